Source: an optimization exercise on an open RTL-to-GDS flow (aim: small area, a short achievable clock period and few clock cycles). Production flows keep margins and buffers that such runs may drop. The RTL was checked by simulation tests, not by an equivalence proof against the original design. Order is by start time. A run may have started before the one above it ended, and the first run may already hold edits. The series may have gaps, and a smaller design here may also do less where the tests do not look.

### design/flow/config.mk
export PLATFORM = sky130hd
export DESIGN_NAME = tbcrc_unit
export DESIGN_NICKNAME = tbcrc_unit
export VERILOG_FILES = /design/flow/design.v
export SDC_FILE = /design/flow/constraint.sdc
export NUM_CORES = 4
export LEC_CHECK = 0
export CAP_MARGIN = 20
export CORE_MARGIN = 2
export CORE_UTILIZATION = 40
export PLACE_DENSITY = 0.6
export SLEW_MARGIN = 20
### design/flow/constraint.sdc
create_clock -name core_clock -period 44.0 [get_ports {clk}]
set_input_delay 8.8000 -clock core_clock [delete_from_list [all_inputs] [get_ports {clk}]]
set_output_delay 8.8000 -clock core_clock [all_outputs]
set_load 0.01 [all_outputs]
### design/flow/design.v
module tbcrc_unit (
    input  wire        clk,
    input  wire        rst,
    input  wire        in_valid,
    output wire        in_ready,
    input  wire        in_first,
    input  wire        in_last,
    input  wire        in_combine,
    input  wire [1:0]  in_poly,
    input  wire [2:0]  in_nbytes,
    input  wire [63:0] in_data,
    output reg         out_valid,
    output reg  [23:0] out_crc
);
    localparam [1:0] P_CRC24A = 2'd0;
    localparam [1:0] P_CRC24B = 2'd1;
    localparam [1:0] P_CRC24C = 2'd2;
    localparam [1:0] P_CRC16  = 2'd3;
    localparam [1:0] S_IDLE = 2'd0;
    localparam [1:0] S_SQR  = 2'd1;
    localparam [1:0] S_FIN  = 2'd2;
    function [23:0] gen_low(input [1:0] sel);
        case (sel)
            P_CRC24A: gen_low = 24'h864CFB;
            P_CRC24B: gen_low = 24'h800063;
            P_CRC24C: gen_low = 24'hB2B117;
            default:  gen_low = 24'h001021;
        endcase
    endfunction
    function [23:0] deg_mask(input [1:0] sel);
        deg_mask = (sel == P_CRC16) ? 24'h00FFFF : 24'hFFFFFF;
    endfunction
    function [23:0] crc_bit(input [23:0] acc, input b, input [1:0] sel);
        reg fb;
        reg [23:0] r;
        begin
            fb = ((sel == P_CRC16) ? acc[15] : acc[23]) ^ b;
            r  = (acc << 1) & deg_mask(sel);
            if (fb)
                r = r ^ gen_low(sel);
            crc_bit = r;
        end
    endfunction
    function [23:0] mulmod(input [23:0] a, input [23:0] b, input [1:0] sel);
        reg [47:0] prod;
        reg [24:0] g;
        integer i;
        begin
            prod = 48'd0;
            for (i = 0; i < 24; i = i + 1)
                if (b[i])
                    prod = prod ^ ({24'd0, a} << i);
            g = {1'b1, gen_low(sel)};
            if (sel == P_CRC16) begin
                for (i = 46; i >= 16; i = i - 1)
                    if (prod[i])
                        prod = prod ^ ({31'd0, g[16:0]} << (i - 16));
            end else begin
                for (i = 46; i >= 24; i = i - 1)
                    if (prod[i])
                        prod = prod ^ ({23'd0, g} << (i - 24));
            end
            mulmod = prod[23:0] & deg_mask(sel);
        end
    endfunction
    reg  [1:0]  state;
    reg  [23:0] acc;
    reg  [1:0]  sel_r;
    reg  [23:0] pw;        
    reg  [23:0] len_r;     
    reg  [4:0]  cnt;
    reg  [23:0] rem_r;
    reg         last_r;
    wire        accept  = in_valid && in_ready;
    wire [1:0]  sel_in  = in_first ? in_poly : sel_r;
    wire [23:0] acc_in  = in_first ? 24'd0 : acc;
    assign in_ready = (state == S_IDLE);
    reg [23:0] data_crc;
    reg [6:0]  nbits;
    integer k;
    always @(*) begin
        nbits = (in_nbytes == 3'd0) ? 7'd64 : {1'b0, in_nbytes, 3'b000};
        data_crc = acc_in;
        for (k = 0; k < 64; k = k + 1)
            if (k < nbits)
                data_crc = crc_bit(data_crc, in_data[63 - k], sel_in);
    end
    wire [23:0] pw_sq   = mulmod(pw, pw, sel_r);
    wire [23:0] pw_next = len_r[23] ? crc_bit(pw_sq, 1'b0, sel_r) : pw_sq;
    wire [23:0] comb    = mulmod(acc, pw, sel_r) ^ rem_r;
    always @(posedge clk) begin
        if (rst) begin
            state     <= S_IDLE;
            out_valid <= 1'b0;
            out_crc   <= 24'd0;
            acc       <= 24'd0;
            sel_r     <= P_CRC24A;
            pw        <= 24'd1;
            len_r     <= 24'd0;
            cnt       <= 5'd0;
            rem_r     <= 24'd0;
            last_r    <= 1'b0;
        end else begin
            out_valid <= 1'b0;
            case (state)
                S_IDLE: begin
                    if (accept) begin
                        sel_r <= sel_in;
                        if (!in_combine) begin
                            acc <= data_crc;
                            if (in_last) begin
                                out_valid <= 1'b1;
                                out_crc   <= data_crc;
                            end
                        end else begin
                            acc    <= acc_in;
                            rem_r  <= in_data[23:0] & deg_mask(sel_in);
                            len_r  <= in_data[55:32];
                            last_r <= in_last;
                            pw     <= 24'd1;
                            cnt    <= 5'd24;
                            state  <= S_SQR;
                        end
                    end
                end
                S_SQR: begin
                    pw    <= pw_next;
                    len_r <= len_r << 1;
                    cnt   <= cnt - 5'd1;
                    if (cnt == 5'd1)
                        state <= S_FIN;
                end
                S_FIN: begin
                    acc   <= comb;
                    state <= S_IDLE;
                    if (last_r) begin
                        out_valid <= 1'b1;
                        out_crc   <= comb;
                    end
                end
                default: state <= S_IDLE;
            endcase
        end
    end
endmodule
### design/flow/run.sh
#!/bin/bash
# synth_recipe.tcl (not shown) runs the flow's synth.tcl, then flattens the netlist and writes it again
# the make line also repeats each setting of config.mk as NAME=value (left out here)
make -C /OpenROAD-flow-scripts/flow DESIGN_CONFIG=/design/flow/config.mk WORK_HOME=/design/flow/orfs CLKGATE_MAP_FILE= SYNTH_SCRIPT=/design/flow/synth_recipe.tcl finish
==> metrics.csv, run 1 <==
stage;metric;value;unit
floorplanning;die_x;392;um
routing;vias;63806;
sta;finalSetupTns;0;ns
finish;nNetsFinal;8690;
floorplanning;num_rows;142;
yosys;seq_area_frac_synth;0.0436;
global_route;grt_max_degree;126;
clocking;hold_buffers;0;
clocking;tritoncts;done;
global_route;first_global_vias;59147;
clocking;clockBufferDepth;2;
global_route;grt_antenna_before_repair;11;
finish;drive_gt1_frac;0.124;
yosys;synth.distinct_cells;190;
critical_path;crit_top_cell;or4_4;
floorplanning;die_y;392;um
routing;wl_per_cell;22.9;um
yosys;syn_inst;8799;
critical_path;crit_arrival;43.36;ns
critical_path;critical_path.slowest_cell;or4_4;
routing;wl;244;mm
routing;avgViaCountPerCell;5.99;
sta;fmax;23.3;MHz
yosys;yosysWarningCount;1;
global_route;track_usage;0.303;
min_path;hp-class;reg -> reg;
sta;worst_pin_slew;1.15;ns
routing;dr.first_iter.drc_count;7369;
yosys;synthArstFlopShare;0;
yosys;syn_area_per_cell;6.84;um^2
global_route;overflow;0;
critical_path;crit_type;in -> reg;
clocking;cts.reportedPaths.clkPinSlew;0.06;ns
yosys;synth_edf_count;0;
job;max_cap_viol_count;0;
finish;final_cell_mix;1840 x xnor2_1, 1418 x nand2_1, 921 x nor2_1;
routing;dr.pass1.iters;7;
clocking;clock-sinks;131;
placement;gp_congestion;0.983;
critical_path;r2r-end;out_crc[23];
min_path;hp-start;last_r;
yosys;synth_ff_type;dfxtp_1;
critical_path;crit_path_start_kind;input pin;
floorplanning;core_area;0.150;mm^2
min_path;hold-path-cell-count;2;
critical_path;r2r_slack;8.25;ns
clocking;cts-root-buf;clkbuf_16;
finish;n_fill_cell;15836;
clocking;numCtsBuffers;17;
finish;area_delta_synth_final;5.50;%
floorplanning;die_area;0.154;mm^2
placement;place_hpwl;175;mm
routing;drcViolationCount;0;
sta;fin_crit_sh;0.977;
sta;setup_viol;0;
critical_path;crit_fanout;13;
sta;finalHoldViolCount;0;
floorplanning;io_pins;101;
sta;min_period;42.97;ns
critical_path;r2r_cells;128;
finish;mostFrequentLayoutCell;xnor2_1;
clocking;insertion_delay;0.46;ns
sta;slew_headroom;0.231;
critical_path;worstReg2RegStart;sel_r[0];
global_route;grt_pass1_wl;368;mm
yosys;synth-seq-cells;131;
critical_path;cp.required;44.39;ns
sta;hold_slack;0.455;ns
yosys;synth_area;0.0602;mm^2
sta;clock_skew;0.00889;ns
floorplanning;initial_core_util;0.402;
placement;port_buffers;100;
min_path;min_to;last_r;
routing;drtAntennaViolNets;0;
yosys;synth_nets;8876;
status;status;no timing/DRC/antenna violations;
critical_path;cpPeakStageDelay;0.56;ns
critical_path;end_kind;flop;
clocking;h-tree-depth;4;
sta;slew_viol_final;0;
-- worst max-delay path by stage --
| stage | start | end | slack [ns] | depth (start not counted) |
|---|---|---|---|---|
| floorplan | in_data[63] | acc[15] | 2.38 | 132 |
| global placement | in_data[63] | acc[11] | 0.25 | 129 |
| detailed placement | in_data[63] | acc[11] | -0.39 | 128 |
| CTS | in_data[63] | out_crc[23] | 0.02 | 127 |
| global route | in_data[63] | acc[10] | -0.26 | 127 |
| finish | in_data[63] | out_crc[23] | 1.03 | 128 |
-- routing by layer --
layer | share of wire | global-route usage | vias to the layer above | wire length, um
li1 | - | - | 29478 | -
met5 | 0.00016 | 0 | - | 38
met4 | 0.050 | 0.145 | 6 | 12200
met1 | 0.42 | 0.406 | 30298 | 102000
met2 | 0.45 | 0.482 | 3397 | 109000
met3 | 0.086 | 0.0328 | 627 | 21100
-- synthesized netlist by cell type, drive strengths merged, types with 83 or more instances --
cell type	number	area share
dfxtp	131	0.044
a21oi	644	0.056
and2	103	0.011
mux2i	105	0.019
xnor2	1873	0.28
clkbuf	541	0.061
o22ai	83	0.0091
a31oi	93	0.011
a211oi	97	0.014
inv	93	0.0058
nand2	1439	0.091
xor2	555	0.082
buf	164	0.016
nor2	962	0.062
nor3	195	0.019
nand3	148	0.014
o21ai	433	0.038
-- flip-flops by register name, indices dropped and copies added, names as in the netlist --
register	flops
last_r	1
rem_r	24
sel_r	2
out_valid	1
cnt	5
acc	24
pw	24
len_r	24
out_crc	24
state	2
-- per-stage QoR --
| stage | setup slack, ns | std cells | area, um^2 | util |
|---|---|---|---|---|
| detailed placement | -0.389 | 10577 | 61900 | 0.414 |
| CTS | 0.0221 | 10607 | 62600 | 0.418 |
| finish | 1.03 | 10645 | 63500 | 0.424 |
| global placement | 0.250 | 10577 | 61900 | 0.414 |
| floorplan | 2.38 | 8799 | 60200 | - |
| global route | -0.257 | 10644 | 63500 | 0.424 |
-- cell type report --
class | instances | area (um^2) | share of cell area
Timing Repair Buffer | 509 | 4160 | 0.0655
Sequential cell | 131 | 2640 | 0.0415
Clock buffer | 20 | 478 | 0.00753
Antenna cell | 5 | 12.5 | 0.000197
Inverter | 98 | 377 | 0.00593
Clock inverter | 10 | 150 | 0.00236
Tap cell | 2016 | 2520 | 0.0397
Multi-Input combinational cell | 7856 | 53200 | 0.837
-- cells by family (layout without fill, tap and decap cells) --
family | count (synthesis) | after routing | synth area share
XOR/XNOR | 2460 | 2460 | 0.370
multiplexers | 143 | 143 | 0.0265
other | 0 | 5 | 0
AND/OR/NAND/NOR | 3250 | 3250 | 0.248
adder cells (fa/ha/maj) | 2 | 2 | 0.000416
AO/OA/AOI/OAI | 2001 | 2001 | 0.226
buffers and inverters | 812 | 637 | 0.0859
flip-flops | 131 | 131 | 0.0436
-- worst max-delay path, delay by kind of cell --
| family | cells | cell delay [ns] |
|---|---|---|
| compound gates | 52 | 13.27 |
| xor+xnor | 16 | 3.85 |
| simple gates | 40 | 11.66 |
| mux | 15 | 4.72 |
| buf+inv | 5 | 1.00 |
-- timing repair --
item,4_1_cts,5_1_grt
setup buffers,0,32
endpoints found under the setup margin,1,48
pin swaps,0,38
resized for setup,2,122
Testbench counts, summed over its fixed seeds: cycles 59,089.
Power of run 1 is not shown: default switching activity piles up to over one toggle a cycle in this logic, so the estimate is an artifact.
==> run 2, diff against run 1 <==
==> design/flow/design.v (replaced) <==
module tbcrc_unit (
    input  wire        clk,
    input  wire        rst,
    input  wire        in_valid,
    output wire        in_ready,
    input  wire        in_first,
    input  wire        in_last,
    input  wire        in_combine,
    input  wire [1:0]  in_poly,
    input  wire [2:0]  in_nbytes,
    input  wire [63:0] in_data,
    output reg         out_valid,
    output reg  [23:0] out_crc
);
    function [23:0] tab_a(input [1:0] sel, input [6:0] idx);
        case ({sel, idx})
            {2'd0, 7'd1}: tab_a = 24'h000002;
            {2'd0, 7'd2}: tab_a = 24'h000004;
            {2'd0, 7'd3}: tab_a = 24'h000008;
            {2'd0, 7'd4}: tab_a = 24'h000010;
            {2'd0, 7'd5}: tab_a = 24'h000020;
            {2'd0, 7'd6}: tab_a = 24'h000040;
            {2'd0, 7'd7}: tab_a = 24'h000080;
            {2'd0, 7'd8}: tab_a = 24'h000100;
            {2'd0, 7'd9}: tab_a = 24'h000200;
            {2'd0, 7'd10}: tab_a = 24'h000400;
            {2'd0, 7'd11}: tab_a = 24'h000800;
            {2'd0, 7'd12}: tab_a = 24'h001000;
            {2'd0, 7'd13}: tab_a = 24'h002000;
            {2'd0, 7'd14}: tab_a = 24'h004000;
            {2'd0, 7'd15}: tab_a = 24'h008000;
            {2'd0, 7'd16}: tab_a = 24'h010000;
            {2'd0, 7'd17}: tab_a = 24'h020000;
            {2'd0, 7'd18}: tab_a = 24'h040000;
            {2'd0, 7'd19}: tab_a = 24'h080000;
            {2'd0, 7'd20}: tab_a = 24'h100000;
            {2'd0, 7'd21}: tab_a = 24'h200000;
            {2'd0, 7'd22}: tab_a = 24'h400000;
            {2'd0, 7'd23}: tab_a = 24'h800000;
            {2'd0, 7'd24}: tab_a = 24'h864cfb;
            {2'd0, 7'd25}: tab_a = 24'h8ad50d;
            {2'd0, 7'd26}: tab_a = 24'h93e6e1;
            {2'd0, 7'd27}: tab_a = 24'ha18139;
            {2'd0, 7'd28}: tab_a = 24'hc54e89;
            {2'd0, 7'd29}: tab_a = 24'h0cd1e9;
            {2'd0, 7'd30}: tab_a = 24'h19a3d2;
            {2'd0, 7'd31}: tab_a = 24'h3347a4;
            {2'd0, 7'd33}: tab_a = 24'hdef23c;
            {2'd0, 7'd34}: tab_a = 24'h3d145a;
            {2'd0, 7'd35}: tab_a = 24'he020f2;
            {2'd0, 7'd36}: tab_a = 24'hc5bf56;
            {2'd0, 7'd37}: tab_a = 24'hd2713b;
            {2'd0, 7'd38}: tab_a = 24'h4af9d4;
            {2'd0, 7'd39}: tab_a = 24'hc59986;
            {2'd0, 7'd40}: tab_a = 24'h11e898;
            {2'd0, 7'd41}: tab_a = 24'h60d642;
            {2'd0, 7'd42}: tab_a = 24'h1121ba;
            {2'd0, 7'd43}: tab_a = 24'hd2fb9a;
            {2'd0, 7'd44}: tab_a = 24'h442a88;
            {2'd0, 7'd45}: tab_a = 24'h0fc7be;
            {2'd0, 7'd46}: tab_a = 24'h965f79;
            {2'd0, 7'd47}: tab_a = 24'h368c22;
            {2'd0, 7'd48}: tab_a = 24'heacc65;
            {2'd0, 7'd49}: tab_a = 24'h446835;
            {2'd0, 7'd50}: tab_a = 24'h595fbc;
            {2'd0, 7'd51}: tab_a = 24'h605bc6;
            {2'd0, 7'd52}: tab_a = 24'h77253a;
            {2'd0, 7'd53}: tab_a = 24'h77d3f5;
            {2'd0, 7'd54}: tab_a = 24'h4cc669;
            {2'd0, 7'd55}: tab_a = 24'hd9b3a4;
            {2'd0, 7'd56}: tab_a = 24'h377d84;
            {2'd0, 7'd57}: tab_a = 24'hc4840f;
            {2'd0, 7'd58}: tab_a = 24'h83c0bb;
            {2'd0, 7'd59}: tab_a = 24'h942610;
            {2'd0, 7'd60}: tab_a = 24'h360c7a;
            {2'd0, 7'd61}: tab_a = 24'h7124ab;
            {2'd0, 7'd62}: tab_a = 24'h21eae7;
            {2'd0, 7'd63}: tab_a = 24'h72ee61;
            {2'd0, 7'd65}: tab_a = 24'hde2e52;
            {2'd0, 7'd66}: tab_a = 24'h37a1ae;
            {2'd0, 7'd67}: tab_a = 24'hab3d85;
            {2'd0, 7'd68}: tab_a = 24'h85c31e;
            {2'd0, 7'd69}: tab_a = 24'h437eb7;
            {2'd0, 7'd70}: tab_a = 24'h3713ab;
            {2'd0, 7'd71}: tab_a = 24'hb12c5c;
            {2'd0, 7'd72}: tab_a = 24'h000002;
            {2'd0, 7'd73}: tab_a = 24'h3a105f;
            {2'd0, 7'd74}: tab_a = 24'h6f435c;
            {2'd0, 7'd75}: tab_a = 24'hd037f1;
            {2'd0, 7'd76}: tab_a = 24'h8dcac7;
            {2'd0, 7'd77}: tab_a = 24'h86fd6e;
            {2'd0, 7'd78}: tab_a = 24'h6e2756;
            {2'd0, 7'd79}: tab_a = 24'he41443;
            {2'd0, 7'd80}: tab_a = 24'h000004;
            {2'd0, 7'd81}: tab_a = 24'h7420be;
            {2'd0, 7'd82}: tab_a = 24'hde86b8;
            {2'd0, 7'd83}: tab_a = 24'h262319;
            {2'd0, 7'd84}: tab_a = 24'h9dd975;
            {2'd0, 7'd85}: tab_a = 24'h8bb627;
            {2'd0, 7'd86}: tab_a = 24'hdc4eac;
            {2'd0, 7'd87}: tab_a = 24'h4e647d;
            {2'd0, 7'd88}: tab_a = 24'h000008;
            {2'd0, 7'd89}: tab_a = 24'he8417c;
            {2'd0, 7'd90}: tab_a = 24'h3b418b;
            {2'd0, 7'd91}: tab_a = 24'h4c4632;
            {2'd0, 7'd92}: tab_a = 24'hbdfe11;
            {2'd0, 7'd93}: tab_a = 24'h9120b5;
            {2'd0, 7'd94}: tab_a = 24'h3ed1a3;
            {2'd0, 7'd95}: tab_a = 24'h9cc8fa;
            {2'd0, 7'd96}: tab_a = 24'h36eb3d;
            {2'd0, 7'd97}: tab_a = 24'h000100;
            {2'd0, 7'd98}: tab_a = 24'h010000;
            {2'd0, 7'd99}: tab_a = 24'h864cfb;
            {2'd0, 7'd100}: tab_a = 24'h668f48;
            {2'd0, 7'd101}: tab_a = 24'h8309d7;
            {2'd0, 7'd102}: tab_a = 24'h360952;
            {2'd0, 7'd103}: tab_a = 24'hd9fe8c;
            {2'd1, 7'd1}: tab_a = 24'h000002;
            {2'd1, 7'd2}: tab_a = 24'h000004;
            {2'd1, 7'd3}: tab_a = 24'h000008;
            {2'd1, 7'd4}: tab_a = 24'h000010;
            {2'd1, 7'd5}: tab_a = 24'h000020;
            {2'd1, 7'd6}: tab_a = 24'h000040;
            {2'd1, 7'd7}: tab_a = 24'h000080;
            {2'd1, 7'd8}: tab_a = 24'h000100;
            {2'd1, 7'd9}: tab_a = 24'h000200;
            {2'd1, 7'd10}: tab_a = 24'h000400;
            {2'd1, 7'd11}: tab_a = 24'h000800;
            {2'd1, 7'd12}: tab_a = 24'h001000;
            {2'd1, 7'd13}: tab_a = 24'h002000;
            {2'd1, 7'd14}: tab_a = 24'h004000;
            {2'd1, 7'd15}: tab_a = 24'h008000;
            {2'd1, 7'd16}: tab_a = 24'h010000;
            {2'd1, 7'd17}: tab_a = 24'h020000;
            {2'd1, 7'd18}: tab_a = 24'h040000;
            {2'd1, 7'd19}: tab_a = 24'h080000;
            {2'd1, 7'd20}: tab_a = 24'h100000;
            {2'd1, 7'd21}: tab_a = 24'h200000;
            {2'd1, 7'd22}: tab_a = 24'h400000;
            {2'd1, 7'd23}: tab_a = 24'h800000;
            {2'd1, 7'd24}: tab_a = 24'h800063;
            {2'd1, 7'd25}: tab_a = 24'h8000a5;
            {2'd1, 7'd26}: tab_a = 24'h800129;
            {2'd1, 7'd27}: tab_a = 24'h800231;
            {2'd1, 7'd28}: tab_a = 24'h800401;
            {2'd1, 7'd29}: tab_a = 24'h800861;
            {2'd1, 7'd30}: tab_a = 24'h8010a1;
            {2'd1, 7'd31}: tab_a = 24'h802121;
            {2'd1, 7'd33}: tab_a = 24'hed3863;
            {2'd1, 7'd34}: tab_a = 24'h7cf204;
            {2'd1, 7'd35}: tab_a = 24'h147704;
            {2'd1, 7'd36}: tab_a = 24'hfab491;
            {2'd1, 7'd37}: tab_a = 24'h9afd17;
            {2'd1, 7'd38}: tab_a = 24'hd3255b;
            {2'd1, 7'd39}: tab_a = 24'hcdc4b9;
            {2'd1, 7'd40}: tab_a = 24'hebdda1;
            {2'd1, 7'd41}: tab_a = 24'hc96301;
            {2'd1, 7'd42}: tab_a = 24'h0298fe;
            {2'd1, 7'd43}: tab_a = 24'h795018;
            {2'd1, 7'd44}: tab_a = 24'hf25f65;
            {2'd1, 7'd45}: tab_a = 24'h7fb0c2;
            {2'd1, 7'd46}: tab_a = 24'h24b6e8;
            {2'd1, 7'd47}: tab_a = 24'hfb9aaf;
            {2'd1, 7'd48}: tab_a = 24'he89f89;
            {2'd1, 7'd49}: tab_a = 24'h8bc075;
            {2'd1, 7'd50}: tab_a = 24'hb5c201;
            {2'd1, 7'd51}: tab_a = 24'hf91845;
            {2'd1, 7'd52}: tab_a = 24'hc14db7;
            {2'd1, 7'd53}: tab_a = 24'h90230f;
            {2'd1, 7'd54}: tab_a = 24'hfac649;
            {2'd1, 7'd55}: tab_a = 24'h1afd37;
            {2'd1, 7'd56}: tab_a = 24'hbe1d19;
            {2'd1, 7'd57}: tab_a = 24'h31369c;
            {2'd1, 7'd58}: tab_a = 24'h7faa84;
            {2'd1, 7'd59}: tab_a = 24'hb3d7b1;
            {2'd1, 7'd60}: tab_a = 24'h1865c8;
            {2'd1, 7'd61}: tab_a = 24'h2a7562;
            {2'd1, 7'd62}: tab_a = 24'hbf9bfd;
            {2'd1, 7'd63}: tab_a = 24'h146d42;
            {2'd1, 7'd65}: tab_a = 24'h84022d;
            {2'd1, 7'd66}: tab_a = 24'h002050;
            {2'd1, 7'd67}: tab_a = 24'h8102a3;
            {2'd1, 7'd68}: tab_a = 24'h801029;
            {2'd1, 7'd69}: tab_a = 24'h00c0e0;
            {2'd1, 7'd70}: tab_a = 24'h040204;
            {2'd1, 7'd71}: tab_a = 24'h203030;
            {2'd1, 7'd72}: tab_a = 24'h000002;
            {2'd1, 7'd73}: tab_a = 24'h880439;
            {2'd1, 7'd74}: tab_a = 24'h0040a0;
            {2'd1, 7'd75}: tab_a = 24'h820525;
            {2'd1, 7'd76}: tab_a = 24'h802031;
            {2'd1, 7'd77}: tab_a = 24'h0181c0;
            {2'd1, 7'd78}: tab_a = 24'h080408;
            {2'd1, 7'd79}: tab_a = 24'h406060;
            {2'd1, 7'd80}: tab_a = 24'h000004;
            {2'd1, 7'd81}: tab_a = 24'h900811;
            {2'd1, 7'd82}: tab_a = 24'h008140;
            {2'd1, 7'd83}: tab_a = 24'h840a29;
            {2'd1, 7'd84}: tab_a = 24'h804001;
            {2'd1, 7'd85}: tab_a = 24'h030380;
            {2'd1, 7'd86}: tab_a = 24'h100810;
            {2'd1, 7'd87}: tab_a = 24'h80c0c0;
            {2'd1, 7'd88}: tab_a = 24'h000008;
            {2'd1, 7'd89}: tab_a = 24'ha01041;
            {2'd1, 7'd90}: tab_a = 24'h010280;
            {2'd1, 7'd91}: tab_a = 24'h881431;
            {2'd1, 7'd92}: tab_a = 24'h808061;
            {2'd1, 7'd93}: tab_a = 24'h060700;
            {2'd1, 7'd94}: tab_a = 24'h201020;
            {2'd1, 7'd95}: tab_a = 24'h8181e3;
            {2'd1, 7'd96}: tab_a = 24'h040420;
            {2'd1, 7'd97}: tab_a = 24'h000100;
            {2'd1, 7'd98}: tab_a = 24'h010000;
            {2'd1, 7'd99}: tab_a = 24'h800063;
            {2'd1, 7'd100}: tab_a = 24'h804221;
            {2'd1, 7'd101}: tab_a = 24'hc20021;
            {2'd1, 7'd102}: tab_a = 24'h801025;
            {2'd1, 7'd103}: tab_a = 24'h900421;
            {2'd2, 7'd1}: tab_a = 24'h000002;
            {2'd2, 7'd2}: tab_a = 24'h000004;
            {2'd2, 7'd3}: tab_a = 24'h000008;
            {2'd2, 7'd4}: tab_a = 24'h000010;
            {2'd2, 7'd5}: tab_a = 24'h000020;
            {2'd2, 7'd6}: tab_a = 24'h000040;
            {2'd2, 7'd7}: tab_a = 24'h000080;
            {2'd2, 7'd8}: tab_a = 24'h000100;
            {2'd2, 7'd9}: tab_a = 24'h000200;
            {2'd2, 7'd10}: tab_a = 24'h000400;
            {2'd2, 7'd11}: tab_a = 24'h000800;
            {2'd2, 7'd12}: tab_a = 24'h001000;
            {2'd2, 7'd13}: tab_a = 24'h002000;
            {2'd2, 7'd14}: tab_a = 24'h004000;
            {2'd2, 7'd15}: tab_a = 24'h008000;
            {2'd2, 7'd16}: tab_a = 24'h010000;
            {2'd2, 7'd17}: tab_a = 24'h020000;
            {2'd2, 7'd18}: tab_a = 24'h040000;
            {2'd2, 7'd19}: tab_a = 24'h080000;
            {2'd2, 7'd20}: tab_a = 24'h100000;
            {2'd2, 7'd21}: tab_a = 24'h200000;
            {2'd2, 7'd22}: tab_a = 24'h400000;
            {2'd2, 7'd23}: tab_a = 24'h800000;
            {2'd2, 7'd24}: tab_a = 24'hb2b117;
            {2'd2, 7'd25}: tab_a = 24'hd7d339;
            {2'd2, 7'd26}: tab_a = 24'h1d1765;
            {2'd2, 7'd27}: tab_a = 24'h3a2eca;
            {2'd2, 7'd28}: tab_a = 24'h745d94;
            {2'd2, 7'd29}: tab_a = 24'he8bb28;
            {2'd2, 7'd30}: tab_a = 24'h63c747;
            {2'd2, 7'd31}: tab_a = 24'hc78e8e;
            {2'd2, 7'd33}: tab_a = 24'hefccce;
            {2'd2, 7'd34}: tab_a = 24'hdaa210;
            {2'd2, 7'd35}: tab_a = 24'h401871;
            {2'd2, 7'd36}: tab_a = 24'h82950d;
            {2'd2, 7'd37}: tab_a = 24'h2f54e9;
            {2'd2, 7'd38}: tab_a = 24'h4909a5;
            {2'd2, 7'd39}: tab_a = 24'h754dba;
            {2'd2, 7'd40}: tab_a = 24'h0fa3d8;
            {2'd2, 7'd41}: tab_a = 24'h6e56e4;
            {2'd2, 7'd42}: tab_a = 24'hc91813;
            {2'd2, 7'd43}: tab_a = 24'he4c031;
            {2'd2, 7'd44}: tab_a = 24'hee1ce8;
            {2'd2, 7'd45}: tab_a = 24'h6f61fa;
            {2'd2, 7'd46}: tab_a = 24'hfb99db;
            {2'd2, 7'd47}: tab_a = 24'he705b4;
            {2'd2, 7'd48}: tab_a = 24'h26669a;
            {2'd2, 7'd49}: tab_a = 24'h699cf4;
            {2'd2, 7'd50}: tab_a = 24'h4b19fa;
            {2'd2, 7'd51}: tab_a = 24'h3fee33;
            {2'd2, 7'd52}: tab_a = 24'h648d1e;
            {2'd2, 7'd53}: tab_a = 24'h4a2ab1;
            {2'd2, 7'd54}: tab_a = 24'h68b223;
            {2'd2, 7'd55}: tab_a = 24'hdb3a3c;
            {2'd2, 7'd56}: tab_a = 24'h4221cb;
            {2'd2, 7'd57}: tab_a = 24'had4aba;
            {2'd2, 7'd58}: tab_a = 24'hcc12d7;
            {2'd2, 7'd59}: tab_a = 24'hc7aaf4;
            {2'd2, 7'd60}: tab_a = 24'h178818;
            {2'd2, 7'd61}: tab_a = 24'h4a4dae;
            {2'd2, 7'd62}: tab_a = 24'ha574c6;
            {2'd2, 7'd63}: tab_a = 24'h13dbec;
            {2'd2, 7'd65}: tab_a = 24'hbad9f4;
            {2'd2, 7'd66}: tab_a = 24'he5d061;
            {2'd2, 7'd67}: tab_a = 24'h86a6ba;
            {2'd2, 7'd68}: tab_a = 24'he7be3f;
            {2'd2, 7'd69}: tab_a = 24'hfeb2b0;
            {2'd2, 7'd70}: tab_a = 24'h1ae221;
            {2'd2, 7'd71}: tab_a = 24'h85d02c;
            {2'd2, 7'd72}: tab_a = 24'h2c55b6;
            {2'd2, 7'd73}: tab_a = 24'h448a8d;
            {2'd2, 7'd74}: tab_a = 24'hcd85ad;
            {2'd2, 7'd75}: tab_a = 24'h03e6de;
            {2'd2, 7'd76}: tab_a = 24'h7405de;
            {2'd2, 7'd77}: tab_a = 24'hbc9f88;
            {2'd2, 7'd78}: tab_a = 24'h1e44f4;
            {2'd2, 7'd79}: tab_a = 24'h39d4bf;
            {2'd2, 7'd80}: tab_a = 24'h031561;
            {2'd2, 7'd81}: tab_a = 24'h54f6ae;
            {2'd2, 7'd82}: tab_a = 24'h23883b;
            {2'd2, 7'd83}: tab_a = 24'h67d470;
            {2'd2, 7'd84}: tab_a = 24'h5b1c84;
            {2'd2, 7'd85}: tab_a = 24'h03bb94;
            {2'd2, 7'd86}: tab_a = 24'hd5c0c5;
            {2'd2, 7'd87}: tab_a = 24'h9b811e;
            {2'd2, 7'd88}: tab_a = 24'hf27c54;
            {2'd2, 7'd89}: tab_a = 24'hc5d631;
            {2'd2, 7'd90}: tab_a = 24'hcc8a17;
            {2'd2, 7'd91}: tab_a = 24'hfebefb;
            {2'd2, 7'd92}: tab_a = 24'ha12673;
            {2'd2, 7'd93}: tab_a = 24'hc84d39;
            {2'd2, 7'd94}: tab_a = 24'h46b9f6;
            {2'd2, 7'd95}: tab_a = 24'hd5686d;
            {2'd2, 7'd96}: tab_a = 24'h62a59e;
            {2'd2, 7'd97}: tab_a = 24'h000100;
            {2'd2, 7'd98}: tab_a = 24'h010000;
            {2'd2, 7'd99}: tab_a = 24'hb2b117;
            {2'd2, 7'd100}: tab_a = 24'h3dac0b;
            {2'd2, 7'd101}: tab_a = 24'ha56504;
            {2'd2, 7'd102}: tab_a = 24'he597d4;
            {2'd2, 7'd103}: tab_a = 24'h748093;
            {2'd3, 7'd1}: tab_a = 24'h000002;
            {2'd3, 7'd2}: tab_a = 24'h000004;
            {2'd3, 7'd3}: tab_a = 24'h000008;
            {2'd3, 7'd4}: tab_a = 24'h000010;
            {2'd3, 7'd5}: tab_a = 24'h000020;
            {2'd3, 7'd6}: tab_a = 24'h000040;
            {2'd3, 7'd7}: tab_a = 24'h000080;
            {2'd3, 7'd8}: tab_a = 24'h000100;
            {2'd3, 7'd9}: tab_a = 24'h000200;
            {2'd3, 7'd10}: tab_a = 24'h000400;
            {2'd3, 7'd11}: tab_a = 24'h000800;
            {2'd3, 7'd12}: tab_a = 24'h001000;
            {2'd3, 7'd13}: tab_a = 24'h002000;
            {2'd3, 7'd14}: tab_a = 24'h004000;
            {2'd3, 7'd15}: tab_a = 24'h008000;
            {2'd3, 7'd16}: tab_a = 24'h010000;
            {2'd3, 7'd17}: tab_a = 24'h020000;
            {2'd3, 7'd18}: tab_a = 24'h040000;
            {2'd3, 7'd19}: tab_a = 24'h080000;
            {2'd3, 7'd20}: tab_a = 24'h100000;
            {2'd3, 7'd21}: tab_a = 24'h200000;
            {2'd3, 7'd22}: tab_a = 24'h400000;
            {2'd3, 7'd23}: tab_a = 24'h800000;
            {2'd3, 7'd24}: tab_a = 24'h102100;
            {2'd3, 7'd25}: tab_a = 24'h204200;
            {2'd3, 7'd26}: tab_a = 24'h408400;
            {2'd3, 7'd27}: tab_a = 24'h810800;
            {2'd3, 7'd28}: tab_a = 24'h123100;
            {2'd3, 7'd29}: tab_a = 24'h246200;
            {2'd3, 7'd30}: tab_a = 24'h48c400;
            {2'd3, 7'd31}: tab_a = 24'h918800;
            {2'd3, 7'd33}: tab_a = 24'h407e00;
            {2'd3, 7'd34}: tab_a = 24'h55f700;
            {2'd3, 7'd35}: tab_a = 24'h449200;
            {2'd3, 7'd36}: tab_a = 24'h5b4100;
            {2'd3, 7'd37}: tab_a = 24'h5c0400;
            {2'd3, 7'd38}: tab_a = 24'h1cf500;
            {2'd3, 7'd39}: tab_a = 24'hae0500;
            {2'd3, 7'd40}: tab_a = 24'h955b00;
            {2'd3, 7'd41}: tab_a = 24'h125400;
            {2'd3, 7'd42}: tab_a = 24'h6aec00;
            {2'd3, 7'd43}: tab_a = 24'h24f200;
            {2'd3, 7'd44}: tab_a = 24'h22df00;
            {2'd3, 7'd45}: tab_a = 24'h8e5100;
            {2'd3, 7'd46}: tab_a = 24'h121600;
            {2'd3, 7'd47}: tab_a = 24'h67c900;
            {2'd3, 7'd48}: tab_a = 24'h5dcf00;
            {2'd3, 7'd49}: tab_a = 24'hd2da00;
            {2'd3, 7'd50}: tab_a = 24'he9e400;
            {2'd3, 7'd51}: tab_a = 24'hb60000;
            {2'd3, 7'd52}: tab_a = 24'h14da00;
            {2'd3, 7'd53}: tab_a = 24'he43200;
            {2'd3, 7'd54}: tab_a = 24'hd1e300;
            {2'd3, 7'd55}: tab_a = 24'h3ada00;
            {2'd3, 7'd56}: tab_a = 24'h0fd000;
            {2'd3, 7'd57}: tab_a = 24'he47000;
            {2'd3, 7'd58}: tab_a = 24'hdcc600;
            {2'd3, 7'd59}: tab_a = 24'h43e700;
            {2'd3, 7'd60}: tab_a = 24'hffd500;
            {2'd3, 7'd61}: tab_a = 24'h83c500;
            {2'd3, 7'd62}: tab_a = 24'h78d000;
            {2'd3, 7'd63}: tab_a = 24'h30f400;
            {2'd3, 7'd65}: tab_a = 24'h333100;
            {2'd3, 7'd66}: tab_a = 24'h45a000;
            {2'd3, 7'd67}: tab_a = 24'h6f4500;
            {2'd3, 7'd68}: tab_a = 24'h7b6100;
            {2'd3, 7'd69}: tab_a = 24'hf03100;
            {2'd3, 7'd70}: tab_a = 24'h6dd800;
            {2'd3, 7'd71}: tab_a = 24'hac6100;
            {2'd3, 7'd72}: tab_a = 24'h091f00;
            {2'd3, 7'd73}: tab_a = 24'h9c2500;
            {2'd3, 7'd74}: tab_a = 24'he49b00;
            {2'd3, 7'd75}: tab_a = 24'hc6d300;
            {2'd3, 7'd76}: tab_a = 24'ha8f900;
            {2'd3, 7'd77}: tab_a = 24'h127600;
            {2'd3, 7'd78}: tab_a = 24'h9c6700;
            {2'd3, 7'd79}: tab_a = 24'h975600;
            {2'd3, 7'd80}: tab_a = 24'h7bdc00;
            {2'd3, 7'd81}: tab_a = 24'h4c9f00;
            {2'd3, 7'd82}: tab_a = 24'h75a600;
            {2'd3, 7'd83}: tab_a = 24'hf10c00;
            {2'd3, 7'd84}: tab_a = 24'h9c9800;
            {2'd3, 7'd85}: tab_a = 24'h583500;
            {2'd3, 7'd86}: tab_a = 24'hdead00;
            {2'd3, 7'd87}: tab_a = 24'hf59400;
            {2'd3, 7'd88}: tab_a = 24'h87f100;
            {2'd3, 7'd89}: tab_a = 24'h587700;
            {2'd3, 7'd90}: tab_a = 24'had6000;
            {2'd3, 7'd91}: tab_a = 24'h489b00;
            {2'd3, 7'd92}: tab_a = 24'h639700;
            {2'd3, 7'd93}: tab_a = 24'h3fa700;
            {2'd3, 7'd94}: tab_a = 24'hc00b00;
            {2'd3, 7'd95}: tab_a = 24'h435500;
            {2'd3, 7'd96}: tab_a = 24'h45a000;
            {2'd3, 7'd97}: tab_a = 24'h000100;
            {2'd3, 7'd98}: tab_a = 24'h010000;
            {2'd3, 7'd99}: tab_a = 24'h102100;
            {2'd3, 7'd100}: tab_a = 24'h333100;
            {2'd3, 7'd101}: tab_a = 24'h373000;
            {2'd3, 7'd102}: tab_a = 24'h76b400;
            {2'd3, 7'd103}: tab_a = 24'haa5100;
            default: tab_a = 24'h000001;
        endcase
    endfunction
    function [23:0] tab_b(input [1:0] sel, input [5:0] idx);
        case ({sel, idx})
            {2'd0, 6'd1}: tab_b = 24'h668f48;
            {2'd0, 6'd2}: tab_b = 24'h36eb3d;
            {2'd0, 6'd3}: tab_b = 24'h295c35;
            {2'd0, 6'd4}: tab_b = 24'h6243da;
            {2'd0, 6'd5}: tab_b = 24'h084f97;
            {2'd0, 6'd6}: tab_b = 24'hb22b31;
            {2'd0, 6'd7}: tab_b = 24'h6cb4d6;
            {2'd0, 6'd8}: tab_b = 24'hcb800e;
            {2'd0, 6'd9}: tab_b = 24'hc4152c;
            {2'd0, 6'd10}: tab_b = 24'hd15ed7;
            {2'd0, 6'd11}: tab_b = 24'hd7ecee;
            {2'd0, 6'd12}: tab_b = 24'h01cd94;
            {2'd0, 6'd13}: tab_b = 24'h82ee2c;
            {2'd0, 6'd14}: tab_b = 24'h3b20e3;
            {2'd0, 6'd15}: tab_b = 24'hf79053;
            {2'd0, 6'd16}: tab_b = 24'h7db43e;
            {2'd0, 6'd17}: tab_b = 24'h891b39;
            {2'd0, 6'd18}: tab_b = 24'hb937a7;
            {2'd0, 6'd19}: tab_b = 24'hbee5bb;
            {2'd0, 6'd20}: tab_b = 24'had6d98;
            {2'd0, 6'd21}: tab_b = 24'h43c948;
            {2'd0, 6'd22}: tab_b = 24'hc8d7a6;
            {2'd0, 6'd23}: tab_b = 24'h1ddd91;
            {2'd0, 6'd24}: tab_b = 24'heb2303;
            {2'd0, 6'd25}: tab_b = 24'he237e7;
            {2'd0, 6'd26}: tab_b = 24'hc9da18;
            {2'd0, 6'd27}: tab_b = 24'h5ce0c3;
            {2'd0, 6'd28}: tab_b = 24'hade6ba;
            {2'd0, 6'd29}: tab_b = 24'hfea372;
            {2'd0, 6'd30}: tab_b = 24'hce8435;
            {2'd0, 6'd31}: tab_b = 24'hadf0bd;
            {2'd0, 6'd33}: tab_b = 24'h0893eb;
            {2'd0, 6'd34}: tab_b = 24'hdbea27;
            {2'd0, 6'd35}: tab_b = 24'hc631b1;
            {2'd0, 6'd36}: tab_b = 24'hec11c0;
            {2'd0, 6'd37}: tab_b = 24'ha720f2;
            {2'd0, 6'd38}: tab_b = 24'h26e1cc;
            {2'd0, 6'd39}: tab_b = 24'hc7682a;
            {2'd0, 6'd40}: tab_b = 24'h6ec0ed;
            {2'd0, 6'd41}: tab_b = 24'h878c48;
            {2'd0, 6'd42}: tab_b = 24'hd0dc62;
            {2'd0, 6'd43}: tab_b = 24'h27b223;
            {2'd0, 6'd44}: tab_b = 24'ha51f0c;
            {2'd0, 6'd45}: tab_b = 24'h9e8685;
            {2'd0, 6'd46}: tab_b = 24'h422db3;
            {2'd0, 6'd47}: tab_b = 24'h416afb;
            {2'd0, 6'd48}: tab_b = 24'he7b0ee;
            {2'd0, 6'd49}: tab_b = 24'h432551;
            {2'd0, 6'd50}: tab_b = 24'h8c2e44;
            {2'd0, 6'd51}: tab_b = 24'he771c7;
            {2'd0, 6'd52}: tab_b = 24'hd60413;
            {2'd0, 6'd53}: tab_b = 24'h2b7b46;
            {2'd0, 6'd54}: tab_b = 24'h85c663;
            {2'd0, 6'd55}: tab_b = 24'h92009f;
            {2'd0, 6'd56}: tab_b = 24'h8c52f7;
            {2'd0, 6'd57}: tab_b = 24'h33cb55;
            {2'd0, 6'd58}: tab_b = 24'h6ca9c1;
            {2'd0, 6'd59}: tab_b = 24'hfc61a3;
            {2'd0, 6'd60}: tab_b = 24'h4fce76;
            {2'd0, 6'd61}: tab_b = 24'h235f8e;
            {2'd0, 6'd62}: tab_b = 24'he56e2c;
            {2'd0, 6'd63}: tab_b = 24'h99f561;
            {2'd1, 6'd1}: tab_b = 24'h804221;
            {2'd1, 6'd2}: tab_b = 24'h040420;
            {2'd1, 6'd3}: tab_b = 24'h000052;
            {2'd1, 6'd4}: tab_b = 24'h942421;
            {2'd1, 6'd5}: tab_b = 24'hc94223;
            {2'd1, 6'd6}: tab_b = 24'h001104;
            {2'd1, 6'd7}: tab_b = 24'h630908;
            {2'd1, 6'd8}: tab_b = 24'h562108;
            {2'd1, 6'd9}: tab_b = 24'h057348;
            {2'd1, 6'd10}: tab_b = 24'h34c72c;
            {2'd1, 6'd11}: tab_b = 24'hc61491;
            {2'd1, 6'd12}: tab_b = 24'h810073;
            {2'd1, 6'd13}: tab_b = 24'h943425;
            {2'd1, 6'd14}: tab_b = 24'h684b0a;
            {2'd1, 6'd15}: tab_b = 24'hd21125;
            {2'd1, 6'd16}: tab_b = 24'h662840;
            {2'd1, 6'd17}: tab_b = 24'hc6e32d;
            {2'd1, 6'd18}: tab_b = 24'h81770b;
            {2'd1, 6'd19}: tab_b = 24'ha4c35f;
            {2'd1, 6'd20}: tab_b = 24'h5b30b2;
            {2'd1, 6'd21}: tab_b = 24'hc85655;
            {2'd1, 6'd22}: tab_b = 24'h356c4a;
            {2'd1, 6'd23}: tab_b = 24'h494203;
            {2'd1, 6'd24}: tab_b = 24'h005304;
            {2'd1, 6'd25}: tab_b = 24'he70d09;
            {2'd1, 6'd26}: tab_b = 24'hd6217b;
            {2'd1, 6'd27}: tab_b = 24'h115748;
            {2'd1, 6'd28}: tab_b = 24'h7d852e;
            {2'd1, 6'd29}: tab_b = 24'h4605b4;
            {2'd1, 6'd30}: tab_b = 24'h62095a;
            {2'd1, 6'd31}: tab_b = 24'h42150c;
            {2'd1, 6'd33}: tab_b = 24'h6dd5c8;
            {2'd1, 6'd34}: tab_b = 24'h2da7e8;
            {2'd1, 6'd35}: tab_b = 24'hc4a9a9;
            {2'd1, 6'd36}: tab_b = 24'h89a7ab;
            {2'd1, 6'd37}: tab_b = 24'h6bac2e;
            {2'd1, 6'd38}: tab_b = 24'h6570c0;
            {2'd1, 6'd39}: tab_b = 24'h8f4007;
            {2'd1, 6'd40}: tab_b = 24'h8593ed;
            {2'd1, 6'd41}: tab_b = 24'h11e838;
            {2'd1, 6'd42}: tab_b = 24'he9deb7;
            {2'd1, 6'd43}: tab_b = 24'h198eb8;
            {2'd1, 6'd44}: tab_b = 24'hac3601;
            {2'd1, 6'd45}: tab_b = 24'h070aca;
            {2'd1, 6'd46}: tab_b = 24'h15ea34;
            {2'd1, 6'd47}: tab_b = 24'h553b6a;
            {2'd1, 6'd48}: tab_b = 24'h8122b3;
            {2'd1, 6'd49}: tab_b = 24'hae6339;
            {2'd1, 6'd50}: tab_b = 24'h8252c9;
            {2'd1, 6'd51}: tab_b = 24'h6ea276;
            {2'd1, 6'd52}: tab_b = 24'h6c96bc;
            {2'd1, 6'd53}: tab_b = 24'h515286;
            {2'd1, 6'd54}: tab_b = 24'h0697c0;
            {2'd1, 6'd55}: tab_b = 24'hebac0e;
            {2'd1, 6'd56}: tab_b = 24'h88a529;
            {2'd1, 6'd57}: tab_b = 24'h22e7ce;
            {2'd1, 6'd58}: tab_b = 24'hc13a65;
            {2'd1, 6'd59}: tab_b = 24'h184fb2;
            {2'd1, 6'd60}: tab_b = 24'h0272b8;
            {2'd1, 6'd61}: tab_b = 24'hfcfe59;
            {2'd1, 6'd62}: tab_b = 24'ha37627;
            {2'd1, 6'd63}: tab_b = 24'h029906;
            {2'd2, 6'd1}: tab_b = 24'h3dac0b;
            {2'd2, 6'd2}: tab_b = 24'h62a59e;
            {2'd2, 6'd3}: tab_b = 24'h86a6ba;
            {2'd2, 6'd4}: tab_b = 24'h60cbc0;
            {2'd2, 6'd5}: tab_b = 24'h79c74f;
            {2'd2, 6'd6}: tab_b = 24'h1ae221;
            {2'd2, 6'd7}: tab_b = 24'h02a5d3;
            {2'd2, 6'd8}: tab_b = 24'hab2049;
            {2'd2, 6'd9}: tab_b = 24'h448a8d;
            {2'd2, 6'd10}: tab_b = 24'h4af052;
            {2'd2, 6'd11}: tab_b = 24'h849321;
            {2'd2, 6'd12}: tab_b = 24'h7405de;
            {2'd2, 6'd13}: tab_b = 24'h3bea77;
            {2'd2, 6'd14}: tab_b = 24'h99310b;
            {2'd2, 6'd15}: tab_b = 24'h39d4bf;
            {2'd2, 6'd16}: tab_b = 24'h84609e;
            {2'd2, 6'd17}: tab_b = 24'hd38351;
            {2'd2, 6'd18}: tab_b = 24'h23883b;
            {2'd2, 6'd19}: tab_b = 24'he0a18f;
            {2'd2, 6'd20}: tab_b = 24'hdc697b;
            {2'd2, 6'd21}: tab_b = 24'h03bb94;
            {2'd2, 6'd22}: tab_b = 24'h52b53a;
            {2'd2, 6'd23}: tab_b = 24'h1cf4e1;
            {2'd2, 6'd24}: tab_b = 24'hf27c54;
            {2'd2, 6'd25}: tab_b = 24'h42a3ce;
            {2'd2, 6'd26}: tab_b = 24'h4bffe8;
            {2'd2, 6'd27}: tab_b = 24'hfebefb;
            {2'd2, 6'd28}: tab_b = 24'h26538c;
            {2'd2, 6'd29}: tab_b = 24'h4f38c6;
            {2'd2, 6'd30}: tab_b = 24'h46b9f6;
            {2'd2, 6'd31}: tab_b = 24'h521d92;
            {2'd2, 6'd33}: tab_b = 24'h765e2e;
            {2'd2, 6'd34}: tab_b = 24'h8775fb;
            {2'd2, 6'd35}: tab_b = 24'ha1cd6a;
            {2'd2, 6'd36}: tab_b = 24'h8775ef;
            {2'd2, 6'd37}: tab_b = 24'hd7936e;
            {2'd2, 6'd38}: tab_b = 24'h000040;
            {2'd2, 6'd39}: tab_b = 24'h765eac;
            {2'd2, 6'd40}: tab_b = 24'h8774ff;
            {2'd2, 6'd41}: tab_b = 24'ha1cf62;
            {2'd2, 6'd42}: tab_b = 24'h8771ff;
            {2'd2, 6'd43}: tab_b = 24'hd79b4e;
            {2'd2, 6'd44}: tab_b = 24'h001000;
            {2'd2, 6'd45}: tab_b = 24'h767e2c;
            {2'd2, 6'd46}: tab_b = 24'h8735ff;
            {2'd2, 6'd47}: tab_b = 24'ha14d62;
            {2'd2, 6'd48}: tab_b = 24'h8675ff;
            {2'd2, 6'd49}: tab_b = 24'hd5934e;
            {2'd2, 6'd50}: tab_b = 24'h040000;
            {2'd2, 6'd51}: tab_b = 24'h7e5e2c;
            {2'd2, 6'd52}: tab_b = 24'h9775ff;
            {2'd2, 6'd53}: tab_b = 24'h81cd62;
            {2'd2, 6'd54}: tab_b = 24'hc775ff;
            {2'd2, 6'd55}: tab_b = 24'h57934e;
            {2'd2, 6'd56}: tab_b = 24'hb2b117;
            {2'd2, 6'd57}: tab_b = 24'ha18d15;
            {2'd2, 6'd58}: tab_b = 24'h9a629a;
            {2'd2, 6'd59}: tab_b = 24'h9be3a8;
            {2'd2, 6'd60}: tab_b = 24'hf3286b;
            {2'd2, 6'd61}: tab_b = 24'h3f2866;
            {2'd2, 6'd62}: tab_b = 24'h63c747;
            {2'd2, 6'd63}: tab_b = 24'hb1d0a2;
            {2'd3, 6'd1}: tab_b = 24'h333100;
            {2'd3, 6'd2}: tab_b = 24'h45a000;
            {2'd3, 6'd3}: tab_b = 24'h6f4500;
            {2'd3, 6'd4}: tab_b = 24'h7b6100;
            {2'd3, 6'd5}: tab_b = 24'hf03100;
            {2'd3, 6'd6}: tab_b = 24'h6dd800;
            {2'd3, 6'd7}: tab_b = 24'hac6100;
            {2'd3, 6'd8}: tab_b = 24'h091f00;
            {2'd3, 6'd9}: tab_b = 24'h9c2500;
            {2'd3, 6'd10}: tab_b = 24'he49b00;
            {2'd3, 6'd11}: tab_b = 24'hc6d300;
            {2'd3, 6'd12}: tab_b = 24'ha8f900;
            {2'd3, 6'd13}: tab_b = 24'h127600;
            {2'd3, 6'd14}: tab_b = 24'h9c6700;
            {2'd3, 6'd15}: tab_b = 24'h975600;
            {2'd3, 6'd16}: tab_b = 24'h7bdc00;
            {2'd3, 6'd17}: tab_b = 24'h4c9f00;
            {2'd3, 6'd18}: tab_b = 24'h75a600;
            {2'd3, 6'd19}: tab_b = 24'hf10c00;
            {2'd3, 6'd20}: tab_b = 24'h9c9800;
            {2'd3, 6'd21}: tab_b = 24'h583500;
            {2'd3, 6'd22}: tab_b = 24'hdead00;
            {2'd3, 6'd23}: tab_b = 24'hf59400;
            {2'd3, 6'd24}: tab_b = 24'h87f100;
            {2'd3, 6'd25}: tab_b = 24'h587700;
            {2'd3, 6'd26}: tab_b = 24'had6000;
            {2'd3, 6'd27}: tab_b = 24'h489b00;
            {2'd3, 6'd28}: tab_b = 24'h639700;
            {2'd3, 6'd29}: tab_b = 24'h3fa700;
            {2'd3, 6'd30}: tab_b = 24'hc00b00;
            {2'd3, 6'd31}: tab_b = 24'h435500;
            {2'd3, 6'd33}: tab_b = 24'h462800;
            {2'd3, 6'd34}: tab_b = 24'h8c5000;
            {2'd3, 6'd35}: tab_b = 24'h088100;
            {2'd3, 6'd36}: tab_b = 24'h110200;
            {2'd3, 6'd37}: tab_b = 24'h220400;
            {2'd3, 6'd38}: tab_b = 24'h440800;
            {2'd3, 6'd39}: tab_b = 24'h881000;
            {2'd3, 6'd40}: tab_b = 24'h000100;
            {2'd3, 6'd41}: tab_b = 24'h000200;
            {2'd3, 6'd42}: tab_b = 24'h000400;
            {2'd3, 6'd43}: tab_b = 24'h000800;
            {2'd3, 6'd44}: tab_b = 24'h001000;
            {2'd3, 6'd45}: tab_b = 24'h002000;
            {2'd3, 6'd46}: tab_b = 24'h004000;
            {2'd3, 6'd47}: tab_b = 24'h008000;
            {2'd3, 6'd48}: tab_b = 24'h010000;
            {2'd3, 6'd49}: tab_b = 24'h020000;
            {2'd3, 6'd50}: tab_b = 24'h040000;
            {2'd3, 6'd51}: tab_b = 24'h080000;
            {2'd3, 6'd52}: tab_b = 24'h100000;
            {2'd3, 6'd53}: tab_b = 24'h200000;
            {2'd3, 6'd54}: tab_b = 24'h400000;
            {2'd3, 6'd55}: tab_b = 24'h800000;
            {2'd3, 6'd56}: tab_b = 24'h102100;
            {2'd3, 6'd57}: tab_b = 24'h204200;
            {2'd3, 6'd58}: tab_b = 24'h408400;
            {2'd3, 6'd59}: tab_b = 24'h810800;
            {2'd3, 6'd60}: tab_b = 24'h123100;
            {2'd3, 6'd61}: tab_b = 24'h246200;
            {2'd3, 6'd62}: tab_b = 24'h48c400;
            {2'd3, 6'd63}: tab_b = 24'h918800;
            default: tab_b = 24'h000001;
        endcase
    endfunction
    function [23:0] tab_red(input [1:0] sel, input [4:0] idx);
        case ({sel, idx})
            {2'd0, 5'd0}: tab_red = 24'h864cfb;
            {2'd0, 5'd1}: tab_red = 24'h8ad50d;
            {2'd0, 5'd2}: tab_red = 24'h93e6e1;
            {2'd0, 5'd3}: tab_red = 24'ha18139;
            {2'd0, 5'd4}: tab_red = 24'hc54e89;
            {2'd0, 5'd5}: tab_red = 24'h0cd1e9;
            {2'd0, 5'd6}: tab_red = 24'h19a3d2;
            {2'd0, 5'd7}: tab_red = 24'h3347a4;
            {2'd0, 5'd8}: tab_red = 24'h668f48;
            {2'd0, 5'd9}: tab_red = 24'hcd1e90;
            {2'd0, 5'd10}: tab_red = 24'h1c71db;
            {2'd0, 5'd11}: tab_red = 24'h38e3b6;
            {2'd0, 5'd12}: tab_red = 24'h71c76c;
            {2'd0, 5'd13}: tab_red = 24'he38ed8;
            {2'd0, 5'd14}: tab_red = 24'h41514b;
            {2'd0, 5'd15}: tab_red = 24'h82a296;
            {2'd0, 5'd16}: tab_red = 24'h8309d7;
            {2'd0, 5'd17}: tab_red = 24'h805f55;
            {2'd0, 5'd18}: tab_red = 24'h86f251;
            {2'd0, 5'd19}: tab_red = 24'h8ba859;
            {2'd0, 5'd20}: tab_red = 24'h911c49;
            {2'd0, 5'd21}: tab_red = 24'ha47469;
            {2'd0, 5'd22}: tab_red = 24'hcea429;
            {2'd1, 5'd0}: tab_red = 24'h800063;
            {2'd1, 5'd1}: tab_red = 24'h8000a5;
            {2'd1, 5'd2}: tab_red = 24'h800129;
            {2'd1, 5'd3}: tab_red = 24'h800231;
            {2'd1, 5'd4}: tab_red = 24'h800401;
            {2'd1, 5'd5}: tab_red = 24'h800861;
            {2'd1, 5'd6}: tab_red = 24'h8010a1;
            {2'd1, 5'd7}: tab_red = 24'h802121;
            {2'd1, 5'd8}: tab_red = 24'h804221;
            {2'd1, 5'd9}: tab_red = 24'h808421;
            {2'd1, 5'd10}: tab_red = 24'h810821;
            {2'd1, 5'd11}: tab_red = 24'h821021;
            {2'd1, 5'd12}: tab_red = 24'h842021;
            {2'd1, 5'd13}: tab_red = 24'h884021;
            {2'd1, 5'd14}: tab_red = 24'h908021;
            {2'd1, 5'd15}: tab_red = 24'ha10021;
            {2'd1, 5'd16}: tab_red = 24'hc20021;
            {2'd1, 5'd17}: tab_red = 24'h040021;
            {2'd1, 5'd18}: tab_red = 24'h080042;
            {2'd1, 5'd19}: tab_red = 24'h100084;
            {2'd1, 5'd20}: tab_red = 24'h200108;
            {2'd1, 5'd21}: tab_red = 24'h400210;
            {2'd1, 5'd22}: tab_red = 24'h800420;
            {2'd2, 5'd0}: tab_red = 24'hb2b117;
            {2'd2, 5'd1}: tab_red = 24'hd7d339;
            {2'd2, 5'd2}: tab_red = 24'h1d1765;
            {2'd2, 5'd3}: tab_red = 24'h3a2eca;
            {2'd2, 5'd4}: tab_red = 24'h745d94;
            {2'd2, 5'd5}: tab_red = 24'he8bb28;
            {2'd2, 5'd6}: tab_red = 24'h63c747;
            {2'd2, 5'd7}: tab_red = 24'hc78e8e;
            {2'd2, 5'd8}: tab_red = 24'h3dac0b;
            {2'd2, 5'd9}: tab_red = 24'h7b5816;
            {2'd2, 5'd10}: tab_red = 24'hf6b02c;
            {2'd2, 5'd11}: tab_red = 24'h5fd14f;
            {2'd2, 5'd12}: tab_red = 24'hbfa29e;
            {2'd2, 5'd13}: tab_red = 24'hcdf42b;
            {2'd2, 5'd14}: tab_red = 24'h295941;
            {2'd2, 5'd15}: tab_red = 24'h52b282;
            {2'd2, 5'd16}: tab_red = 24'ha56504;
            {2'd2, 5'd17}: tab_red = 24'hf87b1f;
            {2'd2, 5'd18}: tab_red = 24'h424729;
            {2'd2, 5'd19}: tab_red = 24'h848e52;
            {2'd2, 5'd20}: tab_red = 24'hbbadb3;
            {2'd2, 5'd21}: tab_red = 24'hc5ea71;
            {2'd2, 5'd22}: tab_red = 24'h3965f5;
            {2'd3, 5'd0}: tab_red = 24'h102100;
            {2'd3, 5'd1}: tab_red = 24'h204200;
            {2'd3, 5'd2}: tab_red = 24'h408400;
            {2'd3, 5'd3}: tab_red = 24'h810800;
            {2'd3, 5'd4}: tab_red = 24'h123100;
            {2'd3, 5'd5}: tab_red = 24'h246200;
            {2'd3, 5'd6}: tab_red = 24'h48c400;
            {2'd3, 5'd7}: tab_red = 24'h918800;
            {2'd3, 5'd8}: tab_red = 24'h333100;
            {2'd3, 5'd9}: tab_red = 24'h666200;
            {2'd3, 5'd10}: tab_red = 24'hccc400;
            {2'd3, 5'd11}: tab_red = 24'h89a900;
            {2'd3, 5'd12}: tab_red = 24'h037300;
            {2'd3, 5'd13}: tab_red = 24'h06e600;
            {2'd3, 5'd14}: tab_red = 24'h0dcc00;
            {2'd3, 5'd15}: tab_red = 24'h1b9800;
            {2'd3, 5'd16}: tab_red = 24'h373000;
            {2'd3, 5'd17}: tab_red = 24'h6e6000;
            {2'd3, 5'd18}: tab_red = 24'hdcc000;
            {2'd3, 5'd19}: tab_red = 24'ha9a100;
            {2'd3, 5'd20}: tab_red = 24'h436300;
            {2'd3, 5'd21}: tab_red = 24'h86c600;
            {2'd3, 5'd22}: tab_red = 24'h1dad00;
            default: tab_red = 24'h000001;
        endcase
    endfunction
    function [23:0] tab_dat(input [1:0] sel, input [5:0] idx);
        case ({sel, idx})
            {2'd0, 6'd0}: tab_dat = 24'h864cfb;
            {2'd0, 6'd1}: tab_dat = 24'h8ad50d;
            {2'd0, 6'd2}: tab_dat = 24'h93e6e1;
            {2'd0, 6'd3}: tab_dat = 24'ha18139;
            {2'd0, 6'd4}: tab_dat = 24'hc54e89;
            {2'd0, 6'd5}: tab_dat = 24'h0cd1e9;
            {2'd0, 6'd6}: tab_dat = 24'h19a3d2;
            {2'd0, 6'd7}: tab_dat = 24'h3347a4;
            {2'd0, 6'd8}: tab_dat = 24'h668f48;
            {2'd0, 6'd9}: tab_dat = 24'hcd1e90;
            {2'd0, 6'd10}: tab_dat = 24'h1c71db;
            {2'd0, 6'd11}: tab_dat = 24'h38e3b6;
            {2'd0, 6'd12}: tab_dat = 24'h71c76c;
            {2'd0, 6'd13}: tab_dat = 24'he38ed8;
            {2'd0, 6'd14}: tab_dat = 24'h41514b;
            {2'd0, 6'd15}: tab_dat = 24'h82a296;
            {2'd0, 6'd16}: tab_dat = 24'h8309d7;
            {2'd0, 6'd17}: tab_dat = 24'h805f55;
            {2'd0, 6'd18}: tab_dat = 24'h86f251;
            {2'd0, 6'd19}: tab_dat = 24'h8ba859;
            {2'd0, 6'd20}: tab_dat = 24'h911c49;
            {2'd0, 6'd21}: tab_dat = 24'ha47469;
            {2'd0, 6'd22}: tab_dat = 24'hcea429;
            {2'd0, 6'd23}: tab_dat = 24'h1b04a9;
            {2'd0, 6'd24}: tab_dat = 24'h360952;
            {2'd0, 6'd25}: tab_dat = 24'h6c12a4;
            {2'd0, 6'd26}: tab_dat = 24'hd82548;
            {2'd0, 6'd27}: tab_dat = 24'h36066b;
            {2'd0, 6'd28}: tab_dat = 24'h6c0cd6;
            {2'd0, 6'd29}: tab_dat = 24'hd819ac;
            {2'd0, 6'd30}: tab_dat = 24'h367fa3;
            {2'd0, 6'd31}: tab_dat = 24'h6cff46;
            {2'd0, 6'd32}: tab_dat = 24'hd9fe8c;
            {2'd0, 6'd33}: tab_dat = 24'h35b1e3;
            {2'd0, 6'd34}: tab_dat = 24'h6b63c6;
            {2'd0, 6'd35}: tab_dat = 24'hd6c78c;
            {2'd0, 6'd36}: tab_dat = 24'h2bc3e3;
            {2'd0, 6'd37}: tab_dat = 24'h5787c6;
            {2'd0, 6'd38}: tab_dat = 24'haf0f8c;
            {2'd0, 6'd39}: tab_dat = 24'hd853e3;
            {2'd0, 6'd40}: tab_dat = 24'h36eb3d;
            {2'd0, 6'd41}: tab_dat = 24'h6dd67a;
            {2'd0, 6'd42}: tab_dat = 24'hdbacf4;
            {2'd0, 6'd43}: tab_dat = 24'h311513;
            {2'd0, 6'd44}: tab_dat = 24'h622a26;
            {2'd0, 6'd45}: tab_dat = 24'hc4544c;
            {2'd0, 6'd46}: tab_dat = 24'h0ee463;
            {2'd0, 6'd47}: tab_dat = 24'h1dc8c6;
            {2'd0, 6'd48}: tab_dat = 24'h3b918c;
            {2'd0, 6'd49}: tab_dat = 24'h772318;
            {2'd0, 6'd50}: tab_dat = 24'hee4630;
            {2'd0, 6'd51}: tab_dat = 24'h5ac09b;
            {2'd0, 6'd52}: tab_dat = 24'hb58136;
            {2'd0, 6'd53}: tab_dat = 24'hed4e97;
            {2'd0, 6'd54}: tab_dat = 24'h5cd1d5;
            {2'd0, 6'd55}: tab_dat = 24'hb9a3aa;
            {2'd0, 6'd56}: tab_dat = 24'hf50baf;
            {2'd0, 6'd57}: tab_dat = 24'h6c5ba5;
            {2'd0, 6'd58}: tab_dat = 24'hd8b74a;
            {2'd0, 6'd59}: tab_dat = 24'h37226f;
            {2'd0, 6'd60}: tab_dat = 24'h6e44de;
            {2'd0, 6'd61}: tab_dat = 24'hdc89bc;
            {2'd0, 6'd62}: tab_dat = 24'h3f5f83;
            {2'd0, 6'd63}: tab_dat = 24'h7ebf06;
            {2'd1, 6'd0}: tab_dat = 24'h800063;
            {2'd1, 6'd1}: tab_dat = 24'h8000a5;
            {2'd1, 6'd2}: tab_dat = 24'h800129;
            {2'd1, 6'd3}: tab_dat = 24'h800231;
            {2'd1, 6'd4}: tab_dat = 24'h800401;
            {2'd1, 6'd5}: tab_dat = 24'h800861;
            {2'd1, 6'd6}: tab_dat = 24'h8010a1;
            {2'd1, 6'd7}: tab_dat = 24'h802121;
            {2'd1, 6'd8}: tab_dat = 24'h804221;
            {2'd1, 6'd9}: tab_dat = 24'h808421;
            {2'd1, 6'd10}: tab_dat = 24'h810821;
            {2'd1, 6'd11}: tab_dat = 24'h821021;
            {2'd1, 6'd12}: tab_dat = 24'h842021;
            {2'd1, 6'd13}: tab_dat = 24'h884021;
            {2'd1, 6'd14}: tab_dat = 24'h908021;
            {2'd1, 6'd15}: tab_dat = 24'ha10021;
            {2'd1, 6'd16}: tab_dat = 24'hc20021;
            {2'd1, 6'd17}: tab_dat = 24'h040021;
            {2'd1, 6'd18}: tab_dat = 24'h080042;
            {2'd1, 6'd19}: tab_dat = 24'h100084;
            {2'd1, 6'd20}: tab_dat = 24'h200108;
            {2'd1, 6'd21}: tab_dat = 24'h400210;
            {2'd1, 6'd22}: tab_dat = 24'h800420;
            {2'd1, 6'd23}: tab_dat = 24'h800823;
            {2'd1, 6'd24}: tab_dat = 24'h801025;
            {2'd1, 6'd25}: tab_dat = 24'h802029;
            {2'd1, 6'd26}: tab_dat = 24'h804031;
            {2'd1, 6'd27}: tab_dat = 24'h808001;
            {2'd1, 6'd28}: tab_dat = 24'h810061;
            {2'd1, 6'd29}: tab_dat = 24'h8200a1;
            {2'd1, 6'd30}: tab_dat = 24'h840121;
            {2'd1, 6'd31}: tab_dat = 24'h880221;
            {2'd1, 6'd32}: tab_dat = 24'h900421;
            {2'd1, 6'd33}: tab_dat = 24'ha00821;
            {2'd1, 6'd34}: tab_dat = 24'hc01021;
            {2'd1, 6'd35}: tab_dat = 24'h002021;
            {2'd1, 6'd36}: tab_dat = 24'h004042;
            {2'd1, 6'd37}: tab_dat = 24'h008084;
            {2'd1, 6'd38}: tab_dat = 24'h010108;
            {2'd1, 6'd39}: tab_dat = 24'h020210;
            {2'd1, 6'd40}: tab_dat = 24'h040420;
            {2'd1, 6'd41}: tab_dat = 24'h080840;
            {2'd1, 6'd42}: tab_dat = 24'h101080;
            {2'd1, 6'd43}: tab_dat = 24'h202100;
            {2'd1, 6'd44}: tab_dat = 24'h404200;
            {2'd1, 6'd45}: tab_dat = 24'h808400;
            {2'd1, 6'd46}: tab_dat = 24'h810863;
            {2'd1, 6'd47}: tab_dat = 24'h8210a5;
            {2'd1, 6'd48}: tab_dat = 24'h842129;
            {2'd1, 6'd49}: tab_dat = 24'h884231;
            {2'd1, 6'd50}: tab_dat = 24'h908401;
            {2'd1, 6'd51}: tab_dat = 24'ha10861;
            {2'd1, 6'd52}: tab_dat = 24'hc210a1;
            {2'd1, 6'd53}: tab_dat = 24'h042121;
            {2'd1, 6'd54}: tab_dat = 24'h084242;
            {2'd1, 6'd55}: tab_dat = 24'h108484;
            {2'd1, 6'd56}: tab_dat = 24'h210908;
            {2'd1, 6'd57}: tab_dat = 24'h421210;
            {2'd1, 6'd58}: tab_dat = 24'h842420;
            {2'd1, 6'd59}: tab_dat = 24'h884823;
            {2'd1, 6'd60}: tab_dat = 24'h909025;
            {2'd1, 6'd61}: tab_dat = 24'ha12029;
            {2'd1, 6'd62}: tab_dat = 24'hc24031;
            {2'd1, 6'd63}: tab_dat = 24'h048001;
            {2'd2, 6'd0}: tab_dat = 24'hb2b117;
            {2'd2, 6'd1}: tab_dat = 24'hd7d339;
            {2'd2, 6'd2}: tab_dat = 24'h1d1765;
            {2'd2, 6'd3}: tab_dat = 24'h3a2eca;
            {2'd2, 6'd4}: tab_dat = 24'h745d94;
            {2'd2, 6'd5}: tab_dat = 24'he8bb28;
            {2'd2, 6'd6}: tab_dat = 24'h63c747;
            {2'd2, 6'd7}: tab_dat = 24'hc78e8e;
            {2'd2, 6'd8}: tab_dat = 24'h3dac0b;
            {2'd2, 6'd9}: tab_dat = 24'h7b5816;
            {2'd2, 6'd10}: tab_dat = 24'hf6b02c;
            {2'd2, 6'd11}: tab_dat = 24'h5fd14f;
            {2'd2, 6'd12}: tab_dat = 24'hbfa29e;
            {2'd2, 6'd13}: tab_dat = 24'hcdf42b;
            {2'd2, 6'd14}: tab_dat = 24'h295941;
            {2'd2, 6'd15}: tab_dat = 24'h52b282;
            {2'd2, 6'd16}: tab_dat = 24'ha56504;
            {2'd2, 6'd17}: tab_dat = 24'hf87b1f;
            {2'd2, 6'd18}: tab_dat = 24'h424729;
            {2'd2, 6'd19}: tab_dat = 24'h848e52;
            {2'd2, 6'd20}: tab_dat = 24'hbbadb3;
            {2'd2, 6'd21}: tab_dat = 24'hc5ea71;
            {2'd2, 6'd22}: tab_dat = 24'h3965f5;
            {2'd2, 6'd23}: tab_dat = 24'h72cbea;
            {2'd2, 6'd24}: tab_dat = 24'he597d4;
            {2'd2, 6'd25}: tab_dat = 24'h799ebf;
            {2'd2, 6'd26}: tab_dat = 24'hf33d7e;
            {2'd2, 6'd27}: tab_dat = 24'h54cbeb;
            {2'd2, 6'd28}: tab_dat = 24'ha997d6;
            {2'd2, 6'd29}: tab_dat = 24'he19ebb;
            {2'd2, 6'd30}: tab_dat = 24'h718c61;
            {2'd2, 6'd31}: tab_dat = 24'he318c2;
            {2'd2, 6'd32}: tab_dat = 24'h748093;
            {2'd2, 6'd33}: tab_dat = 24'he90126;
            {2'd2, 6'd34}: tab_dat = 24'h60b35b;
            {2'd2, 6'd35}: tab_dat = 24'hc166b6;
            {2'd2, 6'd36}: tab_dat = 24'h307c7b;
            {2'd2, 6'd37}: tab_dat = 24'h60f8f6;
            {2'd2, 6'd38}: tab_dat = 24'hc1f1ec;
            {2'd2, 6'd39}: tab_dat = 24'h3152cf;
            {2'd2, 6'd40}: tab_dat = 24'h62a59e;
            {2'd2, 6'd41}: tab_dat = 24'hc54b3c;
            {2'd2, 6'd42}: tab_dat = 24'h38276f;
            {2'd2, 6'd43}: tab_dat = 24'h704ede;
            {2'd2, 6'd44}: tab_dat = 24'he09dbc;
            {2'd2, 6'd45}: tab_dat = 24'h738a6f;
            {2'd2, 6'd46}: tab_dat = 24'he714de;
            {2'd2, 6'd47}: tab_dat = 24'h7c98ab;
            {2'd2, 6'd48}: tab_dat = 24'hf93156;
            {2'd2, 6'd49}: tab_dat = 24'h40d3bb;
            {2'd2, 6'd50}: tab_dat = 24'h81a776;
            {2'd2, 6'd51}: tab_dat = 24'hb1fffb;
            {2'd2, 6'd52}: tab_dat = 24'hd14ee1;
            {2'd2, 6'd53}: tab_dat = 24'h102cd5;
            {2'd2, 6'd54}: tab_dat = 24'h2059aa;
            {2'd2, 6'd55}: tab_dat = 24'h40b354;
            {2'd2, 6'd56}: tab_dat = 24'h8166a8;
            {2'd2, 6'd57}: tab_dat = 24'hb07c47;
            {2'd2, 6'd58}: tab_dat = 24'hd24999;
            {2'd2, 6'd59}: tab_dat = 24'h162225;
            {2'd2, 6'd60}: tab_dat = 24'h2c444a;
            {2'd2, 6'd61}: tab_dat = 24'h588894;
            {2'd2, 6'd62}: tab_dat = 24'hb11128;
            {2'd2, 6'd63}: tab_dat = 24'hd09347;
            {2'd3, 6'd0}: tab_dat = 24'h102100;
            {2'd3, 6'd1}: tab_dat = 24'h204200;
            {2'd3, 6'd2}: tab_dat = 24'h408400;
            {2'd3, 6'd3}: tab_dat = 24'h810800;
            {2'd3, 6'd4}: tab_dat = 24'h123100;
            {2'd3, 6'd5}: tab_dat = 24'h246200;
            {2'd3, 6'd6}: tab_dat = 24'h48c400;
            {2'd3, 6'd7}: tab_dat = 24'h918800;
            {2'd3, 6'd8}: tab_dat = 24'h333100;
            {2'd3, 6'd9}: tab_dat = 24'h666200;
            {2'd3, 6'd10}: tab_dat = 24'hccc400;
            {2'd3, 6'd11}: tab_dat = 24'h89a900;
            {2'd3, 6'd12}: tab_dat = 24'h037300;
            {2'd3, 6'd13}: tab_dat = 24'h06e600;
            {2'd3, 6'd14}: tab_dat = 24'h0dcc00;
            {2'd3, 6'd15}: tab_dat = 24'h1b9800;
            {2'd3, 6'd16}: tab_dat = 24'h373000;
            {2'd3, 6'd17}: tab_dat = 24'h6e6000;
            {2'd3, 6'd18}: tab_dat = 24'hdcc000;
            {2'd3, 6'd19}: tab_dat = 24'ha9a100;
            {2'd3, 6'd20}: tab_dat = 24'h436300;
            {2'd3, 6'd21}: tab_dat = 24'h86c600;
            {2'd3, 6'd22}: tab_dat = 24'h1dad00;
            {2'd3, 6'd23}: tab_dat = 24'h3b5a00;
            {2'd3, 6'd24}: tab_dat = 24'h76b400;
            {2'd3, 6'd25}: tab_dat = 24'hed6800;
            {2'd3, 6'd26}: tab_dat = 24'hcaf100;
            {2'd3, 6'd27}: tab_dat = 24'h85c300;
            {2'd3, 6'd28}: tab_dat = 24'h1ba700;
            {2'd3, 6'd29}: tab_dat = 24'h374e00;
            {2'd3, 6'd30}: tab_dat = 24'h6e9c00;
            {2'd3, 6'd31}: tab_dat = 24'hdd3800;
            {2'd3, 6'd32}: tab_dat = 24'haa5100;
            {2'd3, 6'd33}: tab_dat = 24'h448300;
            {2'd3, 6'd34}: tab_dat = 24'h890600;
            {2'd3, 6'd35}: tab_dat = 24'h022d00;
            {2'd3, 6'd36}: tab_dat = 24'h045a00;
            {2'd3, 6'd37}: tab_dat = 24'h08b400;
            {2'd3, 6'd38}: tab_dat = 24'h116800;
            {2'd3, 6'd39}: tab_dat = 24'h22d000;
            {2'd3, 6'd40}: tab_dat = 24'h45a000;
            {2'd3, 6'd41}: tab_dat = 24'h8b4000;
            {2'd3, 6'd42}: tab_dat = 24'h06a100;
            {2'd3, 6'd43}: tab_dat = 24'h0d4200;
            {2'd3, 6'd44}: tab_dat = 24'h1a8400;
            {2'd3, 6'd45}: tab_dat = 24'h350800;
            {2'd3, 6'd46}: tab_dat = 24'h6a1000;
            {2'd3, 6'd47}: tab_dat = 24'hd42000;
            {2'd3, 6'd48}: tab_dat = 24'hb86100;
            {2'd3, 6'd49}: tab_dat = 24'h60e300;
            {2'd3, 6'd50}: tab_dat = 24'hc1c600;
            {2'd3, 6'd51}: tab_dat = 24'h93ad00;
            {2'd3, 6'd52}: tab_dat = 24'h377b00;
            {2'd3, 6'd53}: tab_dat = 24'h6ef600;
            {2'd3, 6'd54}: tab_dat = 24'hddec00;
            {2'd3, 6'd55}: tab_dat = 24'habf900;
            {2'd3, 6'd56}: tab_dat = 24'h47d300;
            {2'd3, 6'd57}: tab_dat = 24'h8fa600;
            {2'd3, 6'd58}: tab_dat = 24'h0f6d00;
            {2'd3, 6'd59}: tab_dat = 24'h1eda00;
            {2'd3, 6'd60}: tab_dat = 24'h3db400;
            {2'd3, 6'd61}: tab_dat = 24'h7b6800;
            {2'd3, 6'd62}: tab_dat = 24'hf6d000;
            {2'd3, 6'd63}: tab_dat = 24'hfd8100;
            default: tab_dat = 24'h000001;
        endcase
    endfunction
    function [23:0] mulmod(input [23:0] a, input [23:0] b, input [1:0] sel);
        reg [46:0] prod;
        reg [23:0] r;
        integer i;
        begin
            prod = 47'd0;
            for (i = 0; i < 24; i = i + 1)
                if (b[i])
                    prod = prod ^ ({23'd0, a} << i);
            r = prod[23:0];
            for (i = 0; i < 23; i = i + 1)
                if (prod[24 + i])
                    r = r ^ tab_red(sel, i[4:0]);
            mulmod = r;
        end
    endfunction
    function [23:0] datacrc(input [63:0] d, input [1:0] sel);
        reg [23:0] r;
        integer i;
        begin
            r = 24'd0;
            for (i = 0; i < 64; i = i + 1)
                if (d[i])
                    r = r ^ tab_dat(sel, i[5:0]);
            datacrc = r;
        end
    endfunction
    reg        r_v;
    reg        r_first, r_last, r_comb;
    reg [1:0]  r_poly;
    reg [2:0]  r_nb;
    reg [63:0] r_d;
    reg [2:0]  r_nz;       
    reg [1:0]  done;       
    reg [1:0]  sel;        
    reg [23:0] acc;
    wire [23:0] len = r_d[55:32];
    wire [1:0]  cur_sel = r_first ? r_poly : sel;
    wire [2:0]  rem_p = r_nz & {1'b1, ~done};
    wire        pk0 = rem_p[0];
    wire        pk1 = ~rem_p[0] & rem_p[1];
    wire        pk2 = ~rem_p[0] & ~rem_p[1] & rem_p[2];
    wire        more = (rem_p[0] & rem_p[1]) | (rem_p[0] & rem_p[2]) | (rem_p[1] & rem_p[2]);
    wire        fin = r_first | ~r_comb | ~more;
    assign in_ready = ~r_v | fin;
    wire [6:0] ia = ~r_comb ? {2'd3, 2'b00, r_nb} :
                    pk0     ? {2'd0, len[4:0]} :
                    pk1     ? {2'd1, len[14:10]} :
                    pk2     ? {2'd2, 1'b0, len[23:20]} : 7'd0;
    wire [5:0] ib = ~r_comb ? 6'd0 :
                    pk0     ? {1'b0, len[9:5]} :
                    pk1     ? {1'b1, len[19:15]} : 6'd0;
    wire [23:0] ta = tab_a(cur_sel, ia);
    wire [23:0] tb = tab_b(cur_sel, ib);
    wire [23:0] prod = mulmod(mulmod(acc, ta, cur_sel), tb, cur_sel);
    wire [2:0]  shb = 3'd0 - r_nb;                  
    wire [63:0] dal = r_d >> {shb, 3'b000};
    wire [23:0] vd  = datacrc(dal, cur_sel);
    wire [23:0] vr  = (cur_sel == 2'd3) ? {r_d[15:0], 8'd0} : r_d[23:0];
    wire [23:0] v   = r_comb ? vr : vd;
    wire [23:0] res = r_first ? v : (fin ? (prod ^ v) : prod);
    always @(posedge clk) begin
        if (in_ready) begin
            r_first <= in_first;
            r_last  <= in_last;
            r_comb  <= in_combine;
            r_poly  <= in_poly;
            r_nb    <= in_nbytes;
            r_d     <= in_data;
            r_nz    <= {|in_data[55:52], |in_data[51:42], |in_data[41:32]};
        end
        if (r_v) begin
            acc <= res;
            sel <= cur_sel;
        end
        out_crc <= (cur_sel == 2'd3) ? {8'd0, res[23:8]} : res;
        if (rst) begin
            r_v       <= 1'b0;
            done      <= 2'd0;
            out_valid <= 1'b0;
        end else begin
            if (in_ready)
                r_v <= in_valid;
            out_valid <= r_v & fin & r_last;
            if (in_ready)
                done <= 2'd0;
            else
                done <= done | {pk1, pk0};
        end
    end
endmodule
==> run 2 against run 1 <==
Effect of this change:
- the flow now stops in synthesis
==> metrics.csv, run 2 <==
stage;metric;value;unit;change
status;stop_stage;synthesis;;
status;stop_error;ERROR: TCL interpreter returned an error: Source files actually used in the design:;;
status;status;did not finish;;
yosys;yosysWarningCount;1;;unchanged
Testbench counts for the RTL of run 2, summed over its fixed seeds: cycles 8,818.
==> run 3, diff against run 2 <==
--- a/design/flow/config.mk
+++ b/design/flow/config.mk
@@ -5,6 +5,7 @@
 export SDC_FILE = /design/flow/constraint.sdc
 export NUM_CORES = 4
 export LEC_CHECK = 0
+export ABC_CLOCK_PERIOD_IN_PS = 9000
 export CAP_MARGIN = 20
 export CORE_MARGIN = 2
 export CORE_UTILIZATION = 40
==> run 3 against run 2 <==
Effect of this change:
- the run again fails in synthesis
==> metrics.csv, run 3 <==
stage;metric;value;unit;change
status;stop_stage;synthesis;;
status;stop_error;ERROR: TCL interpreter returned an error: Source files actually used in the design:;;
status;status;did not finish;;
yosys;yosysWarningCount;1;;unchanged
==> run 4, diff against run 3 <==
==> design/flow/design.v (replaced) <==
module tbcrc_unit (
    input  wire        clk,
    input  wire        rst,
    input  wire        in_valid,
    output wire        in_ready,
    input  wire        in_first,
    input  wire        in_last,
    input  wire        in_combine,
    input  wire [1:0]  in_poly,
    input  wire [2:0]  in_nbytes,
    input  wire [63:0] in_data,
    output reg         out_valid,
    output reg  [23:0] out_crc
);
    function [23:0] tab_a(input [1:0] sel, input [6:0] idx);
        case ({sel, idx})
            {2'd0, 7'd1}: tab_a = 24'h000002;
            {2'd0, 7'd2}: tab_a = 24'h000004;
            {2'd0, 7'd3}: tab_a = 24'h000008;
            {2'd0, 7'd4}: tab_a = 24'h000010;
            {2'd0, 7'd5}: tab_a = 24'h000020;
            {2'd0, 7'd6}: tab_a = 24'h000040;
            {2'd0, 7'd7}: tab_a = 24'h000080;
            {2'd0, 7'd8}: tab_a = 24'h000100;
            {2'd0, 7'd9}: tab_a = 24'h000200;
            {2'd0, 7'd10}: tab_a = 24'h000400;
            {2'd0, 7'd11}: tab_a = 24'h000800;
            {2'd0, 7'd12}: tab_a = 24'h001000;
            {2'd0, 7'd13}: tab_a = 24'h002000;
            {2'd0, 7'd14}: tab_a = 24'h004000;
            {2'd0, 7'd15}: tab_a = 24'h008000;
            {2'd0, 7'd16}: tab_a = 24'h010000;
            {2'd0, 7'd17}: tab_a = 24'h020000;
            {2'd0, 7'd18}: tab_a = 24'h040000;
            {2'd0, 7'd19}: tab_a = 24'h080000;
            {2'd0, 7'd20}: tab_a = 24'h100000;
            {2'd0, 7'd21}: tab_a = 24'h200000;
            {2'd0, 7'd22}: tab_a = 24'h400000;
            {2'd0, 7'd23}: tab_a = 24'h800000;
            {2'd0, 7'd24}: tab_a = 24'h864cfb;
            {2'd0, 7'd25}: tab_a = 24'h8ad50d;
            {2'd0, 7'd26}: tab_a = 24'h93e6e1;
            {2'd0, 7'd27}: tab_a = 24'ha18139;
            {2'd0, 7'd28}: tab_a = 24'hc54e89;
            {2'd0, 7'd29}: tab_a = 24'h0cd1e9;
            {2'd0, 7'd30}: tab_a = 24'h19a3d2;
            {2'd0, 7'd31}: tab_a = 24'h3347a4;
            {2'd0, 7'd65}: tab_a = 24'hde2e52;
            {2'd0, 7'd66}: tab_a = 24'h37a1ae;
            {2'd0, 7'd67}: tab_a = 24'hab3d85;
            {2'd0, 7'd68}: tab_a = 24'h85c31e;
            {2'd0, 7'd69}: tab_a = 24'h437eb7;
            {2'd0, 7'd70}: tab_a = 24'h3713ab;
            {2'd0, 7'd71}: tab_a = 24'hb12c5c;
            {2'd0, 7'd72}: tab_a = 24'h000002;
            {2'd0, 7'd73}: tab_a = 24'h3a105f;
            {2'd0, 7'd74}: tab_a = 24'h6f435c;
            {2'd0, 7'd75}: tab_a = 24'hd037f1;
            {2'd0, 7'd76}: tab_a = 24'h8dcac7;
            {2'd0, 7'd77}: tab_a = 24'h86fd6e;
            {2'd0, 7'd78}: tab_a = 24'h6e2756;
            {2'd0, 7'd79}: tab_a = 24'he41443;
            {2'd0, 7'd80}: tab_a = 24'h000004;
            {2'd0, 7'd81}: tab_a = 24'h7420be;
            {2'd0, 7'd82}: tab_a = 24'hde86b8;
            {2'd0, 7'd83}: tab_a = 24'h262319;
            {2'd0, 7'd84}: tab_a = 24'h9dd975;
            {2'd0, 7'd85}: tab_a = 24'h8bb627;
            {2'd0, 7'd86}: tab_a = 24'hdc4eac;
            {2'd0, 7'd87}: tab_a = 24'h4e647d;
            {2'd0, 7'd88}: tab_a = 24'h000008;
            {2'd0, 7'd89}: tab_a = 24'he8417c;
            {2'd0, 7'd90}: tab_a = 24'h3b418b;
            {2'd0, 7'd91}: tab_a = 24'h4c4632;
            {2'd0, 7'd92}: tab_a = 24'hbdfe11;
            {2'd0, 7'd93}: tab_a = 24'h9120b5;
            {2'd0, 7'd94}: tab_a = 24'h3ed1a3;
            {2'd0, 7'd95}: tab_a = 24'h9cc8fa;
            {2'd1, 7'd1}: tab_a = 24'h000002;
            {2'd1, 7'd2}: tab_a = 24'h000004;
            {2'd1, 7'd3}: tab_a = 24'h000008;
            {2'd1, 7'd4}: tab_a = 24'h000010;
            {2'd1, 7'd5}: tab_a = 24'h000020;
            {2'd1, 7'd6}: tab_a = 24'h000040;
            {2'd1, 7'd7}: tab_a = 24'h000080;
            {2'd1, 7'd8}: tab_a = 24'h000100;
            {2'd1, 7'd9}: tab_a = 24'h000200;
            {2'd1, 7'd10}: tab_a = 24'h000400;
            {2'd1, 7'd11}: tab_a = 24'h000800;
            {2'd1, 7'd12}: tab_a = 24'h001000;
            {2'd1, 7'd13}: tab_a = 24'h002000;
            {2'd1, 7'd14}: tab_a = 24'h004000;
            {2'd1, 7'd15}: tab_a = 24'h008000;
            {2'd1, 7'd16}: tab_a = 24'h010000;
            {2'd1, 7'd17}: tab_a = 24'h020000;
            {2'd1, 7'd18}: tab_a = 24'h040000;
            {2'd1, 7'd19}: tab_a = 24'h080000;
            {2'd1, 7'd20}: tab_a = 24'h100000;
            {2'd1, 7'd21}: tab_a = 24'h200000;
            {2'd1, 7'd22}: tab_a = 24'h400000;
            {2'd1, 7'd23}: tab_a = 24'h800000;
            {2'd1, 7'd24}: tab_a = 24'h800063;
            {2'd1, 7'd25}: tab_a = 24'h8000a5;
            {2'd1, 7'd26}: tab_a = 24'h800129;
            {2'd1, 7'd27}: tab_a = 24'h800231;
            {2'd1, 7'd28}: tab_a = 24'h800401;
            {2'd1, 7'd29}: tab_a = 24'h800861;
            {2'd1, 7'd30}: tab_a = 24'h8010a1;
            {2'd1, 7'd31}: tab_a = 24'h802121;
            {2'd1, 7'd65}: tab_a = 24'h84022d;
            {2'd1, 7'd66}: tab_a = 24'h002050;
            {2'd1, 7'd67}: tab_a = 24'h8102a3;
            {2'd1, 7'd68}: tab_a = 24'h801029;
            {2'd1, 7'd69}: tab_a = 24'h00c0e0;
            {2'd1, 7'd70}: tab_a = 24'h040204;
            {2'd1, 7'd71}: tab_a = 24'h203030;
            {2'd1, 7'd72}: tab_a = 24'h000002;
            {2'd1, 7'd73}: tab_a = 24'h880439;
            {2'd1, 7'd74}: tab_a = 24'h0040a0;
            {2'd1, 7'd75}: tab_a = 24'h820525;
            {2'd1, 7'd76}: tab_a = 24'h802031;
            {2'd1, 7'd77}: tab_a = 24'h0181c0;
            {2'd1, 7'd78}: tab_a = 24'h080408;
            {2'd1, 7'd79}: tab_a = 24'h406060;
            {2'd1, 7'd80}: tab_a = 24'h000004;
            {2'd1, 7'd81}: tab_a = 24'h900811;
            {2'd1, 7'd82}: tab_a = 24'h008140;
            {2'd1, 7'd83}: tab_a = 24'h840a29;
            {2'd1, 7'd84}: tab_a = 24'h804001;
            {2'd1, 7'd85}: tab_a = 24'h030380;
            {2'd1, 7'd86}: tab_a = 24'h100810;
            {2'd1, 7'd87}: tab_a = 24'h80c0c0;
            {2'd1, 7'd88}: tab_a = 24'h000008;
            {2'd1, 7'd89}: tab_a = 24'ha01041;
            {2'd1, 7'd90}: tab_a = 24'h010280;
            {2'd1, 7'd91}: tab_a = 24'h881431;
            {2'd1, 7'd92}: tab_a = 24'h808061;
            {2'd1, 7'd93}: tab_a = 24'h060700;
            {2'd1, 7'd94}: tab_a = 24'h201020;
            {2'd1, 7'd95}: tab_a = 24'h8181e3;
            {2'd2, 7'd1}: tab_a = 24'h000002;
            {2'd2, 7'd2}: tab_a = 24'h000004;
            {2'd2, 7'd3}: tab_a = 24'h000008;
            {2'd2, 7'd4}: tab_a = 24'h000010;
            {2'd2, 7'd5}: tab_a = 24'h000020;
            {2'd2, 7'd6}: tab_a = 24'h000040;
            {2'd2, 7'd7}: tab_a = 24'h000080;
            {2'd2, 7'd8}: tab_a = 24'h000100;
            {2'd2, 7'd9}: tab_a = 24'h000200;
            {2'd2, 7'd10}: tab_a = 24'h000400;
            {2'd2, 7'd11}: tab_a = 24'h000800;
            {2'd2, 7'd12}: tab_a = 24'h001000;
            {2'd2, 7'd13}: tab_a = 24'h002000;
            {2'd2, 7'd14}: tab_a = 24'h004000;
            {2'd2, 7'd15}: tab_a = 24'h008000;
            {2'd2, 7'd16}: tab_a = 24'h010000;
            {2'd2, 7'd17}: tab_a = 24'h020000;
            {2'd2, 7'd18}: tab_a = 24'h040000;
            {2'd2, 7'd19}: tab_a = 24'h080000;
            {2'd2, 7'd20}: tab_a = 24'h100000;
            {2'd2, 7'd21}: tab_a = 24'h200000;
            {2'd2, 7'd22}: tab_a = 24'h400000;
            {2'd2, 7'd23}: tab_a = 24'h800000;
            {2'd2, 7'd24}: tab_a = 24'hb2b117;
            {2'd2, 7'd25}: tab_a = 24'hd7d339;
            {2'd2, 7'd26}: tab_a = 24'h1d1765;
            {2'd2, 7'd27}: tab_a = 24'h3a2eca;
            {2'd2, 7'd28}: tab_a = 24'h745d94;
            {2'd2, 7'd29}: tab_a = 24'he8bb28;
            {2'd2, 7'd30}: tab_a = 24'h63c747;
            {2'd2, 7'd31}: tab_a = 24'hc78e8e;
            {2'd2, 7'd65}: tab_a = 24'hbad9f4;
            {2'd2, 7'd66}: tab_a = 24'he5d061;
            {2'd2, 7'd67}: tab_a = 24'h86a6ba;
            {2'd2, 7'd68}: tab_a = 24'he7be3f;
            {2'd2, 7'd69}: tab_a = 24'hfeb2b0;
            {2'd2, 7'd70}: tab_a = 24'h1ae221;
            {2'd2, 7'd71}: tab_a = 24'h85d02c;
            {2'd2, 7'd72}: tab_a = 24'h2c55b6;
            {2'd2, 7'd73}: tab_a = 24'h448a8d;
            {2'd2, 7'd74}: tab_a = 24'hcd85ad;
            {2'd2, 7'd75}: tab_a = 24'h03e6de;
            {2'd2, 7'd76}: tab_a = 24'h7405de;
            {2'd2, 7'd77}: tab_a = 24'hbc9f88;
            {2'd2, 7'd78}: tab_a = 24'h1e44f4;
            {2'd2, 7'd79}: tab_a = 24'h39d4bf;
            {2'd2, 7'd80}: tab_a = 24'h031561;
            {2'd2, 7'd81}: tab_a = 24'h54f6ae;
            {2'd2, 7'd82}: tab_a = 24'h23883b;
            {2'd2, 7'd83}: tab_a = 24'h67d470;
            {2'd2, 7'd84}: tab_a = 24'h5b1c84;
            {2'd2, 7'd85}: tab_a = 24'h03bb94;
            {2'd2, 7'd86}: tab_a = 24'hd5c0c5;
            {2'd2, 7'd87}: tab_a = 24'h9b811e;
            {2'd2, 7'd88}: tab_a = 24'hf27c54;
            {2'd2, 7'd89}: tab_a = 24'hc5d631;
            {2'd2, 7'd90}: tab_a = 24'hcc8a17;
            {2'd2, 7'd91}: tab_a = 24'hfebefb;
            {2'd2, 7'd92}: tab_a = 24'ha12673;
            {2'd2, 7'd93}: tab_a = 24'hc84d39;
            {2'd2, 7'd94}: tab_a = 24'h46b9f6;
            {2'd2, 7'd95}: tab_a = 24'hd5686d;
            {2'd3, 7'd1}: tab_a = 24'h000002;
            {2'd3, 7'd2}: tab_a = 24'h000004;
            {2'd3, 7'd3}: tab_a = 24'h000008;
            {2'd3, 7'd4}: tab_a = 24'h000010;
            {2'd3, 7'd5}: tab_a = 24'h000020;
            {2'd3, 7'd6}: tab_a = 24'h000040;
            {2'd3, 7'd7}: tab_a = 24'h000080;
            {2'd3, 7'd8}: tab_a = 24'h000100;
            {2'd3, 7'd9}: tab_a = 24'h000200;
            {2'd3, 7'd10}: tab_a = 24'h000400;
            {2'd3, 7'd11}: tab_a = 24'h000800;
            {2'd3, 7'd12}: tab_a = 24'h001000;
            {2'd3, 7'd13}: tab_a = 24'h002000;
            {2'd3, 7'd14}: tab_a = 24'h004000;
            {2'd3, 7'd15}: tab_a = 24'h008000;
            {2'd3, 7'd16}: tab_a = 24'h010000;
            {2'd3, 7'd17}: tab_a = 24'h020000;
            {2'd3, 7'd18}: tab_a = 24'h040000;
            {2'd3, 7'd19}: tab_a = 24'h080000;
            {2'd3, 7'd20}: tab_a = 24'h100000;
            {2'd3, 7'd21}: tab_a = 24'h200000;
            {2'd3, 7'd22}: tab_a = 24'h400000;
            {2'd3, 7'd23}: tab_a = 24'h800000;
            {2'd3, 7'd24}: tab_a = 24'h102100;
            {2'd3, 7'd25}: tab_a = 24'h204200;
            {2'd3, 7'd26}: tab_a = 24'h408400;
            {2'd3, 7'd27}: tab_a = 24'h810800;
            {2'd3, 7'd28}: tab_a = 24'h123100;
            {2'd3, 7'd29}: tab_a = 24'h246200;
            {2'd3, 7'd30}: tab_a = 24'h48c400;
            {2'd3, 7'd31}: tab_a = 24'h918800;
            {2'd3, 7'd65}: tab_a = 24'h333100;
            {2'd3, 7'd66}: tab_a = 24'h45a000;
            {2'd3, 7'd67}: tab_a = 24'h6f4500;
            {2'd3, 7'd68}: tab_a = 24'h7b6100;
            {2'd3, 7'd69}: tab_a = 24'hf03100;
            {2'd3, 7'd70}: tab_a = 24'h6dd800;
            {2'd3, 7'd71}: tab_a = 24'hac6100;
            {2'd3, 7'd72}: tab_a = 24'h091f00;
            {2'd3, 7'd73}: tab_a = 24'h9c2500;
            {2'd3, 7'd74}: tab_a = 24'he49b00;
            {2'd3, 7'd75}: tab_a = 24'hc6d300;
            {2'd3, 7'd76}: tab_a = 24'ha8f900;
            {2'd3, 7'd77}: tab_a = 24'h127600;
            {2'd3, 7'd78}: tab_a = 24'h9c6700;
            {2'd3, 7'd79}: tab_a = 24'h975600;
            {2'd3, 7'd80}: tab_a = 24'h7bdc00;
            {2'd3, 7'd81}: tab_a = 24'h4c9f00;
            {2'd3, 7'd82}: tab_a = 24'h75a600;
            {2'd3, 7'd83}: tab_a = 24'hf10c00;
            {2'd3, 7'd84}: tab_a = 24'h9c9800;
            {2'd3, 7'd85}: tab_a = 24'h583500;
            {2'd3, 7'd86}: tab_a = 24'hdead00;
            {2'd3, 7'd87}: tab_a = 24'hf59400;
            {2'd3, 7'd88}: tab_a = 24'h87f100;
            {2'd3, 7'd89}: tab_a = 24'h587700;
            {2'd3, 7'd90}: tab_a = 24'had6000;
            {2'd3, 7'd91}: tab_a = 24'h489b00;
            {2'd3, 7'd92}: tab_a = 24'h639700;
            {2'd3, 7'd93}: tab_a = 24'h3fa700;
            {2'd3, 7'd94}: tab_a = 24'hc00b00;
            {2'd3, 7'd95}: tab_a = 24'h435500;
            default: tab_a = 24'h000001;
        endcase
    endfunction
    function [23:0] tab_b(input [1:0] sel, input [6:0] idx);
        case ({sel, idx})
            {2'd0, 7'd1}: tab_b = 24'h668f48;
            {2'd0, 7'd2}: tab_b = 24'h36eb3d;
            {2'd0, 7'd3}: tab_b = 24'h295c35;
            {2'd0, 7'd4}: tab_b = 24'h6243da;
            {2'd0, 7'd5}: tab_b = 24'h084f97;
            {2'd0, 7'd6}: tab_b = 24'hb22b31;
            {2'd0, 7'd7}: tab_b = 24'h6cb4d6;
            {2'd0, 7'd8}: tab_b = 24'hcb800e;
            {2'd0, 7'd9}: tab_b = 24'hc4152c;
            {2'd0, 7'd10}: tab_b = 24'hd15ed7;
            {2'd0, 7'd11}: tab_b = 24'hd7ecee;
            {2'd0, 7'd12}: tab_b = 24'h01cd94;
            {2'd0, 7'd13}: tab_b = 24'h82ee2c;
            {2'd0, 7'd14}: tab_b = 24'h3b20e3;
            {2'd0, 7'd15}: tab_b = 24'hf79053;
            {2'd0, 7'd16}: tab_b = 24'h7db43e;
            {2'd0, 7'd17}: tab_b = 24'h891b39;
            {2'd0, 7'd18}: tab_b = 24'hb937a7;
            {2'd0, 7'd19}: tab_b = 24'hbee5bb;
            {2'd0, 7'd20}: tab_b = 24'had6d98;
            {2'd0, 7'd21}: tab_b = 24'h43c948;
            {2'd0, 7'd22}: tab_b = 24'hc8d7a6;
            {2'd0, 7'd23}: tab_b = 24'h1ddd91;
            {2'd0, 7'd24}: tab_b = 24'heb2303;
            {2'd0, 7'd25}: tab_b = 24'he237e7;
            {2'd0, 7'd26}: tab_b = 24'hc9da18;
            {2'd0, 7'd27}: tab_b = 24'h5ce0c3;
            {2'd0, 7'd28}: tab_b = 24'hade6ba;
            {2'd0, 7'd29}: tab_b = 24'hfea372;
            {2'd0, 7'd30}: tab_b = 24'hce8435;
            {2'd0, 7'd31}: tab_b = 24'hadf0bd;
            {2'd0, 7'd64}: tab_b = 24'h8309d7;
            {2'd0, 7'd67}: tab_b = 24'h000001;
            {2'd0, 7'd68}: tab_b = 24'h000100;
            {2'd0, 7'd69}: tab_b = 24'h010000;
            {2'd0, 7'd70}: tab_b = 24'h864cfb;
            {2'd0, 7'd71}: tab_b = 24'h668f48;
            {2'd1, 7'd1}: tab_b = 24'h804221;
            {2'd1, 7'd2}: tab_b = 24'h040420;
            {2'd1, 7'd3}: tab_b = 24'h000052;
            {2'd1, 7'd4}: tab_b = 24'h942421;
            {2'd1, 7'd5}: tab_b = 24'hc94223;
            {2'd1, 7'd6}: tab_b = 24'h001104;
            {2'd1, 7'd7}: tab_b = 24'h630908;
            {2'd1, 7'd8}: tab_b = 24'h562108;
            {2'd1, 7'd9}: tab_b = 24'h057348;
            {2'd1, 7'd10}: tab_b = 24'h34c72c;
            {2'd1, 7'd11}: tab_b = 24'hc61491;
            {2'd1, 7'd12}: tab_b = 24'h810073;
            {2'd1, 7'd13}: tab_b = 24'h943425;
            {2'd1, 7'd14}: tab_b = 24'h684b0a;
            {2'd1, 7'd15}: tab_b = 24'hd21125;
            {2'd1, 7'd16}: tab_b = 24'h662840;
            {2'd1, 7'd17}: tab_b = 24'hc6e32d;
            {2'd1, 7'd18}: tab_b = 24'h81770b;
            {2'd1, 7'd19}: tab_b = 24'ha4c35f;
            {2'd1, 7'd20}: tab_b = 24'h5b30b2;
            {2'd1, 7'd21}: tab_b = 24'hc85655;
            {2'd1, 7'd22}: tab_b = 24'h356c4a;
            {2'd1, 7'd23}: tab_b = 24'h494203;
            {2'd1, 7'd24}: tab_b = 24'h005304;
            {2'd1, 7'd25}: tab_b = 24'he70d09;
            {2'd1, 7'd26}: tab_b = 24'hd6217b;
            {2'd1, 7'd27}: tab_b = 24'h115748;
            {2'd1, 7'd28}: tab_b = 24'h7d852e;
            {2'd1, 7'd29}: tab_b = 24'h4605b4;
            {2'd1, 7'd30}: tab_b = 24'h62095a;
            {2'd1, 7'd31}: tab_b = 24'h42150c;
            {2'd1, 7'd64}: tab_b = 24'hc20021;
            {2'd1, 7'd67}: tab_b = 24'h000001;
            {2'd1, 7'd68}: tab_b = 24'h000100;
            {2'd1, 7'd69}: tab_b = 24'h010000;
            {2'd1, 7'd70}: tab_b = 24'h800063;
            {2'd1, 7'd71}: tab_b = 24'h804221;
            {2'd2, 7'd1}: tab_b = 24'h3dac0b;
            {2'd2, 7'd2}: tab_b = 24'h62a59e;
            {2'd2, 7'd3}: tab_b = 24'h86a6ba;
            {2'd2, 7'd4}: tab_b = 24'h60cbc0;
            {2'd2, 7'd5}: tab_b = 24'h79c74f;
            {2'd2, 7'd6}: tab_b = 24'h1ae221;
            {2'd2, 7'd7}: tab_b = 24'h02a5d3;
            {2'd2, 7'd8}: tab_b = 24'hab2049;
            {2'd2, 7'd9}: tab_b = 24'h448a8d;
            {2'd2, 7'd10}: tab_b = 24'h4af052;
            {2'd2, 7'd11}: tab_b = 24'h849321;
            {2'd2, 7'd12}: tab_b = 24'h7405de;
            {2'd2, 7'd13}: tab_b = 24'h3bea77;
            {2'd2, 7'd14}: tab_b = 24'h99310b;
            {2'd2, 7'd15}: tab_b = 24'h39d4bf;
            {2'd2, 7'd16}: tab_b = 24'h84609e;
            {2'd2, 7'd17}: tab_b = 24'hd38351;
            {2'd2, 7'd18}: tab_b = 24'h23883b;
            {2'd2, 7'd19}: tab_b = 24'he0a18f;
            {2'd2, 7'd20}: tab_b = 24'hdc697b;
            {2'd2, 7'd21}: tab_b = 24'h03bb94;
            {2'd2, 7'd22}: tab_b = 24'h52b53a;
            {2'd2, 7'd23}: tab_b = 24'h1cf4e1;
            {2'd2, 7'd24}: tab_b = 24'hf27c54;
            {2'd2, 7'd25}: tab_b = 24'h42a3ce;
            {2'd2, 7'd26}: tab_b = 24'h4bffe8;
            {2'd2, 7'd27}: tab_b = 24'hfebefb;
            {2'd2, 7'd28}: tab_b = 24'h26538c;
            {2'd2, 7'd29}: tab_b = 24'h4f38c6;
            {2'd2, 7'd30}: tab_b = 24'h46b9f6;
            {2'd2, 7'd31}: tab_b = 24'h521d92;
            {2'd2, 7'd64}: tab_b = 24'ha56504;
            {2'd2, 7'd67}: tab_b = 24'h000001;
            {2'd2, 7'd68}: tab_b = 24'h000100;
            {2'd2, 7'd69}: tab_b = 24'h010000;
            {2'd2, 7'd70}: tab_b = 24'hb2b117;
            {2'd2, 7'd71}: tab_b = 24'h3dac0b;
            {2'd3, 7'd1}: tab_b = 24'h333100;
            {2'd3, 7'd2}: tab_b = 24'h45a000;
            {2'd3, 7'd3}: tab_b = 24'h6f4500;
            {2'd3, 7'd4}: tab_b = 24'h7b6100;
            {2'd3, 7'd5}: tab_b = 24'hf03100;
            {2'd3, 7'd6}: tab_b = 24'h6dd800;
            {2'd3, 7'd7}: tab_b = 24'hac6100;
            {2'd3, 7'd8}: tab_b = 24'h091f00;
            {2'd3, 7'd9}: tab_b = 24'h9c2500;
            {2'd3, 7'd10}: tab_b = 24'he49b00;
            {2'd3, 7'd11}: tab_b = 24'hc6d300;
            {2'd3, 7'd12}: tab_b = 24'ha8f900;
            {2'd3, 7'd13}: tab_b = 24'h127600;
            {2'd3, 7'd14}: tab_b = 24'h9c6700;
            {2'd3, 7'd15}: tab_b = 24'h975600;
            {2'd3, 7'd16}: tab_b = 24'h7bdc00;
            {2'd3, 7'd17}: tab_b = 24'h4c9f00;
            {2'd3, 7'd18}: tab_b = 24'h75a600;
            {2'd3, 7'd19}: tab_b = 24'hf10c00;
            {2'd3, 7'd20}: tab_b = 24'h9c9800;
            {2'd3, 7'd21}: tab_b = 24'h583500;
            {2'd3, 7'd22}: tab_b = 24'hdead00;
            {2'd3, 7'd23}: tab_b = 24'hf59400;
            {2'd3, 7'd24}: tab_b = 24'h87f100;
            {2'd3, 7'd25}: tab_b = 24'h587700;
            {2'd3, 7'd26}: tab_b = 24'had6000;
            {2'd3, 7'd27}: tab_b = 24'h489b00;
            {2'd3, 7'd28}: tab_b = 24'h639700;
            {2'd3, 7'd29}: tab_b = 24'h3fa700;
            {2'd3, 7'd30}: tab_b = 24'hc00b00;
            {2'd3, 7'd31}: tab_b = 24'h435500;
            {2'd3, 7'd64}: tab_b = 24'h373000;
            {2'd3, 7'd67}: tab_b = 24'h000001;
            {2'd3, 7'd68}: tab_b = 24'h000100;
            {2'd3, 7'd69}: tab_b = 24'h010000;
            {2'd3, 7'd70}: tab_b = 24'h102100;
            {2'd3, 7'd71}: tab_b = 24'h333100;
            default: tab_b = 24'h000001;
        endcase
    endfunction
    function [23:0] tab_n(input [1:0] sel, input [2:0] idx);
        case ({sel, idx})
            {2'd0, 3'd0}: tab_n = 24'h36eb3d;
            {2'd0, 3'd1}: tab_n = 24'h000100;
            {2'd0, 3'd2}: tab_n = 24'h010000;
            {2'd0, 3'd3}: tab_n = 24'h864cfb;
            {2'd0, 3'd4}: tab_n = 24'h668f48;
            {2'd0, 3'd5}: tab_n = 24'h8309d7;
            {2'd0, 3'd6}: tab_n = 24'h360952;
            {2'd0, 3'd7}: tab_n = 24'hd9fe8c;
            {2'd1, 3'd0}: tab_n = 24'h040420;
            {2'd1, 3'd1}: tab_n = 24'h000100;
            {2'd1, 3'd2}: tab_n = 24'h010000;
            {2'd1, 3'd3}: tab_n = 24'h800063;
            {2'd1, 3'd4}: tab_n = 24'h804221;
            {2'd1, 3'd5}: tab_n = 24'hc20021;
            {2'd1, 3'd6}: tab_n = 24'h801025;
            {2'd1, 3'd7}: tab_n = 24'h900421;
            {2'd2, 3'd0}: tab_n = 24'h62a59e;
            {2'd2, 3'd1}: tab_n = 24'h000100;
            {2'd2, 3'd2}: tab_n = 24'h010000;
            {2'd2, 3'd3}: tab_n = 24'hb2b117;
            {2'd2, 3'd4}: tab_n = 24'h3dac0b;
            {2'd2, 3'd5}: tab_n = 24'ha56504;
            {2'd2, 3'd6}: tab_n = 24'he597d4;
            {2'd2, 3'd7}: tab_n = 24'h748093;
            {2'd3, 3'd0}: tab_n = 24'h45a000;
            {2'd3, 3'd1}: tab_n = 24'h000100;
            {2'd3, 3'd2}: tab_n = 24'h010000;
            {2'd3, 3'd3}: tab_n = 24'h102100;
            {2'd3, 3'd4}: tab_n = 24'h333100;
            {2'd3, 3'd5}: tab_n = 24'h373000;
            {2'd3, 3'd6}: tab_n = 24'h76b400;
            {2'd3, 3'd7}: tab_n = 24'haa5100;
            default: tab_n = 24'h000001;
        endcase
    endfunction
    function [23:0] frob10(input [23:0] x, input [1:0] sel);
        reg [23:0] r0, r1, r2, r3;
        begin
            r0 = 24'd0;
            r0 = r0 ^ ({24{x[0]}} & 24'h000001);
            r0 = r0 ^ ({24{x[1]}} & 24'hdef23c);
            r0 = r0 ^ ({24{x[2]}} & 24'h3d145a);
            r0 = r0 ^ ({24{x[3]}} & 24'he020f2);
            r0 = r0 ^ ({24{x[4]}} & 24'hc5bf56);
            r0 = r0 ^ ({24{x[5]}} & 24'hd2713b);
            r0 = r0 ^ ({24{x[6]}} & 24'h4af9d4);
            r0 = r0 ^ ({24{x[7]}} & 24'hc59986);
            r0 = r0 ^ ({24{x[8]}} & 24'h11e898);
            r0 = r0 ^ ({24{x[9]}} & 24'h60d642);
            r0 = r0 ^ ({24{x[10]}} & 24'h1121ba);
            r0 = r0 ^ ({24{x[11]}} & 24'hd2fb9a);
            r0 = r0 ^ ({24{x[12]}} & 24'h442a88);
            r0 = r0 ^ ({24{x[13]}} & 24'h0fc7be);
            r0 = r0 ^ ({24{x[14]}} & 24'h965f79);
            r0 = r0 ^ ({24{x[15]}} & 24'h368c22);
            r0 = r0 ^ ({24{x[16]}} & 24'heacc65);
            r0 = r0 ^ ({24{x[17]}} & 24'h446835);
            r0 = r0 ^ ({24{x[18]}} & 24'h595fbc);
            r0 = r0 ^ ({24{x[19]}} & 24'h605bc6);
            r0 = r0 ^ ({24{x[20]}} & 24'h77253a);
            r0 = r0 ^ ({24{x[21]}} & 24'h77d3f5);
            r0 = r0 ^ ({24{x[22]}} & 24'h4cc669);
            r0 = r0 ^ ({24{x[23]}} & 24'hd9b3a4);
            r1 = 24'd0;
            r1 = r1 ^ ({24{x[0]}} & 24'h000001);
            r1 = r1 ^ ({24{x[1]}} & 24'hed3863);
            r1 = r1 ^ ({24{x[2]}} & 24'h7cf204);
            r1 = r1 ^ ({24{x[3]}} & 24'h147704);
            r1 = r1 ^ ({24{x[4]}} & 24'hfab491);
            r1 = r1 ^ ({24{x[5]}} & 24'h9afd17);
            r1 = r1 ^ ({24{x[6]}} & 24'hd3255b);
            r1 = r1 ^ ({24{x[7]}} & 24'hcdc4b9);
            r1 = r1 ^ ({24{x[8]}} & 24'hebdda1);
            r1 = r1 ^ ({24{x[9]}} & 24'hc96301);
            r1 = r1 ^ ({24{x[10]}} & 24'h0298fe);
            r1 = r1 ^ ({24{x[11]}} & 24'h795018);
            r1 = r1 ^ ({24{x[12]}} & 24'hf25f65);
            r1 = r1 ^ ({24{x[13]}} & 24'h7fb0c2);
            r1 = r1 ^ ({24{x[14]}} & 24'h24b6e8);
            r1 = r1 ^ ({24{x[15]}} & 24'hfb9aaf);
            r1 = r1 ^ ({24{x[16]}} & 24'he89f89);
            r1 = r1 ^ ({24{x[17]}} & 24'h8bc075);
            r1 = r1 ^ ({24{x[18]}} & 24'hb5c201);
            r1 = r1 ^ ({24{x[19]}} & 24'hf91845);
            r1 = r1 ^ ({24{x[20]}} & 24'hc14db7);
            r1 = r1 ^ ({24{x[21]}} & 24'h90230f);
            r1 = r1 ^ ({24{x[22]}} & 24'hfac649);
            r1 = r1 ^ ({24{x[23]}} & 24'h1afd37);
            r2 = 24'd0;
            r2 = r2 ^ ({24{x[0]}} & 24'h000001);
            r2 = r2 ^ ({24{x[1]}} & 24'hefccce);
            r2 = r2 ^ ({24{x[2]}} & 24'hdaa210);
            r2 = r2 ^ ({24{x[3]}} & 24'h401871);
            r2 = r2 ^ ({24{x[4]}} & 24'h82950d);
            r2 = r2 ^ ({24{x[5]}} & 24'h2f54e9);
            r2 = r2 ^ ({24{x[6]}} & 24'h4909a5);
            r2 = r2 ^ ({24{x[7]}} & 24'h754dba);
            r2 = r2 ^ ({24{x[8]}} & 24'h0fa3d8);
            r2 = r2 ^ ({24{x[9]}} & 24'h6e56e4);
            r2 = r2 ^ ({24{x[10]}} & 24'hc91813);
            r2 = r2 ^ ({24{x[11]}} & 24'he4c031);
            r2 = r2 ^ ({24{x[12]}} & 24'hee1ce8);
            r2 = r2 ^ ({24{x[13]}} & 24'h6f61fa);
            r2 = r2 ^ ({24{x[14]}} & 24'hfb99db);
            r2 = r2 ^ ({24{x[15]}} & 24'he705b4);
            r2 = r2 ^ ({24{x[16]}} & 24'h26669a);
            r2 = r2 ^ ({24{x[17]}} & 24'h699cf4);
            r2 = r2 ^ ({24{x[18]}} & 24'h4b19fa);
            r2 = r2 ^ ({24{x[19]}} & 24'h3fee33);
            r2 = r2 ^ ({24{x[20]}} & 24'h648d1e);
            r2 = r2 ^ ({24{x[21]}} & 24'h4a2ab1);
            r2 = r2 ^ ({24{x[22]}} & 24'h68b223);
            r2 = r2 ^ ({24{x[23]}} & 24'hdb3a3c);
            r3 = 24'd0;
            r3 = r3 ^ ({24{x[0]}} & 24'h000001);
            r3 = r3 ^ ({24{x[1]}} & 24'h407e00);
            r3 = r3 ^ ({24{x[2]}} & 24'h55f700);
            r3 = r3 ^ ({24{x[3]}} & 24'h449200);
            r3 = r3 ^ ({24{x[4]}} & 24'h5b4100);
            r3 = r3 ^ ({24{x[5]}} & 24'h5c0400);
            r3 = r3 ^ ({24{x[6]}} & 24'h1cf500);
            r3 = r3 ^ ({24{x[7]}} & 24'hae0500);
            r3 = r3 ^ ({24{x[8]}} & 24'h955b00);
            r3 = r3 ^ ({24{x[9]}} & 24'h125400);
            r3 = r3 ^ ({24{x[10]}} & 24'h6aec00);
            r3 = r3 ^ ({24{x[11]}} & 24'h24f200);
            r3 = r3 ^ ({24{x[12]}} & 24'h22df00);
            r3 = r3 ^ ({24{x[13]}} & 24'h8e5100);
            r3 = r3 ^ ({24{x[14]}} & 24'h121600);
            r3 = r3 ^ ({24{x[15]}} & 24'h67c900);
            r3 = r3 ^ ({24{x[16]}} & 24'h5dcf00);
            r3 = r3 ^ ({24{x[17]}} & 24'hd2da00);
            r3 = r3 ^ ({24{x[18]}} & 24'he9e400);
            r3 = r3 ^ ({24{x[19]}} & 24'hb60000);
            r3 = r3 ^ ({24{x[20]}} & 24'h14da00);
            r3 = r3 ^ ({24{x[21]}} & 24'he43200);
            r3 = r3 ^ ({24{x[22]}} & 24'hd1e300);
            r3 = r3 ^ ({24{x[23]}} & 24'h3ada00);
            case (sel)
                2'd0: frob10 = r0;
                2'd1: frob10 = r1;
                2'd2: frob10 = r2;
                default: frob10 = r3;
            endcase
        end
    endfunction
    function [23:0] reduce_hi(input [22:0] x, input [1:0] sel);
        reg [23:0] r0, r1, r2, r3;
        begin
            r0 = 24'd0;
            r0 = r0 ^ ({24{x[0]}} & 24'h864cfb);
            r0 = r0 ^ ({24{x[1]}} & 24'h8ad50d);
            r0 = r0 ^ ({24{x[2]}} & 24'h93e6e1);
            r0 = r0 ^ ({24{x[3]}} & 24'ha18139);
            r0 = r0 ^ ({24{x[4]}} & 24'hc54e89);
            r0 = r0 ^ ({24{x[5]}} & 24'h0cd1e9);
            r0 = r0 ^ ({24{x[6]}} & 24'h19a3d2);
            r0 = r0 ^ ({24{x[7]}} & 24'h3347a4);
            r0 = r0 ^ ({24{x[8]}} & 24'h668f48);
            r0 = r0 ^ ({24{x[9]}} & 24'hcd1e90);
            r0 = r0 ^ ({24{x[10]}} & 24'h1c71db);
            r0 = r0 ^ ({24{x[11]}} & 24'h38e3b6);
            r0 = r0 ^ ({24{x[12]}} & 24'h71c76c);
            r0 = r0 ^ ({24{x[13]}} & 24'he38ed8);
            r0 = r0 ^ ({24{x[14]}} & 24'h41514b);
            r0 = r0 ^ ({24{x[15]}} & 24'h82a296);
            r0 = r0 ^ ({24{x[16]}} & 24'h8309d7);
            r0 = r0 ^ ({24{x[17]}} & 24'h805f55);
            r0 = r0 ^ ({24{x[18]}} & 24'h86f251);
            r0 = r0 ^ ({24{x[19]}} & 24'h8ba859);
            r0 = r0 ^ ({24{x[20]}} & 24'h911c49);
            r0 = r0 ^ ({24{x[21]}} & 24'ha47469);
            r0 = r0 ^ ({24{x[22]}} & 24'hcea429);
            r1 = 24'd0;
            r1 = r1 ^ ({24{x[0]}} & 24'h800063);
            r1 = r1 ^ ({24{x[1]}} & 24'h8000a5);
            r1 = r1 ^ ({24{x[2]}} & 24'h800129);
            r1 = r1 ^ ({24{x[3]}} & 24'h800231);
            r1 = r1 ^ ({24{x[4]}} & 24'h800401);
            r1 = r1 ^ ({24{x[5]}} & 24'h800861);
            r1 = r1 ^ ({24{x[6]}} & 24'h8010a1);
            r1 = r1 ^ ({24{x[7]}} & 24'h802121);
            r1 = r1 ^ ({24{x[8]}} & 24'h804221);
            r1 = r1 ^ ({24{x[9]}} & 24'h808421);
            r1 = r1 ^ ({24{x[10]}} & 24'h810821);
            r1 = r1 ^ ({24{x[11]}} & 24'h821021);
            r1 = r1 ^ ({24{x[12]}} & 24'h842021);
            r1 = r1 ^ ({24{x[13]}} & 24'h884021);
            r1 = r1 ^ ({24{x[14]}} & 24'h908021);
            r1 = r1 ^ ({24{x[15]}} & 24'ha10021);
            r1 = r1 ^ ({24{x[16]}} & 24'hc20021);
            r1 = r1 ^ ({24{x[17]}} & 24'h040021);
            r1 = r1 ^ ({24{x[18]}} & 24'h080042);
            r1 = r1 ^ ({24{x[19]}} & 24'h100084);
            r1 = r1 ^ ({24{x[20]}} & 24'h200108);
            r1 = r1 ^ ({24{x[21]}} & 24'h400210);
            r1 = r1 ^ ({24{x[22]}} & 24'h800420);
            r2 = 24'd0;
            r2 = r2 ^ ({24{x[0]}} & 24'hb2b117);
            r2 = r2 ^ ({24{x[1]}} & 24'hd7d339);
            r2 = r2 ^ ({24{x[2]}} & 24'h1d1765);
            r2 = r2 ^ ({24{x[3]}} & 24'h3a2eca);
            r2 = r2 ^ ({24{x[4]}} & 24'h745d94);
            r2 = r2 ^ ({24{x[5]}} & 24'he8bb28);
            r2 = r2 ^ ({24{x[6]}} & 24'h63c747);
            r2 = r2 ^ ({24{x[7]}} & 24'hc78e8e);
            r2 = r2 ^ ({24{x[8]}} & 24'h3dac0b);
            r2 = r2 ^ ({24{x[9]}} & 24'h7b5816);
            r2 = r2 ^ ({24{x[10]}} & 24'hf6b02c);
            r2 = r2 ^ ({24{x[11]}} & 24'h5fd14f);
            r2 = r2 ^ ({24{x[12]}} & 24'hbfa29e);
            r2 = r2 ^ ({24{x[13]}} & 24'hcdf42b);
            r2 = r2 ^ ({24{x[14]}} & 24'h295941);
            r2 = r2 ^ ({24{x[15]}} & 24'h52b282);
            r2 = r2 ^ ({24{x[16]}} & 24'ha56504);
            r2 = r2 ^ ({24{x[17]}} & 24'hf87b1f);
            r2 = r2 ^ ({24{x[18]}} & 24'h424729);
            r2 = r2 ^ ({24{x[19]}} & 24'h848e52);
            r2 = r2 ^ ({24{x[20]}} & 24'hbbadb3);
            r2 = r2 ^ ({24{x[21]}} & 24'hc5ea71);
            r2 = r2 ^ ({24{x[22]}} & 24'h3965f5);
            r3 = 24'd0;
            r3 = r3 ^ ({24{x[0]}} & 24'h102100);
            r3 = r3 ^ ({24{x[1]}} & 24'h204200);
            r3 = r3 ^ ({24{x[2]}} & 24'h408400);
            r3 = r3 ^ ({24{x[3]}} & 24'h810800);
            r3 = r3 ^ ({24{x[4]}} & 24'h123100);
            r3 = r3 ^ ({24{x[5]}} & 24'h246200);
            r3 = r3 ^ ({24{x[6]}} & 24'h48c400);
            r3 = r3 ^ ({24{x[7]}} & 24'h918800);
            r3 = r3 ^ ({24{x[8]}} & 24'h333100);
            r3 = r3 ^ ({24{x[9]}} & 24'h666200);
            r3 = r3 ^ ({24{x[10]}} & 24'hccc400);
            r3 = r3 ^ ({24{x[11]}} & 24'h89a900);
            r3 = r3 ^ ({24{x[12]}} & 24'h037300);
            r3 = r3 ^ ({24{x[13]}} & 24'h06e600);
            r3 = r3 ^ ({24{x[14]}} & 24'h0dcc00);
            r3 = r3 ^ ({24{x[15]}} & 24'h1b9800);
            r3 = r3 ^ ({24{x[16]}} & 24'h373000);
            r3 = r3 ^ ({24{x[17]}} & 24'h6e6000);
            r3 = r3 ^ ({24{x[18]}} & 24'hdcc000);
            r3 = r3 ^ ({24{x[19]}} & 24'ha9a100);
            r3 = r3 ^ ({24{x[20]}} & 24'h436300);
            r3 = r3 ^ ({24{x[21]}} & 24'h86c600);
            r3 = r3 ^ ({24{x[22]}} & 24'h1dad00);
            case (sel)
                2'd0: reduce_hi = r0;
                2'd1: reduce_hi = r1;
                2'd2: reduce_hi = r2;
                default: reduce_hi = r3;
            endcase
        end
    endfunction
    function [23:0] datacrc(input [15:0] x, input [1:0] sel);
        reg [23:0] r0, r1, r2, r3;
        begin
            r0 = 24'd0;
            r0 = r0 ^ ({24{x[0]}} & 24'h864cfb);
            r0 = r0 ^ ({24{x[1]}} & 24'h8ad50d);
            r0 = r0 ^ ({24{x[2]}} & 24'h93e6e1);
            r0 = r0 ^ ({24{x[3]}} & 24'ha18139);
            r0 = r0 ^ ({24{x[4]}} & 24'hc54e89);
            r0 = r0 ^ ({24{x[5]}} & 24'h0cd1e9);
            r0 = r0 ^ ({24{x[6]}} & 24'h19a3d2);
            r0 = r0 ^ ({24{x[7]}} & 24'h3347a4);
            r0 = r0 ^ ({24{x[8]}} & 24'h668f48);
            r0 = r0 ^ ({24{x[9]}} & 24'hcd1e90);
            r0 = r0 ^ ({24{x[10]}} & 24'h1c71db);
            r0 = r0 ^ ({24{x[11]}} & 24'h38e3b6);
            r0 = r0 ^ ({24{x[12]}} & 24'h71c76c);
            r0 = r0 ^ ({24{x[13]}} & 24'he38ed8);
            r0 = r0 ^ ({24{x[14]}} & 24'h41514b);
            r0 = r0 ^ ({24{x[15]}} & 24'h82a296);
            r1 = 24'd0;
            r1 = r1 ^ ({24{x[0]}} & 24'h800063);
            r1 = r1 ^ ({24{x[1]}} & 24'h8000a5);
            r1 = r1 ^ ({24{x[2]}} & 24'h800129);
            r1 = r1 ^ ({24{x[3]}} & 24'h800231);
            r1 = r1 ^ ({24{x[4]}} & 24'h800401);
            r1 = r1 ^ ({24{x[5]}} & 24'h800861);
            r1 = r1 ^ ({24{x[6]}} & 24'h8010a1);
            r1 = r1 ^ ({24{x[7]}} & 24'h802121);
            r1 = r1 ^ ({24{x[8]}} & 24'h804221);
            r1 = r1 ^ ({24{x[9]}} & 24'h808421);
            r1 = r1 ^ ({24{x[10]}} & 24'h810821);
            r1 = r1 ^ ({24{x[11]}} & 24'h821021);
            r1 = r1 ^ ({24{x[12]}} & 24'h842021);
            r1 = r1 ^ ({24{x[13]}} & 24'h884021);
            r1 = r1 ^ ({24{x[14]}} & 24'h908021);
            r1 = r1 ^ ({24{x[15]}} & 24'ha10021);
            r2 = 24'd0;
            r2 = r2 ^ ({24{x[0]}} & 24'hb2b117);
            r2 = r2 ^ ({24{x[1]}} & 24'hd7d339);
            r2 = r2 ^ ({24{x[2]}} & 24'h1d1765);
            r2 = r2 ^ ({24{x[3]}} & 24'h3a2eca);
            r2 = r2 ^ ({24{x[4]}} & 24'h745d94);
            r2 = r2 ^ ({24{x[5]}} & 24'he8bb28);
            r2 = r2 ^ ({24{x[6]}} & 24'h63c747);
            r2 = r2 ^ ({24{x[7]}} & 24'hc78e8e);
            r2 = r2 ^ ({24{x[8]}} & 24'h3dac0b);
            r2 = r2 ^ ({24{x[9]}} & 24'h7b5816);
            r2 = r2 ^ ({24{x[10]}} & 24'hf6b02c);
            r2 = r2 ^ ({24{x[11]}} & 24'h5fd14f);
            r2 = r2 ^ ({24{x[12]}} & 24'hbfa29e);
            r2 = r2 ^ ({24{x[13]}} & 24'hcdf42b);
            r2 = r2 ^ ({24{x[14]}} & 24'h295941);
            r2 = r2 ^ ({24{x[15]}} & 24'h52b282);
            r3 = 24'd0;
            r3 = r3 ^ ({24{x[0]}} & 24'h102100);
            r3 = r3 ^ ({24{x[1]}} & 24'h204200);
            r3 = r3 ^ ({24{x[2]}} & 24'h408400);
            r3 = r3 ^ ({24{x[3]}} & 24'h810800);
            r3 = r3 ^ ({24{x[4]}} & 24'h123100);
            r3 = r3 ^ ({24{x[5]}} & 24'h246200);
            r3 = r3 ^ ({24{x[6]}} & 24'h48c400);
            r3 = r3 ^ ({24{x[7]}} & 24'h918800);
            r3 = r3 ^ ({24{x[8]}} & 24'h333100);
            r3 = r3 ^ ({24{x[9]}} & 24'h666200);
            r3 = r3 ^ ({24{x[10]}} & 24'hccc400);
            r3 = r3 ^ ({24{x[11]}} & 24'h89a900);
            r3 = r3 ^ ({24{x[12]}} & 24'h037300);
            r3 = r3 ^ ({24{x[13]}} & 24'h06e600);
            r3 = r3 ^ ({24{x[14]}} & 24'h0dcc00);
            r3 = r3 ^ ({24{x[15]}} & 24'h1b9800);
            case (sel)
                2'd0: datacrc = r0;
                2'd1: datacrc = r1;
                2'd2: datacrc = r2;
                default: datacrc = r3;
            endcase
        end
    endfunction
    function [14:0] clmul8(input [7:0] x, input [7:0] y);
        integer i;
        begin
            clmul8 = 15'd0;
            for (i = 0; i < 8; i = i + 1)
                if (y[i])
                    clmul8 = clmul8 ^ ({7'd0, x} << i);
        end
    endfunction
    function [46:0] clmul24(input [23:0] a, input [23:0] b);
        reg [14:0] p0, p1, p2, p01, p12, p02;
        begin
            p0  = clmul8(a[7:0],   b[7:0]);
            p1  = clmul8(a[15:8],  b[15:8]);
            p2  = clmul8(a[23:16], b[23:16]);
            p01 = clmul8(a[7:0] ^ a[15:8],  b[7:0] ^ b[15:8])  ^ p0 ^ p1;
            p12 = clmul8(a[15:8] ^ a[23:16], b[15:8] ^ b[23:16]) ^ p1 ^ p2;
            p02 = clmul8(a[7:0] ^ a[23:16], b[7:0] ^ b[23:16]) ^ p0 ^ p2 ^ p1;
            clmul24 = {32'd0, p0} ^ ({32'd0, p01} << 8) ^ ({32'd0, p02} << 16)
                    ^ ({32'd0, p12} << 24) ^ ({32'd0, p2} << 32);
        end
    endfunction
    function [23:0] mulmod(input [23:0] a, input [23:0] b, input [1:0] sel);
        reg [46:0] prod;
        begin
            prod = clmul24(a, b);
            mulmod = prod[23:0] ^ reduce_hi(prod[46:24], sel);
        end
    endfunction
    reg        r_v;
    reg        r_first, r_last, r_comb;
    reg [1:0]  r_poly;
    reg [2:0]  r_nb;
    reg [63:0] r_d;
    reg [1:0]  done;       
    reg [1:0]  sel;        
    reg        rdy;
    wire [23:0] len = r_d[55:32];
    wire [1:0]  cur_sel = r_first ? r_poly : sel;
    wire [2:0]  r_nz = {|len[23:20], |len[19:10], |len[9:0]};
    wire [2:0]  rem_p = r_nz & {1'b1, ~done};
    wire        pk0 = rem_p[0];
    wire        pk1 = ~rem_p[0] & rem_p[1];
    wire        pk2 = ~rem_p[0] & ~rem_p[1] & rem_p[2];
    wire        more = (rem_p[0] & rem_p[1]) | (rem_p[0] & rem_p[2]) | (rem_p[1] & rem_p[2]);
    wire        fin = r_first | ~r_comb | ~more;    
    wire        a_free = rdy;            
    assign in_ready = rdy;
    wire [2:0]  in_nz   = {|in_data[55:52], |in_data[51:42], |in_data[41:32]};
    wire        in_le1  = ~((in_nz[0] & in_nz[1]) | (in_nz[0] & in_nz[2]) | (in_nz[1] & in_nz[2]));
    wire [2:0]  rem_n   = rem_p & ~{pk2, pk1, pk0};
    wire        rem_le1 = ~((rem_n[0] & rem_n[1]) | (rem_n[0] & rem_n[2]) | (rem_n[1] & rem_n[2]));
    wire        rdy_n   = a_free ? (~in_valid | in_first | ~in_combine | in_le1)
                                 : (r_first | ~r_comb | rem_le1);
    wire [6:0] ia = pk0     ? {2'd0, len[4:0]} :
                    pk1     ? {2'd0, len[14:10]} :
                    pk2     ? {2'd2, 1'b0, len[23:20]} : 7'd0;
    wire [6:0] ib = ~r_comb ? {2'd2, 2'b00, r_nb} :
                    pk0     ? {2'd0, len[9:5]} :
                    pk1     ? {2'd0, len[19:15]} : 7'd0;
    wire [3:0]  nby = {r_nb == 3'd0, r_nb};
    wire [23:0] ud  = r_d[63:40] & ((nby == 4'd1) ? 24'hFF0000 : (nby == 4'd2) ? 24'hFFFF00 : 24'hFFFFFF);
    wire [23:0] dm  = r_d[39:16] & ((nby <= 4'd3) ? 24'h000000 : (nby == 4'd4) ? 24'hFF0000 :
                                    (nby == 4'd5) ? 24'hFFFF00 : 24'hFFFFFF);
    wire [15:0] dl  = (nby == 4'd8) ? r_d[15:0] : (nby == 4'd7) ? {8'd0, r_d[15:8]} : 16'd0;
    wire [23:0] vd  = datacrc(dl, cur_sel);
    wire [23:0] vr  = (cur_sel == 2'd3) ? {r_d[15:0], 8'd0} : r_d[23:0];
    reg        b_v, b_first, b_fin, b_last, b_comb, b_f10;
    reg [2:0]  b_nb;
    reg [1:0]  b_sel;
    reg [23:0] b_ta, b_tb, b_v24, b_u;
    wire [23:0] bm = mulmod(b_ta, b_tb, b_sel);
    reg        c_v, c_first, c_fin, c_last;
    reg [1:0]  c_sel;
    reg [23:0] c_p, c_v24, c_u;
    reg [23:0] acc;
    wire [23:0] prod = mulmod((c_first ? 24'd0 : acc) ^ c_u, c_p, c_sel);
    wire [23:0] res  = c_fin ? (prod ^ c_v24) : prod;
    always @(posedge clk) begin
        if (a_free) begin
            r_first <= in_first;
            r_last  <= in_last;
            r_comb  <= in_combine;
            r_poly  <= in_poly;
            r_nb    <= in_nbytes;
            r_d     <= in_data;
        end
        if (r_v)
            sel <= cur_sel;
        b_first <= r_first;
        b_fin   <= fin;
        b_last  <= r_last & fin;
        b_sel   <= cur_sel;
        b_comb  <= r_comb;
        b_f10   <= pk1;
        b_nb    <= r_nb;
        b_ta    <= r_comb ? tab_a(cur_sel, ia) : dm;
        b_tb    <= tab_b(cur_sel, ib);
        b_v24   <= r_comb ? vr : vd;
        b_u     <= r_comb ? 24'd0 : ud;
        c_first <= b_first;
        c_fin   <= b_fin;
        c_last  <= b_last;
        c_sel   <= b_sel;
        c_p     <= ~b_comb ? tab_n(b_sel, b_nb) : b_f10 ? frob10(bm, b_sel) : bm;
        c_v24   <= b_comb ? b_v24 : (bm ^ b_v24);
        c_u     <= b_u;
        if (c_v)
            acc <= res;
        out_crc <= (c_sel == 2'd3) ? {8'd0, res[23:8]} : res;
        if (rst) begin
            r_v       <= 1'b0;
            rdy       <= 1'b1;
            done      <= 2'd0;
            b_v       <= 1'b0;
            c_v       <= 1'b0;
            out_valid <= 1'b0;
        end else begin
            if (a_free)
                r_v <= in_valid;
            rdy <= rdy_n;
            b_v       <= r_v;
            c_v       <= b_v;
            out_valid <= c_v & c_last;
            if (a_free)
                done <= 2'd0;
            else
                done <= done | {pk1, pk0};
        end
    end
endmodule
==> design/flow/config.mk (replaced) <==
export PLATFORM = sky130hd
export DESIGN_NAME = tbcrc_unit
export DESIGN_NICKNAME = tbcrc_unit
export VERILOG_FILES = /design/flow/design.v
export SDC_FILE = /design/flow/constraint.sdc
export NUM_CORES = 4
export LEC_CHECK = 0
export CAP_MARGIN = 20
export CORE_MARGIN = 2
export CORE_UTILIZATION = 30
export PLACE_DENSITY = 0.5
export SLEW_MARGIN = 20
export SYNTH_MEMORY_MAX_BITS = 65536
==> run 4 against run 3 <==
Effect of this change:
- the run now finishes clean
==> metrics.csv, run 4 <==
stage;metric;value;unit;change
finish;area_delta_synth_final;10.8;%;
clocking;cts-root-buf;clkbuf_16;;
yosys;synth_ff_type;dfxtp_1;;
sta;finalSetupTns;0;ns;
yosys;yosys.area.top_type;xnor2_1;;
sta;fmax;94.3;MHz;
routing;wl_met1;85.3;mm;
critical_path;critPathCapture;in_ready;;
min_path;hp-class;reg -> reg;;
sta;clock_skew;0.0546;ns;
sta;slew_viol_final;0;;
critical_path;cpPeakStageDelay;0.62;ns;
clocking;post_cts_resized;0;;
placement;gp_congestion;1.00;;
routing;wl_met3;18.6;mm;
critical_path;r2r_cells;20;;
routing;dr.first_iter.drc_count;6122;;
critical_path;crit_chain;clkdlybuf4s50_1;;
critical_path;startpoint;rdy;;
floorplanning;die_x;399;um;
routing;dr.pass1.iters;8;;
routing;drtAntennaViolNets;0;;
yosys;synth_area;0.0469;mm^2;
yosys;syn_inst;5970;;
critical_path;worstReg2RegStart;b_tb[22];;
finish;regMostFlops;r_d;;
clocking;cts_setup_buffers;0;;
sta;setup_viol;0;;
floorplanning;initial_core_util;0.301;;
routing;drcViolationCount;0;;
global_route;overflow;0;;
critical_path;critPathTopFamily;buffers and inverters;;
routing;highest_layer;met5;;
yosys;synth-seq-cells;333;;
global_route;first_global_vias;42337;;
clocking;clockBufferDepth;3;;
yosys;synth_top_area_share;0.273;;
yosys;synth.distinct_cells;85;;
yosys;yosysWarningCount;1;;unchanged
floorplanning;io_pins;101;;
finish;antenna_cells;0;;
critical_path;critical_path_depth;1;;
critical_path;crit_fanout;21;;
sta;rsz0062_at_grt;false;;
floorplanning;core_area;0.156;mm^2;
routing;wl_met2;93.5;mm;
min_path;hold-path-cell-count;0;;
routing;vias;44472;;
critical_path;critical_path.slowest_cell;clkdlybuf4s50_1;;
critical_path;end_kind;output port;;
global_route;grt_max_degree;124;;
sta;finalHoldViolCount;0;;
routing;avgViaCountPerCell;5.57;;
clocking;tritoncts;done;;
clocking;hold_buffers;0;;
sta;fin_crit_sh;0.241;;
placement;port_buffers;100;;
critical_path;r2r-end;c_p[5];;
critical_path;cp.required;35.20;ns;
yosys;seq_area_frac_synth;0.163;;
clocking;h-tree-depth;2;;
finish;largest_reg_flops;64;;
sta;slew_headroom;0.117;;
critical_path;crit_arrival;1.81;ns;
yosys;synthArstFlopShare;0;;
routing;wl_per_cell;26.0;um;
clocking;clock-sinks;333;;
job;max_cap_viol_count;0;;
yosys;ys_top_cells_by_count;1464 x xnor2_1, 841 x nand2_1, 652 x nor2_1, 570 x xor2_1, 294 x a21oi_1;;
critical_path;crit_type;reg -> out;;
finish;nNetsFinal;6012;;
yosys;synth_nets;6088;;
clocking;cts.reportedPaths.clkPinSlew;0.06;ns;
critical_path;crit_path_start_kind;flop;;
routing;wl;208;mm;
clocking;insertion_delay;0.61;ns;
floorplanning;num_rows;145;;
finish;final_cell_mix;1448 x xnor2_1, 840 x nand2_1, 649 x nor2_1;;
yosys;syn_area_per_cell;7.86;um^2;
yosys;yosys.cell_count.top_type;xnor2_1;;
critical_path;path_buf_inv;1;;
sta;min_period;10.61;ns;
floorplanning;die_y;399;um;
global_route;grt_antenna_before_repair;5;;
global_route;track_usage;0.252;;
status;status;no timing/DRC/antenna violations;;
yosys;synthTopCellsByArea;xnor2_1 27%, xor2_1 11%, dfxtp_1 10%;;
placement;place_hpwl;150;mm;
critical_path;r2r_slack;36.30;ns;
floorplanning;die_area;0.160;mm^2;
finish;drive_gt1_frac;0.0692;;
finish;mostFrequentLayoutCell;xnor2_1;;
clocking;numCtsBuffers;40;;
sta;worst_pin_slew;1.32;ns;
yosys;synth_edf_count;98;;
global_route;grt_pass1_wl;302;mm;
## run 4: worst min-delay path by stage
stage,to,startpoint,slack (ns)
after detailed placement,c_first,b_first,0.31
after floorplan,c_fin,b_fin,0.31
after global placement,c_last,b_last,0.31
final,c_u[18],b_u[18],0.29
after global routing,c_u[18],b_u[18],0.30
after CTS,c_u[18],b_u[18],0.29
## run 4: metrics by stage
step | hold slack (ns) | setup WS [ns] | utilization | std cells | cell area, um^2
3_3_place_gp | 0.312 | 33.50 | 0.324 | 7909 | 50500
6_report | 0.286 | 33.39 | 0.333 | 7983 | 52000
2_1_floorplan | 0.310 | 33.22 | - | 5970 | 46900
3_5_place_dp | 0.312 | 33.54 | 0.324 | 7909 | 50500
5_1_grt | 0.302 | 33.30 | 0.333 | 7983 | 52000
4_1_cts | 0.294 | 33.33 | 0.333 | 7982 | 51900
## run 4: logic make-up after synthesis
kind of cell,count (synthesis),share of synthesized area
AOI/OAI and AO/OA,1100,0.149
xor gates and xnor gates,2243,0.473
adders and majority gates,45,0.0119
buffers and inverters,446,0.0384
DFF,333,0.163
muxes,32,0.0107
and+or+nand+nor,1771,0.154
## run 4: per-layer routing
layer	up-vias	GRT usage
met2	2775	0.406
met5	-	0
met4	2	0.101
met1	21300	0.338
li1	19842	-
met3	553	0.0339
## run 4: area by class of cell
cell class / instances / area, um^2
Clock buffer: 58 / 1240
Clock inverter: 15 / 193
Fill cell: 16505 / 104000
Inverter: 38 / 145
Multi-Input combinational cell: 5191 / 37700
Sequential cell: 333 / 7650
Tap cell: 2058 / 2570
Timing Repair Buffer: 290 / 2440
Testbench counts for the RTL of run 4, summed over its fixed seeds: cycles 8,834.
Power of run 4 is left out for the same reason.
==> run 5, diff against run 4 <==
--- a/design/flow/design.v
+++ b/design/flow/design.v
@@ -798,7 +798,7 @@
     wire        pk2 = ~rem_p[0] & ~rem_p[1] & rem_p[2];
     wire        more = (rem_p[0] & rem_p[1]) | (rem_p[0] & rem_p[2]) | (rem_p[1] & rem_p[2]);
     wire        fin = r_first | ~r_comb | ~more;    
-    wire        a_free = rdy;            
+    wire        a_free = ~r_v | fin;     
     assign in_ready = rdy;
     wire [2:0]  in_nz   = {|in_data[55:52], |in_data[51:42], |in_data[41:32]};
     wire        in_le1  = ~((in_nz[0] & in_nz[1]) | (in_nz[0] & in_nz[2]) | (in_nz[1] & in_nz[2]));
==> design/flow/flow/run.sh (new file) <==
#!/bin/bash
# Layout: the standard flow (standard.sh), unchanged except that the
# buffers it puts on every input and output port are buf_2 cells instead of
# the cell buffer_ports picks by itself (a slow clkdlybuf4s50_1).
# The full output of the flow goes to standard_flow.log; ORFS keeps each
# tool's own log under orfs/logs/.
set -euo pipefail
cd "$(dirname "$0")/.."
bash standard.sh 'BUFFER_PORTS_ARGS=-buffer_cell sky130_fd_sc_hd__buf_2' finish > standard_flow.log 2>&1
==> design/flow/standard.sh (new file) <==
#!/bin/bash
# synth_recipe.tcl (not shown) runs the flow's synth.tcl, then flattens the netlist and writes it again
# the make line also repeats each setting of config.mk as NAME=value (left out here)
make -C /OpenROAD-flow-scripts/flow DESIGN_CONFIG=/design/flow/config.mk WORK_HOME=/design/flow/orfs CLKGATE_MAP_FILE= SYNTH_SCRIPT=/design/flow/synth_recipe.tcl "${@:-finish}"
removed: design/flow/run.sh
==> run 5 against run 4 <==
Effect of this change:
- still clean
- synthesized area increased by 1.9%
- critical path depth increased by 6
- via count increased by 0.81%
- fmax increased by 6.9%
- worst setup slack improved by 0.69 ns
- count of clock-buffer cells in the layout decreased by 5
- synthesized cell count decreased by 0.52%
- critical path type is now in -> reg
==> metrics.csv, run 5 <==
stage;metric;value;unit;change
status;status;no timing/DRC/antenna violations;;
routing;vias;44831;;+0.81%
finish;largest_reg_flops;64;;unchanged
sta;min_period;9.92;ns;-0.686 ns
routing;dr.first_iter.drc_count;5958;;-2.7%
yosys;synth_edf_count;98;;unchanged
sta;clock_skew;0.0442;ns;-0.0104 ns
routing;dr.pass1.iters;8;;unchanged
finish;area_delta_synth_final;9.05;%;
floorplanning;io_pins;101;;unchanged
sta;finalHoldViolCount;0;;unchanged
finish;n_fill_cell;16820;;+1.9%
finish;final_cell_mix;1371 x xnor2_1, 825 x nand2_1, 613 x nor2_1;;
routing;drtAntennaViolNets;0;;unchanged
floorplanning;initial_core_util;0.302;;+0.000709
min_path;hp-class;reg -> reg;;
sta;worst_pin_slew;1.23;ns;-0.0897 ns
clocking;cts-root-buf;clkbuf_16;;
finish;nNetsFinal;5952;;-1.0%
critical_path;crit_fanout;2;;-90%
critical_path;critical_path.slowest_cell;nor4_2;;
global_route;overflow;0;;unchanged
sta;slew_headroom;0.180;;+0.0630
yosys;synth_area;0.0478;mm^2;+1.9%
floorplanning;core_area;0.158;mm^2;+1.6%
sta;rsz0062_at_grt;false;;
yosys;yosys.cell_count.top_type;xnor2_1;;
critical_path;cp.required;44.54;ns;+9.34 ns
placement;port_buffers;100;;unchanged
global_route;track_usage;0.253;;+0.00132
yosys;yosysWarningCount;1;;unchanged
clocking;cts.reportedPaths.clkPinSlew;0.06;ns;about the same
yosys;synthTopCellsByArea;xnor2_1 25%, dfxtp_1 9.8%, xor2_1 9.2%;;
clocking;hold_buffers;0;;unchanged
finish;antenna_cells;0;;unchanged
critical_path;crit_arrival;10.46;ns;+8.65 ns
job;max_cap_viol_count;0;;unchanged
clocking;clockBufferDepth;3;;unchanged
sta;setup_viol;0;;unchanged
critical_path;critPathTopFamily;simple AND/OR/NAND/NOR gates;;
floorplanning;die_x;403;um;+0.92%
clocking;post_cts_resized;0;;unchanged
yosys;synth-seq-cells;333;;unchanged
global_route;grt_max_degree;151;;+22%
critical_path;crit_path_start_kind;input pin;;
clocking;tritoncts;done;;
yosys;synthArstFlopShare;0;;unchanged
yosys;seq_area_frac_synth;0.160;;-0.00299
finish;final_cells;7938;;-0.56%
critical_path;crit_chain;buf_2 > nor4_2 > nand3_1 > maj3_1 > nand4b_1 > a21oi_1 > o21ai_0;;
sta;fmax;101;MHz;+6.9%
routing;wl_per_cell;27.0;um;+3.8%
yosys;ys_top_cells_by_count;1382 x xnor2_1, 828 x nand2_1, 618 x nor2_1, 502 x xor2_1, 295 x a21oi_1;;
yosys;synth_top_area_share;0.253;;-0.0200
sta;fin_crit_sh;0.225;;-0.0156
routing;drcViolationCount;0;;unchanged
clocking;clock-sinks;333;;unchanged
critical_path;end_kind;flop;;
yosys;yosys.area.top_type;xnor2_1;;
clocking;cts_setup_buffers;0;;unchanged
placement;place_hpwl;154;mm;+2.5%
sta;finalSetupTns;0;ns;unchanged
sta;hold_slack;0.323;ns;+0.0372 ns
floorplanning;die_area;0.163;mm^2;+1.8%
yosys;syn_area_per_cell;8.05;um^2;+2.4%
sta;setup_slack;34.08;ns;+0.686 ns
sta;slew_viol_final;0;;unchanged
critical_path;cpPeakStageDelay;0.59;ns;-0.03 ns
placement;gp_congestion;0.997;;-0.35%
global_route;grt_antenna_before_repair;3;;-2
critical_path;path_buf_inv;1;;unchanged
placement;dpl.cell_count;7864;;-0.57%
clocking;insertion_delay;0.63;ns;+0.02 ns
yosys;synth_ff_type;dfxtp_1;;
floorplanning;die_y;403;um;+0.92%
placement;post-place-ws;33.21;ns;-0.335 ns
yosys;synth.distinct_cells;85;;unchanged
finish;regMostFlops;r_d;;
yosys;synth_nets;6057;;-0.51%
finish;mostFrequentLayoutCell;xnor2_1;;
global_route;first_global_vias;42596;;+0.61%
yosys;syn_inst;5939;;-0.52%
clocking;h-tree-depth;2;;unchanged
critical_path;crit_type;in -> reg;;
global_route;grt_pass1_wl;307;mm;+1.7%
routing;wl;214;mm;+3.2%
clocking;numCtsBuffers;40;;unchanged
finish;drive_gt1_frac;0.0844;;+0.0152
routing;avgViaCountPerCell;5.65;;+1.4%
floorplanning;num_rows;146;;+0.69%
## run 5: worst reg2reg max path, stage by stage, from the launching register on
cell,delay [ns]
dfxtp_1,0.77
nand2_1,0.11
xnor3_1,0.40
xnor3_1,1.04
xnor3_1,0.55
xnor3_1,0.68
xnor2_1,0.29
xnor3_2,0.53
xnor3_1,0.39
o221ai_2,0.34
xor2_4,0.51
xnor2_2,0.33
xnor3_2,0.57
xnor3_1,0.40
a222oi_1,0.62
mux2i_1,0.18
mux2_2,0.29
## run 5: kinds of logic (layout without fill, tap and decap cells)
family / count (synthesis) / after routing / synth area share
multiplexers: 41 / 41 / 0.0130
flip-flops: 333 / 333 / 0.160
XOR/XNOR: 2163 / 2163 / 0.474
buffers and inverters: 459 / 386 / 0.0386
AND/OR/NAND/NOR: 1773 / 1773 / 0.153
adder cells (fa/ha/maj): 44 / 44 / 0.0115
AO/OA/AOI/OAI: 1126 / 1126 / 0.149
## run 5: area by class of cell
type	instances	area, um^2	share of cell area
inverter	39	148	0.00283
tap	2072	2590	0.0497
sequential	333	7650	0.147
multi-input combinational	5147	38600	0.740
timing repair buffer	273	1810	0.0348
clock inverter	21	246	0.00473
clock buffer	53	1110	0.0213
## run 5: path summary, 6_finish.rpt
kind	cells after the start	end	slack [ns]	start
setup / recovery	7	rdy	34.08	in_data[37]
hold / removal	0	c_u[14]	0.32	b_u[14]
setup reg to reg	16	c_p[1]	35.90	b_ta[22]
hold reg to reg	0	c_u[14]	0.32	b_u[14]
## run 5: routing by layer
metal	wire, um	share of wire	GRT usage	up-vias
li1	-	-	-	19838
met1	87800	0.41	0.339	21611
met2	94100	0.44	0.395	2760
met3	19600	0.091	0.0356	620
met4	12800	0.060	0.128	2
met5	13	0.000061	0	-
## run 5: through the flow
stage               area [um^2]  utilization
floorplan                 47800            -
global placement          50700        0.320
detailed placement        50700        0.320
CTS                       52100        0.329
global route              52100        0.329
finish                    52100        0.329
Testbench counts for the RTL of run 5, summed over its fixed seeds: cycles 8,834.
Power of run 5 is left out for the same reason.
==> run 6, diff against run 5 <==
--- a/design/flow/design.v
+++ b/design/flow/design.v
@@ -12,259 +12,6 @@
     output reg         out_valid,
     output reg  [23:0] out_crc
 );
-    function [23:0] tab_a(input [1:0] sel, input [6:0] idx);
-        case ({sel, idx})
-            {2'd0, 7'd1}: tab_a = 24'h000002;
-            {2'd0, 7'd2}: tab_a = 24'h000004;
-            {2'd0, 7'd3}: tab_a = 24'h000008;
-            {2'd0, 7'd4}: tab_a = 24'h000010;
-            {2'd0, 7'd5}: tab_a = 24'h000020;
-            {2'd0, 7'd6}: tab_a = 24'h000040;
-            {2'd0, 7'd7}: tab_a = 24'h000080;
-            {2'd0, 7'd8}: tab_a = 24'h000100;
-            {2'd0, 7'd9}: tab_a = 24'h000200;
-            {2'd0, 7'd10}: tab_a = 24'h000400;
-            {2'd0, 7'd11}: tab_a = 24'h000800;
-            {2'd0, 7'd12}: tab_a = 24'h001000;
-            {2'd0, 7'd13}: tab_a = 24'h002000;
-            {2'd0, 7'd14}: tab_a = 24'h004000;
-            {2'd0, 7'd15}: tab_a = 24'h008000;
-            {2'd0, 7'd16}: tab_a = 24'h010000;
-            {2'd0, 7'd17}: tab_a = 24'h020000;
-            {2'd0, 7'd18}: tab_a = 24'h040000;
-            {2'd0, 7'd19}: tab_a = 24'h080000;
-            {2'd0, 7'd20}: tab_a = 24'h100000;
-            {2'd0, 7'd21}: tab_a = 24'h200000;
-            {2'd0, 7'd22}: tab_a = 24'h400000;
-            {2'd0, 7'd23}: tab_a = 24'h800000;
-            {2'd0, 7'd24}: tab_a = 24'h864cfb;
-            {2'd0, 7'd25}: tab_a = 24'h8ad50d;
-            {2'd0, 7'd26}: tab_a = 24'h93e6e1;
-            {2'd0, 7'd27}: tab_a = 24'ha18139;
-            {2'd0, 7'd28}: tab_a = 24'hc54e89;
-            {2'd0, 7'd29}: tab_a = 24'h0cd1e9;
-            {2'd0, 7'd30}: tab_a = 24'h19a3d2;
-            {2'd0, 7'd31}: tab_a = 24'h3347a4;
-            {2'd0, 7'd65}: tab_a = 24'hde2e52;
-            {2'd0, 7'd66}: tab_a = 24'h37a1ae;
-            {2'd0, 7'd67}: tab_a = 24'hab3d85;
-            {2'd0, 7'd68}: tab_a = 24'h85c31e;
-            {2'd0, 7'd69}: tab_a = 24'h437eb7;
-            {2'd0, 7'd70}: tab_a = 24'h3713ab;
-            {2'd0, 7'd71}: tab_a = 24'hb12c5c;
-            {2'd0, 7'd72}: tab_a = 24'h000002;
-            {2'd0, 7'd73}: tab_a = 24'h3a105f;
-            {2'd0, 7'd74}: tab_a = 24'h6f435c;
-            {2'd0, 7'd75}: tab_a = 24'hd037f1;
-            {2'd0, 7'd76}: tab_a = 24'h8dcac7;
-            {2'd0, 7'd77}: tab_a = 24'h86fd6e;
-            {2'd0, 7'd78}: tab_a = 24'h6e2756;
-            {2'd0, 7'd79}: tab_a = 24'he41443;
-            {2'd0, 7'd80}: tab_a = 24'h000004;
-            {2'd0, 7'd81}: tab_a = 24'h7420be;
-            {2'd0, 7'd82}: tab_a = 24'hde86b8;
-            {2'd0, 7'd83}: tab_a = 24'h262319;
-            {2'd0, 7'd84}: tab_a = 24'h9dd975;
-            {2'd0, 7'd85}: tab_a = 24'h8bb627;
-            {2'd0, 7'd86}: tab_a = 24'hdc4eac;
-            {2'd0, 7'd87}: tab_a = 24'h4e647d;
-            {2'd0, 7'd88}: tab_a = 24'h000008;
-            {2'd0, 7'd89}: tab_a = 24'he8417c;
-            {2'd0, 7'd90}: tab_a = 24'h3b418b;
-            {2'd0, 7'd91}: tab_a = 24'h4c4632;
-            {2'd0, 7'd92}: tab_a = 24'hbdfe11;
-            {2'd0, 7'd93}: tab_a = 24'h9120b5;
-            {2'd0, 7'd94}: tab_a = 24'h3ed1a3;
-            {2'd0, 7'd95}: tab_a = 24'h9cc8fa;
-            {2'd1, 7'd1}: tab_a = 24'h000002;
-            {2'd1, 7'd2}: tab_a = 24'h000004;
-            {2'd1, 7'd3}: tab_a = 24'h000008;
-            {2'd1, 7'd4}: tab_a = 24'h000010;
-            {2'd1, 7'd5}: tab_a = 24'h000020;
-            {2'd1, 7'd6}: tab_a = 24'h000040;
-            {2'd1, 7'd7}: tab_a = 24'h000080;
-            {2'd1, 7'd8}: tab_a = 24'h000100;
-            {2'd1, 7'd9}: tab_a = 24'h000200;
-            {2'd1, 7'd10}: tab_a = 24'h000400;
-            {2'd1, 7'd11}: tab_a = 24'h000800;
-            {2'd1, 7'd12}: tab_a = 24'h001000;
-            {2'd1, 7'd13}: tab_a = 24'h002000;
-            {2'd1, 7'd14}: tab_a = 24'h004000;
-            {2'd1, 7'd15}: tab_a = 24'h008000;
-            {2'd1, 7'd16}: tab_a = 24'h010000;
-            {2'd1, 7'd17}: tab_a = 24'h020000;
-            {2'd1, 7'd18}: tab_a = 24'h040000;
-            {2'd1, 7'd19}: tab_a = 24'h080000;
-            {2'd1, 7'd20}: tab_a = 24'h100000;
-            {2'd1, 7'd21}: tab_a = 24'h200000;
-            {2'd1, 7'd22}: tab_a = 24'h400000;
-            {2'd1, 7'd23}: tab_a = 24'h800000;
-            {2'd1, 7'd24}: tab_a = 24'h800063;
-            {2'd1, 7'd25}: tab_a = 24'h8000a5;
-            {2'd1, 7'd26}: tab_a = 24'h800129;
-            {2'd1, 7'd27}: tab_a = 24'h800231;
-            {2'd1, 7'd28}: tab_a = 24'h800401;
-            {2'd1, 7'd29}: tab_a = 24'h800861;
-            {2'd1, 7'd30}: tab_a = 24'h8010a1;
-            {2'd1, 7'd31}: tab_a = 24'h802121;
-            {2'd1, 7'd65}: tab_a = 24'h84022d;
-            {2'd1, 7'd66}: tab_a = 24'h002050;
-            {2'd1, 7'd67}: tab_a = 24'h8102a3;
-            {2'd1, 7'd68}: tab_a = 24'h801029;
-            {2'd1, 7'd69}: tab_a = 24'h00c0e0;
-            {2'd1, 7'd70}: tab_a = 24'h040204;
-            {2'd1, 7'd71}: tab_a = 24'h203030;
-            {2'd1, 7'd72}: tab_a = 24'h000002;
-            {2'd1, 7'd73}: tab_a = 24'h880439;
-            {2'd1, 7'd74}: tab_a = 24'h0040a0;
-            {2'd1, 7'd75}: tab_a = 24'h820525;
-            {2'd1, 7'd76}: tab_a = 24'h802031;
-            {2'd1, 7'd77}: tab_a = 24'h0181c0;
-            {2'd1, 7'd78}: tab_a = 24'h080408;
-            {2'd1, 7'd79}: tab_a = 24'h406060;
-            {2'd1, 7'd80}: tab_a = 24'h000004;
-            {2'd1, 7'd81}: tab_a = 24'h900811;
-            {2'd1, 7'd82}: tab_a = 24'h008140;
-            {2'd1, 7'd83}: tab_a = 24'h840a29;
-            {2'd1, 7'd84}: tab_a = 24'h804001;
-            {2'd1, 7'd85}: tab_a = 24'h030380;
-            {2'd1, 7'd86}: tab_a = 24'h100810;
-            {2'd1, 7'd87}: tab_a = 24'h80c0c0;
-            {2'd1, 7'd88}: tab_a = 24'h000008;
-            {2'd1, 7'd89}: tab_a = 24'ha01041;
-            {2'd1, 7'd90}: tab_a = 24'h010280;
-            {2'd1, 7'd91}: tab_a = 24'h881431;
-            {2'd1, 7'd92}: tab_a = 24'h808061;
-            {2'd1, 7'd93}: tab_a = 24'h060700;
-            {2'd1, 7'd94}: tab_a = 24'h201020;
-            {2'd1, 7'd95}: tab_a = 24'h8181e3;
-            {2'd2, 7'd1}: tab_a = 24'h000002;
-            {2'd2, 7'd2}: tab_a = 24'h000004;
-            {2'd2, 7'd3}: tab_a = 24'h000008;
-            {2'd2, 7'd4}: tab_a = 24'h000010;
-            {2'd2, 7'd5}: tab_a = 24'h000020;
-            {2'd2, 7'd6}: tab_a = 24'h000040;
-            {2'd2, 7'd7}: tab_a = 24'h000080;
-            {2'd2, 7'd8}: tab_a = 24'h000100;
-            {2'd2, 7'd9}: tab_a = 24'h000200;
-            {2'd2, 7'd10}: tab_a = 24'h000400;
-            {2'd2, 7'd11}: tab_a = 24'h000800;
-            {2'd2, 7'd12}: tab_a = 24'h001000;
-            {2'd2, 7'd13}: tab_a = 24'h002000;
-            {2'd2, 7'd14}: tab_a = 24'h004000;
-            {2'd2, 7'd15}: tab_a = 24'h008000;
-            {2'd2, 7'd16}: tab_a = 24'h010000;
-            {2'd2, 7'd17}: tab_a = 24'h020000;
-            {2'd2, 7'd18}: tab_a = 24'h040000;
-            {2'd2, 7'd19}: tab_a = 24'h080000;
-            {2'd2, 7'd20}: tab_a = 24'h100000;
-            {2'd2, 7'd21}: tab_a = 24'h200000;
-            {2'd2, 7'd22}: tab_a = 24'h400000;
-            {2'd2, 7'd23}: tab_a = 24'h800000;
-            {2'd2, 7'd24}: tab_a = 24'hb2b117;
-            {2'd2, 7'd25}: tab_a = 24'hd7d339;
-            {2'd2, 7'd26}: tab_a = 24'h1d1765;
-            {2'd2, 7'd27}: tab_a = 24'h3a2eca;
-            {2'd2, 7'd28}: tab_a = 24'h745d94;
-            {2'd2, 7'd29}: tab_a = 24'he8bb28;
-            {2'd2, 7'd30}: tab_a = 24'h63c747;
-            {2'd2, 7'd31}: tab_a = 24'hc78e8e;
-            {2'd2, 7'd65}: tab_a = 24'hbad9f4;
-            {2'd2, 7'd66}: tab_a = 24'he5d061;
-            {2'd2, 7'd67}: tab_a = 24'h86a6ba;
-            {2'd2, 7'd68}: tab_a = 24'he7be3f;
-            {2'd2, 7'd69}: tab_a = 24'hfeb2b0;
-            {2'd2, 7'd70}: tab_a = 24'h1ae221;
-            {2'd2, 7'd71}: tab_a = 24'h85d02c;
-            {2'd2, 7'd72}: tab_a = 24'h2c55b6;
-            {2'd2, 7'd73}: tab_a = 24'h448a8d;
-            {2'd2, 7'd74}: tab_a = 24'hcd85ad;
-            {2'd2, 7'd75}: tab_a = 24'h03e6de;
-            {2'd2, 7'd76}: tab_a = 24'h7405de;
-            {2'd2, 7'd77}: tab_a = 24'hbc9f88;
-            {2'd2, 7'd78}: tab_a = 24'h1e44f4;
-            {2'd2, 7'd79}: tab_a = 24'h39d4bf;
-            {2'd2, 7'd80}: tab_a = 24'h031561;
-            {2'd2, 7'd81}: tab_a = 24'h54f6ae;
-            {2'd2, 7'd82}: tab_a = 24'h23883b;
-            {2'd2, 7'd83}: tab_a = 24'h67d470;
-            {2'd2, 7'd84}: tab_a = 24'h5b1c84;
-            {2'd2, 7'd85}: tab_a = 24'h03bb94;
-            {2'd2, 7'd86}: tab_a = 24'hd5c0c5;
-            {2'd2, 7'd87}: tab_a = 24'h9b811e;
-            {2'd2, 7'd88}: tab_a = 24'hf27c54;
-            {2'd2, 7'd89}: tab_a = 24'hc5d631;
-            {2'd2, 7'd90}: tab_a = 24'hcc8a17;
-            {2'd2, 7'd91}: tab_a = 24'hfebefb;
-            {2'd2, 7'd92}: tab_a = 24'ha12673;
-            {2'd2, 7'd93}: tab_a = 24'hc84d39;
-            {2'd2, 7'd94}: tab_a = 24'h46b9f6;
-            {2'd2, 7'd95}: tab_a = 24'hd5686d;
-            {2'd3, 7'd1}: tab_a = 24'h000002;
-            {2'd3, 7'd2}: tab_a = 24'h000004;
-            {2'd3, 7'd3}: tab_a = 24'h000008;
-            {2'd3, 7'd4}: tab_a = 24'h000010;
-            {2'd3, 7'd5}: tab_a = 24'h000020;
-            {2'd3, 7'd6}: tab_a = 24'h000040;
-            {2'd3, 7'd7}: tab_a = 24'h000080;
-            {2'd3, 7'd8}: tab_a = 24'h000100;
-            {2'd3, 7'd9}: tab_a = 24'h000200;
-            {2'd3, 7'd10}: tab_a = 24'h000400;
-            {2'd3, 7'd11}: tab_a = 24'h000800;
-            {2'd3, 7'd12}: tab_a = 24'h001000;
-            {2'd3, 7'd13}: tab_a = 24'h002000;
-            {2'd3, 7'd14}: tab_a = 24'h004000;
-            {2'd3, 7'd15}: tab_a = 24'h008000;
-            {2'd3, 7'd16}: tab_a = 24'h010000;
-            {2'd3, 7'd17}: tab_a = 24'h020000;
-            {2'd3, 7'd18}: tab_a = 24'h040000;
-            {2'd3, 7'd19}: tab_a = 24'h080000;
-            {2'd3, 7'd20}: tab_a = 24'h100000;
-            {2'd3, 7'd21}: tab_a = 24'h200000;
-            {2'd3, 7'd22}: tab_a = 24'h400000;
-            {2'd3, 7'd23}: tab_a = 24'h800000;
-            {2'd3, 7'd24}: tab_a = 24'h102100;
-            {2'd3, 7'd25}: tab_a = 24'h204200;
-            {2'd3, 7'd26}: tab_a = 24'h408400;
-            {2'd3, 7'd27}: tab_a = 24'h810800;
-            {2'd3, 7'd28}: tab_a = 24'h123100;
-            {2'd3, 7'd29}: tab_a = 24'h246200;
-            {2'd3, 7'd30}: tab_a = 24'h48c400;
-            {2'd3, 7'd31}: tab_a = 24'h918800;
-            {2'd3, 7'd65}: tab_a = 24'h333100;
-            {2'd3, 7'd66}: tab_a = 24'h45a000;
-            {2'd3, 7'd67}: tab_a = 24'h6f4500;
-            {2'd3, 7'd68}: tab_a = 24'h7b6100;
-            {2'd3, 7'd69}: tab_a = 24'hf03100;
-            {2'd3, 7'd70}: tab_a = 24'h6dd800;
-            {2'd3, 7'd71}: tab_a = 24'hac6100;
-            {2'd3, 7'd72}: tab_a = 24'h091f00;
-            {2'd3, 7'd73}: tab_a = 24'h9c2500;
-            {2'd3, 7'd74}: tab_a = 24'he49b00;
-            {2'd3, 7'd75}: tab_a = 24'hc6d300;
-            {2'd3, 7'd76}: tab_a = 24'ha8f900;
-            {2'd3, 7'd77}: tab_a = 24'h127600;
-            {2'd3, 7'd78}: tab_a = 24'h9c6700;
-            {2'd3, 7'd79}: tab_a = 24'h975600;
-            {2'd3, 7'd80}: tab_a = 24'h7bdc00;
-            {2'd3, 7'd81}: tab_a = 24'h4c9f00;
-            {2'd3, 7'd82}: tab_a = 24'h75a600;
-            {2'd3, 7'd83}: tab_a = 24'hf10c00;
-            {2'd3, 7'd84}: tab_a = 24'h9c9800;
-            {2'd3, 7'd85}: tab_a = 24'h583500;
-            {2'd3, 7'd86}: tab_a = 24'hdead00;
-            {2'd3, 7'd87}: tab_a = 24'hf59400;
-            {2'd3, 7'd88}: tab_a = 24'h87f100;
-            {2'd3, 7'd89}: tab_a = 24'h587700;
-            {2'd3, 7'd90}: tab_a = 24'had6000;
-            {2'd3, 7'd91}: tab_a = 24'h489b00;
-            {2'd3, 7'd92}: tab_a = 24'h639700;
-            {2'd3, 7'd93}: tab_a = 24'h3fa700;
-            {2'd3, 7'd94}: tab_a = 24'hc00b00;
-            {2'd3, 7'd95}: tab_a = 24'h435500;
-            default: tab_a = 24'h000001;
-        endcase
-    endfunction
     function [23:0] tab_b(input [1:0] sel, input [6:0] idx);
         case ({sel, idx})
             {2'd0, 7'd1}: tab_b = 24'h668f48;
@@ -298,12 +45,52 @@
             {2'd0, 7'd29}: tab_b = 24'hfea372;
             {2'd0, 7'd30}: tab_b = 24'hce8435;
             {2'd0, 7'd31}: tab_b = 24'hadf0bd;
-            {2'd0, 7'd64}: tab_b = 24'h8309d7;
-            {2'd0, 7'd67}: tab_b = 24'h000001;
-            {2'd0, 7'd68}: tab_b = 24'h000100;
-            {2'd0, 7'd69}: tab_b = 24'h010000;
-            {2'd0, 7'd70}: tab_b = 24'h864cfb;
-            {2'd0, 7'd71}: tab_b = 24'h668f48;
+            {2'd0, 7'd65}: tab_b = 24'hde2e52;
+            {2'd0, 7'd66}: tab_b = 24'h37a1ae;
+            {2'd0, 7'd67}: tab_b = 24'hab3d85;
+            {2'd0, 7'd68}: tab_b = 24'h85c31e;
+            {2'd0, 7'd69}: tab_b = 24'h437eb7;
+            {2'd0, 7'd70}: tab_b = 24'h3713ab;
+            {2'd0, 7'd71}: tab_b = 24'hb12c5c;
+            {2'd0, 7'd72}: tab_b = 24'h000002;
+            {2'd0, 7'd73}: tab_b = 24'h3a105f;
+            {2'd0, 7'd74}: tab_b = 24'h6f435c;
+            {2'd0, 7'd75}: tab_b = 24'hd037f1;
+            {2'd0, 7'd76}: tab_b = 24'h8dcac7;
+            {2'd0, 7'd77}: tab_b = 24'h86fd6e;
+            {2'd0, 7'd78}: tab_b = 24'h6e2756;
+            {2'd0, 7'd79}: tab_b = 24'he41443;
+            {2'd0, 7'd97}: tab_b = 24'h668f48;
+            {2'd0, 7'd98}: tab_b = 24'h36eb3d;
+            {2'd0, 7'd99}: tab_b = 24'h295c35;
+            {2'd0, 7'd100}: tab_b = 24'h6243da;
+            {2'd0, 7'd101}: tab_b = 24'h084f97;
+            {2'd0, 7'd102}: tab_b = 24'hb22b31;
+            {2'd0, 7'd103}: tab_b = 24'h6cb4d6;
+            {2'd0, 7'd104}: tab_b = 24'hcb800e;
+            {2'd0, 7'd105}: tab_b = 24'hc4152c;
+            {2'd0, 7'd106}: tab_b = 24'hd15ed7;
+            {2'd0, 7'd107}: tab_b = 24'hd7ecee;
+            {2'd0, 7'd108}: tab_b = 24'h01cd94;
+            {2'd0, 7'd109}: tab_b = 24'h82ee2c;
+            {2'd0, 7'd110}: tab_b = 24'h3b20e3;
+            {2'd0, 7'd111}: tab_b = 24'hf79053;
+            {2'd0, 7'd112}: tab_b = 24'h7db43e;
+            {2'd0, 7'd113}: tab_b = 24'h891b39;
+            {2'd0, 7'd114}: tab_b = 24'hb937a7;
+            {2'd0, 7'd115}: tab_b = 24'hbee5bb;
+            {2'd0, 7'd116}: tab_b = 24'had6d98;
+            {2'd0, 7'd117}: tab_b = 24'h43c948;
+            {2'd0, 7'd118}: tab_b = 24'hc8d7a6;
+            {2'd0, 7'd119}: tab_b = 24'h1ddd91;
+            {2'd0, 7'd120}: tab_b = 24'heb2303;
+            {2'd0, 7'd121}: tab_b = 24'he237e7;
+            {2'd0, 7'd122}: tab_b = 24'hc9da18;
+            {2'd0, 7'd123}: tab_b = 24'h5ce0c3;
+            {2'd0, 7'd124}: tab_b = 24'hade6ba;
+            {2'd0, 7'd125}: tab_b = 24'hfea372;
+            {2'd0, 7'd126}: tab_b = 24'hce8435;
+            {2'd0, 7'd127}: tab_b = 24'hadf0bd;
             {2'd1, 7'd1}: tab_b = 24'h804221;
             {2'd1, 7'd2}: tab_b = 24'h040420;
             {2'd1, 7'd3}: tab_b = 24'h000052;
@@ -335,12 +122,52 @@
             {2'd1, 7'd29}: tab_b = 24'h4605b4;
             {2'd1, 7'd30}: tab_b = 24'h62095a;
             {2'd1, 7'd31}: tab_b = 24'h42150c;
-            {2'd1, 7'd64}: tab_b = 24'hc20021;
-            {2'd1, 7'd67}: tab_b = 24'h000001;
-            {2'd1, 7'd68}: tab_b = 24'h000100;
-            {2'd1, 7'd69}: tab_b = 24'h010000;
-            {2'd1, 7'd70}: tab_b = 24'h800063;
-            {2'd1, 7'd71}: tab_b = 24'h804221;
+            {2'd1, 7'd65}: tab_b = 24'h84022d;
+            {2'd1, 7'd66}: tab_b = 24'h002050;
+            {2'd1, 7'd67}: tab_b = 24'h8102a3;
+            {2'd1, 7'd68}: tab_b = 24'h801029;
+            {2'd1, 7'd69}: tab_b = 24'h00c0e0;
+            {2'd1, 7'd70}: tab_b = 24'h040204;
+            {2'd1, 7'd71}: tab_b = 24'h203030;
+            {2'd1, 7'd72}: tab_b = 24'h000002;
+            {2'd1, 7'd73}: tab_b = 24'h880439;
+            {2'd1, 7'd74}: tab_b = 24'h0040a0;
+            {2'd1, 7'd75}: tab_b = 24'h820525;
+            {2'd1, 7'd76}: tab_b = 24'h802031;
+            {2'd1, 7'd77}: tab_b = 24'h0181c0;
+            {2'd1, 7'd78}: tab_b = 24'h080408;
+            {2'd1, 7'd79}: tab_b = 24'h406060;
+            {2'd1, 7'd97}: tab_b = 24'h804221;
+            {2'd1, 7'd98}: tab_b = 24'h040420;
+            {2'd1, 7'd99}: tab_b = 24'h000052;
+            {2'd1, 7'd100}: tab_b = 24'h942421;
+            {2'd1, 7'd101}: tab_b = 24'hc94223;
+            {2'd1, 7'd102}: tab_b = 24'h001104;
+            {2'd1, 7'd103}: tab_b = 24'h630908;
+            {2'd1, 7'd104}: tab_b = 24'h562108;
+            {2'd1, 7'd105}: tab_b = 24'h057348;
+            {2'd1, 7'd106}: tab_b = 24'h34c72c;
+            {2'd1, 7'd107}: tab_b = 24'hc61491;
+            {2'd1, 7'd108}: tab_b = 24'h810073;
+            {2'd1, 7'd109}: tab_b = 24'h943425;
+            {2'd1, 7'd110}: tab_b = 24'h684b0a;
+            {2'd1, 7'd111}: tab_b = 24'hd21125;
+            {2'd1, 7'd112}: tab_b = 24'h662840;
+            {2'd1, 7'd113}: tab_b = 24'hc6e32d;
+            {2'd1, 7'd114}: tab_b = 24'h81770b;
+            {2'd1, 7'd115}: tab_b = 24'ha4c35f;
+            {2'd1, 7'd116}: tab_b = 24'h5b30b2;
+            {2'd1, 7'd117}: tab_b = 24'hc85655;
+            {2'd1, 7'd118}: tab_b = 24'h356c4a;
+            {2'd1, 7'd119}: tab_b = 24'h494203;
+            {2'd1, 7'd120}: tab_b = 24'h005304;
+            {2'd1, 7'd121}: tab_b = 24'he70d09;
+            {2'd1, 7'd122}: tab_b = 24'hd6217b;
+            {2'd1, 7'd123}: tab_b = 24'h115748;
+            {2'd1, 7'd124}: tab_b = 24'h7d852e;
+            {2'd1, 7'd125}: tab_b = 24'h4605b4;
+            {2'd1, 7'd126}: tab_b = 24'h62095a;
+            {2'd1, 7'd127}: tab_b = 24'h42150c;
             {2'd2, 7'd1}: tab_b = 24'h3dac0b;
             {2'd2, 7'd2}: tab_b = 24'h62a59e;
             {2'd2, 7'd3}: tab_b = 24'h86a6ba;
@@ -372,12 +199,52 @@
             {2'd2, 7'd29}: tab_b = 24'h4f38c6;
             {2'd2, 7'd30}: tab_b = 24'h46b9f6;
             {2'd2, 7'd31}: tab_b = 24'h521d92;
-            {2'd2, 7'd64}: tab_b = 24'ha56504;
-            {2'd2, 7'd67}: tab_b = 24'h000001;
-            {2'd2, 7'd68}: tab_b = 24'h000100;
-            {2'd2, 7'd69}: tab_b = 24'h010000;
-            {2'd2, 7'd70}: tab_b = 24'hb2b117;
-            {2'd2, 7'd71}: tab_b = 24'h3dac0b;
+            {2'd2, 7'd65}: tab_b = 24'hbad9f4;
+            {2'd2, 7'd66}: tab_b = 24'he5d061;
+            {2'd2, 7'd67}: tab_b = 24'h86a6ba;
+            {2'd2, 7'd68}: tab_b = 24'he7be3f;
+            {2'd2, 7'd69}: tab_b = 24'hfeb2b0;
+            {2'd2, 7'd70}: tab_b = 24'h1ae221;
+            {2'd2, 7'd71}: tab_b = 24'h85d02c;
+            {2'd2, 7'd72}: tab_b = 24'h2c55b6;
+            {2'd2, 7'd73}: tab_b = 24'h448a8d;
+            {2'd2, 7'd74}: tab_b = 24'hcd85ad;
+            {2'd2, 7'd75}: tab_b = 24'h03e6de;
+            {2'd2, 7'd76}: tab_b = 24'h7405de;
+            {2'd2, 7'd77}: tab_b = 24'hbc9f88;
+            {2'd2, 7'd78}: tab_b = 24'h1e44f4;
+            {2'd2, 7'd79}: tab_b = 24'h39d4bf;
+            {2'd2, 7'd97}: tab_b = 24'h3dac0b;
+            {2'd2, 7'd98}: tab_b = 24'h62a59e;
+            {2'd2, 7'd99}: tab_b = 24'h86a6ba;
+            {2'd2, 7'd100}: tab_b = 24'h60cbc0;
+            {2'd2, 7'd101}: tab_b = 24'h79c74f;
+            {2'd2, 7'd102}: tab_b = 24'h1ae221;
+            {2'd2, 7'd103}: tab_b = 24'h02a5d3;
+            {2'd2, 7'd104}: tab_b = 24'hab2049;
+            {2'd2, 7'd105}: tab_b = 24'h448a8d;
+            {2'd2, 7'd106}: tab_b = 24'h4af052;
+            {2'd2, 7'd107}: tab_b = 24'h849321;
+            {2'd2, 7'd108}: tab_b = 24'h7405de;
+            {2'd2, 7'd109}: tab_b = 24'h3bea77;
+            {2'd2, 7'd110}: tab_b = 24'h99310b;
+            {2'd2, 7'd111}: tab_b = 24'h39d4bf;
+            {2'd2, 7'd112}: tab_b = 24'h84609e;
+            {2'd2, 7'd113}: tab_b = 24'hd38351;
+            {2'd2, 7'd114}: tab_b = 24'h23883b;
+            {2'd2, 7'd115}: tab_b = 24'he0a18f;
+            {2'd2, 7'd116}: tab_b = 24'hdc697b;
+            {2'd2, 7'd117}: tab_b = 24'h03bb94;
+            {2'd2, 7'd118}: tab_b = 24'h52b53a;
+            {2'd2, 7'd119}: tab_b = 24'h1cf4e1;
+            {2'd2, 7'd120}: tab_b = 24'hf27c54;
+            {2'd2, 7'd121}: tab_b = 24'h42a3ce;
+            {2'd2, 7'd122}: tab_b = 24'h4bffe8;
+            {2'd2, 7'd123}: tab_b = 24'hfebefb;
+            {2'd2, 7'd124}: tab_b = 24'h26538c;
+            {2'd2, 7'd125}: tab_b = 24'h4f38c6;
+            {2'd2, 7'd126}: tab_b = 24'h46b9f6;
+            {2'd2, 7'd127}: tab_b = 24'h521d92;
             {2'd3, 7'd1}: tab_b = 24'h333100;
             {2'd3, 7'd2}: tab_b = 24'h45a000;
             {2'd3, 7'd3}: tab_b = 24'h6f4500;
@@ -409,12 +276,52 @@
             {2'd3, 7'd29}: tab_b = 24'h3fa700;
             {2'd3, 7'd30}: tab_b = 24'hc00b00;
             {2'd3, 7'd31}: tab_b = 24'h435500;
-            {2'd3, 7'd64}: tab_b = 24'h373000;
-            {2'd3, 7'd67}: tab_b = 24'h000001;
-            {2'd3, 7'd68}: tab_b = 24'h000100;
-            {2'd3, 7'd69}: tab_b = 24'h010000;
-            {2'd3, 7'd70}: tab_b = 24'h102100;
-            {2'd3, 7'd71}: tab_b = 24'h333100;
+            {2'd3, 7'd65}: tab_b = 24'h333100;
+            {2'd3, 7'd66}: tab_b = 24'h45a000;
+            {2'd3, 7'd67}: tab_b = 24'h6f4500;
+            {2'd3, 7'd68}: tab_b = 24'h7b6100;
+            {2'd3, 7'd69}: tab_b = 24'hf03100;
+            {2'd3, 7'd70}: tab_b = 24'h6dd800;
+            {2'd3, 7'd71}: tab_b = 24'hac6100;
+            {2'd3, 7'd72}: tab_b = 24'h091f00;
+            {2'd3, 7'd73}: tab_b = 24'h9c2500;
+            {2'd3, 7'd74}: tab_b = 24'he49b00;
+            {2'd3, 7'd75}: tab_b = 24'hc6d300;
+            {2'd3, 7'd76}: tab_b = 24'ha8f900;
+            {2'd3, 7'd77}: tab_b = 24'h127600;
+            {2'd3, 7'd78}: tab_b = 24'h9c6700;
+            {2'd3, 7'd79}: tab_b = 24'h975600;
+            {2'd3, 7'd97}: tab_b = 24'h333100;
+            {2'd3, 7'd98}: tab_b = 24'h45a000;
+            {2'd3, 7'd99}: tab_b = 24'h6f4500;
+            {2'd3, 7'd100}: tab_b = 24'h7b6100;
+            {2'd3, 7'd101}: tab_b = 24'hf03100;
+            {2'd3, 7'd102}: tab_b = 24'h6dd800;
+            {2'd3, 7'd103}: tab_b = 24'hac6100;
+            {2'd3, 7'd104}: tab_b = 24'h091f00;
+            {2'd3, 7'd105}: tab_b = 24'h9c2500;
+            {2'd3, 7'd106}: tab_b = 24'he49b00;
+            {2'd3, 7'd107}: tab_b = 24'hc6d300;
+            {2'd3, 7'd108}: tab_b = 24'ha8f900;
+            {2'd3, 7'd109}: tab_b = 24'h127600;
+            {2'd3, 7'd110}: tab_b = 24'h9c6700;
+            {2'd3, 7'd111}: tab_b = 24'h975600;
+            {2'd3, 7'd112}: tab_b = 24'h7bdc00;
+            {2'd3, 7'd113}: tab_b = 24'h4c9f00;
+            {2'd3, 7'd114}: tab_b = 24'h75a600;
+            {2'd3, 7'd115}: tab_b = 24'hf10c00;
+            {2'd3, 7'd116}: tab_b = 24'h9c9800;
+            {2'd3, 7'd117}: tab_b = 24'h583500;
+            {2'd3, 7'd118}: tab_b = 24'hdead00;
+            {2'd3, 7'd119}: tab_b = 24'hf59400;
+            {2'd3, 7'd120}: tab_b = 24'h87f100;
+            {2'd3, 7'd121}: tab_b = 24'h587700;
+            {2'd3, 7'd122}: tab_b = 24'had6000;
+            {2'd3, 7'd123}: tab_b = 24'h489b00;
+            {2'd3, 7'd124}: tab_b = 24'h639700;
+            {2'd3, 7'd125}: tab_b = 24'h3fa700;
+            {2'd3, 7'd126}: tab_b = 24'hc00b00;
+            {2'd3, 7'd127}: tab_b = 24'h435500;
             default: tab_b = 24'h000001;
         endcase
     endfunction
@@ -566,6 +473,181 @@
             endcase
         end
     endfunction
+    function [23:0] reduce40(input [39:0] x, input [1:0] sel);
+        reg [23:0] r0, r1, r2, r3;
+        begin
+            r0 = 24'd0;
+            r0 = r0 ^ ({24{x[0]}} & 24'h864cfb);
+            r0 = r0 ^ ({24{x[1]}} & 24'h8ad50d);
+            r0 = r0 ^ ({24{x[2]}} & 24'h93e6e1);
+            r0 = r0 ^ ({24{x[3]}} & 24'ha18139);
+            r0 = r0 ^ ({24{x[4]}} & 24'hc54e89);
+            r0 = r0 ^ ({24{x[5]}} & 24'h0cd1e9);
+            r0 = r0 ^ ({24{x[6]}} & 24'h19a3d2);
+            r0 = r0 ^ ({24{x[7]}} & 24'h3347a4);
+            r0 = r0 ^ ({24{x[8]}} & 24'h668f48);
+            r0 = r0 ^ ({24{x[9]}} & 24'hcd1e90);
+            r0 = r0 ^ ({24{x[10]}} & 24'h1c71db);
+            r0 = r0 ^ ({24{x[11]}} & 24'h38e3b6);
+            r0 = r0 ^ ({24{x[12]}} & 24'h71c76c);
+            r0 = r0 ^ ({24{x[13]}} & 24'he38ed8);
+            r0 = r0 ^ ({24{x[14]}} & 24'h41514b);
+            r0 = r0 ^ ({24{x[15]}} & 24'h82a296);
+            r0 = r0 ^ ({24{x[16]}} & 24'h8309d7);
+            r0 = r0 ^ ({24{x[17]}} & 24'h805f55);
+            r0 = r0 ^ ({24{x[18]}} & 24'h86f251);
+            r0 = r0 ^ ({24{x[19]}} & 24'h8ba859);
+            r0 = r0 ^ ({24{x[20]}} & 24'h911c49);
+            r0 = r0 ^ ({24{x[21]}} & 24'ha47469);
+            r0 = r0 ^ ({24{x[22]}} & 24'hcea429);
+            r0 = r0 ^ ({24{x[23]}} & 24'h1b04a9);
+            r0 = r0 ^ ({24{x[24]}} & 24'h360952);
+            r0 = r0 ^ ({24{x[25]}} & 24'h6c12a4);
+            r0 = r0 ^ ({24{x[26]}} & 24'hd82548);
+            r0 = r0 ^ ({24{x[27]}} & 24'h36066b);
+            r0 = r0 ^ ({24{x[28]}} & 24'h6c0cd6);
+            r0 = r0 ^ ({24{x[29]}} & 24'hd819ac);
+            r0 = r0 ^ ({24{x[30]}} & 24'h367fa3);
+            r0 = r0 ^ ({24{x[31]}} & 24'h6cff46);
+            r0 = r0 ^ ({24{x[32]}} & 24'hd9fe8c);
+            r0 = r0 ^ ({24{x[33]}} & 24'h35b1e3);
+            r0 = r0 ^ ({24{x[34]}} & 24'h6b63c6);
+            r0 = r0 ^ ({24{x[35]}} & 24'hd6c78c);
+            r0 = r0 ^ ({24{x[36]}} & 24'h2bc3e3);
+            r0 = r0 ^ ({24{x[37]}} & 24'h5787c6);
+            r0 = r0 ^ ({24{x[38]}} & 24'haf0f8c);
+            r0 = r0 ^ ({24{x[39]}} & 24'hd853e3);
+            r1 = 24'd0;
+            r1 = r1 ^ ({24{x[0]}} & 24'h800063);
+            r1 = r1 ^ ({24{x[1]}} & 24'h8000a5);
+            r1 = r1 ^ ({24{x[2]}} & 24'h800129);
+            r1 = r1 ^ ({24{x[3]}} & 24'h800231);
+            r1 = r1 ^ ({24{x[4]}} & 24'h800401);
+            r1 = r1 ^ ({24{x[5]}} & 24'h800861);
+            r1 = r1 ^ ({24{x[6]}} & 24'h8010a1);
+            r1 = r1 ^ ({24{x[7]}} & 24'h802121);
+            r1 = r1 ^ ({24{x[8]}} & 24'h804221);
+            r1 = r1 ^ ({24{x[9]}} & 24'h808421);
+            r1 = r1 ^ ({24{x[10]}} & 24'h810821);
+            r1 = r1 ^ ({24{x[11]}} & 24'h821021);
+            r1 = r1 ^ ({24{x[12]}} & 24'h842021);
+            r1 = r1 ^ ({24{x[13]}} & 24'h884021);
+            r1 = r1 ^ ({24{x[14]}} & 24'h908021);
+            r1 = r1 ^ ({24{x[15]}} & 24'ha10021);
+            r1 = r1 ^ ({24{x[16]}} & 24'hc20021);
+            r1 = r1 ^ ({24{x[17]}} & 24'h040021);
+            r1 = r1 ^ ({24{x[18]}} & 24'h080042);
+            r1 = r1 ^ ({24{x[19]}} & 24'h100084);
+            r1 = r1 ^ ({24{x[20]}} & 24'h200108);
+            r1 = r1 ^ ({24{x[21]}} & 24'h400210);
+            r1 = r1 ^ ({24{x[22]}} & 24'h800420);
+            r1 = r1 ^ ({24{x[23]}} & 24'h800823);
+            r1 = r1 ^ ({24{x[24]}} & 24'h801025);
+            r1 = r1 ^ ({24{x[25]}} & 24'h802029);
+            r1 = r1 ^ ({24{x[26]}} & 24'h804031);
+            r1 = r1 ^ ({24{x[27]}} & 24'h808001);
+            r1 = r1 ^ ({24{x[28]}} & 24'h810061);
+            r1 = r1 ^ ({24{x[29]}} & 24'h8200a1);
+            r1 = r1 ^ ({24{x[30]}} & 24'h840121);
+            r1 = r1 ^ ({24{x[31]}} & 24'h880221);
+            r1 = r1 ^ ({24{x[32]}} & 24'h900421);
+            r1 = r1 ^ ({24{x[33]}} & 24'ha00821);
+            r1 = r1 ^ ({24{x[34]}} & 24'hc01021);
+            r1 = r1 ^ ({24{x[35]}} & 24'h002021);
+            r1 = r1 ^ ({24{x[36]}} & 24'h004042);
+            r1 = r1 ^ ({24{x[37]}} & 24'h008084);
+            r1 = r1 ^ ({24{x[38]}} & 24'h010108);
+            r1 = r1 ^ ({24{x[39]}} & 24'h020210);
+            r2 = 24'd0;
+            r2 = r2 ^ ({24{x[0]}} & 24'hb2b117);
+            r2 = r2 ^ ({24{x[1]}} & 24'hd7d339);
+            r2 = r2 ^ ({24{x[2]}} & 24'h1d1765);
+            r2 = r2 ^ ({24{x[3]}} & 24'h3a2eca);
+            r2 = r2 ^ ({24{x[4]}} & 24'h745d94);
+            r2 = r2 ^ ({24{x[5]}} & 24'he8bb28);
+            r2 = r2 ^ ({24{x[6]}} & 24'h63c747);
+            r2 = r2 ^ ({24{x[7]}} & 24'hc78e8e);
+            r2 = r2 ^ ({24{x[8]}} & 24'h3dac0b);
+            r2 = r2 ^ ({24{x[9]}} & 24'h7b5816);
+            r2 = r2 ^ ({24{x[10]}} & 24'hf6b02c);
+            r2 = r2 ^ ({24{x[11]}} & 24'h5fd14f);
+            r2 = r2 ^ ({24{x[12]}} & 24'hbfa29e);
+            r2 = r2 ^ ({24{x[13]}} & 24'hcdf42b);
+            r2 = r2 ^ ({24{x[14]}} & 24'h295941);
+            r2 = r2 ^ ({24{x[15]}} & 24'h52b282);
+            r2 = r2 ^ ({24{x[16]}} & 24'ha56504);
+            r2 = r2 ^ ({24{x[17]}} & 24'hf87b1f);
+            r2 = r2 ^ ({24{x[18]}} & 24'h424729);
+            r2 = r2 ^ ({24{x[19]}} & 24'h848e52);
+            r2 = r2 ^ ({24{x[20]}} & 24'hbbadb3);
+            r2 = r2 ^ ({24{x[21]}} & 24'hc5ea71);
+            r2 = r2 ^ ({24{x[22]}} & 24'h3965f5);
+            r2 = r2 ^ ({24{x[23]}} & 24'h72cbea);
+            r2 = r2 ^ ({24{x[24]}} & 24'he597d4);
+            r2 = r2 ^ ({24{x[25]}} & 24'h799ebf);
+            r2 = r2 ^ ({24{x[26]}} & 24'hf33d7e);
+            r2 = r2 ^ ({24{x[27]}} & 24'h54cbeb);
+            r2 = r2 ^ ({24{x[28]}} & 24'ha997d6);
+            r2 = r2 ^ ({24{x[29]}} & 24'he19ebb);
+            r2 = r2 ^ ({24{x[30]}} & 24'h718c61);
+            r2 = r2 ^ ({24{x[31]}} & 24'he318c2);
+            r2 = r2 ^ ({24{x[32]}} & 24'h748093);
+            r2 = r2 ^ ({24{x[33]}} & 24'he90126);
+            r2 = r2 ^ ({24{x[34]}} & 24'h60b35b);
+            r2 = r2 ^ ({24{x[35]}} & 24'hc166b6);
+            r2 = r2 ^ ({24{x[36]}} & 24'h307c7b);
+            r2 = r2 ^ ({24{x[37]}} & 24'h60f8f6);
+            r2 = r2 ^ ({24{x[38]}} & 24'hc1f1ec);
+            r2 = r2 ^ ({24{x[39]}} & 24'h3152cf);
+            r3 = 24'd0;
+            r3 = r3 ^ ({24{x[0]}} & 24'h102100);
+            r3 = r3 ^ ({24{x[1]}} & 24'h204200);
+            r3 = r3 ^ ({24{x[2]}} & 24'h408400);
+            r3 = r3 ^ ({24{x[3]}} & 24'h810800);
+            r3 = r3 ^ ({24{x[4]}} & 24'h123100);
+            r3 = r3 ^ ({24{x[5]}} & 24'h246200);
+            r3 = r3 ^ ({24{x[6]}} & 24'h48c400);
+            r3 = r3 ^ ({24{x[7]}} & 24'h918800);
+            r3 = r3 ^ ({24{x[8]}} & 24'h333100);
+            r3 = r3 ^ ({24{x[9]}} & 24'h666200);
+            r3 = r3 ^ ({24{x[10]}} & 24'hccc400);
+            r3 = r3 ^ ({24{x[11]}} & 24'h89a900);
+            r3 = r3 ^ ({24{x[12]}} & 24'h037300);
+            r3 = r3 ^ ({24{x[13]}} & 24'h06e600);
+            r3 = r3 ^ ({24{x[14]}} & 24'h0dcc00);
+            r3 = r3 ^ ({24{x[15]}} & 24'h1b9800);
+            r3 = r3 ^ ({24{x[16]}} & 24'h373000);
+            r3 = r3 ^ ({24{x[17]}} & 24'h6e6000);
+            r3 = r3 ^ ({24{x[18]}} & 24'hdcc000);
+            r3 = r3 ^ ({24{x[19]}} & 24'ha9a100);
+            r3 = r3 ^ ({24{x[20]}} & 24'h436300);
+            r3 = r3 ^ ({24{x[21]}} & 24'h86c600);
+            r3 = r3 ^ ({24{x[22]}} & 24'h1dad00);
+            r3 = r3 ^ ({24{x[23]}} & 24'h3b5a00);
+            r3 = r3 ^ ({24{x[24]}} & 24'h76b400);
+            r3 = r3 ^ ({24{x[25]}} & 24'hed6800);
+            r3 = r3 ^ ({24{x[26]}} & 24'hcaf100);
+            r3 = r3 ^ ({24{x[27]}} & 24'h85c300);
+            r3 = r3 ^ ({24{x[28]}} & 24'h1ba700);
+            r3 = r3 ^ ({24{x[29]}} & 24'h374e00);
+            r3 = r3 ^ ({24{x[30]}} & 24'h6e9c00);
+            r3 = r3 ^ ({24{x[31]}} & 24'hdd3800);
+            r3 = r3 ^ ({24{x[32]}} & 24'haa5100);
+            r3 = r3 ^ ({24{x[33]}} & 24'h448300);
+            r3 = r3 ^ ({24{x[34]}} & 24'h890600);
+            r3 = r3 ^ ({24{x[35]}} & 24'h022d00);
+            r3 = r3 ^ ({24{x[36]}} & 24'h045a00);
+            r3 = r3 ^ ({24{x[37]}} & 24'h08b400);
+            r3 = r3 ^ ({24{x[38]}} & 24'h116800);
+            r3 = r3 ^ ({24{x[39]}} & 24'h22d000);
+            case (sel)
+                2'd0: reduce40 = r0;
+                2'd1: reduce40 = r1;
+                2'd2: reduce40 = r2;
+                default: reduce40 = r3;
+            endcase
+        end
+    endfunction
     function [23:0] reduce_hi(input [22:0] x, input [1:0] sel);
         reg [23:0] r0, r1, r2, r3;
         begin
@@ -752,6 +834,13 @@
             endcase
         end
     endfunction
+    function [23:0] shred(input [23:0] y, input [5:0] s, input [1:0] sel);
+        reg [63:0] w;
+        begin
+            w = {40'd0, y} << s;
+            shred = w[23:0] ^ reduce40(w[63:24], sel);
+        end
+    endfunction
     function [14:0] clmul8(input [7:0] x, input [7:0] y);
         integer i;
         begin
@@ -791,28 +880,18 @@
     reg        rdy;
     wire [23:0] len = r_d[55:32];
     wire [1:0]  cur_sel = r_first ? r_poly : sel;
-    wire [2:0]  r_nz = {|len[23:20], |len[19:10], |len[9:0]};
-    wire [2:0]  rem_p = r_nz & {1'b1, ~done};
-    wire        pk0 = rem_p[0];
-    wire        pk1 = ~rem_p[0] & rem_p[1];
-    wire        pk2 = ~rem_p[0] & ~rem_p[1] & rem_p[2];
-    wire        more = (rem_p[0] & rem_p[1]) | (rem_p[0] & rem_p[2]) | (rem_p[1] & rem_p[2]);
-    wire        fin = r_first | ~r_comb | ~more;    
+    wire        g2nz = |len[23:20];
+    wire        pk0  = (done == 2'd0);
+    wire        pk1  = (done == 2'd1);
+    wire        fin  = r_first | ~r_comb | done[1] | (done[0] & ~g2nz);    
     wire        a_free = ~r_v | fin;     
     assign in_ready = rdy;
-    wire [2:0]  in_nz   = {|in_data[55:52], |in_data[51:42], |in_data[41:32]};
-    wire        in_le1  = ~((in_nz[0] & in_nz[1]) | (in_nz[0] & in_nz[2]) | (in_nz[1] & in_nz[2]));
-    wire [2:0]  rem_n   = rem_p & ~{pk2, pk1, pk0};
-    wire        rem_le1 = ~((rem_n[0] & rem_n[1]) | (rem_n[0] & rem_n[2]) | (rem_n[1] & rem_n[2]));
-    wire        rdy_n   = a_free ? (~in_valid | in_first | ~in_combine | in_le1)
-                                 : (r_first | ~r_comb | rem_le1);
-    wire [6:0] ia = pk0     ? {2'd0, len[4:0]} :
-                    pk1     ? {2'd0, len[14:10]} :
-                    pk2     ? {2'd2, 1'b0, len[23:20]} : 7'd0;
-    wire [6:0] ib = ~r_comb ? {2'd2, 2'b00, r_nb} :
-                    pk0     ? {2'd0, len[9:5]} :
-                    pk1     ? {2'd0, len[19:15]} : 7'd0;
+    wire        rdy_n = a_free ? (~in_valid | in_first | ~in_combine) : (done[0] | ~g2nz);
+    wire [6:0] ib = pk0 ? {2'd0, len[9:5]} :
+                    pk1 ? {2'd0, len[19:15]} : {2'd2, 1'b0, len[23:20]};
+    wire [4:0] sc = pk0 ? len[4:0] : pk1 ? len[14:10] : 5'd0;
     wire [3:0]  nby = {r_nb == 3'd0, r_nb};
+    wire [3:0]  nm3 = nby - 4'd3;                   
     wire [23:0] ud  = r_d[63:40] & ((nby == 4'd1) ? 24'hFF0000 : (nby == 4'd2) ? 24'hFFFF00 : 24'hFFFFFF);
     wire [23:0] dm  = r_d[39:16] & ((nby <= 4'd3) ? 24'h000000 : (nby == 4'd4) ? 24'hFF0000 :
                                     (nby == 4'd5) ? 24'hFFFF00 : 24'hFFFFFF);
@@ -822,8 +901,9 @@
     reg        b_v, b_first, b_fin, b_last, b_comb, b_f10;
     reg [2:0]  b_nb;
     reg [1:0]  b_sel;
-    reg [23:0] b_ta, b_tb, b_v24, b_u;
-    wire [23:0] bm = mulmod(b_ta, b_tb, b_sel);
+    reg [23:0] b_op, b_v24, b_u;
+    reg [5:0]  b_sh;
+    wire [23:0] bm = shred(b_op, b_sh, b_sel);
     reg        c_v, c_first, c_fin, c_last;
     reg [1:0]  c_sel;
     reg [23:0] c_p, c_v24, c_u;
@@ -848,8 +928,8 @@
         b_comb  <= r_comb;
         b_f10   <= pk1;
         b_nb    <= r_nb;
-        b_ta    <= r_comb ? tab_a(cur_sel, ia) : dm;
-        b_tb    <= tab_b(cur_sel, ib);
+        b_op    <= r_comb ? tab_b(cur_sel, ib) : dm;
+        b_sh    <= r_comb ? {1'b0, sc} : {nm3[2:0], 3'b000};
         b_v24   <= r_comb ? vr : vd;
         b_u     <= r_comb ? 24'd0 : ud;
         c_first <= b_first;
@@ -879,7 +959,7 @@
             if (a_free)
                 done <= 2'd0;
             else
-                done <= done | {pk1, pk0};
+                done <= done + 2'd1;
         end
     end
 endmodule
==> run 6 against run 5 <==
Effect of this change:
- synthesized cell count decreased by 6.5%
- critical endpoint is now out_crc[12]
- sequential share of layout area decreased by 0.15 points
- design area decreased by 3.6%
- count of clock-buffer cells in the layout decreased by 4
- highest routed layer unchanged
- register-to-register slack got worse by 0.39 ns
==> metrics.csv, run 6 <==
stage;metric;value;unit;change
routing;vias;44065;;-1.7%
yosys;synthTopCellsByArea;xnor2_1 26%, dfxtp_1 9.6%, xor2_1 9.5%;;
global_route;track_usage;0.296;;+0.0434
floorplanning;core_area;0.150;mm^2;-5.3%
finish;area_delta_synth_final;10.6;%;
placement;gp_congestion;1.05;;+5.5%
global_route;overflow;0;;unchanged
floorplanning;initial_core_util;0.303;;+0.000976
yosys;yosys.area.top_type;xnor2_1;;
sta;fin_crit_sh;0.225;;-0.000870
finish;largest_reg_flops;64;;unchanged
floorplanning;die_area;0.154;mm^2;-5.0%
floorplanning;die_x;393;um;-2.5%
yosys;synth_top_area_share;0.265;;+0.0112
global_route;first_global_vias;42015;;-1.4%
yosys;synth.distinct_cells;116;;+36%
routing;drcViolationCount;0;;unchanged
global_route;grt_pass1_wl;330;mm;+7.2%
critical_path;crit_chain;buf_2;;
clocking;cts-root-buf;clkbuf_16;;
critical_path;path_buf_inv;1;;unchanged
yosys;synth_area;0.0454;mm^2;-5.0%
clocking;h-tree-depth;2;;unchanged
yosys;syn_inst;5553;;-6.5%
critical_path;end_kind;output port;;
yosys;synth_edf_count;98;;unchanged
critical_path;crit_type;reg -> out;;
sta;rsz0062_at_grt;false;;
placement;dpl.cell_count;7525;;-4.3%
sta;min_period;9.88;ns;-0.0383 ns
global_route;grt_antenna_before_repair;5;;+2
finish;final_cells;7607;;-4.2%
routing;dr.pass1.iters;8;;unchanged
floorplanning;io_pins;101;;unchanged
routing;dr.first_iter.drc_count;6604;;+11%
yosys;yosysWarningCount;1;;unchanged
floorplanning;die_y;393;um;-2.5%
finish;drive_gt1_frac;0.114;;+0.0296
clocking;numCtsBuffers;42;;+5.0%
sta;worst_pin_slew;1.27;ns;+0.0417 ns
routing;drtAntennaViolNets;0;;unchanged
yosys;synth_ff_type;dfxtp_1;;
routing;wl;236;mm;+10%
routing;wl_per_cell;31.0;um;+15%
finish;n_fill_cell;15897;;-5.5%
finish;mostFrequentLayoutCell;xnor2_1;;
clocking;cts.reportedPaths.clkPinSlew;0.06;ns;about the same
min_path;hp-class;reg -> reg;;
finish;nNetsFinal;5665;;-4.8%
clocking;hold_buffers;0;;unchanged
critical_path;cpPeakStageDelay;0.32;ns;-0.27 ns
finish;final_cell_mix;1365 x xnor2_1, 636 x nand2_1, 491 x nor2_1;;
sta;slew_viol_final;0;;unchanged
clocking;post_cts_resized;0;;unchanged
critical_path;crit_fanout;1;;-1
sta;slew_headroom;0.152;;-0.0278
critical_path;critPathTopFamily;flip-flops;;
status;status;no timing/DRC/antenna violations;;
clocking;clock-sinks;315;;-5.4%
sta;finalHoldViolCount;0;;unchanged
clocking;clockBufferDepth;3;;unchanged
yosys;synth-seq-cells;315;;-5.4%
sta;hold_slack;0.326;ns;+0.00302 ns
routing;avgViaCountPerCell;5.79;;+2.6%
sta;fmax;101;MHz;+0.39%
floorplanning;num_rows;142;;-2.7%
critical_path;crit_arrival;1.08;ns;-9.38 ns
critical_path;cp.required;35.20;ns;-9.34 ns
yosys;seq_area_frac_synth;0.161;;+0.000508
sta;finalSetupTns;0;ns;unchanged
job;max_cap_viol_count;0;;unchanged
finish;regMostFlops;r_d;;
yosys;synthArstFlopShare;0;;unchanged
clocking;cts_setup_buffers;0;;unchanged
yosys;synth_nets;5663;;-6.5%
clocking;tritoncts;done;;
yosys;syn_area_per_cell;8.17;um^2;+1.6%
yosys;yosys.cell_count.top_type;xnor2_1;;
critical_path;critical_path.slowest_cell;dfxtp_1;;
critical_path;crit_path_start_kind;flop;;
placement;port_buffers;100;;unchanged
global_route;grt_max_degree;104;;-31%
yosys;ys_top_cells_by_count;1371 x xnor2_1, 638 x nand2_1, 498 x nor2_1, 492 x xor2_1, 276 x a21oi_1;;
placement;place_hpwl;176;mm;+15%
clocking;insertion_delay;0.65;ns;+0.02 ns
sta;clock_skew;0.0312;ns;-0.0130 ns
finish;fin_util;0.335;;+0.00587
sta;setup_viol;0;;unchanged
run 6: changes by cell type in the layout (fill, tap and decap cells not counted), sizes merged, moves of 19 or more:
cell   previous run  this run
xnor3           194       112
a22oi            28        49
mux2i            17        66
nand2           829       640
xnor2          1429      1403
nor2            618       506
mux2              8        27
o21ai           296       247
buf             273       328
mux4             16        35
xor3             28         5
run 6: cell families after synthesis:
logic type | synth area share
and+or+nand+nor | 0.141
DFF | 0.161
AOI/OAI and AO/OA | 0.170
xor gates and xnor gates | 0.443
muxes | 0.0394
adders and majority gates | 0.00965
buffers and inverters | 0.0372
run 6: worst paths after layout:
path	slack, ns	to	from	cells after the start
worst max-delay path	34.12	out_crc[12]	out_crc[12]	1
worst min-delay path	0.33	c_u[16]	b_u[16]	0
worst max register to register	35.51	c_p[8]	b_sh[2]	18
worst min register to register	0.33	c_u[16]	b_u[16]	0
run 6: area by class of cell:
| type | count | area [um^2] | area share |
|---|---|---|---|
| Multi-Input combinational cell | 4833 | 36600 | 0.729 |
| Timing Repair Buffer | 329 | 2230 | 0.0444 |
| Inverter | 34 | 129 | 0.00257 |
| Clock inverter | 29 | 292 | 0.00580 |
| Sequential cell | 315 | 7300 | 0.145 |
| Antenna cell | 2 | 5.00 | 0.0000996 |
| Tap cell | 2016 | 2520 | 0.0502 |
| Clock buffer | 49 | 1120 | 0.0222 |
run 6: stage by stage:
stage,instance area (um^2),setup slack [ns]
final,50200,34.12
after global routing,50200,34.07
after CTS,50200,34.07
after detailed placement,48800,34.68
after global placement,48800,34.69
after floorplan,45400,34.80
run 6: per-layer routing:
layer,GRT usage,share of wire,vias to the layer above
met5,0,0.00021,-
met1,0.398,0.41,21416
met2,0.440,0.42,2907
met3,0.0562,0.098,706
li1,-,-,19028
met4,0.173,0.072,8
Testbench counts for the RTL of run 6, summed over its fixed seeds: cycles 8,842.
Power of run 6 is left out for the same reason.
==> run 7, diff against run 6 <==
--- a/design/flow/config.mk
+++ b/design/flow/config.mk
@@ -7,7 +7,7 @@
 export LEC_CHECK = 0
 export CAP_MARGIN = 20
 export CORE_MARGIN = 2
-export CORE_UTILIZATION = 30
-export PLACE_DENSITY = 0.5
+export CORE_UTILIZATION = 50
+export PLACE_DENSITY = 0.65
 export SLEW_MARGIN = 20
 export SYNTH_MEMORY_MAX_BITS = 65536
==> run 7 against run 6 <==
Effect of this change:
- largest cell class unchanged
- critical path depth is the same
- first-iteration DRC count rose by 25%
- synthesized area unchanged
- via count grew 2.1%
- register-to-register slack got worse by 0.40 ns
==> metrics.csv, run 7 <==
stage;metric;value;unit;change
critical_path;cp.required;35.20;ns;about the same
sta;min_period;9.82;ns;-0.0611 ns
global_route;grt_antenna_before_repair;4;;-1
clocking;clock-sinks;315;;unchanged
yosys;seq_area_frac_synth;0.161;;unchanged
yosys;synth.distinct_cells;116;;unchanged
sta;clock_skew;0.0364;ns;+0.00516 ns
yosys;syn_area_per_cell;8.17;um^2;unchanged
finish;drive_gt1_frac;0.111;;-0.00344
placement;gp_congestion;1.11;;+5.1%
yosys;yosys.cell_count.top_type;xnor2_1;;
yosys;yosys.area.top_type;xnor2_1;;
floorplanning;num_rows;110;;-23%
critical_path;crit_path_start_kind;flop;;
floorplanning;initial_core_util;0.504;;+0.202
clocking;numCtsBuffers;36;;-14%
global_route;grt_max_degree;67;;-36%
yosys;synth_area;0.0454;mm^2;unchanged
yosys;yosysWarningCount;1;;unchanged
finish;regMostFlops;r_d;;
routing;dr.first_iter.drc_count;8222;;+25%
yosys;synth_ff_type;dfxtp_1;;
yosys;syn_inst;5553;;unchanged
clocking;cts.reportedPaths.clkPinSlew;0.06;ns;about the same
critical_path;critPathTopFamily;flip-flops;;
clocking;clockBufferDepth;3;;unchanged
sta;fin_crit_sh;0.223;;-0.00139
global_route;track_usage;0.457;;+0.161
critical_path;critical_path.slowest_cell;dfxtp_1;;
finish;mostFrequentLayoutCell;xnor2_1;;
critical_path;crit_chain;buf_2;;
sta;finalSetupTns;0;ns;unchanged
clocking;h-tree-depth;2;;unchanged
floorplanning;die_x;305;um;-22%
clocking;post_cts_resized;0;;unchanged
placement;port_buffers;100;;unchanged
floorplanning;io_pins;101;;unchanged
global_route;first_global_vias;42079;;+0.15%
placement;place_hpwl;163;mm;-7.3%
critical_path;cpPeakStageDelay;0.32;ns;about the same
sta;slew_viol_final;0;;unchanged
sta;rsz0062_at_grt;false;;
routing;dr.pass1.iters;9;;+1
floorplanning;die_y;305;um;-22%
routing;wl;220;mm;-6.5%
global_route;overflow;0;;unchanged
finish;nNetsFinal;5646;;-0.34%
clocking;cts_setup_buffers;0;;unchanged
global_route;grt_pass1_wl;313;mm;-5.0%
routing;avgViaCountPerCell;6.68;;+15%
sta;finalHoldViolCount;0;;unchanged
critical_path;end_kind;output port;;
yosys;synthArstFlopShare;0;;unchanged
yosys;ys_top_cells_by_count;1371 x xnor2_1, 638 x nand2_1, 498 x nor2_1, 492 x xor2_1, 276 x a21oi_1;;
yosys;synthTopCellsByArea;xnor2_1 26%, dfxtp_1 9.6%, xor2_1 9.5%;;
yosys;synth_nets;5663;;unchanged
clocking;hold_buffers;0;;unchanged
routing;vias;45010;;+2.1%
critical_path;crit_fanout;1;;unchanged
yosys;synth_edf_count;98;;unchanged
critical_path;crit_arrival;1.02;ns;-0.06 ns
job;max_cap_viol_count;0;;unchanged
routing;wl_per_cell;32.7;um;+5.4%
sta;worst_pin_slew;1.31;ns;+0.0369 ns
finish;area_delta_synth_final;7.71;%;
sta;fmax;102;MHz;+0.62%
floorplanning;core_area;0.0900;mm^2;-40%
floorplanning;die_area;0.0932;mm^2;-40%
finish;final_cell_mix;1363 x xnor2_1, 636 x nand2_1, 492 x nor2_1;;
yosys;synth_top_area_share;0.265;;unchanged
sta;setup_viol;0;;unchanged
critical_path;path_buf_inv;1;;unchanged
status;status;no timing/DRC/antenna violations;;
clocking;tritoncts;done;;
routing;drcViolationCount;0;;unchanged
routing;drtAntennaViolNets;0;;unchanged
finish;final_cell_area;0.0489;mm^2;-2.6%
min_path;hp-class;reg -> reg;;
yosys;synth-seq-cells;315;;unchanged
critical_path;crit_type;reg -> out;;
clocking;insertion_delay;0.59;ns;-0.06 ns
clocking;cts-root-buf;clkbuf_16;;
finish;largest_reg_flops;64;;unchanged
sta;slew_headroom;0.125;;-0.0273
placement;dpl_cell_area;0.0476;mm^2;-2.4%
run 7: cell counts after synthesis:
No cell type changed its count.
run 7: final timing paths:
path         slack (ns)       start  cells past startpoint          to
min reg2reg        0.32     b_u[11]                      0     c_u[11]
min                0.32     b_u[11]                      0     c_u[11]
max               34.18  out_crc[5]                      1  out_crc[5]
max reg2reg       35.11     b_sh[2]                     17      c_p[8]
run 7: layout make-up:
| cell class | instances | area (um^2) |
|---|---|---|
| Fill cell | 8643 | 41100 |
| Multi-Input combinational cell | 4833 | 36600 |
| Sequential cell | 315 | 7290 |
| Timing Repair Buffer | 316 | 2120 |
| Tap cell | 1176 | 1470 |
| Clock buffer | 42 | 975 |
| Clock inverter | 24 | 250 |
| Inverter | 34 | 128 |
| Antenna cell | 3 | 7.51 |
run 7: metrics by stage:
step / setup WS [ns] / instances / utilization / hold slack, ns
6_report: 34.18 / 6743 / 0.543 / 0.317
5_1_grt: 34.15 / 6740 / 0.543 / 0.328
4_1_cts: 34.17 / 6737 / 0.543 / 0.315
3_5_place_dp: 34.68 / 6671 / 0.529 / 0.312
3_3_place_gp: 34.69 / 6671 / 0.529 / 0.311
2_1_floorplan: 34.80 / 5553 / - / 0.310
run 7: per-layer routing:
layer / share of wire / global-route usage
met1: 0.37 / 0.593
met2: 0.41 / 0.677
met5: 0.000095 / 0
met3: 0.13 / 0.117
met4: 0.081 / 0.284
run 7: logic make-up (layout without fill, tap and decap cells):
group | count (synthesis) | in the layout | synth area share
muxes | 128 | 128 | 0.0394
xor gates and xnor gates | 2040 | 2040 | 0.443
DFF | 315 | 315 | 0.161
and+or+nand+nor | 1493 | 1493 | 0.141
buffers and inverters | 405 | 416 | 0.0372
adders and majority gates | 35 | 35 | 0.00965
other | 0 | 3 | 0
AOI/OAI and AO/OA | 1137 | 1137 | 0.170
Power of run 7 is left out for the same reason.
==> run 8, diff against run 7 <==
--- a/design/flow/config.mk
+++ b/design/flow/config.mk
@@ -7,7 +7,7 @@
 export LEC_CHECK = 0
 export CAP_MARGIN = 20
 export CORE_MARGIN = 2
-export CORE_UTILIZATION = 50
-export PLACE_DENSITY = 0.65
+export CORE_UTILIZATION = 62
+export PLACE_DENSITY = 0.75
 export SLEW_MARGIN = 20
 export SYNTH_MEMORY_MAX_BITS = 65536
==> run 8 against run 7 <==
Effect of this change:
- hold slack lost 0.0015 ns
- critical path depth is the same
- register-to-register slack got worse by 0.36 ns
- first-iteration DRC count is 23% higher
- routed wire length decreased by 3.4%
- synthesized area unchanged
- global-route usage grew 9.3 points
- sequential share of layout area increased by 0.18 points
- design area is 1.2% lower
- via count increased by 3.5%
==> metrics.csv, run 8 <==
stage;metric;value;unit;change
routing;wl_per_cell;32.8;um;+0.35%
sta;clock_skew;0.0315;ns;-0.00488 ns
finish;seq_area;0.00729;mm^2;unchanged
floorplanning;die_area;0.0754;mm^2;-19%
critical_path;critical_path.slowest_cell;dfxtp_1;;
placement;port_buffers;100;;unchanged
floorplanning;die_y;275;um;-10%
min_path;hold-path-cell-count;0;;unchanged
sta;slew_headroom;0.0942;;-0.0304
yosys;synth_nets;5663;;unchanged
clocking;tritoncts;done;;
clocking;numCtsBuffers;31;;-14%
yosys;seq_area_frac_synth;0.161;;unchanged
sta;rsz0062_at_grt;false;;
finish;drive_gt1_frac;0.106;;-0.00473
floorplanning;core_area;0.0727;mm^2;-19%
yosys;syn_area_per_cell;8.17;um^2;unchanged
sta;finalSetupTns;0;ns;unchanged
critical_path;cp.required;35.20;ns;about the same
finish;nNetsFinal;5614;;-0.57%
yosys;ys_top_cells_by_count;1371 x xnor2_1, 638 x nand2_1, 498 x nor2_1, 492 x xor2_1, 276 x a21oi_1;;
sta;slew_viol_final;0;;unchanged
clocking;cts.reportedPaths.clkPinSlew;0.07;ns;about the same
finish;multi_input_area;0.0367;mm^2;about the same
critical_path;r2r-end;c_p[8];;
yosys;yosys.area.top_type;xnor2_1;;
finish;mostFrequentLayoutCell;xnor2_1;;
critical_path;r2r_slack;34.75;ns;-0.36 ns
global_route;overflow;0;;unchanged
routing;vias;46564;;+3.5%
yosys;synth.distinct_cells;116;;unchanged
sta;finalHoldViolCount;0;;unchanged
sta;min_period;9.90;ns;+0.0797 ns
yosys;synth_area;0.0454;mm^2;unchanged
critical_path;crit_chain;buf_2;;
clocking;hold_buffers;0;;unchanged
clocking;clockBufferDepth;3;;unchanged
yosys;synthArstFlopShare;0;;unchanged
routing;dr.first_iter.drc_count;10150;;+23%
clocking;cts_setup_buffers;0;;unchanged
critical_path;end_kind;output port;;
routing;drcViolationCount;0;;unchanged
yosys;syn_inst;5553;;unchanged
floorplanning;num_rows;99;;-10%
finish;largest_reg_flops;64;;unchanged
status;status;no timing/DRC/antenna violations;;
finish;regMostFlops;r_d;;
critical_path;crit_arrival;1.10;ns;+0.08 ns
yosys;yosysWarningCount;1;;unchanged
global_route;grt_pass1_wl;305;mm;-2.7%
critical_path;crit_path_start_kind;flop;;
critical_path;path_buf_inv;1;;unchanged
yosys;synth-seq-cells;315;;unchanged
placement;gp_congestion;1.18;;+6.6%
critical_path;critPathTopFamily;flip-flops;;
yosys;synth_ff_type;dfxtp_1;;
sta;setup_viol;0;;unchanged
floorplanning;die_x;275;um;-10%
job;max_cap_viol_count;0;;unchanged
global_route;grt_max_degree;70;;+4.5%
yosys;synth_edf_count;98;;unchanged
routing;dr.pass1.iters;13;;+4
critical_path;worstReg2RegStart;b_sh[2];;
sta;worst_pin_slew;1.34;ns;+0.0355 ns
yosys;yosys.cell_count.top_type;xnor2_1;;
finish;n_fill_cell;5998;;-31%
critical_path;r2r_cells;17;;unchanged
clocking;h-tree-depth;1;;-1
clocking;cts-root-buf;clkbuf_16;;
sta;fmax;101;MHz;-0.81%
min_path;hp-start;b_u[10];;
yosys;synth_top_area_share;0.265;;unchanged
yosys;synthTopCellsByArea;xnor2_1 26%, dfxtp_1 9.6%, xor2_1 9.5%;;
min_path;min_to;c_u[10];;
floorplanning;initial_core_util;0.624;;+0.120
sta;fin_crit_sh;0.225;;+0.00181
clocking;post_cts_resized;0;;unchanged
finish;final_cell_mix;1365 x xnor2_1, 636 x nand2_1, 492 x nor2_1;;
critical_path;crit_fanout;1;;unchanged
global_route;first_global_vias;43194;;+2.6%
placement;place_hpwl;153;mm;-6.3%
clocking;clock-sinks;315;;unchanged
floorplanning;io_pins;101;;unchanged
routing;avgViaCountPerCell;7.17;;+7.4%
min_path;hp-class;reg -> reg;;
global_route;track_usage;0.550;;+0.0929
global_route;grt_antenna_before_repair;10;;+6
clocking;insertion_delay;0.63;ns;+0.04 ns
routing;wl;213;mm;-3.4%
critical_path;cpPeakStageDelay;0.34;ns;+0.02 ns
critical_path;crit_type;reg -> out;;
routing;drtAntennaViolNets;0;;unchanged
finish;area_delta_synth_final;6.42;%;
==> run 8: cell counts after synthesis <==
Identical to the previous run, type by type.
==> run 8: kinds of logic after synthesis <==
logic type | after synthesis | synth area share
xor+xnor | 2040 | 0.443
simple gates | 1493 | 0.141
compound gates | 1137 | 0.170
buf+inv | 405 | 0.0372
flops | 315 | 0.161
mux | 128 | 0.0394
fa+ha+maj | 35 | 0.00965
==> run 8: how the worst max path moves through the flow <==
stage	start	to	slack, ns	cells past startpoint
after CTS	out_crc[6]	out_crc[6]	34.11	1
after detailed placement	in_first	rdy	34.64	3
final	out_crc[6]	out_crc[6]	34.10	1
after floorplan	in_first	rdy	34.80	2
after global routing	out_crc[6]	out_crc[6]	34.10	1
after global placement	in_first	rdy	34.69	3
==> run 8: metrics by stage <==
step	cell area (um^2)	utilization	setup slack [ns]	hold WS, ns	instances
after floorplan	45400	-	34.80	0.310	5553
after global placement	47100	0.648	34.69	0.310	6425
after detailed placement	47100	0.648	34.64	0.313	6426
after CTS	48200	0.663	34.11	0.317	6484
after global routing	48300	0.664	34.10	0.325	6488
final	48300	0.664	34.10	0.316	6494
==> run 8: metal layers <==
metal	track usage	vias to the layer above	share of wire
li1	-	18924	-
met1	0.661	21453	0.34
met2	0.777	4702	0.39
met3	0.244	1475	0.17
met4	0.396	10	0.10
met5	0.00501	-	0.00027
==> run 8: final cells by class <==
| class | instances | share of cell area |
|---|---|---|
| tap | 959 | 0.0248 |
| clock buffer | 35 | 0.0177 |
| antenna | 6 | 0.000311 |
| sequential | 315 | 0.151 |
| clock inverter | 23 | 0.00500 |
| inverter | 34 | 0.00264 |
| multi-input combinational | 4833 | 0.759 |
| timing repair buffer | 289 | 0.0398 |
Power of run 8 is left out for the same reason.
==> run 9, diff against run 8 <==
==> design/flow/config.mk (replaced) <==
export PLATFORM = sky130hd
export DESIGN_NAME = tbcrc_unit
export DESIGN_NICKNAME = tbcrc_unit
export VERILOG_FILES = /design/flow/design.v
export SDC_FILE = /design/flow/constraint.sdc
export NUM_CORES = 4
export LEC_CHECK = 0
export CAP_MARGIN = 5
export CORE_MARGIN = 2
export CORE_UTILIZATION = 50
export PLACE_DENSITY = 0.65
export SLEW_MARGIN = 5
export SYNTH_MEMORY_MAX_BITS = 65536
==> run 9 against run 8 <==
Effect of this change:
- register-to-register slack improved by 0.34 ns
- critical path depth did not move
- still clean
- via count fell by 3.6%
- utilization fell by 12 points
- die area rose by 24%
- highest routed layer unchanged
==> metrics.csv, run 9 <==
stage;metric;value;unit;change
status;status;no timing/DRC/antenna violations;;
sta;finalHoldViolCount;0;;unchanged
clocking;clockBufferDepth;3;;unchanged
critical_path;cp.required;35.20;ns;about the same
critical_path;r2r-end;c_p[8];;
sta;min_period;9.82;ns;-0.0817 ns
critical_path;crit_type;reg -> out;;
yosys;yosys.cell_count.top_type;xnor2_1;;
floorplanning;core_area;0.0900;mm^2;+24%
floorplanning;die_area;0.0932;mm^2;+24%
yosys;yosysWarningCount;1;;unchanged
floorplanning;die_x;305;um;+11%
min_path;hold-path-cell-count;0;;unchanged
finish;regMostFlops;r_d;;
critical_path;end_kind;output port;;
clocking;insertion_delay;0.60;ns;-0.03 ns
yosys;synthTopCellsByArea;xnor2_1 26%, dfxtp_1 9.6%, xor2_1 9.5%;;
job;max_cap_viol_count;0;;unchanged
sta;fmax;102;MHz;+0.83%
min_path;hp-class;reg -> reg;;
yosys;ys_top_cells_by_count;1371 x xnor2_1, 638 x nand2_1, 498 x nor2_1, 492 x xor2_1, 276 x a21oi_1;;
critical_path;crit_chain;buf_2;;
clocking;h-tree-depth;2;;+1
finish;mostFrequentLayoutCell;xnor2_1;;
routing;wl;221;mm;+3.9%
yosys;seq_area_frac_synth;0.161;;unchanged
clocking;numCtsBuffers;36;;+16%
global_route;grt_pass1_wl;314;mm;+3.2%
sta;fin_crit_sh;0.223;;-0.00186
critical_path;worstReg2RegStart;b_sh[2];;
yosys;synth_top_area_share;0.265;;unchanged
floorplanning;die_y;305;um;+11%
sta;clock_skew;0.0389;ns;+0.00739 ns
sta;worst_pin_slew;1.36;ns;+0.0132 ns
critical_path;crit_arrival;1.02;ns;-0.08 ns
sta;finalSetupTns;0;ns;unchanged
critical_path;r2r_cells;17;;unchanged
finish;final_cells;6741;;+3.8%
critical_path;crit_path_start_kind;flop;;
clocking;post_cts_resized;0;;unchanged
yosys;synth-seq-cells;315;;unchanged
critical_path;crit_fanout;1;;unchanged
routing;dr.first_iter.drc_count;7877;;-22%
critical_path;cpPeakStageDelay;0.31;ns;-0.03 ns
yosys;syn_area_per_cell;8.17;um^2;unchanged
min_path;hp-start;b_u[4];;
yosys;yosys.area.top_type;xnor2_1;;
sta;rsz0062_at_grt;false;;
clocking;cts.reportedPaths.clkPinSlew;0.10;ns;+0.03 ns
routing;wl_per_cell;32.8;um;about the same
sta;slew_viol_final;0;;unchanged
critical_path;critPathTopFamily;flip-flops;;
finish;drive_gt1_frac;0.109;;+0.00295
placement;gp_congestion;1.11;;-6.2%
global_route;first_global_vias;42132;;-2.5%
critical_path;critical_path.slowest_cell;dfxtp_1;;
clocking;clock-sinks;315;;unchanged
yosys;synth_ff_type;dfxtp_1;;
critical_path;path_buf_inv;1;;unchanged
floorplanning;num_rows;110;;+11%
routing;avgViaCountPerCell;6.66;;-7.1%
clocking;tritoncts;done;;
finish;area_delta_synth_final;7.68;%;
clocking;hold_buffers;0;;unchanged
finish;n_fill_cell;8625;;+44%
routing;drcViolationCount;0;;unchanged
sta;slew_headroom;0.0884;;-0.00580
global_route;overflow;0;;unchanged
floorplanning;io_pins;101;;unchanged
placement;port_buffers;100;;unchanged
global_route;grt_antenna_before_repair;11;;+1
yosys;synth_nets;5663;;unchanged
yosys;synth_area;0.0454;mm^2;unchanged
clocking;cts-root-buf;clkbuf_16;;
critical_path;critical_path_depth;1;;unchanged
routing;vias;44900;;-3.6%
finish;final_cell_mix;1365 x xnor2_1, 636 x nand2_1, 492 x nor2_1;;
yosys;synth.distinct_cells;116;;unchanged
yosys;synthArstFlopShare;0;;unchanged
routing;dr.pass1.iters;10;;-3
finish;nNetsFinal;5645;;+0.55%
routing;drtAntennaViolNets;0;;unchanged
sta;setup_viol;0;;unchanged
floorplanning;initial_core_util;0.504;;-0.120
critical_path;r2r_slack;35.09;ns;+0.34 ns
yosys;syn_inst;5553;;unchanged
yosys;synth_edf_count;98;;unchanged
global_route;grt_max_degree;67;;-4.3%
finish;largest_reg_flops;64;;unchanged
clocking;cts_setup_buffers;0;;unchanged
global_route;track_usage;0.459;;-0.0910
min_path;min_to;c_u[4];;
placement;place_hpwl;163;mm;+6.7%
placement;dpl.cell_count;6671;;+3.8%
==> run 9: worst max-delay path by stage <==
stage,startpoint,to,slack [ns]
after floorplan,in_first,rdy,34.80
after global placement,in_first,rdy,34.69
after detailed placement,in_first,rdy,34.68
after CTS,out_crc[17],out_crc[17],34.16
after global routing,out_crc[1],out_crc[1],34.15
final,out_crc[5],out_crc[5],34.18
==> run 9: cells by family (layout without fill, tap and decap cells) <==
logic type	Yosys count	in the layout	synth area share
compound gates	1137	1137	0.170
xor+xnor	2040	2040	0.443
fa+ha+maj	35	35	0.00965
buf+inv	405	415	0.0372
flops	315	315	0.161
mux	128	128	0.0394
other cells	0	2	0
simple gates	1493	1493	0.141
==> run 9: final cells by class <==
cell class | instances | area (um^2) | area share
Antenna cell | 2 | 5.00 | 0.000102
Multi-Input combinational cell | 4833 | 36600 | 0.749
Tap cell | 1176 | 1470 | 0.0301
Clock buffer | 42 | 965 | 0.0197
Clock inverter | 24 | 297 | 0.00607
Timing Repair Buffer | 315 | 2110 | 0.0433
Inverter | 34 | 128 | 0.00261
Sequential cell | 315 | 7290 | 0.149
==> run 9: per-layer routing <==
| metal | global-route usage | wire [um] | share of wire |
|---|---|---|---|
| met4 | 0.279 | 17900 | 0.081 |
| met5 | 0 | 143 | 0.00065 |
| met3 | 0.130 | 29700 | 0.13 |
| met2 | 0.680 | 91500 | 0.41 |
| met1 | 0.590 | 81800 | 0.37 |
==> run 9: stage by stage <==
step,area (um^2),utilization,worst slack [ns],hold WS (ns)
3_3_place_gp,47600,0.529,34.69,0.311
3_5_place_dp,47600,0.529,34.68,0.312
2_1_floorplan,45400,-,34.80,0.310
6_report,48900,0.543,34.18,0.308
5_1_grt,48900,0.543,34.15,0.326
4_1_cts,48900,0.543,34.16,0.306
Power of run 9 is left out for the same reason.

-- re-timing with driven ports --
How much do the figures lean on ideal ports? The routed layouts below were timed once more, with nothing changed but the port constraints.
Step 1 sets driving cells, clkbuf_16 on the clock port and buf_2 on the other inputs (assumed; they add their load-dependent delay and slew).
Step 2, shift: input delay + t, output delay - t, t = (earliest + latest rising clock arrival at the registers) / 2. This alone moves slack from input paths to output paths.
a / b / c = ideal ports / drivers / drivers and shift; a / b = the first two.
run	t (ns)	setup slack, ns	hold WS [ns]	slew at the worst register clock pin (ns)
run 1	0.530	1.033 / 1.007 / 0.477	0.455 / 0.455 / 0.455	0.07 / 0.07
run 4	0.651	33.394 / 33.329 / 33.459	0.286 / 0.286 / 0.286	0.08 / 0.08
run 5	0.692	34.081 / 34.056 / 33.455	0.323 / 0.323 / 0.323	0.08 / 0.08
run 6	0.712	34.119 / 34.044 / 34.673	0.326 / 0.326 / 0.326	0.07 / 0.07
run 7	0.637	34.180 / 34.117 / 34.671	0.317 / 0.317 / 0.317	0.08 / 0.08
run 8	0.682	34.100 / 34.034 / 34.646	0.316 / 0.316 / 0.316	0.08 / 0.08
run 9	0.645	34.182 / 34.118 / 34.662	0.308 / 0.308 / 0.308	0.10 / 0.10
After both steps setup and hold are still met in every run listed. For run 5, which loses most, drivers alone change the setup slack by -0.025 ns; drivers and shift together by -0.626 ns.
